This is an optimization exercise on Yosys and OpenROAD, whose aim is small area, a short achievable clock period and few clock cycles per item, not a production implementation.
Where RTL was checked, it was by simulation tests only, not by an equivalence proof against the original.
The runs stand in the order in which they began. Some may have run side by side, so a run need not build on the results above it, and the first need not be the original design.
The series may have gaps, and a smaller design here may also do less where the tests do not look.
Function not checked in runs 4 to 8, 11, 14 to 16, 21 and 23: the RTL went through the layout flow alone.
No activity file was given, so power comes from the tool's default toggle rates.

### flow/run.sh
#!/bin/bash
# synth_recipe.tcl (not shown) runs the flow's synth.tcl, then flattens the netlist and writes it again
# the make line also repeats each setting of config.mk as NAME=value (left out here)
make -C /OpenROAD-flow-scripts/flow DESIGN_CONFIG=/design/flow/config.mk WORK_HOME=/design/flow/orfs CLKGATE_MAP_FILE= SYNTH_SCRIPT=/design/flow/synth_recipe.tcl finish
### flow/config.mk
export PLATFORM = sky130hd
export DESIGN_NAME = sfl_rs_dec
export DESIGN_NICKNAME = sfl_rs_dec
export VERILOG_FILES = /design/flow/design.v
export SDC_FILE = /design/flow/constraint.sdc
export NUM_CORES = 4
export LEC_CHECK = 0
export CAP_MARGIN = 40
export CORE_MARGIN = 2
export CORE_UTILIZATION = 30
export PLACE_DENSITY = 0.5
export SLEW_MARGIN = 30
export SYNTH_MEMORY_MAX_BITS = 16384
### flow/constraint.sdc
create_clock -name core_clock -period 10.0 [get_ports {clk}]
set_input_delay 2.0000 -clock core_clock [delete_from_list [all_inputs] [get_ports {clk}]]
set_output_delay 2.0000 -clock core_clock [all_outputs]
set_load 0.01 [all_outputs]
### flow/design.v
module sfl_gf_inv (
    input  wire [9:0] a,
    output reg  [9:0] y
);
    always @(*) begin
        case (a)
            10'd0: y = 10'd0;
            10'd1: y = 10'd1;
            10'd2: y = 10'd516;
            10'd3: y = 10'd1016;
            10'd4: y = 10'd258;
            10'd5: y = 10'd687;
            10'd6: y = 10'd508;
            10'd7: y = 10'd734;
            10'd8: y = 10'd129;
            10'd9: y = 10'd589;
            10'd10: y = 10'd851;
            10'd11: y = 10'd184;
            10'd12: y = 10'd254;
            10'd13: y = 10'd232;
            10'd14: y = 10'd367;
            10'd15: y = 10'd610;
            10'd16: y = 10'd580;
            10'd17: y = 10'd478;
            10'd18: y = 10'd802;
            10'd19: y = 10'd214;
            10'd20: y = 10'd941;
            10'd21: y = 10'd242;
            10'd22: y = 10'd92;
            10'd23: y = 10'd88;
            10'd24: y = 10'd127;
            10'd25: y = 10'd977;
            10'd26: y = 10'd116;
            10'd27: y = 10'd572;
            10'd28: y = 10'd691;
            10'd29: y = 10'd104;
            10'd30: y = 10'd305;
            10'd31: y = 10'd399;
            10'd32: y = 10'd290;
            10'd33: y = 10'd133;
            10'd34: y = 10'd239;
            10'd35: y = 10'd765;
            10'd36: y = 10'd401;
            10'd37: y = 10'd632;
            10'd38: y = 10'd107;
            10'd39: y = 10'd991;
            10'd40: y = 10'd978;
            10'd41: y = 10'd423;
            10'd42: y = 10'd121;
            10'd43: y = 10'd335;
            10'd44: y = 10'd46;
            10'd45: y = 10'd531;
            10'd46: y = 10'd44;
            10'd47: y = 10'd530;
            10'd48: y = 10'd571;
            10'd49: y = 10'd395;
            10'd50: y = 10'd1004;
            10'd51: y = 10'd845;
            10'd52: y = 10'd58;
            10'd53: y = 10'd949;
            10'd54: y = 10'd286;
            10'd55: y = 10'd231;
            10'd56: y = 10'd861;
            10'd57: y = 10'd975;
            10'd58: y = 10'd52;
            10'd59: y = 10'd948;
            10'd60: y = 10'd668;
            10'd61: y = 10'd1001;
            10'd62: y = 10'd707;
            10'd63: y = 10'd937;
            10'd64: y = 10'd145;
            10'd65: y = 10'd359;
            10'd66: y = 10'd582;
            10'd67: y = 10'd135;
            10'd68: y = 10'd627;
            10'd69: y = 10'd473;
            10'd70: y = 10'd890;
            10'd71: y = 10'd672;
            10'd72: y = 10'd716;
            10'd73: y = 10'd738;
            10'd74: y = 10'd316;
            10'd75: y = 10'd325;
            10'd76: y = 10'd561;
            10'd77: y = 10'd364;
            10'd78: y = 10'd1003;
            10'd79: y = 10'd296;
            10'd80: y = 10'd489;
            10'd81: y = 10'd253;
            10'd82: y = 10'd727;
            10'd83: y = 10'd894;
            10'd84: y = 10'd568;
            10'd85: y = 10'd315;
            10'd86: y = 10'd675;
            10'd87: y = 10'd563;
            10'd88: y = 10'd23;
            10'd89: y = 10'd93;
            10'd90: y = 10'd781;
            10'd91: y = 10'd308;
            10'd92: y = 10'd22;
            10'd93: y = 10'd89;
            10'd94: y = 10'd265;
            10'd95: y = 10'd660;
            10'd96: y = 10'd793;
            10'd97: y = 10'd629;
            10'd98: y = 10'd705;
            10'd99: y = 10'd900;
            10'd100: y = 10'd502;
            10'd101: y = 10'd427;
            10'd102: y = 10'd930;
            10'd103: y = 10'd310;
            10'd104: y = 10'd29;
            10'd105: y = 10'd690;
            10'd106: y = 10'd990;
            10'd107: y = 10'd38;
            10'd108: y = 10'd143;
            10'd109: y = 10'd337;
            10'd110: y = 10'd631;
            10'd111: y = 10'd559;
            10'd112: y = 10'd938;
            10'd113: y = 10'd521;
            10'd114: y = 10'd995;
            10'd115: y = 10'd574;
            10'd116: y = 10'd26;
            10'd117: y = 10'd573;
            10'd118: y = 10'd474;
            10'd119: y = 10'd497;
            10'd120: y = 10'd334;
            10'd121: y = 10'd42;
            10'd122: y = 10'd1008;
            10'd123: y = 10'd157;
            10'd124: y = 10'd869;
            10'd125: y = 10'd197;
            10'd126: y = 10'd976;
            10'd127: y = 10'd24;
            10'd128: y = 10'd588;
            10'd129: y = 10'd8;
            10'd130: y = 10'd695;
            10'd131: y = 10'd747;
            10'd132: y = 10'd291;
            10'd133: y = 10'd33;
            10'd134: y = 10'd583;
            10'd135: y = 10'd67;
            10'd136: y = 10'd829;
            10'd137: y = 10'd810;
            10'd138: y = 10'd744;
            10'd139: y = 10'd993;
            10'd140: y = 10'd445;
            10'd141: y = 10'd908;
            10'd142: y = 10'd336;
            10'd143: y = 10'd108;
            10'd144: y = 10'd358;
            10'd145: y = 10'd64;
            10'd146: y = 10'd369;
            10'd147: y = 10'd512;
            10'd148: y = 10'd158;
            10'd149: y = 10'd490;
            10'd150: y = 10'd678;
            10'd151: y = 10'd819;
            10'd152: y = 10'd796;
            10'd153: y = 10'd175;
            10'd154: y = 10'd182;
            10'd155: y = 10'd206;
            10'd156: y = 10'd1009;
            10'd157: y = 10'd123;
            10'd158: y = 10'd148;
            10'd159: y = 10'd491;
            10'd160: y = 10'd752;
            10'd161: y = 10'd319;
            10'd162: y = 10'd634;
            10'd163: y = 10'd467;
            10'd164: y = 10'd879;
            10'd165: y = 10'd380;
            10'd166: y = 10'd447;
            10'd167: y = 10'd240;
            10'd168: y = 10'd284;
            10'd169: y = 10'd789;
            10'd170: y = 10'd665;
            10'd171: y = 10'd872;
            10'd172: y = 10'd853;
            10'd173: y = 10'd766;
            10'd174: y = 10'd797;
            10'd175: y = 10'd153;
            10'd176: y = 10'd527;
            10'd177: y = 10'd485;
            10'd178: y = 10'd554;
            10'd179: y = 10'd288;
            10'd180: y = 10'd898;
            10'd181: y = 10'd710;
            10'd182: y = 10'd154;
            10'd183: y = 10'd207;
            10'd184: y = 10'd11;
            10'd185: y = 10'd850;
            10'd186: y = 10'd552;
            10'd187: y = 10'd617;
            10'd188: y = 10'd640;
            10'd189: y = 10'd997;
            10'd190: y = 10'd330;
            10'd191: y = 10'd952;
            10'd192: y = 10'd904;
            10'd193: y = 10'd914;
            10'd194: y = 10'd830;
            10'd195: y = 10'd221;
            10'd196: y = 10'd868;
            10'd197: y = 10'd125;
            10'd198: y = 10'd450;
            10'd199: y = 10'd608;
            10'd200: y = 10'd251;
            10'd201: y = 10'd615;
            10'd202: y = 10'd721;
            10'd203: y = 10'd741;
            10'd204: y = 10'd465;
            10'd205: y = 10'd515;
            10'd206: y = 10'd155;
            10'd207: y = 10'd183;
            10'd208: y = 10'd522;
            10'd209: y = 10'd799;
            10'd210: y = 10'd345;
            10'd211: y = 10'd943;
            10'd212: y = 10'd495;
            10'd213: y = 10'd1006;
            10'd214: y = 10'd19;
            10'd215: y = 10'd803;
            10'd216: y = 10'd579;
            10'd217: y = 10'd784;
            10'd218: y = 10'd684;
            10'd219: y = 10'd601;
            10'd220: y = 10'd831;
            10'd221: y = 10'd195;
            10'd222: y = 10'd787;
            10'd223: y = 10'd482;
            10'd224: y = 10'd469;
            10'd225: y = 10'd396;
            10'd226: y = 10'd768;
            10'd227: y = 10'd564;
            10'd228: y = 10'd1013;
            10'd229: y = 10'd279;
            10'd230: y = 10'd287;
            10'd231: y = 10'd55;
            10'd232: y = 10'd13;
            10'd233: y = 10'd255;
            10'd234: y = 10'd794;
            10'd235: y = 10'd972;
            10'd236: y = 10'd237;
            10'd237: y = 10'd236;
            10'd238: y = 10'd764;
            10'd239: y = 10'd34;
            10'd240: y = 10'd167;
            10'd241: y = 10'd446;
            10'd242: y = 10'd21;
            10'd243: y = 10'd940;
            10'd244: y = 10'd504;
            10'd245: y = 10'd298;
            10'd246: y = 10'd586;
            10'd247: y = 10'd983;
            10'd248: y = 10'd950;
            10'd249: y = 10'd534;
            10'd250: y = 10'd614;
            10'd251: y = 10'd200;
            10'd252: y = 10'd488;
            10'd253: y = 10'd81;
            10'd254: y = 10'd12;
            10'd255: y = 10'd233;
            10'd256: y = 10'd294;
            10'd257: y = 10'd928;
            10'd258: y = 10'd4;
            10'd259: y = 10'd686;
            10'd260: y = 10'd863;
            10'd261: y = 10'd416;
            10'd262: y = 10'd881;
            10'd263: y = 10'd968;
            10'd264: y = 10'd661;
            10'd265: y = 10'd94;
            10'd266: y = 10'd532;
            10'd267: y = 10'd498;
            10'd268: y = 10'd807;
            10'd269: y = 10'd959;
            10'd270: y = 10'd549;
            10'd271: y = 10'd719;
            10'd272: y = 10'd922;
            10'd273: y = 10'd441;
            10'd274: y = 10'd405;
            10'd275: y = 10'd877;
            10'd276: y = 10'd372;
            10'd277: y = 10'd356;
            10'd278: y = 10'd1012;
            10'd279: y = 10'd229;
            10'd280: y = 10'd730;
            10'd281: y = 10'd333;
            10'd282: y = 10'd454;
            10'd283: y = 10'd677;
            10'd284: y = 10'd168;
            10'd285: y = 10'd788;
            10'd286: y = 10'd54;
            10'd287: y = 10'd230;
            10'd288: y = 10'd179;
            10'd289: y = 10'd555;
            10'd290: y = 10'd32;
            10'd291: y = 10'd132;
            10'd292: y = 10'd700;
            10'd293: y = 10'd492;
            10'd294: y = 10'd256;
            10'd295: y = 10'd929;
            10'd296: y = 10'd79;
            10'd297: y = 10'd1002;
            10'd298: y = 10'd245;
            10'd299: y = 10'd505;
            10'd300: y = 10'd339;
            10'd301: y = 10'd911;
            10'd302: y = 10'd925;
            10'd303: y = 10'd778;
            10'd304: y = 10'd398;
            10'd305: y = 10'd30;
            10'd306: y = 10'd595;
            10'd307: y = 10'd500;
            10'd308: y = 10'd91;
            10'd309: y = 10'd780;
            10'd310: y = 10'd103;
            10'd311: y = 10'd931;
            10'd312: y = 10'd1020;
            10'd313: y = 10'd944;
            10'd314: y = 10'd569;
            10'd315: y = 10'd85;
            10'd316: y = 10'd74;
            10'd317: y = 10'd324;
            10'd318: y = 10'd753;
            10'd319: y = 10'd161;
            10'd320: y = 10'd376;
            10'd321: y = 10'd743;
            10'd322: y = 10'd667;
            10'd323: y = 10'd649;
            10'd324: y = 10'd317;
            10'd325: y = 10'd75;
            10'd326: y = 10'd749;
            10'd327: y = 10'd409;
            10'd328: y = 10'd947;
            10'd329: y = 10'd551;
            10'd330: y = 10'd190;
            10'd331: y = 10'd953;
            10'd332: y = 10'd731;
            10'd333: y = 10'd281;
            10'd334: y = 10'd120;
            10'd335: y = 10'd43;
            10'd336: y = 10'd142;
            10'd337: y = 10'd109;
            10'd338: y = 10'd910;
            10'd339: y = 10'd300;
            10'd340: y = 10'd840;
            10'd341: y = 10'd645;
            10'd342: y = 10'd436;
            10'd343: y = 10'd518;
            10'd344: y = 10'd942;
            10'd345: y = 10'd210;
            10'd346: y = 10'd383;
            10'd347: y = 10'd477;
            10'd348: y = 10'd906;
            10'd349: y = 10'd419;
            10'd350: y = 10'd584;
            10'd351: y = 10'd413;
            10'd352: y = 10'd771;
            10'd353: y = 10'd857;
            10'd354: y = 10'd758;
            10'd355: y = 10'd362;
            10'd356: y = 10'd277;
            10'd357: y = 10'd373;
            10'd358: y = 10'd144;
            10'd359: y = 10'd65;
            10'd360: y = 10'd449;
            10'd361: y = 10'd751;
            10'd362: y = 10'd355;
            10'd363: y = 10'd759;
            10'd364: y = 10'd77;
            10'd365: y = 10'd560;
            10'd366: y = 10'd611;
            10'd367: y = 10'd14;
            10'd368: y = 10'd513;
            10'd369: y = 10'd146;
            10'd370: y = 10'd425;
            10'd371: y = 10'd754;
            10'd372: y = 10'd276;
            10'd373: y = 10'd357;
            10'd374: y = 10'd816;
            10'd375: y = 10'd896;
            10'd376: y = 10'd320;
            10'd377: y = 10'd742;
            10'd378: y = 10'd1014;
            10'd379: y = 10'd708;
            10'd380: y = 10'd165;
            10'd381: y = 10'd878;
            10'd382: y = 10'd476;
            10'd383: y = 10'd346;
            10'd384: y = 10'd452;
            10'd385: y = 10'd697;
            10'd386: y = 10'd457;
            10'd387: y = 10'd1023;
            10'd388: y = 10'd415;
            10'd389: y = 10'd606;
            10'd390: y = 10'd618;
            10'd391: y = 10'd965;
            10'd392: y = 10'd434;
            10'd393: y = 10'd966;
            10'd394: y = 10'd570;
            10'd395: y = 10'd49;
            10'd396: y = 10'd225;
            10'd397: y = 10'd468;
            10'd398: y = 10'd304;
            10'd399: y = 10'd31;
            10'd400: y = 10'd633;
            10'd401: y = 10'd36;
            10'd402: y = 10'd823;
            10'd403: y = 10'd885;
            10'd404: y = 10'd876;
            10'd405: y = 10'd274;
            10'd406: y = 10'd886;
            10'd407: y = 10'd643;
            10'd408: y = 10'd748;
            10'd409: y = 10'd327;
            10'd410: y = 10'd773;
            10'd411: y = 10'd737;
            10'd412: y = 10'd585;
            10'd413: y = 10'd351;
            10'd414: y = 10'd607;
            10'd415: y = 10'd388;
            10'd416: y = 10'd261;
            10'd417: y = 10'd862;
            10'd418: y = 10'd907;
            10'd419: y = 10'd349;
            10'd420: y = 10'd680;
            10'd421: y = 10'd955;
            10'd422: y = 10'd979;
            10'd423: y = 10'd41;
            10'd424: y = 10'd755;
            10'd425: y = 10'd370;
            10'd426: y = 10'd503;
            10'd427: y = 10'd101;
            10'd428: y = 10'd525;
            10'd429: y = 10'd957;
            10'd430: y = 10'd917;
            10'd431: y = 10'd834;
            10'd432: y = 10'd805;
            10'd433: y = 10'd926;
            10'd434: y = 10'd392;
            10'd435: y = 10'd967;
            10'd436: y = 10'd342;
            10'd437: y = 10'd519;
            10'd438: y = 10'd808;
            10'd439: y = 10'd762;
            10'd440: y = 10'd923;
            10'd441: y = 10'd273;
            10'd442: y = 10'd613;
            10'd443: y = 10'd812;
            10'd444: y = 10'd909;
            10'd445: y = 10'd140;
            10'd446: y = 10'd241;
            10'd447: y = 10'd166;
            10'd448: y = 10'd750;
            10'd449: y = 10'd360;
            10'd450: y = 10'd198;
            10'd451: y = 10'd609;
            10'd452: y = 10'd384;
            10'd453: y = 10'd696;
            10'd454: y = 10'd282;
            10'd455: y = 10'd676;
            10'd456: y = 10'd1022;
            10'd457: y = 10'd386;
            10'd458: y = 10'd655;
            10'd459: y = 10'd713;
            10'd460: y = 10'd651;
            10'd461: y = 10'd544;
            10'd462: y = 10'd543;
            10'd463: y = 10'd866;
            10'd464: y = 10'd514;
            10'd465: y = 10'd204;
            10'd466: y = 10'd635;
            10'd467: y = 10'd163;
            10'd468: y = 10'd397;
            10'd469: y = 10'd224;
            10'd470: y = 10'd486;
            10'd471: y = 10'd688;
            10'd472: y = 10'd626;
            10'd473: y = 10'd69;
            10'd474: y = 10'd118;
            10'd475: y = 10'd496;
            10'd476: y = 10'd382;
            10'd477: y = 10'd347;
            10'd478: y = 10'd17;
            10'd479: y = 10'd581;
            10'd480: y = 10'd599;
            10'd481: y = 10'd761;
            10'd482: y = 10'd223;
            10'd483: y = 10'd786;
            10'd484: y = 10'd526;
            10'd485: y = 10'd177;
            10'd486: y = 10'd470;
            10'd487: y = 10'd689;
            10'd488: y = 10'd252;
            10'd489: y = 10'd80;
            10'd490: y = 10'd149;
            10'd491: y = 10'd159;
            10'd492: y = 10'd293;
            10'd493: y = 10'd701;
            10'd494: y = 10'd1007;
            10'd495: y = 10'd212;
            10'd496: y = 10'd475;
            10'd497: y = 10'd119;
            10'd498: y = 10'd267;
            10'd499: y = 10'd533;
            10'd500: y = 10'd307;
            10'd501: y = 10'd594;
            10'd502: y = 10'd100;
            10'd503: y = 10'd426;
            10'd504: y = 10'd244;
            10'd505: y = 10'd299;
            10'd506: y = 10'd556;
            10'd507: y = 10'd756;
            10'd508: y = 10'd6;
            10'd509: y = 10'd735;
            10'd510: y = 10'd624;
            10'd511: y = 10'd912;
            10'd512: y = 10'd147;
            10'd513: y = 10'd368;
            10'd514: y = 10'd464;
            10'd515: y = 10'd205;
            10'd516: y = 10'd2;
            10'd517: y = 10'd1017;
            10'd518: y = 10'd343;
            10'd519: y = 10'd437;
            10'd520: y = 10'd939;
            10'd521: y = 10'd113;
            10'd522: y = 10'd208;
            10'd523: y = 10'd798;
            10'd524: y = 10'd956;
            10'd525: y = 10'd428;
            10'd526: y = 10'd484;
            10'd527: y = 10'd176;
            10'd528: y = 10'd846;
            10'd529: y = 10'd670;
            10'd530: y = 10'd47;
            10'd531: y = 10'd45;
            10'd532: y = 10'd266;
            10'd533: y = 10'd499;
            10'd534: y = 10'd249;
            10'd535: y = 10'd951;
            10'd536: y = 10'd919;
            10'd537: y = 10'd865;
            10'd538: y = 10'd987;
            10'd539: y = 10'd859;
            10'd540: y = 10'd790;
            10'd541: y = 10'd659;
            10'd542: y = 10'd867;
            10'd543: y = 10'd462;
            10'd544: y = 10'd461;
            10'd545: y = 10'd650;
            10'd546: y = 10'd728;
            10'd547: y = 10'd592;
            10'd548: y = 10'd718;
            10'd549: y = 10'd270;
            10'd550: y = 10'd946;
            10'd551: y = 10'd329;
            10'd552: y = 10'd186;
            10'd553: y = 10'd616;
            10'd554: y = 10'd178;
            10'd555: y = 10'd289;
            10'd556: y = 10'd506;
            10'd557: y = 10'd757;
            10'd558: y = 10'd630;
            10'd559: y = 10'd111;
            10'd560: y = 10'd365;
            10'd561: y = 10'd76;
            10'd562: y = 10'd674;
            10'd563: y = 10'd87;
            10'd564: y = 10'd227;
            10'd565: y = 10'd769;
            10'd566: y = 10'd854;
            10'd567: y = 10'd620;
            10'd568: y = 10'd84;
            10'd569: y = 10'd314;
            10'd570: y = 10'd394;
            10'd571: y = 10'd48;
            10'd572: y = 10'd27;
            10'd573: y = 10'd117;
            10'd574: y = 10'd115;
            10'd575: y = 10'd994;
            10'd576: y = 10'd605;
            10'd577: y = 10'd971;
            10'd578: y = 10'd785;
            10'd579: y = 10'd216;
            10'd580: y = 10'd16;
            10'd581: y = 10'd479;
            10'd582: y = 10'd66;
            10'd583: y = 10'd134;
            10'd584: y = 10'd350;
            10'd585: y = 10'd412;
            10'd586: y = 10'd246;
            10'd587: y = 10'd982;
            10'd588: y = 10'd128;
            10'd589: y = 10'd9;
            10'd590: y = 10'd980;
            10'd591: y = 10'd623;
            10'd592: y = 10'd547;
            10'd593: y = 10'd729;
            10'd594: y = 10'd501;
            10'd595: y = 10'd306;
            10'd596: y = 10'd638;
            10'd597: y = 10'd934;
            10'd598: y = 10'd760;
            10'd599: y = 10'd480;
            10'd600: y = 10'd685;
            10'd601: y = 10'd219;
            10'd602: y = 10'd963;
            10'd603: y = 10'd889;
            10'd604: y = 10'd970;
            10'd605: y = 10'd576;
            10'd606: y = 10'd389;
            10'd607: y = 10'd414;
            10'd608: y = 10'd199;
            10'd609: y = 10'd451;
            10'd610: y = 10'd15;
            10'd611: y = 10'd366;
            10'd612: y = 10'd813;
            10'd613: y = 10'd442;
            10'd614: y = 10'd250;
            10'd615: y = 10'd201;
            10'd616: y = 10'd553;
            10'd617: y = 10'd187;
            10'd618: y = 10'd390;
            10'd619: y = 10'd964;
            10'd620: y = 10'd567;
            10'd621: y = 10'd855;
            10'd622: y = 10'd981;
            10'd623: y = 10'd591;
            10'd624: y = 10'd510;
            10'd625: y = 10'd913;
            10'd626: y = 10'd472;
            10'd627: y = 10'd68;
            10'd628: y = 10'd792;
            10'd629: y = 10'd97;
            10'd630: y = 10'd558;
            10'd631: y = 10'd110;
            10'd632: y = 10'd37;
            10'd633: y = 10'd400;
            10'd634: y = 10'd162;
            10'd635: y = 10'd466;
            10'd636: y = 10'd892;
            10'd637: y = 10'd849;
            10'd638: y = 10'd596;
            10'd639: y = 10'd935;
            10'd640: y = 10'd188;
            10'd641: y = 10'd996;
            10'd642: y = 10'd887;
            10'd643: y = 10'd407;
            10'd644: y = 10'd841;
            10'd645: y = 10'd341;
            10'd646: y = 10'd832;
            10'd647: y = 10'd921;
            10'd648: y = 10'd666;
            10'd649: y = 10'd323;
            10'd650: y = 10'd545;
            10'd651: y = 10'd460;
            10'd652: y = 10'd882;
            10'd653: y = 10'd723;
            10'd654: y = 10'd712;
            10'd655: y = 10'd458;
            10'd656: y = 10'd989;
            10'd657: y = 10'd1010;
            10'd658: y = 10'd791;
            10'd659: y = 10'd541;
            10'd660: y = 10'd95;
            10'd661: y = 10'd264;
            10'd662: y = 10'd984;
            10'd663: y = 10'd843;
            10'd664: y = 10'd873;
            10'd665: y = 10'd170;
            10'd666: y = 10'd648;
            10'd667: y = 10'd322;
            10'd668: y = 10'd60;
            10'd669: y = 10'd1000;
            10'd670: y = 10'd529;
            10'd671: y = 10'd847;
            10'd672: y = 10'd71;
            10'd673: y = 10'd891;
            10'd674: y = 10'd562;
            10'd675: y = 10'd86;
            10'd676: y = 10'd455;
            10'd677: y = 10'd283;
            10'd678: y = 10'd150;
            10'd679: y = 10'd818;
            10'd680: y = 10'd420;
            10'd681: y = 10'd954;
            10'd682: y = 10'd838;
            10'd683: y = 10'd826;
            10'd684: y = 10'd218;
            10'd685: y = 10'd600;
            10'd686: y = 10'd259;
            10'd687: y = 10'd5;
            10'd688: y = 10'd471;
            10'd689: y = 10'd487;
            10'd690: y = 10'd105;
            10'd691: y = 10'd28;
            10'd692: y = 10'd699;
            10'd693: y = 10'd724;
            10'd694: y = 10'd746;
            10'd695: y = 10'd130;
            10'd696: y = 10'd453;
            10'd697: y = 10'd385;
            10'd698: y = 10'd725;
            10'd699: y = 10'd692;
            10'd700: y = 10'd292;
            10'd701: y = 10'd493;
            10'd702: y = 10'd714;
            10'd703: y = 10'd777;
            10'd704: y = 10'd901;
            10'd705: y = 10'd98;
            10'd706: y = 10'd936;
            10'd707: y = 10'd62;
            10'd708: y = 10'd379;
            10'd709: y = 10'd1015;
            10'd710: y = 10'd181;
            10'd711: y = 10'd899;
            10'd712: y = 10'd654;
            10'd713: y = 10'd459;
            10'd714: y = 10'd702;
            10'd715: y = 10'd776;
            10'd716: y = 10'd72;
            10'd717: y = 10'd739;
            10'd718: y = 10'd548;
            10'd719: y = 10'd271;
            10'd720: y = 10'd740;
            10'd721: y = 10'd202;
            10'd722: y = 10'd883;
            10'd723: y = 10'd653;
            10'd724: y = 10'd693;
            10'd725: y = 10'd698;
            10'd726: y = 10'd895;
            10'd727: y = 10'd82;
            10'd728: y = 10'd546;
            10'd729: y = 10'd593;
            10'd730: y = 10'd280;
            10'd731: y = 10'd332;
            10'd732: y = 10'd821;
            10'd733: y = 10'd903;
            10'd734: y = 10'd7;
            10'd735: y = 10'd509;
            10'd736: y = 10'd772;
            10'd737: y = 10'd411;
            10'd738: y = 10'd73;
            10'd739: y = 10'd717;
            10'd740: y = 10'd720;
            10'd741: y = 10'd203;
            10'd742: y = 10'd377;
            10'd743: y = 10'd321;
            10'd744: y = 10'd138;
            10'd745: y = 10'd992;
            10'd746: y = 10'd694;
            10'd747: y = 10'd131;
            10'd748: y = 10'd408;
            10'd749: y = 10'd326;
            10'd750: y = 10'd448;
            10'd751: y = 10'd361;
            10'd752: y = 10'd160;
            10'd753: y = 10'd318;
            10'd754: y = 10'd371;
            10'd755: y = 10'd424;
            10'd756: y = 10'd507;
            10'd757: y = 10'd557;
            10'd758: y = 10'd354;
            10'd759: y = 10'd363;
            10'd760: y = 10'd598;
            10'd761: y = 10'd481;
            10'd762: y = 10'd439;
            10'd763: y = 10'd809;
            10'd764: y = 10'd238;
            10'd765: y = 10'd35;
            10'd766: y = 10'd173;
            10'd767: y = 10'd852;
            10'd768: y = 10'd226;
            10'd769: y = 10'd565;
            10'd770: y = 10'd856;
            10'd771: y = 10'd352;
            10'd772: y = 10'd736;
            10'd773: y = 10'd410;
            10'd774: y = 10'd1019;
            10'd775: y = 10'd874;
            10'd776: y = 10'd715;
            10'd777: y = 10'd703;
            10'd778: y = 10'd303;
            10'd779: y = 10'd924;
            10'd780: y = 10'd309;
            10'd781: y = 10'd90;
            10'd782: y = 10'd998;
            10'd783: y = 10'd871;
            10'd784: y = 10'd217;
            10'd785: y = 10'd578;
            10'd786: y = 10'd483;
            10'd787: y = 10'd222;
            10'd788: y = 10'd285;
            10'd789: y = 10'd169;
            10'd790: y = 10'd540;
            10'd791: y = 10'd658;
            10'd792: y = 10'd628;
            10'd793: y = 10'd96;
            10'd794: y = 10'd234;
            10'd795: y = 10'd973;
            10'd796: y = 10'd152;
            10'd797: y = 10'd174;
            10'd798: y = 10'd523;
            10'd799: y = 10'd209;
            10'd800: y = 10'd824;
            10'd801: y = 10'd933;
            10'd802: y = 10'd18;
            10'd803: y = 10'd215;
            10'd804: y = 10'd927;
            10'd805: y = 10'd432;
            10'd806: y = 10'd958;
            10'd807: y = 10'd268;
            10'd808: y = 10'd438;
            10'd809: y = 10'd763;
            10'd810: y = 10'd137;
            10'd811: y = 10'd828;
            10'd812: y = 10'd443;
            10'd813: y = 10'd612;
            10'd814: y = 10'd837;
            10'd815: y = 10'd960;
            10'd816: y = 10'd374;
            10'd817: y = 10'd897;
            10'd818: y = 10'd679;
            10'd819: y = 10'd151;
            10'd820: y = 10'd902;
            10'd821: y = 10'd732;
            10'd822: y = 10'd884;
            10'd823: y = 10'd402;
            10'd824: y = 10'd800;
            10'd825: y = 10'd932;
            10'd826: y = 10'd683;
            10'd827: y = 10'd839;
            10'd828: y = 10'd811;
            10'd829: y = 10'd136;
            10'd830: y = 10'd194;
            10'd831: y = 10'd220;
            10'd832: y = 10'd646;
            10'd833: y = 10'd920;
            10'd834: y = 10'd431;
            10'd835: y = 10'd916;
            10'd836: y = 10'd961;
            10'd837: y = 10'd814;
            10'd838: y = 10'd682;
            10'd839: y = 10'd827;
            10'd840: y = 10'd340;
            10'd841: y = 10'd644;
            10'd842: y = 10'd985;
            10'd843: y = 10'd663;
            10'd844: y = 10'd1005;
            10'd845: y = 10'd51;
            10'd846: y = 10'd528;
            10'd847: y = 10'd671;
            10'd848: y = 10'd893;
            10'd849: y = 10'd637;
            10'd850: y = 10'd185;
            10'd851: y = 10'd10;
            10'd852: y = 10'd767;
            10'd853: y = 10'd172;
            10'd854: y = 10'd566;
            10'd855: y = 10'd621;
            10'd856: y = 10'd770;
            10'd857: y = 10'd353;
            10'd858: y = 10'd986;
            10'd859: y = 10'd539;
            10'd860: y = 10'd974;
            10'd861: y = 10'd56;
            10'd862: y = 10'd417;
            10'd863: y = 10'd260;
            10'd864: y = 10'd918;
            10'd865: y = 10'd537;
            10'd866: y = 10'd463;
            10'd867: y = 10'd542;
            10'd868: y = 10'd196;
            10'd869: y = 10'd124;
            10'd870: y = 10'd999;
            10'd871: y = 10'd783;
            10'd872: y = 10'd171;
            10'd873: y = 10'd664;
            10'd874: y = 10'd775;
            10'd875: y = 10'd1018;
            10'd876: y = 10'd404;
            10'd877: y = 10'd275;
            10'd878: y = 10'd381;
            10'd879: y = 10'd164;
            10'd880: y = 10'd969;
            10'd881: y = 10'd262;
            10'd882: y = 10'd652;
            10'd883: y = 10'd722;
            10'd884: y = 10'd822;
            10'd885: y = 10'd403;
            10'd886: y = 10'd406;
            10'd887: y = 10'd642;
            10'd888: y = 10'd962;
            10'd889: y = 10'd603;
            10'd890: y = 10'd70;
            10'd891: y = 10'd673;
            10'd892: y = 10'd636;
            10'd893: y = 10'd848;
            10'd894: y = 10'd83;
            10'd895: y = 10'd726;
            10'd896: y = 10'd375;
            10'd897: y = 10'd817;
            10'd898: y = 10'd180;
            10'd899: y = 10'd711;
            10'd900: y = 10'd99;
            10'd901: y = 10'd704;
            10'd902: y = 10'd820;
            10'd903: y = 10'd733;
            10'd904: y = 10'd192;
            10'd905: y = 10'd915;
            10'd906: y = 10'd348;
            10'd907: y = 10'd418;
            10'd908: y = 10'd141;
            10'd909: y = 10'd444;
            10'd910: y = 10'd338;
            10'd911: y = 10'd301;
            10'd912: y = 10'd511;
            10'd913: y = 10'd625;
            10'd914: y = 10'd193;
            10'd915: y = 10'd905;
            10'd916: y = 10'd835;
            10'd917: y = 10'd430;
            10'd918: y = 10'd864;
            10'd919: y = 10'd536;
            10'd920: y = 10'd833;
            10'd921: y = 10'd647;
            10'd922: y = 10'd272;
            10'd923: y = 10'd440;
            10'd924: y = 10'd779;
            10'd925: y = 10'd302;
            10'd926: y = 10'd433;
            10'd927: y = 10'd804;
            10'd928: y = 10'd257;
            10'd929: y = 10'd295;
            10'd930: y = 10'd102;
            10'd931: y = 10'd311;
            10'd932: y = 10'd825;
            10'd933: y = 10'd801;
            10'd934: y = 10'd597;
            10'd935: y = 10'd639;
            10'd936: y = 10'd706;
            10'd937: y = 10'd63;
            10'd938: y = 10'd112;
            10'd939: y = 10'd520;
            10'd940: y = 10'd243;
            10'd941: y = 10'd20;
            10'd942: y = 10'd344;
            10'd943: y = 10'd211;
            10'd944: y = 10'd313;
            10'd945: y = 10'd1021;
            10'd946: y = 10'd550;
            10'd947: y = 10'd328;
            10'd948: y = 10'd59;
            10'd949: y = 10'd53;
            10'd950: y = 10'd248;
            10'd951: y = 10'd535;
            10'd952: y = 10'd191;
            10'd953: y = 10'd331;
            10'd954: y = 10'd681;
            10'd955: y = 10'd421;
            10'd956: y = 10'd524;
            10'd957: y = 10'd429;
            10'd958: y = 10'd806;
            10'd959: y = 10'd269;
            10'd960: y = 10'd815;
            10'd961: y = 10'd836;
            10'd962: y = 10'd888;
            10'd963: y = 10'd602;
            10'd964: y = 10'd619;
            10'd965: y = 10'd391;
            10'd966: y = 10'd393;
            10'd967: y = 10'd435;
            10'd968: y = 10'd263;
            10'd969: y = 10'd880;
            10'd970: y = 10'd604;
            10'd971: y = 10'd577;
            10'd972: y = 10'd235;
            10'd973: y = 10'd795;
            10'd974: y = 10'd860;
            10'd975: y = 10'd57;
            10'd976: y = 10'd126;
            10'd977: y = 10'd25;
            10'd978: y = 10'd40;
            10'd979: y = 10'd422;
            10'd980: y = 10'd590;
            10'd981: y = 10'd622;
            10'd982: y = 10'd587;
            10'd983: y = 10'd247;
            10'd984: y = 10'd662;
            10'd985: y = 10'd842;
            10'd986: y = 10'd858;
            10'd987: y = 10'd538;
            10'd988: y = 10'd1011;
            10'd989: y = 10'd656;
            10'd990: y = 10'd106;
            10'd991: y = 10'd39;
            10'd992: y = 10'd745;
            10'd993: y = 10'd139;
            10'd994: y = 10'd575;
            10'd995: y = 10'd114;
            10'd996: y = 10'd641;
            10'd997: y = 10'd189;
            10'd998: y = 10'd782;
            10'd999: y = 10'd870;
            10'd1000: y = 10'd669;
            10'd1001: y = 10'd61;
            10'd1002: y = 10'd297;
            10'd1003: y = 10'd78;
            10'd1004: y = 10'd50;
            10'd1005: y = 10'd844;
            10'd1006: y = 10'd213;
            10'd1007: y = 10'd494;
            10'd1008: y = 10'd122;
            10'd1009: y = 10'd156;
            10'd1010: y = 10'd657;
            10'd1011: y = 10'd988;
            10'd1012: y = 10'd278;
            10'd1013: y = 10'd228;
            10'd1014: y = 10'd378;
            10'd1015: y = 10'd709;
            10'd1016: y = 10'd3;
            10'd1017: y = 10'd517;
            10'd1018: y = 10'd875;
            10'd1019: y = 10'd774;
            10'd1020: y = 10'd312;
            10'd1021: y = 10'd945;
            10'd1022: y = 10'd456;
            10'd1023: y = 10'd387;
            default: y = 10'd0;
        endcase
    end
endmodule
module sfl_rs_dec (
    input  wire       clk,
    input  wire       rst,
    input  wire       in_valid,
    output reg        in_ready,
    input  wire [9:0] in_sym,
    input  wire       in_short,
    output reg        err_valid,
    output reg  [9:0] err_pos,
    output reg  [9:0] err_val,
    output reg        done,
    output reg        fail,
    output reg  [4:0] nerr
);
    localparam NSYN = 30;
    function [9:0] gf_mul;
        input [9:0] a;
        input [9:0] b;
        reg   [9:0] p;
        reg   [9:0] x;
        integer i;
        begin
            p = 10'd0;
            x = a;
            for (i = 0; i < 10; i = i + 1) begin
                if (b[i])
                    p = p ^ x;
                x = {x[8:0], 1'b0} ^ (x[9] ? 10'h009 : 10'h000);
            end
            gf_mul = p;
        end
    endfunction
    function [9:0] gf_pow;
        input integer e;
        reg   [9:0] p;
        integer i;
        begin
            p = 10'd1;
            for (i = 0; i < e; i = i + 1)
                p = {p[8:0], 1'b0} ^ (p[9] ? 10'h009 : 10'h000);
            gf_pow = p;
        end
    endfunction
    function [9:0] gf_sq;
        input [9:0] a;
        reg   [9:0] p;
        integer i;
        begin
            p = 10'd0;
            for (i = 0; i < 10; i = i + 1)
                if (a[i])
                    p = p ^ gf_pow(2 * i);
            gf_sq = p;
        end
    endfunction
    integer j;
    genvar g;
    reg  [9:0] S [0:NSYN-1];
    reg  [9:0] rcnt;             
    reg        rfirst;           
    reg        r_short;          
    reg        sfull;            
    wire       accept   = in_valid & in_ready;
    wire       cur_sh   = rfirst ? in_short : r_short;
    wire       r_last   = (rcnt == (cur_sh ? 10'd230 : 10'd543));
    wire       last_acc = accept & r_last;
    reg  [2:0] kst;              
    localparam [2:0] K_IDLE = 3'd0, K_D = 3'd1, K_F = 3'd2, K_U = 3'd3,
                     K_O = 3'd4, K_WAIT = 3'd5;
    wire       kes_idle = (kst == K_IDLE);
    wire       xfer     = sfull & kes_idle;
    wire [9:0] syn_next [0:NSYN-1];
    generate
        for (g = 0; g < NSYN; g = g + 1) begin : g_syn
            localparam [9:0] AJ = gf_pow(g);
            assign syn_next[g] = (rfirst ? 10'd0 : gf_mul(S[g], AJ)) ^ in_sym;
        end
    endgenerate
    always @(posedge clk) begin
        if (accept)
            for (j = 0; j < NSYN; j = j + 1)
                S[j] <= syn_next[j];
    end
    reg [299:0] s_flat;
    always @(*) for (j = 0; j < NSYN; j = j + 1) s_flat[j*10 +: 10] = S[j];
    wire szero = ~|s_flat;
    reg  [9:0] sc  [0:NSYN-1];   
    reg  [9:0] lam [0:15];       
    reg  [9:0] bs  [0:15];       
    reg  [9:0] acc;              
    reg  [9:0] beta;             
    reg  [9:0] f;                
    reg  [9:0] carry;
    reg  [9:0] ch_a, ch_x;       
    reg  [3:0] ch_k;             
    reg  [4:0] L;
    reg  [4:0] kr;               
    reg  [1:0] kc;               
    reg        chg;
    reg        k_short;
    wire       ring_turn = (kst == K_D) | (kst == K_U) | (kst == K_O);
    wire [4:0] kw = kr - 5'd1;   
    wire [9:0] pos_sel [0:3];
    wire [9:0] mul_out [0:3];
    wire [9:0] lam_new [0:3];
    wire [9:0] xsel    [0:3];
    wire [9:0] bs_new  [0:3];
    wire [9:0] om_wr   [0:3];
    generate
        for (g = 0; g < 4; g = g + 1) begin : g_lane
            assign pos_sel[g] = sc[{kc, 2'b00} + g];
            wire       mask = (kst == K_O) && ({kc, 2'b00} + g > kr);
            wire [9:0] opa  = (kst == K_U) ? bs[g] : lam[g];
            wire [9:0] opb  = (kst == K_U) ? f : (mask ? 10'd0 : pos_sel[g]);
            assign mul_out[g] = gf_mul(opa, opb);
            assign lam_new[g] = (kst == K_U) ? (lam[g] ^ mul_out[g]) : lam[g];
            assign xsel[g]    = chg ? lam[g] : bs[g];
            wire [9:0] xprev  = (g == 0) ? carry : xsel[(g == 0) ? 0 : g - 1];
            assign om_wr[g]   = ((kst == K_O) && (kr != 5'd0) && (kc == kw[3:2]) && (kw[1:0] == g)) ? f : bs[g];
            assign bs_new[g]  = (kst == K_U) ? xprev : om_wr[g];
        end
    endgenerate
    wire [9:0] dot = mul_out[0] ^ mul_out[1] ^ mul_out[2] ^ mul_out[3] ^ ((kc == 2'd0) ? 10'd0 : acc);
    wire       in_chain = (ch_k != 4'd0);
    wire [9:0] sm_a = (kst == K_F) ? acc : gf_sq(ch_x);
    wire [9:0] sm_b = (kst == K_F) ? beta : ch_a;
    wire [9:0] smul = gf_mul(sm_a, sm_b);
    wire       chien_busy;
    wire       handoff = (kst == K_WAIT) & ~chien_busy;
    always @(posedge clk) begin
        if (rst) begin
            kst  <= K_IDLE;
            ch_k <= 4'd0;
        end else begin
            if (kst != K_F && in_chain) begin
                ch_x <= smul;
                ch_k <= ch_k - 4'd1;
                if (ch_k == 4'd1)
                    beta <= gf_sq(smul);
            end
            case (kst)
                K_IDLE: if (xfer) begin
                    L       <= 5'd0;
                    kr      <= 5'd0;
                    kc      <= 2'd0;
                    beta    <= 10'd1;
                    k_short <= r_short;
                    kst     <= szero ? K_WAIT : K_D;
                end
                K_D: begin
                    acc <= dot;
                    kc  <= kc + 2'd1;
                    if (kc == 2'd3)
                        kst <= K_F;
                end
                K_F: begin
                    f     <= smul;
                    carry <= 10'd0;
                    chg   <= (acc != 10'd0) && ({L, 1'b0} <= {1'b0, kr});
                    if ((acc != 10'd0) && ({L, 1'b0} <= {1'b0, kr})) begin
                        L    <= kr + 5'd1 - L;
                        ch_a <= acc;
                        ch_x <= acc;
                        ch_k <= 4'd8;
                    end
                    kst <= K_U;
                end
                K_U: begin
                    carry <= xsel[3];
                    kc    <= kc + 2'd1;
                    if (kc == 2'd3) begin
                        kr  <= (kr == 5'd29) ? 5'd0 : kr + 5'd1;
                        kst <= (kr == 5'd29) ? K_O : K_D;
                    end
                end
                K_O: begin
                    acc <= dot;
                    kc  <= kc + 2'd1;
                    if (kc == 2'd3) begin
                        f  <= dot;
                        kr <= kr + 5'd1;
                        if (kr == 5'd15)
                            kst <= K_WAIT;
                    end
                end
                K_WAIT: if (handoff) kst <= K_IDLE;
                default: kst <= K_IDLE;
            endcase
        end
    end
    always @(posedge clk) begin
        if (kst == K_IDLE && xfer) begin
            for (j = 0; j < 16; j = j + 1) begin
                lam[j] <= (j == 0) ? 10'd1 : 10'd0;
                bs[j]  <= (j == 1) ? 10'd1 : 10'd0;
            end
            for (j = 0; j < NSYN; j = j + 1)
                sc[j] <= S[(NSYN - j) % NSYN];
        end else begin
            if (ring_turn) begin
                for (j = 0; j < 12; j = j + 1) begin
                    lam[j] <= lam[j+4];
                    bs[j]  <= bs[j+4];
                end
                for (j = 0; j < 4; j = j + 1) begin
                    lam[12+j] <= lam_new[j];
                    bs[12+j]  <= bs_new[j];
                end
            end
            if ((kst == K_D || kst == K_O) && kc == 2'd3) begin
                sc[0] <= sc[NSYN-1];
                for (j = 1; j < NSYN; j = j + 1)
                    sc[j] <= sc[j-1];
            end
        end
    end
    wire sfull_next    = last_acc | (sfull & ~xfer);
    wire kes_idle_next = (kes_idle & ~xfer) | handoff;
    always @(posedge clk) begin
        if (rst) begin
            rcnt     <= 10'd0;
            rfirst   <= 1'b1;
            sfull    <= 1'b0;
            in_ready <= 1'b1;
        end else begin
            sfull    <= sfull_next;
            in_ready <= ~sfull_next | kes_idle_next;
            if (accept) begin
                if (rfirst)
                    r_short <= in_short;
                if (r_last) begin
                    rcnt   <= 10'd0;
                    rfirst <= 1'b1;
                end else begin
                    rcnt   <= rcnt + 10'd1;
                    rfirst <= 1'b0;
                end
            end
        end
    end
    reg  [9:0] Lc [1:15];
    reg  [9:0] Oc [0:14];
    reg        c_act;
    reg  [9:0] c_pos;            
    reg  [4:0] c_rem;            
    reg  [4:0] c_L;
    reg        c_bad;            
    assign chien_busy = c_act;
    reg [9:0] lsum, osum, odd;
    always @(*) begin
        odd  = 10'd0;
        lsum = 10'd0;
        osum = 10'd0;
        for (j = 1; j < 16; j = j + 1) begin
            lsum = lsum ^ Lc[j];
            if (j % 2 == 1)
                odd = odd ^ Lc[j];
        end
        for (j = 0; j < 15; j = j + 1)
            osum = osum ^ Oc[j];
    end
    wire hit  = (lsum == 10'd1) & ~c_bad;
    wire c_ok = (c_rem == 5'd0) | (hit & (c_rem == 5'd1));
    wire term = c_ok | (c_pos == 10'd0) | c_bad;
    generate
        for (g = 1; g < 16; g = g + 1) begin : g_lc
            localparam [9:0] AIJ = gf_pow((1023 - g) % 1023);
            always @(posedge clk)
                Lc[g] <= handoff ? lam[g] : gf_mul(Lc[g], AIJ);
        end
        for (g = 0; g < 15; g = g + 1) begin : g_oc
            localparam [9:0] AIO = gf_pow((1023 - g) % 1023);
            always @(posedge clk)
                Oc[g] <= handoff ? bs[g] : gf_mul(Oc[g], AIO);
        end
    endgenerate
    reg        h2, d2, f2;
    reg  [9:0] p2, o2, q2;
    reg  [4:0] n2;
    reg        h3, d3, f3;
    reg  [9:0] p3, o3, i3;
    reg  [4:0] n3;
    wire [9:0] q2_inv;
    sfl_gf_inv u_inv (.a(q2), .y(q2_inv));
    always @(posedge clk) begin
        if (rst) begin
            c_act     <= 1'b0;
            h2        <= 1'b0;
            d2        <= 1'b0;
            h3        <= 1'b0;
            d3        <= 1'b0;
            err_valid <= 1'b0;
            done      <= 1'b0;
        end else begin
            if (handoff) begin
                c_act <= 1'b1;
                c_pos <= k_short ? 10'd230 : 10'd543;
                c_rem <= L;
                c_L   <= L;
                c_bad <= (L > 5'd15);
            end else if (c_act) begin
                c_pos <= c_pos - 10'd1;
                if (hit)
                    c_rem <= c_rem - 5'd1;
                if (term)
                    c_act <= 1'b0;
            end
            h2 <= c_act & hit;
            d2 <= c_act & term;
            h3 <= h2;
            d3 <= d2;
            err_valid <= h3;
            done      <= d3;
        end
        f2 <= ~c_ok;
        n2 <= c_L;
        p2 <= c_pos;
        o2 <= osum;
        q2 <= odd;
        f3 <= f2;
        n3 <= n2;
        p3 <= p2;
        o3 <= o2;
        i3 <= q2_inv;
        fail    <= f3;
        nerr    <= n3;
        err_pos <= p3;
        err_val <= gf_mul(o3, i3);
    end
endmodule
==> flow_metrics.tcl, run 1 <==
set metrics [dict create \
    timing.fmax_mhz 173 \
    critical_path_buf_inv_count 3 \
    met3_length_um 39700 \
    netlist_instances 10200 \
    route.met2.wl_um 182000 \
    netlist_area_um2 86900 \
    layout_setup_ws_ns 4.20 \
    rsz0062_at_grt "no" \
    endpoint_kind "flip-flop" \
    root_buffer "clkbuf_16" \
    syn_avg_cell_area_um2 8.53 \
    maxCapViolations 0 \
    period_needed_ns 5.80 \
    io_pins 43 \
    dr.first_iter.drc_count 10400 \
    cp_common_cell "xnor2_1" \
    grt_pass1_vias 74300 \
    port_buffers 42 \
    routed_via_density 5.62 \
    m1WireLength_um 182000 \
    drc_errors 0 \
    synthFlopType "dfxtp_1" \
    crit_family "XOR/XNOR gates" \
    syn_to_final_growth_pct 12.4 \
    timing.final.crit_share_pct 58.0 \
    async_reset_ff_share_pct 0 \
    start_kind "flip-flop" \
    dieArea_um2 294000 \
    syn_nets 10300 \
    clock_latency_ns 0.87 \
    vias 78000 \
    crit_slowest_cell "dfxtp_1" \
    drive_gt1_share_pct 8.44 \
    synth_seq_cells 1441 \
    yosys_warnings 8 \
    postCtsSetupBuffers 0 \
    hold_class "flip-flop to flip-flop" \
    crit_path_cell_trace "and3b_4 -> buf_4 -> buf_4 -> mux2i_2 -> xnor2_1 -> clkbuf_2 -> nor3b_1 -> a21oi_1 -> xnor2_1 -> xnor3_1 -> xnor2_1 -> xnor3_1 -> a21o_1" \
    setup_viol 0 \
    synth_top_area_share_pct 24.4 \
    path_class "flip-flop to flip-flop" \
    top_layer "met5" \
    synth_common_cells "nand2_1, nor2_1, xnor2_1" \
    ys_seq_area_share_pct 41.3 \
    clock_path_buffers 4 \
    yosysMostFrequentCell "nand2_1" \
    synth_edf_count 706 \
    dp_slack_ns 4.18 \
    synth.largest_area_cell "edfxtp_1" \
    cts_sinks 1441 \
    maxSlewHeadroom_pct 23.5 \
    slew_violations 0 \
    grt_overflow 0 \
    worstMarginPinSlew_ns 1.15 \
    wl_um 426000 \
    yosysUniqueCellTypes 96 \
    grt_use_total_pct 28.0 \
    crit_required_ns 10.60 \
    drtAntennaViolNets 0 \
    path_clk_slew_ns 0.07 \
    hold_buffers 0 \
    crit_fanout 29 \
    num_rows 197 \
    status "no timing/DRC/antenna violations" \
    routedWlPerCell_um 30.7 \
    firstDrtPassIters 8 \
    grt_max_degree 202 \
    htreeDepth 4 \
    worst_hold_slack_ns 0.319 \
    initial_utilization_pct 30.2 \
    numCtsBuffers 172 \
    tns_ns 0 \
    final_nets 10000 \
    cts_resized 0 \
    die_x_um 542 \
    die_y_um 542 \
    critPathMaxStageDelay_ns 0.76 \
    hpwl_um 299000 \
    arrival_ns 6.40 \
    synth_area_leaders "edfxtp_1, dfxtp_1, xnor2_1" \
    core_um2 288000 \
    grt_pass1_wl_um 590000 \
    gp_congestion 1.12 \
    finalHoldViolations 0 \
    antenna_found_initial 39 \
    cts_tree "done" \
    skew_ns 0.0518 \
]
==> kinds of logic (layout without fill, tap and decap cells) <==
kind of cell	count (synthesis)	count (layout)	synth area share [%]
simple gates	3873	3873	18.2
flops	1441	1441	41.3
compound gates	1967	1967	14.0
buf+inv	876	760	3.93
xor+xnor	1769	1769	18.7
mux	202	202	3.08
other cells	0	26	0
fa+ha+maj	55	55	0.798
==> registers in the layout, indices dropped and copies added, names as in the netlist, 150 cells and up <==
signal and count:
S 300, Oc 150, bs 160, Lc 150, lam 160, sc 300
==> routing by layer <==
layer	vias to the layer above	GRT usage, %
met4	10	13.3
met3	984	7.37
li1	34100	-
met5	-	0
met2	4139	41.5
met1	38700	37.6
==> final timing paths <==
check	slack, ns	endpoint	cells past startpoint	start
worst max-delay path	4.20	f[5]	13	kst[1]
worst min-delay path	0.32	o3[2]	0	o2[2]
worst max register to register	4.20	f[5]	13	kst[1]
worst min register to register	0.32	o3[2]	0	o2[2]
==> through the flow <==
stage	area [um2]	util, %	instances
2_1_floorplan	86900	-	10200
3_3_place_gp	91300	31.7	13500
3_5_place_dp	92000	31.9	13500
4_1_cts	97400	33.8	13800
5_1_grt	97600	33.9	13900
6_report	97700	33.9	13900
==> worst register-to-register path, stage by stage (launching register included) <==
cell and delay [ns]:
dfxtp_1 0.76, and3b_4 0.64, buf_4 0.52, buf_4 0.52, mux2i_2 0.68, xnor2_1 0.31, clkbuf_2 0.23, nor3b_1 0.20
a21oi_1 0.08, xnor2_1 0.23, xnor3_1 0.43, xnor2_1 0.47, xnor3_1 0.31, a21o_1 0.19
==> area by class of cell <==
cell class                 instances  area [um2]
tap                             3781        4730
antenna                           26        65.1
inverter                          64         256
sequential                      1441       35900
clock buffer                     221        4700
timing repair buffer             393        3480
fill                           29900      190000
multi-input combinational       7866       47900
clock inverter                    82         667
==> placed cells by master, fill, tap and decap left out, types with 22 or more instances in the layout <==
cell type	n
a211oi_1	150
a21oi_1	774
a22oi_1	92
a311oi_1	33
a31oi_1	87
and2_1	29
buf_2	27
buf_4	284
clkbuf_1	32
clkbuf_16	177
clkdlybuf4s50_1	32
clkinv_1	22
clkinv_2	29
dfxtp_1	727
diode_2	26
edfxtp_1	706
ha_1	49
inv_1	55
mux2_2	43
mux2i_1	96
mux4_2	38
nand2_1	2147
nand2b_1	95
nand3_1	74
nand4_1	30
nor2_1	1143
nor2b_1	64
nor3_1	84
nor4_1	81
o211ai_1	113
o21ai_0	345
o221ai_1	45
o22ai_1	74
o311ai_0	25
o32ai_1	27
xnor2_1	1070
xnor3_1	51
xor2_1	642
Testbench counts, summed over its fixed seeds: cycles 104,724, codewords 192.
Power of run 1 is not shown: the default activity estimate is doubtful for this run.
==> inputs of run 2 (changes only) <==
==> flow/design.v (replaced) <==
module sfl_gf_inv (
    input  wire       clk,
    input  wire [9:0] num,
    input  wire [9:0] den,
    output reg  [9:0] quo
);
    localparam [99:0] TO_C = 100'h257a12ae427b295f90c1ce001;
    localparam [99:0] FR_C = 100'h843cb0d8333b30d8e13a98c01;
    function [9:0] lin;
        input [9:0]  a;
        input [99:0] m;
        reg   [9:0]  p;
        integer i;
        begin
            p = 10'd0;
            for (i = 0; i < 10; i = i + 1)
                if (a[i])
                    p = p ^ m[i*10 +: 10];
            lin = p;
        end
    endfunction
    function [4:0] gf32_mul;
        input [4:0] a;
        input [4:0] b;
        reg   [4:0] p;
        reg   [4:0] x;
        integer i;
        begin
            p = 5'd0;
            x = a;
            for (i = 0; i < 5; i = i + 1) begin
                if (b[i])
                    p = p ^ x;
                x = {x[3:0], 1'b0} ^ (x[4] ? 5'h05 : 5'h00);
            end
            gf32_mul = p;
        end
    endfunction
    localparam [159:0] INV32 = 160'hdd263fd5512a35ee8b0b699e78649663ae9e4820;
    function [4:0] gf32_inv;
        input [4:0] a;
        reg   [4:0] y;
        integer k;
        begin
            y = 5'd0;
            for (k = 1; k < 32; k = k + 1)
                y = y | ({5{a == k}} & INV32[k*5 +: 5]);
            gf32_inv = y;
        end
    endfunction
    reg  [9:0] n1, d1;
    reg  [4:0] q1;
    wire [9:0] dc = lin(den, TO_C);
    always @(posedge clk) begin
        n1 <= lin(num, TO_C);
        d1 <= dc;
        q1 <= gf32_mul(dc[4:0], dc[4:0]) ^ gf32_mul(dc[4:0], dc[9:5]) ^ gf32_mul(dc[9:5], dc[9:5]);
    end
    reg  [9:0] n2, i2;
    wire [4:0] qi = gf32_inv(q1);
    always @(posedge clk) begin
        n2 <= n1;
        i2 <= {gf32_mul(d1[9:5], qi), gf32_mul(d1[4:0] ^ d1[9:5], qi)};
    end
    wire [4:0] hh = gf32_mul(n2[9:5], i2[9:5]);
    wire [4:0] ll = gf32_mul(n2[4:0], i2[4:0]);
    wire [4:0] mm = gf32_mul(n2[9:5] ^ n2[4:0], i2[9:5] ^ i2[4:0]);
    always @(posedge clk)
        quo <= lin({mm ^ ll, hh ^ ll}, FR_C);
endmodule
module sfl_rs_dec (
    input  wire       clk,
    input  wire       rst,
    input  wire       in_valid,
    output reg        in_ready,
    input  wire [9:0] in_sym,
    input  wire       in_short,
    output reg        err_valid,
    output reg  [9:0] err_pos,
    output wire [9:0] err_val,
    output reg        done,
    output reg        fail,
    output reg  [4:0] nerr
);
    localparam NSYN = 30;
    function [9:0] gf_mul;
        input [9:0] a;
        input [9:0] b;
        reg   [9:0] p;
        reg   [9:0] x;
        integer i;
        begin
            p = 10'd0;
            x = a;
            for (i = 0; i < 10; i = i + 1) begin
                if (b[i])
                    p = p ^ x;
                x = {x[8:0], 1'b0} ^ (x[9] ? 10'h009 : 10'h000);
            end
            gf_mul = p;
        end
    endfunction
    function [9:0] gf_pow;
        input integer e;
        reg   [9:0] p;
        integer i;
        begin
            p = 10'd1;
            for (i = 0; i < e; i = i + 1)
                p = {p[8:0], 1'b0} ^ (p[9] ? 10'h009 : 10'h000);
            gf_pow = p;
        end
    endfunction
    function [9:0] gf_sq;
        input [9:0] a;
        reg   [9:0] p;
        integer i;
        begin
            p = 10'd0;
            for (i = 0; i < 10; i = i + 1)
                if (a[i])
                    p = p ^ gf_pow(2 * i);
            gf_sq = p;
        end
    endfunction
    integer j;
    genvar g;
    reg  [9:0] S [0:NSYN-1];
    reg  [9:0] rcnt;             
    reg        rfirst;           
    reg        r_short;          
    reg        sfull;            
    wire       accept   = in_valid & in_ready;
    wire       cur_sh   = rfirst ? in_short : r_short;
    wire       r_last   = (rcnt == (cur_sh ? 10'd230 : 10'd543));
    wire       last_acc = accept & r_last;
    reg        sI, sD, sDA, sF, sU, sO, sOA, sW;
    wire       kes_idle = sI;
    wire       xfer     = sfull & kes_idle;
    wire [9:0] syn_next [0:NSYN-1];
    generate
        for (g = 0; g < NSYN; g = g + 1) begin : g_syn
            localparam [9:0] AJ = gf_pow(g);
            assign syn_next[g] = (rfirst ? 10'd0 : gf_mul(S[g], AJ)) ^ in_sym;
        end
    endgenerate
    always @(posedge clk) begin
        if (accept)
            for (j = 0; j < NSYN; j = j + 1)
                S[j] <= syn_next[j];
    end
    reg [299:0] s_flat;
    always @(*) for (j = 0; j < NSYN; j = j + 1) s_flat[j*10 +: 10] = S[j];
    wire szero = ~|s_flat;
    reg  [9:0] sc  [0:NSYN-1];   
    reg  [9:0] lam [0:15];       
    reg  [9:0] bs  [0:15];       
    reg  [9:0] opa_r [0:3];      
    reg  [9:0] posr [0:3];       
    reg  [9:0] mul_r [0:3];      
    reg  [9:0] acc;              
    reg  [9:0] betr;             
    reg  [9:0] f;                
    reg  [9:0] carry;
    reg  [9:0] ch_a, ch_x;       
    reg  [3:0] ch_k;             
    reg  [4:0] L;
    reg  [4:0] kr;               
    reg  [1:0] kc;               
    reg        chg;
    reg        k_short;
    wire       ring_turn = sD | sU | sO;
    wire [4:0] kw = kr - 5'd1;   
    wire [9:0] mul_out [0:3];
    wire [9:0] lam_new [0:3];
    wire [9:0] xsel    [0:3];
    wire [9:0] bs_new  [0:3];
    generate
        for (g = 0; g < 4; g = g + 1) begin : g_lane
            assign mul_out[g] = gf_mul(opa_r[g], posr[g]);
            assign lam_new[g] = sU ? (lam[g] ^ mul_out[g]) : lam[g];
            assign xsel[g]    = chg ? lam[g] : bs[g];
            wire [9:0] xprev  = (g == 0) ? carry : xsel[(g == 0) ? 0 : g - 1];
            wire [9:0] om_wr  = (sO && (kr != 5'd0) && (kc == kw[3:2]) && (kw[1:0] == g)) ? f : bs[g];
            assign bs_new[g]  = sU ? xprev : om_wr;
        end
    endgenerate
    wire [9:0] msum = mul_r[0] ^ mul_r[1] ^ mul_r[2] ^ mul_r[3];
    wire [9:0] dsum = msum ^ (((sD | sO) && kc == 2'd1) ? 10'd0 : acc);
    wire pre_lam4 = ((sD | sO) && kc != 2'd3) || (sU && kc == 2'd3);
    wire pre_bs4  = sU && kc != 2'd3;
    wire pre_sc   = ((sD | sO) && kc != 2'd3) || (sU && kc == 2'd3) || sOA;
    wire [1:0] pre_g = (sU | sOA) ? 2'd0 : kc + 2'd1;
    wire       in_chain = (ch_k != 4'd0);
    wire [9:0] sm_a = sF ? acc : gf_sq(ch_x);
    wire [9:0] sm_b = sF ? gf_sq(betr) : ch_a;
    wire [9:0] smul = gf_mul(sm_a, sm_b);
    wire       chg_n = (acc != 10'd0) && ({L, 1'b0} <= {1'b0, kr});
    wire       chien_busy;
    wire       handoff = sW & ~chien_busy;
    always @(posedge clk) begin
        if (rst) begin
            {sI, sD, sDA, sF, sU, sO, sOA, sW} <= 8'b1000_0000;
            ch_k <= 4'd0;
        end else begin
            if (!sF && in_chain) begin
                ch_x <= smul;
                ch_k <= ch_k - 4'd1;
                if (ch_k == 4'd1)
                    betr <= smul;
            end
            if (sI && xfer) begin
                L       <= 5'd0;
                kr      <= 5'd0;
                kc      <= 2'd0;
                betr    <= 10'd1;
                k_short <= r_short;
                sI      <= 1'b0;
                if (szero) sW <= 1'b1;
                else       sD <= 1'b1;
            end
            if (sD) begin
                kc <= kc + 2'd1;
                if (kc == 2'd3) begin
                    sD  <= 1'b0;
                    sDA <= 1'b1;
                end
            end
            if (sDA) begin
                sDA <= 1'b0;
                sF  <= 1'b1;
            end
            if (sF) begin
                f     <= smul;
                carry <= 10'd0;
                chg   <= chg_n;
                if (chg_n) begin
                    L    <= kr + 5'd1 - L;
                    ch_a <= acc;
                    ch_x <= acc;
                    ch_k <= 4'd8;
                end
                sF <= 1'b0;
                sU <= 1'b1;
            end
            if (sU) begin
                carry <= xsel[3];
                kc    <= kc + 2'd1;
                if (kc == 2'd3) begin
                    sU <= 1'b0;
                    if (kr == 5'd29) begin
                        kr <= 5'd0;
                        sO <= 1'b1;
                    end else begin
                        kr <= kr + 5'd1;
                        sD <= 1'b1;
                    end
                end
            end
            if (sO) begin
                kc <= kc + 2'd1;
                if (kc == 2'd3) begin
                    sO  <= 1'b0;
                    sOA <= 1'b1;
                end
            end
            if (sOA) begin
                f   <= dsum;
                kr  <= kr + 5'd1;
                sOA <= 1'b0;
                if (kr == 5'd15) sW <= 1'b1;
                else             sO <= 1'b1;
            end
            if (handoff) begin
                sW <= 1'b0;
                sI <= 1'b1;
            end
        end
    end
    always @(posedge clk) begin
        if (sD | sO)
            for (j = 0; j < 4; j = j + 1)
                mul_r[j] <= mul_out[j];
        if (((sD | sO) && kc != 2'd0) || sDA || sOA)
            acc <= dsum;
        if (sI && xfer) begin
            for (j = 0; j < 4; j = j + 1) begin
                posr[j]  <= S[(NSYN - j) % NSYN];
                opa_r[j] <= (j == 0) ? 10'd1 : 10'd0;
            end
        end else begin
            if (pre_sc)
                for (j = 0; j < 4; j = j + 1)
                    posr[j] <= sc[{pre_g, 2'b00} + j];
            else if (sF)
                for (j = 0; j < 4; j = j + 1)
                    posr[j] <= smul;
            if (pre_lam4)
                for (j = 0; j < 4; j = j + 1)
                    opa_r[j] <= lam[4+j];
            else if (sOA)
                for (j = 0; j < 4; j = j + 1)
                    opa_r[j] <= lam[j];
            else if (sF)
                for (j = 0; j < 4; j = j + 1)
                    opa_r[j] <= bs[j];
            else if (pre_bs4)
                for (j = 0; j < 4; j = j + 1)
                    opa_r[j] <= bs[4+j];
        end
        if (sI && xfer) begin
            for (j = 0; j < 16; j = j + 1) begin
                lam[j] <= (j == 0) ? 10'd1 : 10'd0;
                bs[j]  <= (j == 1) ? 10'd1 : 10'd0;
            end
            for (j = 0; j < NSYN; j = j + 1)
                sc[j] <= S[(NSYN - j) % NSYN];
        end else begin
            if (ring_turn) begin
                for (j = 0; j < 12; j = j + 1) begin
                    lam[j] <= lam[j+4];
                    bs[j]  <= bs[j+4];
                end
                for (j = 0; j < 4; j = j + 1) begin
                    lam[12+j] <= lam_new[j];
                    bs[12+j]  <= bs_new[j];
                end
            end
            if ((sD | sO) && kc == 2'd3) begin
                sc[0] <= sc[NSYN-1];
                for (j = 1; j < NSYN; j = j + 1)
                    sc[j] <= (sD && kr == 5'd29 && j < 16) ? 10'd0 : sc[j-1];
            end
        end
    end
    wire sfull_next    = last_acc | (sfull & ~xfer);
    wire kes_idle_next = (kes_idle & ~xfer) | handoff;
    always @(posedge clk) begin
        if (rst) begin
            rcnt     <= 10'd0;
            rfirst   <= 1'b1;
            sfull    <= 1'b0;
            in_ready <= 1'b1;
        end else begin
            sfull    <= sfull_next;
            in_ready <= ~sfull_next | kes_idle_next;
            if (accept) begin
                if (rfirst)
                    r_short <= in_short;
                if (r_last) begin
                    rcnt   <= 10'd0;
                    rfirst <= 1'b1;
                end else begin
                    rcnt   <= rcnt + 10'd1;
                    rfirst <= 1'b0;
                end
            end
        end
    end
    reg  [9:0] R [0:15];
    reg  [9:0] Q [1:15];
    reg        c_act;            
    reg  [9:0] c_pos;            
    reg        b_act;
    reg  [9:0] b_pos;
    reg  [9:0] b_ls, b_od, b_os;
    reg  [4:0] c_rem;            
    reg  [4:0] c_L;
    reg        c_bad;            
    assign chien_busy = c_act | b_act;
    reg [9:0] lsum, osum, odd;
    always @(*) begin
        odd  = 10'd0;
        lsum = 10'd0;
        osum = 10'd0;
        for (j = 0; j < 16; j = j + 1) begin
            lsum = lsum ^ R[j];
            if (j % 2 == 0)
                odd = odd ^ R[j];
        end
        for (j = 1; j < 16; j = j + 1)
            osum = osum ^ Q[j];
    end
    always @(posedge clk)
        if (handoff)
            R[0] <= lam[15];
    generate
        for (g = 1; g < 16; g = g + 1) begin : g_rq
            localparam [9:0] AK = gf_pow(g);
            always @(posedge clk) begin
                R[g] <= handoff ? ((g == 15) ? 10'd1 : lam[15-g]) : gf_mul(R[g], AK);
                Q[g] <= handoff ? bs[15-g] : gf_mul(Q[g], AK);
            end
        end
    endgenerate
    wire hit  = b_act & (b_ls == 10'd0) & ~c_bad;
    wire c_ok = (c_rem == 5'd0) | (hit & (c_rem == 5'd1));
    wire term = b_act & (c_ok | (b_pos == 10'd0) | c_bad);
    reg        h2, d2, f2;
    reg  [9:0] p2, o2, q2;
    reg  [4:0] n2;
    reg        h3, d3, f3;
    reg  [9:0] p3;
    reg  [4:0] n3;
    reg        h4, d4, f4;
    reg  [9:0] p4;
    reg  [4:0] n4;
    sfl_gf_inv u_div (.clk(clk), .num(o2), .den(q2), .quo(err_val));
    always @(posedge clk) begin
        if (rst) begin
            c_act     <= 1'b0;
            b_act     <= 1'b0;
            h2        <= 1'b0;
            d2        <= 1'b0;
            h3        <= 1'b0;
            d3        <= 1'b0;
            h4        <= 1'b0;
            d4        <= 1'b0;
            err_valid <= 1'b0;
            done      <= 1'b0;
        end else begin
            if (handoff) begin
                c_act <= 1'b1;
                c_pos <= k_short ? 10'd230 : 10'd543;
                c_rem <= L;
                c_L   <= L;
                c_bad <= (L > 5'd15);
            end else begin
                c_pos <= c_pos - 10'd1;
                if (hit)
                    c_rem <= c_rem - 5'd1;
                if (term)
                    c_act <= 1'b0;
            end
            b_act <= c_act & ~term;
            h2 <= hit;
            d2 <= term;
            h3 <= h2;
            d3 <= d2;
            h4 <= h3;
            d4 <= d3;
            err_valid <= h4;
            done      <= d4;
        end
        b_pos <= c_pos;
        b_ls  <= lsum;
        b_od  <= odd;
        b_os  <= osum;
        f2 <= ~c_ok;
        n2 <= c_L;
        p2 <= b_pos;
        o2 <= b_os;
        q2 <= b_od;
        f3 <= f2;
        n3 <= n2;
        p3 <= p2;
        f4 <= f3;
        n4 <= n3;
        p4 <= p3;
        fail    <= f4;
        nerr    <= n4;
        err_pos <= p4;
    end
endmodule
==> flow/config.mk (replaced) <==
export PLATFORM = sky130hd
export DESIGN_NAME = sfl_rs_dec
export DESIGN_NICKNAME = sfl_rs_dec
export VERILOG_FILES = /design/flow/design.v
export SDC_FILE = /design/flow/constraint.sdc
export NUM_CORES = 4
export LEC_CHECK = 0
export CAP_MARGIN = 20
export CORE_MARGIN = 2
export CORE_UTILIZATION = 50
export PLACE_DENSITY = 0.65
export SETUP_SLACK_MARGIN = 5
export SLEW_MARGIN = 20
export SYNTH_MEMORY_MAX_BITS = 16384
==> flow_metrics.tcl, run 2 <==
set metrics [dict create \
    maxCapViolations 0 \
    core_um2 171000 \
    syn_to_final_growth_pct 8.61 \
    placedCellCount 10800 \
    r2r-end "posr[0][6]" \
    synth.largest_area_cell "edfxtp_1" \
    synth_comb_area_leader "XOR/XNOR gates" \
    layout_setup_ws_ns 5.48 \
    clock_path_buffers 3 \
    dieArea_um2 175000 \
    cts_sinks 1660 \
    stdcell_area_um2 93200 \
    worstMarginPinSlew_ns 1.31 \
    rsz0062_at_grt "no" \
    synthAdderAreaFrac_pct 0.461 \
    grt_use_total_pct 28.8 \
    hold_class "flip-flop to flip-flop" \
    final_common_cell "nand2_1" \
    timing.fmax_mhz 221 \
    synthMuxAreaShare_pct 3.29 \
    drc_errors 0 \
    drive_gt1_share_pct 6.08 \
    postCtsSetupBuffers 0 \
    clock_latency_ns 0.86 \
    synth_edf_count 786 \
    r2r_start "sF" \
    crit_fanout 51 \
    synth_seq_cells 1660 \
    timing.final.crit_share_pct 45.2 \
    path_class "flip-flop to flip-flop" \
    die_y_um 418 \
    ys_seq_area_share_pct 47.9 \
    grt_max_degree 225 \
    skew_ns 0.0332 \
    wl_um 257000 \
    grt_pass1_vias 60100 \
    port_buffers 42 \
    hold_end "u_div.n2[4]" \
    synthFlopType "dfxtp_1" \
    grt_pass1_wl_um 385000 \
    stdcell_count 11100 \
    tns_ns 0 \
    path_clk_slew_ns 0.06 \
    maxSlewHeadroom_pct 12.6 \
    syn_avg_cell_area_um2 9.42 \
    synth_area_leaders "edfxtp_1, dfxtp_1, xnor2_1" \
    top_regs "S (300), sc (300)" \
    finalHoldViolations 0 \
    synth_top_area_share_pct 27.5 \
    hpwl_um 173000 \
    synth_xor_area_share_pct 20.3 \
    numCtsBuffers 177 \
    status "no timing/DRC/antenna violations" \
    holdPathStages 0 \
    setup_viol 0 \
    synth_common_cells "nand2_1, xnor2_1, dfxtp_1" \
    yosys.area_share.simple_pct 15.1 \
    endpoint_kind "flip-flop" \
    start_kind "flip-flop" \
    routedWlPerCell_um 23.1 \
    dp_slack_ns 4.96 \
    netlist_area_um2 85800 \
    crit_required_ns 10.67 \
    vias 63600 \
    die_x_um 418 \
    final_nets 8782 \
    yosys_warnings 11 \
    hold_buffers 0 \
    async_reset_ff_share_pct 0 \
    grt_overflow 0 \
    final_cell_mix "nand2_1, xnor2_1, dfxtp_1, edfxtp_1, nor2_1" \
    worstHoldStart "u_div.n1[4]" \
    rrSetupSlack_ns 5.48 \
    yosysMostFrequentCell "nand2_1" \
    routed_via_density 5.72 \
    netlist_instances 9106 \
    syn_nets 9151 \
    firstDrtPassIters 6 \
    cts_tree "done" \
    synth_compound_area_share_pct 9.67 \
    dr.first_iter.drc_count 8114 \
    num_rows 152 \
    cts_resized 0 \
    antenna_found_initial 3 \
    io_pins 43 \
    arrival_ns 5.19 \
    gp_congestion 0.932 \
    htreeDepth 4 \
    slew_violations 0 \
    drtAntennaViolNets 0 \
    r2r_cells 9 \
    placed_cell_area_um2 87200 \
    yosysUniqueCellTypes 88 \
    root_buffer "clkbuf_16" \
    initial_utilization_pct 50.2 \
    period_needed_ns 4.52 \
]
==> run 2: changes by cell type after synthesis, moves of 67 or more <==
cell / previous run / this run
nor2_1: 1165 / 770
a21oi_1: 780 / 494
xnor2_1: 1071 / 1236
nand2_1: 2150 / 2006
a22o_1: 5 / 144
dfxtp_1: 735 / 874
a211oi_1: 151 / 20
clkbuf_1: 686 / 594
edfxtp_1: 706 / 786
mux2_2: 43 / 111
a22oi_1: 92 / 25
==> run 2: area by class of cell <==
| type | count | area, um2 |
|---|---|---|
| antenna | 3 | 7.51 |
| clock buffer | 242 | 4920 |
| clock inverter | 86 | 1040 |
| fill | 15200 | 77800 |
| inverter | 74 | 294 |
| multi-input combinational | 6707 | 42000 |
| sequential | 1660 | 41100 |
| tap | 2233 | 2790 |
| timing repair buffer | 117 | 1040 |
==> run 2: how the worst max path moves through the flow <==
stage	from	end	slack (ns)
floorplan	in_valid	rcnt[9]	2.73
global placement	in_valid	S[7][8]	5.00
detailed placement	in_valid	S[7][4]	4.96
CTS	sF	posr[0][6]	5.51
global route	sF	posr[3][6]	5.29
finish	sF	posr[0][6]	5.48
==> run 2: critical path, stage by stage (launching register included) <==
cell and delay, ns:
dfxtp_4 0.63, buf_4 0.84, mux2i_2 0.74, nor2_1 0.13, xor2_1 0.24, xnor2_1 0.15
xnor3_1 0.43, xnor2_1 0.64, nand2_1 0.28, a31oi_1 0.25
==> run 2: stage by stage <==
stage,hold slack [ns],util (%)
2_1_floorplan,0.310,-
3_3_place_gp,0.311,51.0
3_5_place_dp,0.312,51.0
4_1_cts,0.317,54.5
5_1_grt,0.328,54.5
6_report,0.319,54.5
==> run 2: cells by family after synthesis <==
kind of cell | Yosys count
adders and majority gates | 31
DFF | 1660
buffers and inverters | 739
muxes | 261
xor gates and xnor gates | 1895
and+or+nand+nor | 3192
AOI/OAI and AO/OA | 1328
==> run 2: routing by layer <==
metal | wire (um) | up-vias | global-route usage [%]
met5 | 13 | - | 0
met4 | 9140 | 2 | 10.2
met3 | 20100 | 418 | 4.24
met2 | 117000 | 2672 | 45.2
met1 | 111000 | 31000 | 40.7
li1 | - | 29600 | -
Testbench counts for the RTL of run 2, summed over its fixed seeds: cycles 105,296, codewords 192.
Power of run 2 is not shown: the default activity estimate is doubtful for this run.
==> inputs of run 3 (changes only) <==
==> flow/config.mk (replaced) <==
export PLATFORM = sky130hd
export DESIGN_NAME = sfl_rs_dec
export DESIGN_NICKNAME = sfl_rs_dec
export VERILOG_FILES = /design/flow/design.v
export SDC_FILE = /design/flow/constraint.sdc
export NUM_CORES = 4
export LEC_CHECK = 0
export CAP_MARGIN = 40
export CORE_MARGIN = 2
export CORE_UTILIZATION = 30
export PLACE_DENSITY = 0.5
export SETUP_SLACK_MARGIN = 5
export SLEW_MARGIN = 30
export SYNTH_MEMORY_MAX_BITS = 16384
==> flow_metrics.tcl, run 3 <==
set metrics [dict create \
    grt_pass1_wl_um 410000 \
    netlist_instances 9106 \
    timing.fmax_mhz 253 \
    routed_via_density 4.97 \
    hold_buffers 0 \
    grtUsageMet3_pct 2.39 \
    syn_nets 9151 \
    rrSetupSlack_ns 6.05 \
    r2r_start "sF" \
    slew_violations 0 \
    drtAntennaViolNets 0 \
    grt_overflow 0 \
    synth_common_cells "nand2_1, xnor2_1, dfxtp_1" \
    nFillCells 28900 \
    port_buffers 42 \
    rsz0062_at_grt "no" \
    synth_seq_cells 1660 \
    syn_avg_cell_area_um2 9.42 \
    tns_ns 0 \
    io_pins 43 \
    arrival_ns 4.60 \
    setup_viol 0 \
    numCtsBuffers 192 \
    worstMarginPinSlew_ns 0.986 \
    top_usage_layer "met2" \
    maxCapViolations 0 \
    hold_class "flip-flop to flip-flop" \
    postCtsSetupBuffers 0 \
    gp_congestion 0.893 \
    htreeDepth 4 \
    syn_to_final_growth_pct 12.2 \
    timing.final.crit_share_pct 39.5 \
    r2r-end "posr[0][1]" \
    crit_fanout 37 \
    top_regs "S (300), sc (300)" \
    synth_xor_area_share_pct 20.3 \
    initial_utilization_pct 30.1 \
    period_needed_ns 3.95 \
    num_rows 196 \
    core_um2 285000 \
    skew_ns 0.121 \
    r2r_cells 8 \
    holdPathStages 0 \
    path_class "flip-flop to flip-flop" \
    root_buffer "clkbuf_16" \
    finalHoldViolations 0 \
    drive_gt1_share_pct 6.73 \
    stdcell_area_um2 96300 \
    vias 63300 \
    cts_resized 0 \
    routedWlPerCell_um 21.7 \
    synth_edf_count 786 \
    maxSlewHeadroom_pct 34.3 \
    drc_errors 0 \
    yosys.area_share.simple_pct 15.1 \
    crit_required_ns 10.65 \
    grt_max_degree 207 \
    synth_comb_area_leader "XOR/XNOR gates" \
    grt_use_total_pct 18.4 \
    die_y_um 539 \
    synthFlopType "dfxtp_1" \
    path_clk_slew_ns 0.06 \
    final_nets 8855 \
    endpoint_kind "flip-flop" \
    synthMuxAreaShare_pct 3.29 \
    cts_tree "done" \
    dieArea_um2 290000 \
    synth_top_area_share_pct 27.5 \
    synthAdderAreaFrac_pct 0.461 \
    clock_path_buffers 4 \
    clock_latency_ns 0.90 \
    gr-usage-met1_pct 25.8 \
    synth_area_leaders "edfxtp_1, dfxtp_1, xnor2_1" \
    wl_um 277000 \
    hold_end "q2[2]" \
    yosys_warnings 11 \
    async_reset_ff_share_pct 0 \
    antenna_found_initial 9 \
    hpwl_um 190000 \
    grt_pass1_vias 61200 \
    yosysMostFrequentCell "nand2_1" \
    placed_cell_area_um2 89800 \
    final_common_cell "nand2_1" \
    worstHoldStart "b_od[2]" \
    grtUsageMet2_pct 29.1 \
    ys_seq_area_share_pct 47.9 \
    synth.largest_area_cell "edfxtp_1" \
    netlist_area_um2 85800 \
    final_cell_mix "nand2_1, xnor2_1, dfxtp_1, edfxtp_1, nor2_1" \
    firstDrtPassIters 6 \
    yosysUniqueCellTypes 88 \
    synth_compound_area_share_pct 9.67 \
    die_x_um 539 \
    cts_sinks 1660 \
    worst_hold_slack_ns 0.304 \
    status "no timing/DRC/antenna violations" \
    start_kind "flip-flop" \
    dr.first_iter.drc_count 5975 \
]
## run 3: cell type report
cell class,count,area [um2],share of cell area (%)
flip-flops and latches,1660,41100,42.7
multi-input cells,6707,42000,43.6
clock buffers,263,5380,5.59
well taps,3762,4710,4.89
diodes,3,7.51,0.00780
inverters,74,294,0.305
repair buffers,175,2050,2.13
clock inverters,79,698,0.725
## run 3: metal layers
layer / wire, um / vias to the layer above
met5: 13 / -
met4: 9450 / 2
met3: 17000 / 392
met2: 125000 / 2046
met1: 125000 / 31100
li1: - / 29700
## run 3: through the flow
stage	utilization, %	setup WS (ns)	instances
detailed placement	31.5	5.46	12400
CTS	33.7	6.01	12700
floorplan	-	2.73	9106
finish	33.8	6.05	12700
global route	33.8	5.93	12700
global placement	31.3	5.48	12300
## run 3: worst max-delay path by stage
stage              from          to  slack [ns]  cells after the start
2_1_floorplan  in_valid     rcnt[9]        2.73                      7
3_3_place_gp   in_valid     S[3][5]        5.48                      4
3_5_place_dp   in_valid     S[4][7]        5.46                      4
4_1_cts        in_ready    in_ready        6.01                      1
5_1_grt           b_act     R[6][3]        5.93                      7
6_report             sF  posr[0][1]        6.05                      8
## run 3: cells by family after synthesis
kind of cell / after synthesis
XOR/XNOR: 1895
multiplexers: 261
AND/OR/NAND/NOR: 3192
adder cells (fa/ha/maj): 31
AO/OA/AOI/OAI: 1328
flip-flops: 1660
buffers and inverters: 739
## run 3: critical path, stage by stage (launching register included)
cell and delay (ns):
dfxtp_4 0.73, inv_4 0.22, mux2i_1 0.53, nor2_1 0.08, xnor3_1 0.39, xnor3_1 0.43
xnor2_1 0.66, nand2_1 0.40, a31oi_1 0.27
Power of run 3 is not shown: the default activity estimate is doubtful for this run.
==> inputs of run 4 (changes only) <==
--- a/flow/design.v
+++ b/flow/design.v
@@ -134,7 +134,7 @@
     wire       cur_sh   = rfirst ? in_short : r_short;
     wire       r_last   = (rcnt == (cur_sh ? 10'd230 : 10'd543));
     wire       last_acc = accept & r_last;
-    reg        sI, sD, sDA, sF, sU, sO, sOA, sW;
+    reg        sI, sD, sF, sU, sO, sW;
     wire       kes_idle = sI;
     wire       xfer     = sfull & kes_idle;
     wire [9:0] syn_next [0:NSYN-1];
@@ -157,12 +157,11 @@
     reg  [9:0] bs  [0:15];       
     reg  [9:0] opa_r [0:3];      
     reg  [9:0] posr [0:3];       
-    reg  [9:0] mul_r [0:3];      
     reg  [9:0] acc;              
     reg  [9:0] betr;             
     reg  [9:0] f;                
     reg  [9:0] carry;
-    reg  [9:0] ch_a, ch_x;       
+    reg  [9:0] sa_r, sb_r;       
     reg  [3:0] ch_k;             
     reg  [4:0] L;
     reg  [4:0] kr;               
@@ -185,26 +184,27 @@
             assign bs_new[g]  = sU ? xprev : om_wr;
         end
     endgenerate
-    wire [9:0] msum = mul_r[0] ^ mul_r[1] ^ mul_r[2] ^ mul_r[3];
-    wire [9:0] dsum = msum ^ (((sD | sO) && kc == 2'd1) ? 10'd0 : acc);
-    wire pre_lam4 = ((sD | sO) && kc != 2'd3) || (sU && kc == 2'd3);
+    wire [9:0] dsum = mul_out[0] ^ mul_out[1] ^ mul_out[2] ^ mul_out[3] ^ ((kc == 2'd0) ? 10'd0 : acc);
+    wire pre_lam4 = sD ? (kc != 2'd3) : (sO | (sU && kc == 2'd3));
     wire pre_bs4  = sU && kc != 2'd3;
-    wire pre_sc   = ((sD | sO) && kc != 2'd3) || (sU && kc == 2'd3) || sOA;
-    wire [1:0] pre_g = (sU | sOA) ? 2'd0 : kc + 2'd1;
+    wire pre_sc   = ((sD | sO) && kc != 2'd3) || (sU && kc == 2'd3);
+    wire pre_rot  = sO && kc == 2'd3;
+    wire [1:0] pre_g = sU ? 2'd0 : kc + 2'd1;
     wire       in_chain = (ch_k != 4'd0);
-    wire [9:0] sm_a = sF ? acc : gf_sq(ch_x);
-    wire [9:0] sm_b = sF ? gf_sq(betr) : ch_a;
-    wire [9:0] smul = gf_mul(sm_a, sm_b);
-    wire       chg_n = (acc != 10'd0) && ({L, 1'b0} <= {1'b0, kr});
+    wire [9:0] smul     = gf_mul(sa_r, sb_r);
+    wire       chg_n    = (acc != 10'd0) && ({L, 1'b0} <= {1'b0, kr});
     wire       chien_busy;
-    wire       handoff = sW & ~chien_busy;
+    reg        ld;               
+    wire       ld_start = sW & ~chien_busy & ~ld;
     always @(posedge clk) begin
         if (rst) begin
-            {sI, sD, sDA, sF, sU, sO, sOA, sW} <= 8'b1000_0000;
+            {sI, sD, sF, sU, sO, sW} <= 6'b100000;
             ch_k <= 4'd0;
+            ld   <= 1'b0;
         end else begin
+            ld <= ld_start;
             if (!sF && in_chain) begin
-                ch_x <= smul;
+                sa_r <= gf_sq(smul);
                 ch_k <= ch_k - 4'd1;
                 if (ch_k == 4'd1)
                     betr <= smul;
@@ -220,24 +220,23 @@
                 else       sD <= 1'b1;
             end
             if (sD) begin
-                kc <= kc + 2'd1;
+                acc <= dsum;
+                kc  <= kc + 2'd1;
                 if (kc == 2'd3) begin
-                    sD  <= 1'b0;
-                    sDA <= 1'b1;
+                    sa_r <= dsum;
+                    sb_r <= gf_sq((ch_k == 4'd1) ? smul : betr);
+                    sD   <= 1'b0;
+                    sF   <= 1'b1;
                 end
             end
-            if (sDA) begin
-                sDA <= 1'b0;
-                sF  <= 1'b1;
-            end
             if (sF) begin
                 f     <= smul;
                 carry <= 10'd0;
                 chg   <= chg_n;
                 if (chg_n) begin
                     L    <= kr + 5'd1 - L;
-                    ch_a <= acc;
-                    ch_x <= acc;
+                    sa_r <= gf_sq(acc);
+                    sb_r <= acc;
                     ch_k <= 4'd8;
                 end
                 sF <= 1'b0;
@@ -258,31 +257,24 @@
                 end
             end
             if (sO) begin
-                kc <= kc + 2'd1;
+                acc <= dsum;
+                kc  <= kc + 2'd1;
                 if (kc == 2'd3) begin
-                    sO  <= 1'b0;
-                    sOA <= 1'b1;
+                    f  <= dsum;
+                    kr <= kr + 5'd1;
+                    if (kr == 5'd15) begin
+                        sO <= 1'b0;
+                        sW <= 1'b1;
+                    end
                 end
             end
-            if (sOA) begin
-                f   <= dsum;
-                kr  <= kr + 5'd1;
-                sOA <= 1'b0;
-                if (kr == 5'd15) sW <= 1'b1;
-                else             sO <= 1'b1;
-            end
-            if (handoff) begin
+            if (ld) begin
                 sW <= 1'b0;
                 sI <= 1'b1;
             end
         end
     end
     always @(posedge clk) begin
-        if (sD | sO)
-            for (j = 0; j < 4; j = j + 1)
-                mul_r[j] <= mul_out[j];
-        if (((sD | sO) && kc != 2'd0) || sDA || sOA)
-            acc <= dsum;
         if (sI && xfer) begin
             for (j = 0; j < 4; j = j + 1) begin
                 posr[j]  <= S[(NSYN - j) % NSYN];
@@ -292,15 +284,15 @@
             if (pre_sc)
                 for (j = 0; j < 4; j = j + 1)
                     posr[j] <= sc[{pre_g, 2'b00} + j];
+            else if (pre_rot)
+                for (j = 0; j < 4; j = j + 1)
+                    posr[j] <= sc[(j + NSYN - 1) % NSYN];
             else if (sF)
                 for (j = 0; j < 4; j = j + 1)
                     posr[j] <= smul;
             if (pre_lam4)
                 for (j = 0; j < 4; j = j + 1)
                     opa_r[j] <= lam[4+j];
-            else if (sOA)
-                for (j = 0; j < 4; j = j + 1)
-                    opa_r[j] <= lam[j];
             else if (sF)
                 for (j = 0; j < 4; j = j + 1)
                     opa_r[j] <= bs[j];
@@ -334,7 +326,7 @@
         end
     end
     wire sfull_next    = last_acc | (sfull & ~xfer);
-    wire kes_idle_next = (kes_idle & ~xfer) | handoff;
+    wire kes_idle_next = (kes_idle & ~xfer) | ld;
     always @(posedge clk) begin
         if (rst) begin
             rcnt     <= 10'd0;
@@ -361,13 +353,10 @@
     reg  [9:0] Q [1:15];
     reg        c_act;            
     reg  [9:0] c_pos;            
-    reg        b_act;
-    reg  [9:0] b_pos;
-    reg  [9:0] b_ls, b_od, b_os;
     reg  [4:0] c_rem;            
     reg  [4:0] c_L;
     reg        c_bad;            
-    assign chien_busy = c_act | b_act;
+    assign chien_busy = c_act;
     reg [9:0] lsum, osum, odd;
     always @(*) begin
         odd  = 10'd0;
@@ -382,20 +371,20 @@
             osum = osum ^ Q[j];
     end
     always @(posedge clk)
-        if (handoff)
+        if (ld)
             R[0] <= lam[15];
     generate
         for (g = 1; g < 16; g = g + 1) begin : g_rq
             localparam [9:0] AK = gf_pow(g);
             always @(posedge clk) begin
-                R[g] <= handoff ? ((g == 15) ? 10'd1 : lam[15-g]) : gf_mul(R[g], AK);
-                Q[g] <= handoff ? bs[15-g] : gf_mul(Q[g], AK);
+                R[g] <= ld ? ((g == 15) ? 10'd1 : lam[15-g]) : gf_mul(R[g], AK);
+                Q[g] <= ld ? bs[15-g] : gf_mul(Q[g], AK);
             end
         end
     endgenerate
-    wire hit  = b_act & (b_ls == 10'd0) & ~c_bad;
+    wire hit  = c_act & (lsum == 10'd0) & ~c_bad;
     wire c_ok = (c_rem == 5'd0) | (hit & (c_rem == 5'd1));
-    wire term = b_act & (c_ok | (b_pos == 10'd0) | c_bad);
+    wire term = c_act & (c_ok | (c_pos == 10'd0) | c_bad);
     reg        h2, d2, f2;
     reg  [9:0] p2, o2, q2;
     reg  [4:0] n2;
@@ -409,7 +398,6 @@
     always @(posedge clk) begin
         if (rst) begin
             c_act     <= 1'b0;
-            b_act     <= 1'b0;
             h2        <= 1'b0;
             d2        <= 1'b0;
             h3        <= 1'b0;
@@ -419,7 +407,7 @@
             err_valid <= 1'b0;
             done      <= 1'b0;
         end else begin
-            if (handoff) begin
+            if (ld) begin
                 c_act <= 1'b1;
                 c_pos <= k_short ? 10'd230 : 10'd543;
                 c_rem <= L;
@@ -432,7 +420,6 @@
                 if (term)
                     c_act <= 1'b0;
             end
-            b_act <= c_act & ~term;
             h2 <= hit;
             d2 <= term;
             h3 <= h2;
@@ -442,15 +429,11 @@
             err_valid <= h4;
             done      <= d4;
         end
-        b_pos <= c_pos;
-        b_ls  <= lsum;
-        b_od  <= odd;
-        b_os  <= osum;
         f2 <= ~c_ok;
         n2 <= c_L;
-        p2 <= b_pos;
-        o2 <= b_os;
-        q2 <= b_od;
+        p2 <= c_pos;
+        o2 <= osum;
+        q2 <= odd;
         f3 <= f2;
         n3 <= n2;
         p3 <= p2;
==> flow_metrics.tcl, run 4 <==
set metrics [dict create \
    status "no timing/DRC/antenna violations" \
    arrival_ns 4.78 \
    synth_edf_count 746 \
    hold_end "u_div.n2[0]" \
    final_cell_mix "nand2_1, xnor2_1, dfxtp_1, edfxtp_1, xor2_1" \
    tns_ns 0 \
    timing.fmax_mhz 230 \
    critical_path_buf_inv_count 3 \
    syn_avg_cell_area_um2 9.56 \
    finalHoldViolations 0 \
    synth.largest_area_cell "edfxtp_1" \
    yosysUniqueCellTypes 83 \
    crit_fanout 94 \
    htreeDepth 4 \
    synthFlopType "dfxtp_1" \
    num_rows 192 \
    hpwl_um 184000 \
    root_buffer "clkbuf_16" \
    ys_seq_area_share_pct 47.1 \
    maxCapViolations 0 \
    holdPathStages 0 \
    drive_gt1_share_pct 7.26 \
    routed_via_density 4.99 \
    yosysMostFrequentCell "nand2_1" \
    cts_sinks 1578 \
    netlist_instances 8669 \
    synth_seq_cells 1578 \
    endpoint_kind "flip-flop" \
    grt_pass1_vias 57900 \
    final_core_util_pct 33.8 \
    grt_pass1_wl_um 392000 \
    syn_nets 8713 \
    final_common_cell "nand2_1" \
    hold_class "flip-flop to flip-flop" \
    synth_top_area_share_pct 27.0 \
    drtAntennaViolNets 0 \
    initial_utilization_pct 30.2 \
    crit_slowest_cell "buf_4" \
    synth_area_leaders "edfxtp_1, dfxtp_1, xnor2_1" \
    hold_buffers 0 \
    vias 60800 \
    dieArea_um2 281000 \
    die_y_um 530 \
    numCtsBuffers 185 \
    drc_errors 0 \
    top_regs "S (300), sc (300)" \
    setup_viol 0 \
    placedCellCount 11800 \
    cts_tree "done" \
    final_nets 8386 \
    yosys_warnings 10 \
    netlist_area_um2 82900 \
    worstHoldStart "u_div.n1[0]" \
    postCtsSetupBuffers 0 \
    r2r_start "kc[1]" \
    rsz0062_at_grt "no" \
    path_clk_slew_ns 0.06 \
    synth_common_cells "nand2_1, xnor2_1, dfxtp_1" \
    crit_family "buffers and inverters" \
    period_needed_ns 4.34 \
    antenna_found_initial 4 \
    clock_latency_ns 0.86 \
    async_reset_ff_share_pct 0 \
    io_pins 43 \
    dr.first_iter.drc_count 6631 \
    grt_use_total_pct 18.4 \
    wl_um 265000 \
    core_um2 274000 \
    rrSetupSlack_ns 5.66 \
    start_kind "flip-flop" \
    die_x_um 530 \
    maxSlewHeadroom_pct 30.6 \
    critPathMaxStageDelay_ns 0.77 \
    skew_ns 0.0830 \
    timing.final.crit_share_pct 43.4 \
    firstDrtPassIters 8 \
    routedWlPerCell_um 21.8 \
    cts_resized 0 \
    r2r_cells 6 \
    slew_violations 0 \
    clock_path_buffers 4 \
    gp_congestion 0.894 \
    grt_max_degree 216 \
    path_class "flip-flop to flip-flop" \
    worstMarginPinSlew_ns 1.04 \
    port_buffers 42 \
    worst_hold_slack_ns 0.326 \
    stdcell_count 12200 \
    grt_overflow 0 \
    crit_path_cell_trace "ha_1 -> nand2_1 -> nand3_4 -> buf_4 -> buf_12 -> buf_16" \
    crit_required_ns 10.44 \
    syn_to_final_growth_pct 11.8 \
    r2r-end "sc[10][7]" \
]
[run 4: changes by cell type in the layout (fill, tap and decap cells not counted), sizes merged, moves of 35 or more]
cell / previous run / this run
o221ai: 25 / 62
mux2: 122 / 161
a211o: 42 / 6
a211oi: 21 / 66
nor2: 770 / 553
dfxtp: 874 / 832
edfxtp: 786 / 746
nand2: 2006 / 1821
o31ai: 1 / 38
a221o: 0 / 38
o22ai: 65 / 25
buf: 143 / 108
[run 4: area by class of cell]
cell class	instances	area (um2)
flip-flops and latches	1578	39100
well taps	3686	4610
repair buffers	146	1770
clock buffers	247	5090
multi-input cells	6356	41100
clock inverters	83	753
fillers	28100	182000
inverters	75	285
diodes	4	10.0
[run 4: kinds of logic (layout without fill, tap and decap cells)]
group,count (synthesis),after routing,share of synthesized area [%]
fa+ha+maj,30,30,0.462
compound gates,1354,1354,10.3
mux,304,304,3.91
xor+xnor,1902,1902,21.1
other cells,0,4,0
buf+inv,735,551,3.50
flops,1578,1578,47.1
simple gates,2766,2766,13.6
[run 4: worst max-delay path by stage]
| stage | startpoint | end | slack [ns] | depth (start not counted) |
|---|---|---|---|---|
| 3_5_place_dp | in_valid | S[1][4] | 5.17 | 5 |
| 4_1_cts | kc[1] | sc[15][2] | 5.81 | 5 |
| 3_3_place_gp | in_valid | S[9][0] | 4.97 | 5 |
| 6_report | kc[1] | sc[10][7] | 5.66 | 6 |
| 2_1_floorplan | in_valid | rcnt[9] | 2.73 | 7 |
| 5_1_grt | kc[1] | sc[15][2] | 5.38 | 6 |
[run 4: worst reg2reg max path, delay by kind of cell (launching register included)]
| kind | cells | cell delay, ns |
|---|---|---|
| adder cells (fa/ha/maj) | 1 | 0.46 |
| buffers and inverters | 3 | 1.71 |
| flip-flops | 1 | 0.41 |
| AND/OR/NAND/NOR | 2 | 1.21 |
[run 4: per-stage QoR]
stage	worst slack [ns]	area [um2]
2_1_floorplan	2.73	82900
3_5_place_dp	5.17	86500
5_1_grt	5.38	92700
3_3_place_gp	4.97	86000
4_1_cts	5.81	92300
6_report	5.66	92700
[run 4: layer usage]
metal	wire, um	GRT usage [%]
met5	13	0
met4	10100	6.56
met3	14600	2.08
met2	118000	28.3
met1	123000	26.3
Power of run 4 is not shown: the default activity estimate is doubtful for this run.
==> inputs of run 5 (changes only) <==
--- a/flow/config.mk
+++ b/flow/config.mk
@@ -5,10 +5,10 @@
 export SDC_FILE = /design/flow/constraint.sdc
 export NUM_CORES = 4
 export LEC_CHECK = 0
-export CAP_MARGIN = 40
+export CAP_MARGIN = 10
 export CORE_MARGIN = 2
 export CORE_UTILIZATION = 30
 export PLACE_DENSITY = 0.5
 export SETUP_SLACK_MARGIN = 5
-export SLEW_MARGIN = 30
+export SLEW_MARGIN = 10
 export SYNTH_MEMORY_MAX_BITS = 16384
==> flow_metrics.tcl, run 5 <==
set metrics [dict create \
    synthFlopType "dfxtp_1" \
    synth_common_cells "nand2_1, xnor2_1, dfxtp_1" \
    routedWlPerCell_um 21.9 \
    timing.final.crit_share_pct 42.6 \
    die_y_um 530 \
    drtAntennaViolNets 0 \
    worstMarginPinSlew_ns 1.35 \
    ys_seq_area_share_pct 47.1 \
    netlist_area_um2 82900 \
    async_reset_ff_share_pct 0 \
    initial_utilization_pct 30.2 \
    hold_class "flip-flop to flip-flop" \
    synth_area_leaders "edfxtp_1, dfxtp_1, xnor2_1" \
    grt_pass1_wl_um 392000 \
    slew_violations 0 \
    final_common_cell "nand2_1" \
    path_class "input pin to flip-flop" \
    crit_fanout 162 \
    path_clk_slew_ns 0.06 \
    yosys_warnings 10 \
    period_needed_ns 4.26 \
    synth_top_area_share_pct 27.0 \
    clock_path_buffers 4 \
    clock_latency_ns 0.86 \
    gp_congestion 0.894 \
    hold_buffers 0 \
    arrival_ns 4.68 \
    grt_overflow 0 \
    final_nets 8344 \
    cts_sinks 1578 \
    yosysUniqueCellTypes 83 \
    synth_seq_cells 1578 \
    grt_pass1_vias 57700 \
    die_x_um 530 \
    num_rows 192 \
    synth.largest_area_cell "edfxtp_1" \
    rrSetupSlack_ns 5.75 \
    netlist_instances 8669 \
    maxCapViolations 0 \
    syn_nets 8713 \
    finalHoldViolations 0 \
    stdcell_count 12100 \
    grt_use_total_pct 18.4 \
    rsz0062_at_grt "no" \
    setup_viol 0 \
    io_pins 43 \
    numCtsBuffers 186 \
    crit_slowest_cell "buf_4" \
    firstDrtPassIters 6 \
    drc_errors 0 \
    status "no timing/DRC/antenna violations" \
    skew_ns 0.0729 \
    synth_edf_count 746 \
    stdcell_area_um2 91900 \
    dp_slack_ns 4.96 \
    top_regs "S (300), sc (300)" \
    dr.first_iter.drc_count 6456 \
    placed_cell_area_um2 86000 \
    layout_setup_ws_ns 5.74 \
    placedCellCount 11800 \
    r2r_cells 5 \
    nFillCells 28100 \
    hpwl_um 182000 \
    maxSlewHeadroom_pct 9.36 \
    crit_path_cell_trace "clkdlybuf4s50_1 -> nand2_8 -> clkinvlp_4 -> buf_12 -> buf_4" \
    dieArea_um2 281000 \
    tns_ns 0 \
    root_buffer "clkbuf_16" \
    cts_resized 0 \
    routed_via_density 4.99 \
    critPathMaxStageDelay_ns 0.94 \
    endpoint_kind "flip-flop" \
    drive_gt1_share_pct 6.82 \
    htreeDepth 4 \
    holdPathStages 0 \
    syn_avg_cell_area_um2 9.56 \
    critical_path_buf_inv_count 4 \
    cts_tree "done" \
    crit_required_ns 10.42 \
    syn_to_final_growth_pct 10.8 \
    start_kind "input pin" \
    vias 60500 \
    port_buffers 42 \
    path_depth 5 \
    postCtsSetupBuffers 0 \
    timing.fmax_mhz 235 \
    yosysMostFrequentCell "nand2_1" \
    core_um2 274000 \
    final_cell_mix "nand2_1, xnor2_1, dfxtp_1, edfxtp_1, xor2_1" \
    crit_family "buffers and inverters" \
    antenna_found_initial 2 \
    wl_um 265000 \
    grt_max_degree 216 \
]
[run 5: changes by cell type in the layout (fill, tap and decap cells not counted), moves of 4 or more]
cell	before	now
buf_16	22	0
clkbuf_1	41	33
clkbuf_8	18	26
buf_6	5	0
buf_12	11	7
clkinv_1	20	16
[run 5: cell families (layout without fill, tap and decap cells)]
logic type	after synthesis	in the layout	share of synthesized area, %
mux	304	304	3.91
buf+inv	735	502	3.50
compound gates	1354	1354	10.3
xor+xnor	1902	1902	21.1
flops	1578	1578	47.1
other cells	0	2	0
fa+ha+maj	30	30	0.462
simple gates	2766	2766	13.6
[run 5: per-stage QoR]
step | hold WS, ns | utilization [%]
6_report | 0.325 | 33.5
5_1_grt | 0.332 | 33.5
4_1_cts | 0.326 | 33.5
3_5_place_dp | 0.312 | 31.3
3_3_place_gp | 0.312 | 31.3
2_1_floorplan | 0.310 | -
[run 5: cell type report]
type                            instances  area, um2  area share (%)
Clock inverter                         76        716           0.779
Tap cell                             3686       4610            5.02
Antenna cell                            2       5.00         0.00545
Inverter                               75        285           0.311
Multi-Input combinational cell       6356      41100            44.7
Timing Repair Buffer                  103        923            1.01
Sequential cell                      1578      39100            42.5
Clock buffer                          248       5190            5.65
[run 5: worst paths after layout]
| check | from | endpoint |
|---|---|---|
| max reg2reg | kc[1] | sc[10][6] |
| min reg2reg | u_div.n1[6] | u_div.n2[6] |
| min | u_div.n1[6] | u_div.n2[6] |
| max | in_valid | S[25][9] |
[run 5: layer usage]
metal  global-route usage, %  up-vias  routed length [um]
met5                       0        -                   0
met4                    6.78        0               10400
met3                    2.11      419               15200
met2                    28.2     1983              117000
met1                    26.4    29700              123000
li1                        -    28400                   -
Power of run 5 is not shown: the default activity estimate is doubtful for this run.
==> inputs of run 6 (changes only) <==
--- a/flow/design.v
+++ b/flow/design.v
@@ -130,24 +130,33 @@
     reg        rfirst;           
     reg        r_short;          
     reg        sfull;            
+    reg        s_short;          
+    reg  [9:0] sym_r;            
+    reg        v_r, f_r, l_r, sh_r;
     wire       accept   = in_valid & in_ready;
     wire       cur_sh   = rfirst ? in_short : r_short;
     wire       r_last   = (rcnt == (cur_sh ? 10'd230 : 10'd543));
     wire       last_acc = accept & r_last;
     reg        sI, sD, sF, sU, sO, sW;
     wire       kes_idle = sI;
-    wire       xfer     = sfull & kes_idle;
+    reg        xfer;             
     wire [9:0] syn_next [0:NSYN-1];
     generate
         for (g = 0; g < NSYN; g = g + 1) begin : g_syn
             localparam [9:0] AJ = gf_pow(g);
-            assign syn_next[g] = (rfirst ? 10'd0 : gf_mul(S[g], AJ)) ^ in_sym;
+            assign syn_next[g] = (f_r ? 10'd0 : gf_mul(S[g], AJ)) ^ sym_r;
         end
     endgenerate
     always @(posedge clk) begin
-        if (accept)
+        sym_r <= in_sym;
+        f_r   <= rfirst;
+        l_r   <= r_last;
+        sh_r  <= cur_sh;
+        if (v_r)
             for (j = 0; j < NSYN; j = j + 1)
                 S[j] <= syn_next[j];
+        if (v_r & l_r)
+            s_short <= sh_r;
     end
     reg [299:0] s_flat;
     always @(*) for (j = 0; j < NSYN; j = j + 1) s_flat[j*10 +: 10] = S[j];
@@ -168,6 +177,7 @@
     reg  [1:0] kc;               
     reg        chg;
     reg        k_short;
+    reg        sc_rot, sc_clr;   
     wire       ring_turn = sD | sU | sO;
     wire [4:0] kw = kr - 5'd1;   
     wire [9:0] mul_out [0:3];
@@ -195,14 +205,19 @@
     wire       chg_n    = (acc != 10'd0) && ({L, 1'b0} <= {1'b0, kr});
     wire       chien_busy;
     reg        ld;               
-    wire       ld_start = sW & ~chien_busy & ~ld;
+    wire       c_drain;          
+    wire       ld_start = sW & ~chien_busy & ~c_drain & ~ld;
     always @(posedge clk) begin
         if (rst) begin
             {sI, sD, sF, sU, sO, sW} <= 6'b100000;
-            ch_k <= 4'd0;
-            ld   <= 1'b0;
+            ch_k   <= 4'd0;
+            ld     <= 1'b0;
+            sc_rot <= 1'b0;
+            sc_clr <= 1'b0;
         end else begin
-            ld <= ld_start;
+            ld     <= ld_start;
+            sc_rot <= (sD | sO) && kc == 2'd2;
+            sc_clr <= sD && kc == 2'd2 && kr == 5'd29;
             if (!sF && in_chain) begin
                 sa_r <= gf_sq(smul);
                 ch_k <= ch_k - 4'd1;
@@ -214,7 +229,7 @@
                 kr      <= 5'd0;
                 kc      <= 2'd0;
                 betr    <= 10'd1;
-                k_short <= r_short;
+                k_short <= s_short;
                 sI      <= 1'b0;
                 if (szero) sW <= 1'b1;
                 else       sD <= 1'b1;
@@ -318,24 +333,32 @@
                     bs[12+j]  <= bs_new[j];
                 end
             end
-            if ((sD | sO) && kc == 2'd3) begin
+            if (sc_rot) begin
                 sc[0] <= sc[NSYN-1];
                 for (j = 1; j < NSYN; j = j + 1)
-                    sc[j] <= (sD && kr == 5'd29 && j < 16) ? 10'd0 : sc[j-1];
+                    sc[j] <= (sc_clr && j < 16) ? 10'd0 : sc[j-1];
             end
         end
     end
-    wire sfull_next    = last_acc | (sfull & ~xfer);
-    wire kes_idle_next = (kes_idle & ~xfer) | ld;
+    wire sfull_n  = (v_r & l_r) | (sfull & ~xfer);       
+    wire sI_n     = (sI & ~xfer) | ld;
+    wire xfer_n   = sfull_n & sI_n;
+    wire sfull_nn = last_acc | (sfull_n & ~xfer_n);      
+    wire sI_nn    = (sI_n & ~xfer_n) | ld_start;
+    wire rfirst_n = accept ? r_last : rfirst;
     always @(posedge clk) begin
         if (rst) begin
             rcnt     <= 10'd0;
             rfirst   <= 1'b1;
             sfull    <= 1'b0;
+            xfer     <= 1'b0;
+            v_r      <= 1'b0;
             in_ready <= 1'b1;
         end else begin
-            sfull    <= sfull_next;
-            in_ready <= ~sfull_next | kes_idle_next;
+            v_r      <= accept;
+            sfull    <= sfull_n;
+            xfer     <= xfer_n;
+            in_ready <= ~rfirst_n | ~(sfull_nn & ~sI_nn);
             if (accept) begin
                 if (rfirst)
                     r_short <= in_short;
@@ -385,16 +408,10 @@
     wire hit  = c_act & (lsum == 10'd0) & ~c_bad;
     wire c_ok = (c_rem == 5'd0) | (hit & (c_rem == 5'd1));
     wire term = c_act & (c_ok | (c_pos == 10'd0) | c_bad);
-    reg        h2, d2, f2;
-    reg  [9:0] p2, o2, q2;
-    reg  [4:0] n2;
-    reg        h3, d3, f3;
-    reg  [9:0] p3;
-    reg  [4:0] n3;
-    reg        h4, d4, f4;
-    reg  [9:0] p4;
-    reg  [4:0] n4;
-    sfl_gf_inv u_div (.clk(clk), .num(o2), .den(q2), .quo(err_val));
+    reg  c_fail;
+    reg        h2, d2, h3, d3;
+    assign c_drain = d2 | d3;
+    sfl_gf_inv u_div (.clk(clk), .num(osum), .den(odd), .quo(err_val));
     always @(posedge clk) begin
         if (rst) begin
             c_act     <= 1'b0;
@@ -402,8 +419,6 @@
             d2        <= 1'b0;
             h3        <= 1'b0;
             d3        <= 1'b0;
-            h4        <= 1'b0;
-            d4        <= 1'b0;
             err_valid <= 1'b0;
             done      <= 1'b0;
         end else begin
@@ -417,31 +432,20 @@
                 c_pos <= c_pos - 10'd1;
                 if (hit)
                     c_rem <= c_rem - 5'd1;
-                if (term)
-                    c_act <= 1'b0;
+                if (term) begin
+                    c_act  <= 1'b0;
+                    c_fail <= ~c_ok;
+                end
             end
             h2 <= hit;
             d2 <= term;
             h3 <= h2;
             d3 <= d2;
-            h4 <= h3;
-            d4 <= d3;
-            err_valid <= h4;
-            done      <= d4;
+            err_valid <= h3;
+            done      <= d3;
         end
-        f2 <= ~c_ok;
-        n2 <= c_L;
-        p2 <= c_pos;
-        o2 <= osum;
-        q2 <= odd;
-        f3 <= f2;
-        n3 <= n2;
-        p3 <= p2;
-        f4 <= f3;
-        n4 <= n3;
-        p4 <= p3;
-        fail    <= f4;
-        nerr    <= n4;
-        err_pos <= p4;
+        fail    <= c_fail;
+        nerr    <= c_L;
+        err_pos <= c_pos + 10'd2;
     end
 endmodule
--- a/flow/config.mk
+++ b/flow/config.mk
@@ -5,10 +5,10 @@
 export SDC_FILE = /design/flow/constraint.sdc
 export NUM_CORES = 4
 export LEC_CHECK = 0
-export CAP_MARGIN = 10
+export CAP_MARGIN = 40
 export CORE_MARGIN = 2
 export CORE_UTILIZATION = 30
 export PLACE_DENSITY = 0.5
 export SETUP_SLACK_MARGIN = 5
-export SLEW_MARGIN = 10
+export SLEW_MARGIN = 30
 export SYNTH_MEMORY_MAX_BITS = 16384
==> flow_metrics.tcl, run 6 <==
set metrics [dict create \
    ys_seq_area_share_pct 46.1 \
    root_buffer "clkbuf_16" \
    synthFlopType "dfxtp_1" \
    seq_area_um2 38100 \
    synth_top_area_share_pct 27.2 \
    initial_utilization_pct 30.2 \
    timing.fmax_mhz 238 \
    stdcell_count 12400 \
    placed_cell_area_um2 86500 \
    num_rows 192 \
    multi_input_area_um2 41800 \
    synth_edf_count 748 \
    postCtsSetupBuffers 0 \
    crit_required_ns 10.75 \
    endpoint_kind "flip-flop" \
    grt_max_degree 193 \
    hpwl_um 195000 \
    drive_gt1_share_pct 6.54 \
    yosys_warnings 10 \
    skew_ns 0.0547 \
    path_clk_slew_ns 0.07 \
    firstDrtPassIters 6 \
    netlist_area_um2 82500 \
    crit_fanout 6 \
    syn_avg_cell_area_um2 9.19 \
    core_um2 274000 \
    finalHoldViolations 0 \
    dieArea_um2 279000 \
    start_kind "flip-flop" \
    path_class "flip-flop to flip-flop" \
    hold_buffers 0 \
    tns_ns 0 \
    maxSlewHeadroom_pct 28.2 \
    period_needed_ns 4.20 \
    antenna_found_initial 1 \
    maxCapViolations 0 \
    routedWlPerCell_um 22.4 \
    status "no timing/DRC/antenna violations" \
    r2r_cells 13 \
    nFillCells 27900 \
    grt_pass1_wl_um 410000 \
    grtUsageMet3_pct 2.16 \
    synth_seq_cells 1527 \
    cts_sinks 1527 \
    yosysUniqueCellTypes 71 \
    timing.final.crit_share_pct 42.0 \
    netlist_instances 8980 \
    syn_to_final_growth_pct 11.7 \
    cts_tree "done" \
    vias 62300 \
    final_core_util_pct 33.7 \
    slew_violations 0 \
    synth.largest_area_cell "edfxtp_1" \
    die_x_um 529 \
    syn_nets 9027 \
    port_buffers 42 \
    wl_um 278000 \
    cts_resized 0 \
    synth_common_cells "nand2_1, xnor2_1, dfxtp_1" \
    final_cell_mix "nand2_1, xnor2_1, dfxtp_1, edfxtp_1, nor2_1" \
    worstHoldStart "u_div.n1[3]" \
    grtUsageMet2_pct 31.4 \
    placedCellCount 12100 \
    dr.first_iter.drc_count 6430 \
    clock_path_buffers 3 \
    r2r_start "R[0][7]" \
    synth_area_leaders "edfxtp_1, dfxtp_1, xnor2_1" \
    numCtsBuffers 164 \
    worstMarginPinSlew_ns 1.08 \
    drc_errors 0 \
    arrival_ns 4.96 \
    holdPathStages 0 \
    io_pins 43 \
    rsz0062_at_grt "no" \
    async_reset_ff_share_pct 0 \
    grt_overflow 0 \
    gp_congestion 0.903 \
    rrSetupSlack_ns 5.80 \
    top_regs "S (300), sc (300)" \
    grt_use_total_pct 19.3 \
    routed_via_density 5.03 \
    yosysMostFrequentCell "nand2_1" \
    die_y_um 529 \
    top_usage_layer "met2" \
    stdcell_area_um2 92200 \
    hold_end "u_div.n2[3]" \
    final_common_cell "nand2_1" \
    r2r-end "u_div.q1[4]" \
    drtAntennaViolNets 0 \
    hold_class "flip-flop to flip-flop" \
    setup_viol 0 \
    grt_pass1_vias 60100 \
    final_nets 8703 \
    clock_latency_ns 0.85 \
    htreeDepth 4 \
    gr-usage-met1_pct 26.2 \
]
run 6: kinds of logic (layout without fill, tap and decap cells):
logic type,count (synthesis),count (layout),share of synthesized area (%)
buffers and inverters,744,560,3.39
xor gates and xnor gates,1912,1912,20.7
AOI/OAI and AO/OA,1292,1292,9.36
other,0,3,0
DFF,1527,1527,46.1
muxes,297,297,3.82
and+or+nand+nor,3175,3175,16.1
adders and majority gates,33,33,0.509
run 6: area by class of cell:
class	count	area share (%)
multi-input cells	6709	45.3
flip-flops and latches	1527	41.3
clock buffers	234	5.01
well taps	3589	4.87
repair buffers	175	2.15
clock inverters	72	0.989
inverters	79	0.322
diodes	3	0.00814
run 6: how the worst max path moves through the flow:
stage / startpoint / to / slack (ns) / cells after the start
5_1_grt: R[0][7] / u_div.q1[4] / 5.56 / 13
4_1_cts: sD / lam[15][9] / 5.42 / 9
2_1_floorplan: v_r / in_ready / 5.22 / 5
3_5_place_dp: sD / lam[15][9] / 5.43 / 9
3_3_place_gp: sD / lam[15][9] / 5.04 / 8
6_report: R[0][7] / u_div.q1[4] / 5.80 / 13
run 6: critical path, cell delays in order (launching register included):
cell	delay (ns)
edfxtp_1	0.38
xor2_1	0.17
xnor2_1	0.21
xnor2_2	0.58
xnor3_1	0.61
xor2_1	0.22
xnor2_1	0.39
inv_1	0.15
ha_1	0.42
xor2_1	0.22
mux2i_1	0.29
xnor2_1	0.16
xnor2_1	0.15
xnor2_1	0.14
run 6: per-layer routing:
layer	routed length (um)	share of wire, %
met5	0	0
met1	123000	44
met4	11200	4.0
met2	129000	46
met3	15000	5.4
run 6: metrics by stage:
stage,worst slack [ns],hold WS (ns)
2_1_floorplan,5.22,0.310
3_3_place_gp,5.04,0.311
3_5_place_dp,5.43,0.312
4_1_cts,5.42,0.326
5_1_grt,5.56,0.332
6_report,5.80,0.320
Power of run 6 is not shown: default switching activity piles up to over one toggle a cycle in this logic, so the estimate is an artifact.
==> inputs of run 7 (changes only) <==
--- a/flow/design.v
+++ b/flow/design.v
@@ -178,7 +178,7 @@
     reg        chg;
     reg        k_short;
     reg        sc_rot, sc_clr;   
-    wire       ring_turn = sD | sU | sO;
+    reg  [1:0] ph;               
     wire [4:0] kw = kr - 5'd1;   
     wire [9:0] mul_out [0:3];
     wire [9:0] lam_new [0:3];
@@ -189,24 +189,25 @@
             assign mul_out[g] = gf_mul(opa_r[g], posr[g]);
             assign lam_new[g] = sU ? (lam[g] ^ mul_out[g]) : lam[g];
             assign xsel[g]    = chg ? lam[g] : bs[g];
-            wire [9:0] xprev  = (g == 0) ? carry : xsel[(g == 0) ? 0 : g - 1];
-            wire [9:0] om_wr  = (sO && (kr != 5'd0) && (kc == kw[3:2]) && (kw[1:0] == g)) ? f : bs[g];
+            wire [9:0] xprev  = (g != 0) ? xsel[(g == 0) ? 0 : g - 1] :
+                                (ph == 2'd0) ? 10'd0 :
+                                (kc == 2'd0) ? (chg ? lam[15] : bs[15]) : carry;
+            wire [9:0] om_wr  = (sO && (kr != 5'd0) && (ph == kw[3:2]) && (kw[1:0] == g)) ? f : bs[g];
             assign bs_new[g]  = sU ? xprev : om_wr;
         end
     endgenerate
     wire [9:0] dsum = mul_out[0] ^ mul_out[1] ^ mul_out[2] ^ mul_out[3] ^ ((kc == 2'd0) ? 10'd0 : acc);
-    wire pre_lam4 = sD ? (kc != 2'd3) : (sO | (sU && kc == 2'd3));
-    wire pre_bs4  = sU && kc != 2'd3;
-    wire pre_sc   = ((sD | sO) && kc != 2'd3) || (sU && kc == 2'd3);
-    wire pre_rot  = sO && kc == 2'd3;
-    wire [1:0] pre_g = sU ? 2'd0 : kc + 2'd1;
+    wire       pre_bs  = sF | (sU && kc != 2'd3);
+    wire       pre_f   = sU && kc != 2'd3;
+    wire       pre_rot = sO && kc == 2'd3;
+    wire [1:0] pre_g   = ph + 2'd1;
     wire       in_chain = (ch_k != 4'd0);
     wire [9:0] smul     = gf_mul(sa_r, sb_r);
     wire       chg_n    = (acc != 10'd0) && ({L, 1'b0} <= {1'b0, kr});
     wire       chien_busy;
     reg        ld;               
     wire       c_drain;          
-    wire       ld_start = sW & ~chien_busy & ~c_drain & ~ld;
+    wire       ld_start = sW & ~chien_busy & ~c_drain & ~ld & (ph == 2'd3);
     always @(posedge clk) begin
         if (rst) begin
             {sI, sD, sF, sU, sO, sW} <= 6'b100000;
@@ -291,31 +292,11 @@
     end
     always @(posedge clk) begin
         if (sI && xfer) begin
+            ph <= 2'd0;
             for (j = 0; j < 4; j = j + 1) begin
                 posr[j]  <= S[(NSYN - j) % NSYN];
                 opa_r[j] <= (j == 0) ? 10'd1 : 10'd0;
             end
-        end else begin
-            if (pre_sc)
-                for (j = 0; j < 4; j = j + 1)
-                    posr[j] <= sc[{pre_g, 2'b00} + j];
-            else if (pre_rot)
-                for (j = 0; j < 4; j = j + 1)
-                    posr[j] <= sc[(j + NSYN - 1) % NSYN];
-            else if (sF)
-                for (j = 0; j < 4; j = j + 1)
-                    posr[j] <= smul;
-            if (pre_lam4)
-                for (j = 0; j < 4; j = j + 1)
-                    opa_r[j] <= lam[4+j];
-            else if (sF)
-                for (j = 0; j < 4; j = j + 1)
-                    opa_r[j] <= bs[j];
-            else if (pre_bs4)
-                for (j = 0; j < 4; j = j + 1)
-                    opa_r[j] <= bs[4+j];
-        end
-        if (sI && xfer) begin
             for (j = 0; j < 16; j = j + 1) begin
                 lam[j] <= (j == 0) ? 10'd1 : 10'd0;
                 bs[j]  <= (j == 1) ? 10'd1 : 10'd0;
@@ -323,15 +304,25 @@
             for (j = 0; j < NSYN; j = j + 1)
                 sc[j] <= S[(NSYN - j) % NSYN];
         end else begin
-            if (ring_turn) begin
-                for (j = 0; j < 12; j = j + 1) begin
-                    lam[j] <= lam[j+4];
-                    bs[j]  <= bs[j+4];
-                end
-                for (j = 0; j < 4; j = j + 1) begin
-                    lam[12+j] <= lam_new[j];
-                    bs[12+j]  <= bs_new[j];
-                end
+            ph <= ph + 2'd1;
+            for (j = 0; j < 4; j = j + 1) begin
+                if (sF)
+                    posr[j] <= smul;
+                else if (pre_f)
+                    posr[j] <= f;
+                else if (pre_rot)
+                    posr[j] <= sc[({pre_g, 2'b00} + j + NSYN - 1) % NSYN];
+                else
+                    posr[j] <= sc[{pre_g, 2'b00} + j];
+                opa_r[j] <= pre_bs ? bs[4+j] : lam[4+j];
+            end
+            for (j = 0; j < 12; j = j + 1) begin
+                lam[j] <= lam[j+4];
+                bs[j]  <= bs[j+4];
+            end
+            for (j = 0; j < 4; j = j + 1) begin
+                lam[12+j] <= lam_new[j];
+                bs[12+j]  <= bs_new[j];
             end
             if (sc_rot) begin
                 sc[0] <= sc[NSYN-1];
@@ -409,9 +400,10 @@
     wire c_ok = (c_rem == 5'd0) | (hit & (c_rem == 5'd1));
     wire term = c_act & (c_ok | (c_pos == 10'd0) | c_bad);
     reg  c_fail;
-    reg        h2, d2, h3, d3;
-    assign c_drain = d2 | d3;
-    sfl_gf_inv u_div (.clk(clk), .num(osum), .den(odd), .quo(err_val));
+    reg        h2, d2, h3, d3, h4, d4;
+    reg  [9:0] o2, q2;
+    assign c_drain = d2 | d3 | d4;
+    sfl_gf_inv u_div (.clk(clk), .num(o2), .den(q2), .quo(err_val));
     always @(posedge clk) begin
         if (rst) begin
             c_act     <= 1'b0;
@@ -419,6 +411,8 @@
             d2        <= 1'b0;
             h3        <= 1'b0;
             d3        <= 1'b0;
+            h4        <= 1'b0;
+            d4        <= 1'b0;
             err_valid <= 1'b0;
             done      <= 1'b0;
         end else begin
@@ -441,11 +435,15 @@
             d2 <= term;
             h3 <= h2;
             d3 <= d2;
-            err_valid <= h3;
-            done      <= d3;
+            h4 <= h3;
+            d4 <= d3;
+            err_valid <= h4;
+            done      <= d4;
         end
+        o2      <= osum;
+        q2      <= odd;
         fail    <= c_fail;
         nerr    <= c_L;
-        err_pos <= c_pos + 10'd2;
+        err_pos <= c_pos + 10'd3;
     end
 endmodule
--- a/flow/config.mk
+++ b/flow/config.mk
@@ -5,10 +5,10 @@
 export SDC_FILE = /design/flow/constraint.sdc
 export NUM_CORES = 4
 export LEC_CHECK = 0
-export CAP_MARGIN = 40
+export CAP_MARGIN = 10
 export CORE_MARGIN = 2
 export CORE_UTILIZATION = 30
 export PLACE_DENSITY = 0.5
 export SETUP_SLACK_MARGIN = 5
-export SLEW_MARGIN = 30
+export SLEW_MARGIN = 10
 export SYNTH_MEMORY_MAX_BITS = 16384
==> flow_metrics.tcl, run 7 <==
set metrics [dict create \
    netlist_instances 8504 \
    grtUsageMet3_pct 2.83 \
    stdcell_count 11900 \
    grt_pass1_wl_um 417000 \
    final_cell_mix "nand2_1, xnor2_1, dfxtp_1, edfxtp_1, xor2_1" \
    dieArea_um2 276000 \
    rsz0062_at_grt "no" \
    setup_viol 0 \
    timing.fmax_mhz 209 \
    crit_fanout 60 \
    hold_class "flip-flop to flip-flop" \
    final_nets 8253 \
    wl_um 290000 \
    path_class "flip-flop to flip-flop" \
    port_buffers 42 \
    htreeDepth 4 \
    top_regs "S (300), sc (300)" \
    start_kind "flip-flop" \
    postCtsSetupBuffers 0 \
    routed_via_density 5.06 \
    vias 60300 \
    pwr-share-comb_pct 51.9 \
    nFillCells 27700 \
    skew_ns 0.0649 \
    placed_cell_area_um2 84900 \
    arrival_ns 5.50 \
    clock_path_buffers 4 \
    grtUsageMet2_pct 32.2 \
    root_buffer "clkbuf_16" \
    grt_max_degree 197 \
    stdcell_area_um2 90600 \
    num_rows 191 \
    final_core_util_pct 33.5 \
    drtAntennaViolNets 0 \
    cts_resized 0 \
    numCtsBuffers 181 \
    hold_buffers 0 \
    gp_congestion 0.929 \
    grt_overflow 0 \
    antenna_found_initial 10 \
    yosys_warnings 10 \
    die_x_um 526 \
    p_per_area_nw_per_um2 396 \
    period_needed_ns 4.79 \
    swShare_pct 41.4 \
    core_um2 271000 \
    gr-usage-met1_pct 28.4 \
    hpwl_um 206000 \
    path_clk_slew_ns 0.06 \
    power_leakage_nw 32.7 \
    seqPwrFrac_pct 29.9 \
    die_y_um 526 \
    grt_use_total_pct 20.2 \
    status "no timing/DRC/antenna violations" \
    async_reset_ff_share_pct 0 \
    syn_avg_cell_area_um2 9.61 \
    p_switching_mw 14.8 \
    initial_utilization_pct 30.2 \
    dr.first_iter.drc_count 6694 \
    syn_nets 8559 \
    cts_tree "done" \
    ys_seq_area_share_pct 46.7 \
    clock_latency_ns 0.88 \
    drc_errors 0 \
    maxCapViolations 0 \
    maxSlewHeadroom_pct 9.77 \
    synth_seq_cells 1551 \
    internal_power_mw 21.0 \
    tns_ns 0 \
    firstDrtPassIters 9 \
    cts_sinks 1551 \
    grt_pass1_vias 57700 \
    synth_top_area_share_pct 26.0 \
    synth_area_leaders "edfxtp_1, dfxtp_1, xnor2_1" \
    top_usage_layer "met2" \
    drive_gt1_share_pct 6.57 \
    power_mw 35.8 \
    peakVddDrop_mv 0.767 \
    synth_common_cells "nand2_1, xnor2_1, dfxtp_1" \
    crit_required_ns 10.71 \
    netlist_area_um2 81700 \
    worstMarginPinSlew_ns 1.34 \
    synthFlopType "dfxtp_1" \
    slew_violations 0 \
    io_pins 43 \
    clkPwrFrac_pct 18.2 \
    yosysUniqueCellTypes 81 \
    syn_to_final_growth_pct 10.9 \
    synth_edf_count 708 \
    placedCellCount 11600 \
    endpoint_kind "flip-flop" \
    synth.largest_area_cell "edfxtp_1" \
    timing.final.crit_share_pct 47.9 \
    final_common_cell "nand2_1" \
    yosysMostFrequentCell "nand2_1" \
    routedWlPerCell_um 24.4 \
    finalHoldViolations 0 \
]
==> run 7: cell types whose count changed in the layout (fill, tap and decap cells not counted), moves of 65 or more <==
cell / before / now
and2_1: 10 / 258
a21oi_1: 527 / 152
dfxtp_1: 763 / 828
a22oi_1: 25 / 118
mux2i_1: 163 / 83
nand2_1: 2027 / 1552
==> run 7: metrics by stage <==
stage	setup slack, ns	hold WS, ns
finish	5.21	0.327
floorplan	5.00	0.310
global route	5.25	0.337
detailed placement	5.20	0.313
global placement	5.00	0.315
CTS	5.49	0.327
==> run 7: kinds of logic (layout without fill, tap and decap cells) <==
family	count (synthesis)	count (layout)	share of synthesized area, %
other	0	3	0
AND/OR/NAND/NOR	2993	2993	16.4
flip-flops	1551	1551	46.7
AO/OA/AOI/OAI	1048	1048	8.34
adder cells (fa/ha/maj)	42	42	0.649
multiplexers	218	218	2.88
XOR/XNOR	1960	1960	21.7
buffers and inverters	692	516	3.33
==> run 7: cell type report <==
| cell class | instances | area (um2) | area share, % |
|---|---|---|---|
| inverters | 79 | 297 | 0.327 |
| multi-input cells | 6261 | 40900 | 45.2 |
| clock buffers | 262 | 5220 | 5.76 |
| flip-flops and latches | 1551 | 38200 | 42.1 |
| repair buffers | 124 | 1070 | 1.18 |
| well taps | 3570 | 4470 | 4.93 |
| diodes | 3 | 7.51 | 0.00829 |
| clock inverters | 51 | 463 | 0.511 |
==> run 7: path summary, 6_finish.rpt <==
check,from,end,slack [ns],cells past startpoint
hold / removal,u_div.n1[6],u_div.n2[6],0.33,0
setup reg to reg,ph[1],posr[0][3],5.21,9
setup / recovery,ph[1],posr[0][3],5.21,9
hold reg to reg,u_div.n1[6],u_div.n2[6],0.33,0
==> run 7: power by group through the flow <==
stage               registers (mW)  logic, mW  clock network, mW
floorplan                     9.41       15.0                  0
global placement              10.8       18.5                  0
detailed placement            10.8       18.6                  0
CTS                           10.7       18.8               6.63
global route                  10.9       20.2               6.85
finish                        10.7       18.6               6.52
==> run 7: critical path, cell delays in order (launching register included) <==
cell and delay, ns:
dfxtp_1 0.59, ha_2 0.27, buf_4 0.59, clkinv_1 0.83
ha_1 0.68, a221oi_1 0.45, o31ai_1 0.14, a2111oi_0 0.64
o21ai_0 0.21, a22o_1 0.23
==> run 7: routing by layer <==
layer  up-vias  part of all wire [%]  routed length [um]
li1      27700                     -                   -
met5         -                 0.014                  40
met1     30000                    45              131000
met2      2151                    45              131000
met4         6                   3.1                8930
met3       399                   6.5               18700
==> inputs of run 8 (changes only) <==
--- a/flow/config.mk
+++ b/flow/config.mk
@@ -8,6 +8,8 @@
 export CAP_MARGIN = 10
 export CORE_MARGIN = 2
 export CORE_UTILIZATION = 30
+export CTS_CLUSTER_DIAMETER = 60
+export CTS_CLUSTER_SIZE = 30
 export PLACE_DENSITY = 0.5
 export SETUP_SLACK_MARGIN = 5
 export SLEW_MARGIN = 10
==> flow_metrics.tcl, run 8 <==
set metrics [dict create \
    syn_nets 8559 \
    setup_viol 0 \
    placedCellCount 11600 \
    path_class "flip-flop to flip-flop" \
    num_rows 191 \
    numCtsBuffers 145 \
    htreeDepth 4 \
    wl_um 288000 \
    m1WireLength_um 130000 \
    postCtsSetupBuffers 0 \
    status "no timing/DRC/antenna violations" \
    synth_seq_cells 1551 \
    swShare_pct 42.4 \
    clock_latency_ns 0.87 \
    clkPwrFrac_pct 17.2 \
    crit_family "compound AO/OA/AOI/OAI gates" \
    synth_area_leaders "edfxtp_1, dfxtp_1, xnor2_1" \
    cts_sinks 1551 \
    finalHoldViolations 0 \
    met3_length_um 18800 \
    pwr-share-comb_pct 52.6 \
    slew_violations 0 \
    die_y_um 526 \
    netlist_area_um2 81700 \
    grt_pass1_wl_um 414000 \
    firstDrtPassIters 8 \
    period_needed_ns 4.72 \
    root_buffer "clkbuf_16" \
    skew_ns 0.0669 \
    seq_area_um2 38200 \
    stdcell_count 11800 \
    start_kind "flip-flop" \
    routedWlPerCell_um 24.3 \
    peakVddDrop_mv 0.767 \
    port_buffers 42 \
    worstMarginPinSlew_ns 1.25 \
    dieArea_um2 276000 \
    routed_via_density 5.05 \
    vias 59900 \
    grt_max_degree 197 \
    crit_slowest_cell "clkinv_1" \
    final_cell_mix "nand2_1, xnor2_1, dfxtp_1, edfxtp_1, xor2_1" \
    path_clk_slew_ns 0.08 \
    drc_errors 0 \
    core_um2 271000 \
    yosysUniqueCellTypes 81 \
    dr.first_iter.drc_count 6646 \
    synth_common_cells "nand2_1, xnor2_1, dfxtp_1" \
    maxSlewHeadroom_pct 16.1 \
    ys_seq_area_share_pct 46.7 \
    io_pins 43 \
    top_layer "met5" \
    grt_overflow 0 \
    hpwl_um 206000 \
    timing.final.crit_share_pct 47.2 \
    async_reset_ff_share_pct 0 \
    internal_power_mw 20.3 \
    grt_use_total_pct 20.2 \
    maxCapViolations 0 \
    cts_tree "done" \
    hold_buffers 0 \
    initial_utilization_pct 30.2 \
    gp_congestion 0.929 \
    drtAntennaViolNets 0 \
    p_switching_mw 15.0 \
    netlist_instances 8504 \
    synth_top_area_share_pct 26.0 \
    route.met2.wl_um 131000 \
    final_nets 8217 \
    arrival_ns 5.46 \
    timing.fmax_mhz 212 \
    top_regs "S (300), sc (300)" \
    syn_avg_cell_area_um2 9.61 \
    critPathMaxStageDelay_ns 0.83 \
    hold_class "flip-flop to flip-flop" \
    syn_to_final_growth_pct 10.2 \
    grt_pass1_vias 57300 \
    multi_input_area_um2 40900 \
    endpoint_kind "flip-flop" \
    clock_path_buffers 4 \
    antenna_found_initial 9 \
    yosysMostFrequentCell "nand2_1" \
    rsz0062_at_grt "no" \
    drive_gt1_share_pct 6.47 \
    die_x_um 526 \
    crit_fanout 60 \
    power_leakage_nw 32.4 \
    tns_ns 0 \
    cts_resized 0 \
    synthFlopType "dfxtp_1" \
    crit_path_cell_trace "ha_2 -> buf_4 -> clkinv_1 -> ha_1 -> a221oi_1 -> o31ai_1 -> a2111oi_0 -> o21ai_0 -> a22o_1" \
    final_common_cell "nand2_1" \
    critical_path_buf_inv_count 2 \
    seqPwrFrac_pct 30.3 \
    synth_edf_count 708 \
    p_per_area_nw_per_um2 392 \
    nFillCells 27700 \
    yosys_warnings 10 \
    crit_required_ns 10.74 \
    synth.largest_area_cell "edfxtp_1" \
]
[run 8: area by class of cell]
class,instances,area share (%)
antenna,3,0.00834
clock buffer,158,4.21
clock inverter,98,1.46
inverter,79,0.329
multi-input combinational,6261,45.4
sequential,1551,42.4
tap,3570,4.96
timing repair buffer,124,1.19
[run 8: layer usage]
| layer | vias to the layer above | global-route usage (%) |
|---|---|---|
| li1 | 27600 | - |
| met1 | 29700 | 28.4 |
| met3 | 385 | 2.72 |
| met4 | 4 | 5.57 |
| met5 | - | 0 |
| met2 | 2144 | 32.1 |
[run 8: final timing paths]
path | startpoint | endpoint | slack, ns | depth (start not counted)
hold / removal | u_div.n1[3] | u_div.n2[3] | 0.33 | 0
setup / recovery | ph[1] | posr[0][3] | 5.28 | 9
hold reg to reg | u_div.n1[3] | u_div.n2[3] | 0.33 | 0
setup reg to reg | ph[1] | posr[0][3] | 5.28 | 9
[run 8: cells by family after synthesis]
| group | share of synthesized area, % |
|---|---|
| AO/OA/AOI/OAI | 8.34 |
| XOR/XNOR | 21.7 |
| adder cells (fa/ha/maj) | 0.649 |
| buffers and inverters | 3.33 |
| flip-flops | 46.7 |
| multiplexers | 2.88 |
| AND/OR/NAND/NOR | 16.4 |
[run 8: power groups by stage]
stage | combinational (mW) | sequential, mW | clock [mW]
final | 18.6 | 10.7 | 6.06
after global routing | 20.2 | 10.9 | 6.40
after CTS | 18.7 | 10.7 | 6.18
after detailed placement | 18.6 | 10.8 | 0
after global placement | 18.5 | 10.8 | 0
after floorplan | 15.0 | 9.41 | 0
[run 8: per-stage QoR]
| stage | total power, mW | utilization [%] | area (um2) | setup slack (ns) | hold WS (ns) |
|---|---|---|---|---|---|
| 5_1_grt | 37.4 | 33.2 | 90000 | 5.27 | 0.332 |
| 4_1_cts | 35.6 | 33.2 | 90000 | 5.52 | 0.329 |
| 3_3_place_gp | 29.3 | 31.4 | 84900 | 5.00 | 0.315 |
| 3_5_place_dp | 29.5 | 31.4 | 84900 | 5.20 | 0.313 |
| 2_1_floorplan | 24.5 | - | 81700 | 5.00 | 0.310 |
| 6_report | 35.3 | 33.2 | 90000 | 5.28 | 0.328 |
==> inputs of run 9 (changes only) <==
--- a/flow/design.v
+++ b/flow/design.v
@@ -132,10 +132,9 @@
     reg        sfull;            
     reg        s_short;          
     reg  [9:0] sym_r;            
-    reg        v_r, f_r, l_r, sh_r;
+    reg        v_r, f_r, l_r;
     wire       accept   = in_valid & in_ready;
-    wire       cur_sh   = rfirst ? in_short : r_short;
-    wire       r_last   = (rcnt == (cur_sh ? 10'd230 : 10'd543));
+    wire       r_last   = ~rfirst & (rcnt == (r_short ? 10'd230 : 10'd543));
     wire       last_acc = accept & r_last;
     reg        sI, sD, sF, sU, sO, sW;
     wire       kes_idle = sI;
@@ -151,12 +150,11 @@
         sym_r <= in_sym;
         f_r   <= rfirst;
         l_r   <= r_last;
-        sh_r  <= cur_sh;
         if (v_r)
             for (j = 0; j < NSYN; j = j + 1)
                 S[j] <= syn_next[j];
         if (v_r & l_r)
-            s_short <= sh_r;
+            s_short <= r_short;
     end
     reg [299:0] s_flat;
     always @(*) for (j = 0; j < NSYN; j = j + 1) s_flat[j*10 +: 10] = S[j];
@@ -179,6 +177,7 @@
     reg        k_short;
     reg        sc_rot, sc_clr;   
     reg  [1:0] ph;               
+    reg  [1:0] phn;              
     wire [4:0] kw = kr - 5'd1;   
     wire [9:0] mul_out [0:3];
     wire [9:0] lam_new [0:3];
@@ -200,7 +199,18 @@
     wire       pre_bs  = sF | (sU && kc != 2'd3);
     wire       pre_f   = sU && kc != 2'd3;
     wire       pre_rot = sO && kc == 2'd3;
-    wire [1:0] pre_g   = ph + 2'd1;
+    reg  [9:0] sc0 [0:3];
+    reg  [9:0] sc1 [0:3];
+    always @(*) begin
+        for (j = 0; j < 4; j = j + 1) begin
+            case (phn)
+                2'd0: begin sc0[j] = sc[j];      sc1[j] = sc[(j + NSYN - 1) % NSYN]; end
+                2'd1: begin sc0[j] = sc[4 + j];  sc1[j] = sc[3 + j];  end
+                2'd2: begin sc0[j] = sc[8 + j];  sc1[j] = sc[7 + j];  end
+                default: begin sc0[j] = sc[12 + j]; sc1[j] = sc[11 + j]; end
+            endcase
+        end
+    end
     wire       in_chain = (ch_k != 4'd0);
     wire [9:0] smul     = gf_mul(sa_r, sb_r);
     wire       chg_n    = (acc != 10'd0) && ({L, 1'b0} <= {1'b0, kr});
@@ -292,7 +302,8 @@
     end
     always @(posedge clk) begin
         if (sI && xfer) begin
-            ph <= 2'd0;
+            ph  <= 2'd0;
+            phn <= 2'd1;
             for (j = 0; j < 4; j = j + 1) begin
                 posr[j]  <= S[(NSYN - j) % NSYN];
                 opa_r[j] <= (j == 0) ? 10'd1 : 10'd0;
@@ -304,16 +315,17 @@
             for (j = 0; j < NSYN; j = j + 1)
                 sc[j] <= S[(NSYN - j) % NSYN];
         end else begin
-            ph <= ph + 2'd1;
+            ph  <= ph + 2'd1;
+            phn <= phn + 2'd1;
             for (j = 0; j < 4; j = j + 1) begin
                 if (sF)
                     posr[j] <= smul;
                 else if (pre_f)
                     posr[j] <= f;
                 else if (pre_rot)
-                    posr[j] <= sc[({pre_g, 2'b00} + j + NSYN - 1) % NSYN];
+                    posr[j] <= sc1[j];
                 else
-                    posr[j] <= sc[{pre_g, 2'b00} + j];
+                    posr[j] <= sc0[j];
                 opa_r[j] <= pre_bs ? bs[4+j] : lam[4+j];
             end
             for (j = 0; j < 12; j = j + 1) begin
--- a/flow/config.mk
+++ b/flow/config.mk
@@ -8,8 +8,6 @@
 export CAP_MARGIN = 10
 export CORE_MARGIN = 2
 export CORE_UTILIZATION = 30
-export CTS_CLUSTER_DIAMETER = 60
-export CTS_CLUSTER_SIZE = 30
 export PLACE_DENSITY = 0.5
 export SETUP_SLACK_MARGIN = 5
 export SLEW_MARGIN = 10
==> flow_metrics.tcl, run 9 <==
set metrics [dict create \
    status "no timing/DRC/antenna violations" \
    grt_pass1_vias 55300 \
    crit_slowest_cell "dfxtp_1" \
    routed_via_density 4.90 \
    grt_max_degree 193 \
    worstMarginPinSlew_ns 1.26 \
    wl_um 264000 \
    synth_area_leaders "edfxtp_1, dfxtp_1, xnor2_1" \
    die_y_um 522 \
    period_needed_ns 3.98 \
    synthFlopType "dfxtp_1" \
    synth_seq_cells 1552 \
    drive_gt1_share_pct 6.39 \
    cp_common_cell "xnor2_1" \
    path_class "flip-flop to flip-flop" \
    async_reset_ff_share_pct 0 \
    yosysMostFrequentCell "nand2_1" \
    hold_buffers 0 \
    vias 57400 \
    htreeDepth 4 \
    synth_top_area_share_pct 26.4 \
    grtUsageMet3_pct 2.65 \
    crit_fanout 18 \
    tns_ns 0 \
    maxCapViolations 0 \
    synth_edf_count 708 \
    top_usage_layer "met2" \
    core_um2 267000 \
    gp_congestion 0.890 \
    yosysUniqueCellTypes 80 \
    final_core_util_pct 33.3 \
    yosys_warnings 12 \
    dieArea_um2 272000 \
    gr-usage-met1_pct 26.1 \
    cts_resized 0 \
    skew_ns 0.0551 \
    dp_slack_ns 5.74 \
    final_nets 8087 \
    start_kind "flip-flop" \
    arrival_ns 4.65 \
    peakVddDrop_mv 0.709 \
    slew_violations 0 \
    syn_nets 8400 \
    nFillCells 27300 \
    synth_common_cells "nand2_1, xnor2_1, dfxtp_1" \
    dr.first_iter.drc_count 6060 \
    initial_utilization_pct 30.1 \
    endpoint_kind "flip-flop" \
    netlist_area_um2 80500 \
    synth.largest_area_cell "edfxtp_1" \
    setup_viol 0 \
    antenna_found_initial 7 \
    finalHoldViolations 0 \
    ys_seq_area_share_pct 47.4 \
    hold_class "flip-flop to flip-flop" \
    drc_errors 0 \
    postCtsSetupBuffers 0 \
    seq_area_um2 38200 \
    numCtsBuffers 178 \
    rsz0062_at_grt "no" \
    grt_pass1_wl_um 385000 \
    routedWlPerCell_um 22.5 \
    timing.fmax_mhz 251 \
    power_leakage_nw 32.5 \
    port_buffers 42 \
    num_rows 190 \
    clock_path_buffers 4 \
    critPathMaxStageDelay_ns 0.72 \
    clock_latency_ns 0.86 \
    grt_overflow 0 \
    final_cell_mix "nand2_1, xnor2_1, dfxtp_1, edfxtp_1, nor2_1" \
    hpwl_um 184000 \
    final_common_cell "nand2_1" \
    p_per_area_nw_per_um2 391 \
    die_x_um 522 \
    root_buffer "clkbuf_16" \
    netlist_instances 8348 \
    critical_path_buf_inv_count 0 \
    power_mw 34.8 \
    multi_input_area_um2 39700 \
    io_pins 43 \
    crit_path_cell_trace "xor2_1 -> nand2_1 -> xnor2_1 -> xnor2_1 -> xor2_1 -> xnor3_1 -> xnor2_1 -> a21oi_1 -> a21oi_1" \
    top_regs "S (300), sc (300)" \
    crit_family "XOR/XNOR gates" \
    syn_to_final_growth_pct 10.8 \
    maxSlewHeadroom_pct 14.9 \
    grt_use_total_pct 18.8 \
    path_clk_slew_ns 0.06 \
    syn_avg_cell_area_um2 9.64 \
    layout_setup_ws_ns 6.02 \
    worst_hold_slack_ns 0.327 \
    cts_sinks 1552 \
    timing.final.crit_share_pct 39.8 \
    drtAntennaViolNets 0 \
    cts_tree "done" \
    crit_required_ns 10.67 \
    firstDrtPassIters 9 \
    grtUsageMet2_pct 30.1 \
]
run 9: cell types whose count changed after synthesis, moves of 13 or more:
cell      delta
a22o_1      -28
clkbuf_1    +34
nand2_1     +23
nand3_1     -29
buf_2       -26
o211ai_1    -16
o21ai_0     -19
a22oi_1     -93
a21oi_1     +17
nor2_1      +40
o221ai_1    -13
a222oi_1    +37
nor2b_1     -15
run 9: path summary, 6_finish.rpt:
check	depth (start not counted)	slack, ns	startpoint	to
worst min register to register	0	0.33	u_div.n1[6]	u_div.n2[6]
worst min-delay path	0	0.33	u_div.n1[6]	u_div.n2[6]
worst max register to register	9	6.02	opa_r[1][9]	sa_r[9]
worst max-delay path	9	6.02	opa_r[1][9]	sa_r[9]
run 9: per-stage QoR:
step | cell area (um2) | cells
floorplan | 80500 | 8348
global placement | 83600 | 11400
detailed placement | 83600 | 11400
CTS | 89200 | 11700
global route | 89200 | 11700
finish | 89200 | 11700
run 9: cell families after synthesis:
family / after synthesis / share of synthesized area (%)
and+or+nand+nor: 2996 / 16.5
xor gates and xnor gates: 1964 / 22.2
DFF: 1552 / 47.4
AOI/OAI and AO/OA: 900 / 7.11
buffers and inverters: 685 / 3.31
muxes: 212 / 2.84
adders and majority gates: 39 / 0.613
run 9: layout make-up:
type / count / share of cell area [%]
clock buffers: 242 / 5.67
multi-input cells: 6111 / 44.5
clock inverters: 69 / 0.598
inverters: 79 / 0.332
diodes: 6 / 0.0168
flip-flops and latches: 1552 / 42.8
well taps: 3552 / 4.98
repair buffers: 113 / 1.11
run 9: where the power goes:
part	internal, mW	switching (mW)	total, mW
Sequential	8.38	2.26	10.6
Combinational	8.52	9.27	17.8
Clock	3.69	2.73	6.42
Total	20.6	14.3	34.8
run 9: layer usage:
metal,up-vias,wire length (um)
met5,-,9
met4,2,9320
met3,366,16300
met2,1889,120000
met1,28200,118000
li1,27000,-
Testbench counts for the RTL of run 9, summed over its fixed seeds: cycles 104,799, codewords 192.
==> inputs of run 10 (changes only) <==
--- a/flow/config.mk
+++ b/flow/config.mk
@@ -8,6 +8,8 @@
 export CAP_MARGIN = 10
 export CORE_MARGIN = 2
 export CORE_UTILIZATION = 30
+export CTS_CLUSTER_DIAMETER = 60
+export CTS_CLUSTER_SIZE = 30
 export PLACE_DENSITY = 0.5
 export SETUP_SLACK_MARGIN = 5
 export SLEW_MARGIN = 10
==> flow_metrics.tcl, run 10 <==
set metrics [dict create \
    p_per_area_nw_per_um2 387 \
    clock_path_buffers 4 \
    grt_overflow 0 \
    final_common_cell "nand2_1" \
    grt_max_degree 193 \
    peakVddDrop_mv 0.583 \
    io_pins 43 \
    multi_input_area_um2 39700 \
    initial_utilization_pct 30.1 \
    top_regs "S (300), sc (300)" \
    syn_avg_cell_area_um2 9.64 \
    final_nets 8047 \
    core_um2 267000 \
    finalHoldViolations 0 \
    r2r-end "sa_r[9]" \
    tns_ns 0 \
    maxCapViolations 0 \
    stdcell_count 11700 \
    clock_latency_ns 0.84 \
    skew_ns 0.0626 \
    wl_um 263000 \
    vias 57100 \
    root_buffer "clkbuf_16" \
    seq_area_um2 38200 \
    maxSlewHeadroom_pct 14.2 \
    slew_violations 0 \
    netlist_instances 8348 \
    postCtsSetupBuffers 0 \
    gp_congestion 0.890 \
    antenna_found_initial 5 \
    synth_edf_count 708 \
    firstDrtPassIters 13 \
    netlist_area_um2 80500 \
    synth_common_cells "nand2_1, xnor2_1, dfxtp_1" \
    worstMarginPinSlew_ns 1.29 \
    die_y_um 522 \
    drc_errors 0 \
    setup_viol 0 \
    critPathLaunch "opa_r[1][9]" \
    status "no timing/DRC/antenna violations" \
    num_rows 190 \
    numCtsBuffers 138 \
    yosys_warnings 12 \
    cts_sinks 1552 \
    dr.first_iter.drc_count 6041 \
    routedWlPerCell_um 22.5 \
    synth_area_leaders "edfxtp_1, dfxtp_1, xnor2_1" \
    endpoint_kind "flip-flop" \
    cts_resized 0 \
    drive_gt1_share_pct 6.10 \
    rsz0062_at_grt "no" \
    period_needed_ns 3.93 \
    grt_pass1_vias 54800 \
    timing.fmax_mhz 254 \
    crit_required_ns 10.65 \
    final_cell_mix "nand2_1, xnor2_1, dfxtp_1, edfxtp_1, nor2_1" \
    yosysMostFrequentCell "nand2_1" \
    yosysUniqueCellTypes 80 \
    hpwl_um 184000 \
    start_kind "flip-flop" \
    r2r_start "opa_r[1][9]" \
    synth_seq_cells 1552 \
    path_class "flip-flop to flip-flop" \
    grt_use_total_pct 18.7 \
    routed_via_density 4.90 \
    htreeDepth 4 \
    timing.final.crit_share_pct 39.3 \
    async_reset_ff_share_pct 0 \
    rrSetupSlack_ns 6.07 \
    synth_top_area_share_pct 26.4 \
    cts_tree "done" \
    nFillCells 27400 \
    port_buffers 42 \
    syn_nets 8400 \
    placedCellCount 11400 \
    synthFlopType "dfxtp_1" \
    r2r_cells 9 \
    power_leakage_nw 32.0 \
    dieArea_um2 272000 \
    syn_to_final_growth_pct 9.77 \
    hold_buffers 0 \
    die_x_um 522 \
    cp-endpoint "sa_r[9]" \
    arrival_ns 4.59 \
    hold_class "flip-flop to flip-flop" \
    ys_seq_area_share_pct 47.4 \
    crit_fanout 18 \
    drtAntennaViolNets 0 \
    synth.largest_area_cell "edfxtp_1" \
    grt_pass1_wl_um 383000 \
    path_clk_slew_ns 0.10 \
]
==> run 10: cell counts after synthesis <==
No cell type changed its count.
==> run 10: layout make-up <==
| cell class | instances | area share, % |
|---|---|---|
| multi-input combinational | 6111 | 44.9 |
| sequential | 1552 | 43.2 |
| tap | 3552 | 5.03 |
| clock buffer | 153 | 4.08 |
| clock inverter | 87 | 1.27 |
| timing repair buffer | 113 | 1.12 |
| inverter | 79 | 0.336 |
| antenna | 6 | 0.0170 |
==> run 10: how the worst min path moves through the flow <==
stage | startpoint | to | slack, ns | cells after the start
2_1_floorplan | u_div.n1[0] | u_div.n2[0] | 0.31 | 0
3_3_place_gp | u_div.n1[2] | u_div.n2[2] | 0.32 | 0
3_5_place_dp | u_div.n1[6] | u_div.n2[6] | 0.31 | 0
4_1_cts | u_div.n1[2] | u_div.n2[2] | 0.33 | 0
5_1_grt | u_div.n1[8] | u_div.n2[8] | 0.34 | 0
6_report | u_div.n1[8] | u_div.n2[8] | 0.33 | 0
==> run 10: cell families (layout without fill, tap and decap cells) <==
group                    count (synthesis)  count (layout)  synth area share [%]
buffers and inverters                  685             432                  3.31
XOR/XNOR                              1964            1964                  22.2
multiplexers                           212             212                  2.84
flip-flops                            1552            1552                  47.4
adder cells (fa/ha/maj)                 39              39                 0.613
AO/OA/AOI/OAI                          900             900                  7.11
AND/OR/NAND/NOR                       2996            2996                  16.5
other                                    0               6                     0
==> run 10: layer usage <==
metal	vias to the layer above	global-route usage [%]	part of all wire [%]	routed length, um
li1	26800	-	-	-
met1	28000	26.0	45	119000
met2	1831	30.0	46	120000
met3	341	2.47	5.6	14600
met4	2	6.11	3.5	9260
met5	-	0	0.0049	13
==> run 10: metrics by stage <==
stage	hold WS [ns]	util, %	total power, mW	setup slack [ns]	instance area [um2]
after floorplan	0.310	-	23.9	5.18	80500
after CTS	0.333	33.0	34.5	6.04	88300
after global routing	0.335	33.0	36.3	5.85	88300
after global placement	0.316	31.3	28.4	5.80	83600
after detailed placement	0.313	31.3	28.7	5.74	83600
final	0.330	33.0	34.2	6.07	88300
==> run 10: power by group <==
group          leakage [nW]  switching (mW)  internal [mW]
clock network          2.29            2.80           2.94
registers              13.6            2.26           8.36
logic                  16.2            9.27           8.52
==> run 10: worst max-delay path, stage by stage, from the launching register on <==
cell and delay (ns):
dfxtp_1 0.73, xor2_1 0.66, nand2_1 0.14, xnor2_1 0.20, xnor2_1 0.15, xor2_1 0.52
xnor3_1 0.53, xnor2_1 0.50, a21oi_1 0.14, a21oi_1 0.18
==> inputs of run 11 (changes only) <==
--- a/flow/design.v
+++ b/flow/design.v
@@ -136,7 +136,7 @@
     wire       accept   = in_valid & in_ready;
     wire       r_last   = ~rfirst & (rcnt == (r_short ? 10'd230 : 10'd543));
     wire       last_acc = accept & r_last;
-    reg        sI, sD, sF, sU, sO, sW;
+    reg        sI, sD, sF, sG, sU, sO, sW;
     wire       kes_idle = sI;
     reg        xfer;             
     wire [9:0] syn_next [0:NSYN-1];
@@ -175,6 +175,7 @@
     reg  [1:0] kc;               
     reg        chg;
     reg        k_short;
+    reg        szero_r;
     reg        sc_rot, sc_clr;   
     reg  [1:0] ph;               
     reg  [1:0] phn;              
@@ -196,7 +197,7 @@
         end
     endgenerate
     wire [9:0] dsum = mul_out[0] ^ mul_out[1] ^ mul_out[2] ^ mul_out[3] ^ ((kc == 2'd0) ? 10'd0 : acc);
-    wire       pre_bs  = sF | (sU && kc != 2'd3);
+    wire       pre_bs  = sG | (sU && kc != 2'd3);
     wire       pre_f   = sU && kc != 2'd3;
     wire       pre_rot = sO && kc == 2'd3;
     reg  [9:0] sc0 [0:3];
@@ -220,7 +221,7 @@
     wire       ld_start = sW & ~chien_busy & ~c_drain & ~ld & (ph == 2'd3);
     always @(posedge clk) begin
         if (rst) begin
-            {sI, sD, sF, sU, sO, sW} <= 6'b100000;
+            {sI, sD, sF, sG, sU, sO, sW} <= 7'b1000000;
             ch_k   <= 4'd0;
             ld     <= 1'b0;
             sc_rot <= 1'b0;
@@ -229,7 +230,7 @@
             ld     <= ld_start;
             sc_rot <= (sD | sO) && kc == 2'd2;
             sc_clr <= sD && kc == 2'd2 && kr == 5'd29;
-            if (!sF && in_chain) begin
+            if (!sG && in_chain) begin
                 sa_r <= gf_sq(smul);
                 ch_k <= ch_k - 4'd1;
                 if (ch_k == 4'd1)
@@ -241,21 +242,28 @@
                 kc      <= 2'd0;
                 betr    <= 10'd1;
                 k_short <= s_short;
+                szero_r <= szero;
                 sI      <= 1'b0;
-                if (szero) sW <= 1'b1;
-                else       sD <= 1'b1;
+                sD      <= 1'b1;
             end
             if (sD) begin
                 acc <= dsum;
                 kc  <= kc + 2'd1;
-                if (kc == 2'd3) begin
-                    sa_r <= dsum;
-                    sb_r <= gf_sq((ch_k == 4'd1) ? smul : betr);
-                    sD   <= 1'b0;
-                    sF   <= 1'b1;
+                if (szero_r) begin
+                    sD <= 1'b0;
+                    sW <= 1'b1;
+                end else if (kc == 2'd3) begin
+                    sD <= 1'b0;
+                    sF <= 1'b1;
                 end
             end
             if (sF) begin
+                sa_r <= acc;
+                sb_r <= gf_sq(betr);
+                sF   <= 1'b0;
+                sG   <= 1'b1;
+            end
+            if (sG) begin
                 f     <= smul;
                 carry <= 10'd0;
                 chg   <= chg_n;
@@ -265,7 +273,7 @@
                     sb_r <= acc;
                     ch_k <= 4'd8;
                 end
-                sF <= 1'b0;
+                sG <= 1'b0;
                 sU <= 1'b1;
             end
             if (sU) begin
@@ -318,7 +326,7 @@
             ph  <= ph + 2'd1;
             phn <= phn + 2'd1;
             for (j = 0; j < 4; j = j + 1) begin
-                if (sF)
+                if (sG)
                     posr[j] <= smul;
                 else if (pre_f)
                     posr[j] <= f;
==> flow_metrics.tcl, run 11 <==
set metrics [dict create \
    seq_area_um2 38200 \
    drc_errors 0 \
    crit_required_ns 10.71 \
    maxCapViolations 0 \
    routed_via_density 4.89 \
    async_reset_ff_share_pct 0 \
    timing.final.crit_share_pct 38.8 \
    num_rows 190 \
    drtAntennaViolNets 0 \
    synth_top_area_share_pct 26.4 \
    die_x_um 523 \
    wl_um 257000 \
    crit_slowest_cell "dfxtp_1" \
    cts_sinks 1554 \
    synth_seq_cells 1554 \
    firstDrtPassIters 9 \
    dr.first_iter.drc_count 6087 \
    io_pins 43 \
    syn_nets 8416 \
    initial_utilization_pct 30.1 \
    synth_common_cells "nand2_1, xnor2_1, dfxtp_1" \
    placedCellCount 11400 \
    vias 57100 \
    crit_family "XOR/XNOR gates" \
    path_class "flip-flop to flip-flop" \
    nFillCells 27500 \
    synth_area_leaders "edfxtp_1, dfxtp_1, xnor2_1" \
    stdcell_count 11700 \
    start_kind "flip-flop" \
    arrival_ns 4.60 \
    critical_path_buf_inv_count 1 \
    synth_edf_count 709 \
    antenna_found_initial 9 \
    numCtsBuffers 141 \
    path_clk_slew_ns 0.09 \
    period_needed_ns 3.88 \
    postCtsSetupBuffers 0 \
    cts_tree "done" \
    clock_path_buffers 4 \
    synth.largest_area_cell "edfxtp_1" \
    grt_pass1_vias 55200 \
    syn_avg_cell_area_um2 9.65 \
    cp_common_cell "xnor3_1" \
    syn_to_final_growth_pct 10.2 \
    drive_gt1_share_pct 6.37 \
    finalHoldViolations 0 \
    hold_class "flip-flop to flip-flop" \
    root_buffer "clkbuf_16" \
    crit_fanout 14 \
    synthFlopType "dfxtp_1" \
    setup_viol 0 \
    grt_pass1_wl_um 378000 \
    final_cell_mix "nand2_1, xnor2_1, dfxtp_1, edfxtp_1, nor2_1" \
    timing.fmax_mhz 257 \
    power_mw 31.2 \
    maxSlewHeadroom_pct 16.4 \
    grt_use_total_pct 18.3 \
    critPathMaxStageDelay_ns 0.67 \
    gp_congestion 0.918 \
    grt_overflow 0 \
    crit_path_cell_trace "xnor3_1 -> xor2_1 -> ha_1 -> inv_1 -> xnor3_1 -> nand2_1 -> o2bb2ai_1 -> a2111oi_0 -> a21oi_1 -> nor2_1 -> xnor2_1" \
    routedWlPerCell_um 22.0 \
    status "no timing/DRC/antenna violations" \
    hpwl_um 179000 \
    rsz0062_at_grt "no" \
    yosysUniqueCellTypes 82 \
    multi_input_area_um2 39900 \
    skew_ns 0.0633 \
    netlist_area_um2 80700 \
    top_regs "S (300), sc (300)" \
    cts_resized 0 \
    core_um2 268000 \
    final_nets 8068 \
    htreeDepth 4 \
    netlist_instances 8364 \
    yosysMostFrequentCell "nand2_1" \
    grt_max_degree 214 \
    yosys_warnings 12 \
    tns_ns 0 \
    die_y_um 523 \
    dieArea_um2 273000 \
    slew_violations 0 \
    hold_buffers 0 \
    final_common_cell "nand2_1" \
    clock_latency_ns 0.85 \
    power_leakage_nw 32.0 \
    worstMarginPinSlew_ns 1.25 \
    p_per_area_nw_per_um2 351 \
    ys_seq_area_share_pct 47.4 \
    endpoint_kind "flip-flop" \
    peakVddDrop_mv 0.566 \
    port_buffers 42 \
]
## run 11: cell types whose count changed in the layout (fill, tap and decap cells not counted), moves of 9 or more
cell,previous run,this run
o21ai_0,341,383
inv_6,21,12
nor2b_1,57,45
mux2_2,132,161
o22a_1,16,7
xor2_1,641,609
a22o_1,27,5
a211oi_1,100,66
nand3_1,33,54
xnor2_1,1270,1282
## run 11: per-layer routing
layer  global-route usage (%)  routed length [um]  share of wire (%)
met1                     25.8              117000                 45
met2                     28.7              115000                 45
met3                     2.50               16200                6.3
met4                     6.25                9140                3.6
met5                        0                   0                  0
## run 11: kinds of logic after synthesis
group,share of synthesized area (%)
buffers and inverters,3.26
flip-flops,47.4
AND/OR/NAND/NOR,16.6
multiplexers,3.30
adder cells (fa/ha/maj),0.611
XOR/XNOR,22.1
AO/OA/AOI/OAI,6.84
## run 11: layout make-up
| cell class | count | share of cell area, % |
|---|---|---|
| Sequential cell | 1554 | 43.0 |
| Clock buffer | 154 | 4.16 |
| Timing Repair Buffer | 112 | 1.13 |
| Antenna cell | 3 | 0.00845 |
| Clock inverter | 92 | 1.48 |
| Multi-Input combinational cell | 6123 | 44.8 |
| Tap cell | 3552 | 5.00 |
| Inverter | 84 | 0.355 |
## run 11: power breakdown
part	internal (mW)	leakage, nW	switching (mW)	total [mW]
Sequential	8.10	13.5	1.85	9.96
Clock	3.05	2.43	2.95	6.00
Combinational	7.54	16.0	7.69	15.2
## run 11: metrics by stage
step	utilization (%)	worst slack (ns)	cell area, um2	hold slack (ns)
floorplan	-	5.21	80700	0.310
global placement	31.3	5.68	83900	0.316
global route	33.2	5.75	88900	0.347
detailed placement	31.3	5.67	83900	0.314
finish	33.2	6.12	88900	0.333
CTS	33.2	6.05	88900	0.338
## run 11: final timing paths
kind,cells past startpoint,slack (ns),from,to
min,0,0.33,u_div.n1[0],u_div.n2[0]
max,11,6.12,q2[3],u_div.q1[4]
max reg2reg,11,6.12,q2[3],u_div.q1[4]
min reg2reg,0,0.33,u_div.n1[0],u_div.n2[0]
==> inputs of run 12 (changes only) <==
==> flow/design.v: back to that of run 9 <==
--- a/flow/config.mk
+++ b/flow/config.mk
@@ -5,6 +5,7 @@
 export SDC_FILE = /design/flow/constraint.sdc
 export NUM_CORES = 4
 export LEC_CHECK = 0
+export ABC_AREA = 1
 export CAP_MARGIN = 10
 export CORE_MARGIN = 2
 export CORE_UTILIZATION = 30
==> flow_metrics.tcl, run 12 <==
set metrics [dict create \
    top_regs "S (300), sc (300)" \
    route.met2.wl_um 137000 \
    ys_seq_area_share_pct 45.2 \
    postCtsSetupBuffers 0 \
    vias 70100 \
    root_buffer "clkbuf_16" \
    initial_utilization_pct 30.2 \
    worstMarginPinSlew_ns 1.32 \
    endpoint_kind "flip-flop" \
    wl_um 293000 \
    path_clk_slew_ns 0.08 \
    synthFlopType "dfxtp_1" \
    numCtsBuffers 120 \
    hold_class "flip-flop to flip-flop" \
    htreeDepth 3 \
    hold_buffers 0 \
    worst_hold_slack_ns 0.332 \
    finalHoldViolations 0 \
    timing.final.crit_share_pct 43.1 \
    crit_fanout 141 \
    num_rows 194 \
    timing.fmax_mhz 232 \
    clock_latency_ns 0.82 \
    slew_violations 0 \
    grt_pass1_vias 65700 \
    final_cell_mix "nand2_1, inv_1, o21ai_0, dfxtp_1, xor2_1" \
    yosysMostFrequentCell "nand2_1" \
    crit_required_ns 10.40 \
    drive_gt1_share_pct 3.72 \
    netlist_area_um2 84400 \
    hpwl_um 218000 \
    yosys_warnings 12 \
    syn_avg_cell_area_um2 7.72 \
    tns_ns 0 \
    rsz0062_at_grt "no" \
    synth_top_area_share_pct 25.2 \
    dieArea_um2 286000 \
    routed_via_density 4.83 \
    maxSlewHeadroom_pct 11.8 \
    core_um2 280000 \
    start_kind "flip-flop" \
    yosysUniqueCellTypes 52 \
    path_class "flip-flop to flip-flop" \
    final_nets 10700 \
    dr.first_iter.drc_count 7224 \
    grt_use_total_pct 19.8 \
    period_needed_ns 4.31 \
    cts_tree "done" \
    die_y_um 534 \
    firstDrtPassIters 6 \
    synth_edf_count 708 \
    syn_nets 11000 \
    cts_sinks 1552 \
    synth_seq_cells 1552 \
    port_buffers 42 \
    drtAntennaViolNets 0 \
    synth.largest_area_cell "edfxtp_1" \
    setup_viol 0 \
    m1WireLength_um 129000 \
    io_pins 43 \
    clock_path_buffers 3 \
    skew_ns 0.0686 \
    grt_max_degree 240 \
    synth_area_leaders "edfxtp_1, dfxtp_1, nand2_1" \
    status "no timing/DRC/antenna violations" \
    antenna_found_initial 7 \
    grt_pass1_wl_um 430000 \
    top_layer "met5" \
    met3_length_um 15800 \
    cts_resized 0 \
    netlist_instances 10900 \
    die_x_um 534 \
    synth_common_cells "nand2_1, inv_1, o21ai_0" \
    gp_congestion 0.959 \
    async_reset_ff_share_pct 0 \
    maxCapViolations 0 \
    arrival_ns 4.70 \
    routedWlPerCell_um 20.2 \
    grt_overflow 0 \
    drc_errors 0 \
    final_common_cell "nand2_1" \
    syn_to_final_growth_pct 9.88 \
]
==> run 12: path summary, 6_finish.rpt <==
| path | startpoint | cells past startpoint | to | slack (ns) |
|---|---|---|---|---|
| worst max-delay path | xfer | 5 | sc[1][7] | 5.69 |
| worst min-delay path | u_div.n1[4] | 0 | u_div.n2[4] | 0.33 |
| worst max register to register | xfer | 5 | sc[1][7] | 5.69 |
| worst min register to register | u_div.n1[4] | 0 | u_div.n2[4] | 0.33 |
==> run 12: cell families (layout without fill, tap and decap cells) <==
group | count (synthesis) | count (layout) | synth area share (%)
fa+ha+maj | 38 | 38 | 0.572
xor+xnor | 1376 | 1376 | 14.4
compound gates | 1517 | 1517 | 9.43
other cells | 0 | 2 | 0
flops | 1552 | 1552 | 45.2
buf+inv | 1784 | 1637 | 7.96
simple gates | 4663 | 4663 | 22.4
==> run 12: worst max-delay path, cell delays in order, from the launching register on <==
cell and delay (ns):
dfxtp_1 0.38, nand2_4 0.35, inv_8 0.62, or2_4 0.74
buf_4 0.82, buf_12 0.64
==> run 12: metrics by stage <==
step | setup WS [ns] | cells | util, % | area, um2
3_3_place_gp | 5.78 | 14300 | 31.6 | 88300
3_5_place_dp | 5.73 | 14300 | 31.6 | 88300
6_report | 5.69 | 14500 | 33.2 | 92800
4_1_cts | 5.71 | 14500 | 33.2 | 92800
2_1_floorplan | 5.08 | 10900 | - | 84400
5_1_grt | 5.48 | 14500 | 33.2 | 92800
==> run 12: layout make-up <==
cell class | instances | area, um2
repair buffers | 103 | 936
fillers | 29600 | 187000
clock inverters | 97 | 1360
flip-flops and latches | 1552 | 38200
multi-input cells | 7594 | 39600
clock buffers | 131 | 3120
well taps | 3724 | 4660
inverters | 1306 | 4930
diodes | 2 | 5.00
==> run 12: metal layers <==
layer | vias up | track usage [%]
met5 | - | 0
met4 | 6 | 7.04
met3 | 437 | 1.86
met2 | 2151 | 33.1
met1 | 33300 | 26.7
li1 | 34100 | -
Testbench counts for the RTL of run 12, summed over its fixed seeds: cycles 104,799, codewords 192.
Power of run 12 is not shown: the default activity estimate is doubtful for this run.
==> inputs of run 13 (changes only) <==
==> flow/config.mk (replaced) <==
export PLATFORM = sky130hd
export DESIGN_NAME = sfl_rs_dec
export DESIGN_NICKNAME = sfl_rs_dec
export VERILOG_FILES = /design/flow/design.v
export SDC_FILE = /design/flow/constraint.sdc
export NUM_CORES = 4
export LEC_CHECK = 0
export CAP_MARGIN = 10
export CORE_MARGIN = 2
export CORE_UTILIZATION = 45
export CTS_CLUSTER_DIAMETER = 60
export CTS_CLUSTER_SIZE = 30
export PLACE_DENSITY = 0.6
export SETUP_SLACK_MARGIN = 5
export SLEW_MARGIN = 10
export SYNTH_MEMORY_MAX_BITS = 16384
==> flow_metrics.tcl, run 13 <==
set metrics [dict create \
    die_x_um 427 \
    port_buffers 42 \
    crit_fanout 97 \
    setup_viol 0 \
    start_kind "flip-flop" \
    yosysMostFrequentCell "nand2_1" \
    synth_area_leaders "edfxtp_1, dfxtp_1, xnor2_1" \
    synthFlopType "dfxtp_1" \
    netlist_area_um2 80500 \
    cts_sinks 1552 \
    dieArea_um2 182000 \
    skew_ns 0.0717 \
    numCtsBuffers 120 \
    slew_violations 0 \
    yosysUniqueCellTypes 80 \
    wl_um 245000 \
    die_y_um 427 \
    syn_nets 8400 \
    hold_buffers 0 \
    finalHoldViolations 0 \
    timing.final.crit_share_pct 40.8 \
    drc_errors 0 \
    power_leakage_nw 31.8 \
    firstDrtPassIters 10 \
    drive_gt1_share_pct 5.87 \
    core_um2 178000 \
    arrival_ns 4.72 \
    grt_pass1_vias 54100 \
    tns_ns 0 \
    routed_via_density 5.49 \
    cts_resized 0 \
    worst_hold_slack_ns 0.333 \
    period_needed_ns 4.08 \
    maxCapViolations 0 \
    endpoint_kind "flip-flop" \
    grt_overflow 0 \
    path_clk_slew_ns 0.08 \
    root_buffer "clkbuf_16" \
    ys_seq_area_share_pct 47.4 \
    gp_congestion 0.966 \
    final_common_cell "nand2_1" \
    antenna_found_initial 7 \
    clock_latency_ns 0.82 \
    grt_max_degree 239 \
    postCtsSetupBuffers 0 \
    syn_avg_cell_area_um2 9.64 \
    drtAntennaViolNets 0 \
    initial_utilization_pct 45.2 \
    final_cell_mix "nand2_1, xnor2_1, dfxtp_1, edfxtp_1, nor2_1" \
    status "no timing/DRC/antenna violations" \
    synth_seq_cells 1552 \
    synth_top_area_share_pct 26.4 \
    rsz0062_at_grt "no" \
    grt_pass1_wl_um 364000 \
    maxSlewHeadroom_pct 20.5 \
    clock_path_buffers 3 \
    num_rows 155 \
    final_core_util_pct 48.5 \
    routedWlPerCell_um 23.5 \
    top_regs "S (300), sc (300)" \
    yosys_warnings 12 \
    dr.first_iter.drc_count 6869 \
    worstMarginPinSlew_ns 1.19 \
    crit_required_ns 10.64 \
    netlist_instances 8348 \
    synth.largest_area_cell "edfxtp_1" \
    async_reset_ff_share_pct 0 \
    synth_edf_count 708 \
    syn_to_final_growth_pct 7.42 \
    peakVddDrop_mv 1.08 \
    p_per_area_nw_per_um2 387 \
    path_class "flip-flop to flip-flop" \
    cts_tree "done" \
    timing.fmax_mhz 245 \
    final_nets 8023 \
    hpwl_um 172000 \
    io_pins 43 \
    synth_common_cells "nand2_1, xnor2_1, dfxtp_1" \
    vias 57300 \
    htreeDepth 3 \
    grt_use_total_pct 26.5 \
    hold_class "flip-flop to flip-flop" \
]
run 13: routing by layer:
metal  vias up  global-route usage (%)  share of wire (%)
li1      26800                       -                  -
met3       409                    3.81                7.3
met5         -                       0             0.0049
met1     27900                    36.8                 43
met4         2                    10.7                4.5
met2      2219                    41.4                 45
run 13: stage by stage:
stage	setup WS, ns	power (mW)	instance area (um2)	cells
3_3_place_gp	6.01	28.0	82000	10200
3_5_place_dp	5.96	28.2	82000	10200
2_1_floorplan	5.18	23.9	80500	8348
5_1_grt	5.59	35.6	86400	10400
6_report	5.92	33.5	86400	10400
4_1_cts	5.96	33.6	86400	10400
run 13: power breakdown:
part	internal, mW	switching, mW
Combinational	8.49	9.01
Sequential	8.36	2.26
Clock	2.54	2.82
run 13: cell families after synthesis:
logic type	count (synthesis)	synth area share (%)
simple gates	2996	16.5
compound gates	900	7.11
fa+ha+maj	39	0.613
mux	212	2.84
flops	1552	47.4
buf+inv	685	3.31
xor+xnor	1964	22.2
run 13: critical path, cell delays in order (launching register included):
cell and delay (ns):
dfxtp_1 0.34, nand2_4 0.57, buf_4 0.78, buf_4 0.85
buf_4 0.93, nand2_1 0.13, nand2_1 0.12
run 13: area by class of cell:
cell class / count / area (um2)
antenna: 1 / 2.50
clock buffer: 126 / 3030
clock inverter: 99 / 1350
fill: 16600 / 91600
inverter: 79 / 297
multi-input combinational: 6111 / 39700
sequential: 1552 / 38200
tap: 2355 / 2950
timing repair buffer: 107 / 941
run 13: final timing paths:
check	startpoint	to	slack (ns)	cells after the start
min reg2reg	u_div.n1[4]	u_div.n2[4]	0.33	0
max reg2reg	xfer	sc[27][5]	5.92	6
max	xfer	sc[27][5]	5.92	6
min	u_div.n1[4]	u_div.n2[4]	0.33	0
==> inputs of run 14 (changes only) <==
--- a/flow/design.v
+++ b/flow/design.v
@@ -48,13 +48,17 @@
             gf32_inv = y;
         end
     endfunction
+    reg  [9:0] n0, d0;
+    always @(posedge clk) begin
+        n0 <= lin(num, TO_C);
+        d0 <= lin(den, TO_C);
+    end
     reg  [9:0] n1, d1;
     reg  [4:0] q1;
-    wire [9:0] dc = lin(den, TO_C);
     always @(posedge clk) begin
-        n1 <= lin(num, TO_C);
-        d1 <= dc;
-        q1 <= gf32_mul(dc[4:0], dc[4:0]) ^ gf32_mul(dc[4:0], dc[9:5]) ^ gf32_mul(dc[9:5], dc[9:5]);
+        n1 <= n0;
+        d1 <= d0;
+        q1 <= gf32_mul(d0[4:0], d0[4:0]) ^ gf32_mul(d0[4:0], d0[9:5]) ^ gf32_mul(d0[9:5], d0[9:5]);
     end
     reg  [9:0] n2, i2;
     wire [4:0] qi = gf32_inv(q1);
@@ -136,7 +140,7 @@
     wire       accept   = in_valid & in_ready;
     wire       r_last   = ~rfirst & (rcnt == (r_short ? 10'd230 : 10'd543));
     wire       last_acc = accept & r_last;
-    reg        sI, sD, sF, sU, sO, sW;
+    reg        sI, sD, sF, sG, sU, sO, sW;
     wire       kes_idle = sI;
     reg        xfer;             
     wire [9:0] syn_next [0:NSYN-1];
@@ -167,6 +171,7 @@
     reg  [9:0] acc;              
     reg  [9:0] betr;             
     reg  [9:0] f;                
+    reg  [9:0] om_r;             
     reg  [9:0] carry;
     reg  [9:0] sa_r, sb_r;       
     reg  [3:0] ch_k;             
@@ -175,6 +180,7 @@
     reg  [1:0] kc;               
     reg        chg;
     reg        k_short;
+    reg        szero_r;
     reg        sc_rot, sc_clr;   
     reg  [1:0] ph;               
     reg  [1:0] phn;              
@@ -191,12 +197,12 @@
             wire [9:0] xprev  = (g != 0) ? xsel[(g == 0) ? 0 : g - 1] :
                                 (ph == 2'd0) ? 10'd0 :
                                 (kc == 2'd0) ? (chg ? lam[15] : bs[15]) : carry;
-            wire [9:0] om_wr  = (sO && (kr != 5'd0) && (ph == kw[3:2]) && (kw[1:0] == g)) ? f : bs[g];
+            wire [9:0] om_wr  = (sO && (kr != 5'd0) && (ph == kw[3:2]) && (kw[1:0] == g)) ? om_r : bs[g];
             assign bs_new[g]  = sU ? xprev : om_wr;
         end
     endgenerate
     wire [9:0] dsum = mul_out[0] ^ mul_out[1] ^ mul_out[2] ^ mul_out[3] ^ ((kc == 2'd0) ? 10'd0 : acc);
-    wire       pre_bs  = sF | (sU && kc != 2'd3);
+    wire       pre_bs  = sG | (sU && kc != 2'd3);
     wire       pre_f   = sU && kc != 2'd3;
     wire       pre_rot = sO && kc == 2'd3;
     reg  [9:0] sc0 [0:3];
@@ -220,7 +226,7 @@
     wire       ld_start = sW & ~chien_busy & ~c_drain & ~ld & (ph == 2'd3);
     always @(posedge clk) begin
         if (rst) begin
-            {sI, sD, sF, sU, sO, sW} <= 6'b100000;
+            {sI, sD, sF, sG, sU, sO, sW} <= 7'b1000000;
             ch_k   <= 4'd0;
             ld     <= 1'b0;
             sc_rot <= 1'b0;
@@ -229,7 +235,7 @@
             ld     <= ld_start;
             sc_rot <= (sD | sO) && kc == 2'd2;
             sc_clr <= sD && kc == 2'd2 && kr == 5'd29;
-            if (!sF && in_chain) begin
+            if (!sG && in_chain) begin
                 sa_r <= gf_sq(smul);
                 ch_k <= ch_k - 4'd1;
                 if (ch_k == 4'd1)
@@ -241,21 +247,28 @@
                 kc      <= 2'd0;
                 betr    <= 10'd1;
                 k_short <= s_short;
+                szero_r <= szero;
                 sI      <= 1'b0;
-                if (szero) sW <= 1'b1;
-                else       sD <= 1'b1;
+                sD      <= 1'b1;
             end
             if (sD) begin
                 acc <= dsum;
                 kc  <= kc + 2'd1;
-                if (kc == 2'd3) begin
-                    sa_r <= dsum;
-                    sb_r <= gf_sq((ch_k == 4'd1) ? smul : betr);
-                    sD   <= 1'b0;
-                    sF   <= 1'b1;
+                if (szero_r) begin
+                    sD <= 1'b0;
+                    sW <= 1'b1;
+                end else if (kc == 2'd3) begin
+                    sD <= 1'b0;
+                    sF <= 1'b1;
                 end
             end
             if (sF) begin
+                sa_r <= acc;
+                sb_r <= gf_sq(betr);
+                sF   <= 1'b0;
+                sG   <= 1'b1;
+            end
+            if (sG) begin
                 f     <= smul;
                 carry <= 10'd0;
                 chg   <= chg_n;
@@ -265,7 +278,7 @@
                     sb_r <= acc;
                     ch_k <= 4'd8;
                 end
-                sF <= 1'b0;
+                sG <= 1'b0;
                 sU <= 1'b1;
             end
             if (sU) begin
@@ -286,8 +299,8 @@
                 acc <= dsum;
                 kc  <= kc + 2'd1;
                 if (kc == 2'd3) begin
-                    f  <= dsum;
-                    kr <= kr + 5'd1;
+                    om_r <= dsum;
+                    kr   <= kr + 5'd1;
                     if (kr == 5'd15) begin
                         sO <= 1'b0;
                         sW <= 1'b1;
@@ -318,7 +331,7 @@
             ph  <= ph + 2'd1;
             phn <= phn + 2'd1;
             for (j = 0; j < 4; j = j + 1) begin
-                if (sF)
+                if (sG)
                     posr[j] <= smul;
                 else if (pre_f)
                     posr[j] <= f;
@@ -413,9 +426,8 @@
     wire term = c_act & (c_ok | (c_pos == 10'd0) | c_bad);
     reg  c_fail;
     reg        h2, d2, h3, d3, h4, d4;
-    reg  [9:0] o2, q2;
     assign c_drain = d2 | d3 | d4;
-    sfl_gf_inv u_div (.clk(clk), .num(o2), .den(q2), .quo(err_val));
+    sfl_gf_inv u_div (.clk(clk), .num(osum), .den(odd), .quo(err_val));
     always @(posedge clk) begin
         if (rst) begin
             c_act     <= 1'b0;
@@ -452,8 +464,6 @@
             err_valid <= h4;
             done      <= d4;
         end
-        o2      <= osum;
-        q2      <= odd;
         fail    <= c_fail;
         nerr    <= c_L;
         err_pos <= c_pos + 10'd3;
--- a/flow/config.mk
+++ b/flow/config.mk
@@ -7,10 +7,10 @@
 export LEC_CHECK = 0
 export CAP_MARGIN = 10
 export CORE_MARGIN = 2
-export CORE_UTILIZATION = 45
+export CORE_UTILIZATION = 30
 export CTS_CLUSTER_DIAMETER = 60
 export CTS_CLUSTER_SIZE = 30
-export PLACE_DENSITY = 0.6
+export PLACE_DENSITY = 0.5
 export SETUP_SLACK_MARGIN = 5
 export SLEW_MARGIN = 10
 export SYNTH_MEMORY_MAX_BITS = 16384
==> flow_metrics.tcl, run 14 <==
set metrics [dict create \
    gp_congestion 0.902 \
    worstHoldStart "u_div.n0[9]" \
    initial_utilization_pct 30.1 \
    numCtsBuffers 131 \
    skew_ns 0.0581 \
    netlist_area_um2 80600 \
    hpwl_um 176000 \
    firstDrtPassIters 9 \
    yosysUniqueCellTypes 77 \
    async_reset_ff_share_pct 0 \
    critPathLaunch "nerr[1]" \
    grt_overflow 0 \
    crit_family "buffers and inverters" \
    antenna_found_initial 8 \
    vias 56300 \
    root_buffer "clkbuf_16" \
    synth_common_cells "nand2_1, xnor2_1, dfxtp_1" \
    clock_latency_ns 0.82 \
    synthFlopType "dfxtp_1" \
    timing.final.crit_share_pct 37.9 \
    period_needed_ns 3.79 \
    peakVddDrop_mv 0.664 \
    finalHoldViolations 0 \
    tns_ns 0 \
    top_regs "S (300), sc (300)" \
    num_rows 190 \
    slew_violations 0 \
    path_clk_slew_ns 0.08 \
    p_per_area_nw_per_um2 355 \
    postCtsSetupBuffers 0 \
    dr.first_iter.drc_count 5742 \
    crit_path_cell_trace "clkdlybuf4s50_1" \
    final_cell_mix "nand2_1, xnor2_1, dfxtp_1, edfxtp_1, xor2_1" \
    drive_gt1_share_pct 6.30 \
    syn_nets 8376 \
    timing.fmax_mhz 264 \
    grt_use_total_pct 18.1 \
    critPathMaxStageDelay_ns 0.57 \
    htreeDepth 4 \
    maxSlewHeadroom_pct 22.2 \
    final_core_util_pct 33.1 \
    io_pins 43 \
    die_y_um 522 \
    yosys_warnings 12 \
    critical_path_buf_inv_count 1 \
    syn_to_final_growth_pct 9.77 \
    synth_seq_cells 1564 \
    hold_buffers 0 \
    status "no timing/DRC/antenna violations" \
    final_nets 8019 \
    routed_via_density 4.84 \
    synth_top_area_share_pct 26.8 \
    clock_path_buffers 3 \
    rsz0062_at_grt "no" \
    netlist_instances 8324 \
    path_class "flip-flop to output port" \
    synth_area_leaders "edfxtp_1, dfxtp_1, xnor2_1" \
    r2r_start "xfer" \
    hold_class "flip-flop to flip-flop" \
    cts_sinks 1564 \
    setup_viol 0 \
    routedWlPerCell_um 21.8 \
    synth_edf_count 719 \
    cts_tree "done" \
    core_um2 268000 \
    worstMarginPinSlew_ns 1.16 \
    drc_errors 0 \
    maxCapViolations 0 \
    grt_pass1_wl_um 372000 \
    ys_seq_area_share_pct 47.8 \
    start_kind "flip-flop" \
    port_buffers 42 \
    crit_fanout 1 \
    crit_required_ns 8.00 \
    endpoint_kind "output port" \
    cts_resized 0 \
    die_x_um 522 \
    synth.largest_area_cell "edfxtp_1" \
    crit_slowest_cell "clkdlybuf4s50_1" \
    drtAntennaViolNets 0 \
    wl_um 254000 \
    final_common_cell "nand2_1" \
    yosysMostFrequentCell "nand2_1" \
    grt_max_degree 208 \
    grt_pass1_vias 54200 \
    power_leakage_nw 31.6 \
    syn_avg_cell_area_um2 9.69 \
    arrival_ns 1.79 \
    dieArea_um2 273000 \
]
[run 14: routing by layer]
layer | vias to the layer above | track usage, % | routed length [um]
met2 | 1609 | 28.9 | 116000
met4 | 0 | 6.12 | 8880
met5 | - | 0 | 0
met1 | 27700 | 25.2 | 117000
li1 | 26700 | - | -
met3 | 341 | 2.04 | 12200
[run 14: final cells by class]
type | instances | area (um2)
sequential | 1564 | 38500
multi-input combinational | 6067 | 39500
tap | 3552 | 4440
clock buffer | 140 | 3410
clock inverter | 100 | 1250
timing repair buffer | 102 | 928
antenna | 9 | 22.5
inverter | 101 | 379
fill | 27400 | 179000
[run 14: path summary, 6_finish.rpt]
kind              cells after the start          end  slack (ns)
setup / recovery                      1      nerr[1]        6.21
hold / removal                        0  u_div.n1[9]        0.33
setup reg to reg                      6     sc[5][3]        6.28
hold reg to reg                       0  u_div.n1[9]        0.33
[run 14: where the power goes]
part	switching, mW	internal [mW]
Sequential	1.85	8.31
Clock	2.86	2.79
Combinational	7.76	7.87
Total	12.5	19.0
[run 14: cells by family (layout without fill, tap and decap cells)]
family / after synthesis / in the layout / synth area share (%)
other: 0 / 9 / 0
flip-flops: 1564 / 1564 / 47.8
XOR/XNOR: 1975 / 1975 / 22.0
adder cells (fa/ha/maj): 38 / 38 / 0.599
AO/OA/AOI/OAI: 780 / 780 / 6.07
AND/OR/NAND/NOR: 2983 / 2983 / 16.4
buffers and inverters: 693 / 443 / 3.28
multiplexers: 291 / 291 / 3.87
[run 14: through the flow]
| step | setup WS, ns | area, um2 | hold WS (ns) | instances | power, mW |
|---|---|---|---|---|---|
| global placement | 5.88 | 83800 | 0.311 | 11400 | 25.9 |
| floorplan | 5.01 | 80600 | 0.310 | 8324 | 22.6 |
| CTS | 6.13 | 88500 | 0.331 | 11600 | 31.7 |
| finish | 6.21 | 88500 | 0.327 | 11600 | 31.4 |
| detailed placement | 5.83 | 83800 | 0.312 | 11400 | 26.0 |
| global route | 6.08 | 88500 | 0.334 | 11600 | 33.5 |
==> inputs of run 15 (changes only) <==
--- a/flow/config.mk
+++ b/flow/config.mk
@@ -8,8 +8,7 @@
 export CAP_MARGIN = 10
 export CORE_MARGIN = 2
 export CORE_UTILIZATION = 30
-export CTS_CLUSTER_DIAMETER = 60
-export CTS_CLUSTER_SIZE = 30
+export CTS_BUF_LIST = sky130_fd_sc_hd__clkbuf_8
 export PLACE_DENSITY = 0.5
 export SETUP_SLACK_MARGIN = 5
 export SLEW_MARGIN = 10
==> flow_metrics.tcl, run 15 <==
set metrics [dict create \
    cts_sinks 1564 \
    yosysUniqueCellTypes 77 \
    async_reset_ff_share_pct 0 \
    endpoint_kind "output port" \
    routedWlPerCell_um 21.6 \
    grt_pass1_wl_um 377000 \
    clock_latency_ns 0.98 \
    antenna_found_initial 11 \
    syn_nets 8376 \
    worst_hold_slack_ns 0.308 \
    period_needed_ns 3.94 \
    internal_power_mw 19.2 \
    drc_errors 0 \
    crit_slowest_cell "clkdlybuf4s50_1" \
    num_rows 190 \
    synth_top_area_share_pct 26.8 \
    htreeDepth 5 \
    critPathMaxStageDelay_ns 0.57 \
    drtAntennaViolNets 0 \
    synthFlopType "dfxtp_1" \
    dieArea_um2 273000 \
    firstDrtPassIters 11 \
    crit_required_ns 8.00 \
    grt_use_total_pct 18.3 \
    syn_to_final_growth_pct 10.6 \
    worstMarginPinSlew_ns 1.15 \
    arrival_ns 1.94 \
    final_cell_mix "nand2_1, xnor2_1, dfxtp_1, edfxtp_1, xor2_1" \
    critPathLaunch "nerr[1]" \
    maxCapViolations 0 \
    grt_overflow 0 \
    peakVddDrop_mv 0.656 \
    clock_path_buffers 4 \
    io_pins 43 \
    slew_violations 0 \
    timing.final.crit_share_pct 39.4 \
    routed_via_density 4.82 \
    grt_max_degree 208 \
    clkPwrFrac_pct 18.5 \
    numCtsBuffers 289 \
    critical_path_buf_inv_count 1 \
    crit_fanout 1 \
    p_per_area_nw_per_um2 355 \
    synth_seq_cells 1564 \
    root_buffer "clkbuf_8" \
    rsz0062_at_grt "no" \
    grt_pass1_vias 55700 \
    synth_common_cells "nand2_1, xnor2_1, dfxtp_1" \
    initial_utilization_pct 30.1 \
    hold_buffers 0 \
    top_regs "S (300), sc (300)" \
    port_buffers 42 \
    synth_edf_count 719 \
    vias 57300 \
    skew_ns 0.0788 \
    hold_class "flip-flop to flip-flop" \
    nFillCells 27500 \
    die_y_um 522 \
    finalHoldViolations 0 \
    yosysMostFrequentCell "nand2_1" \
    r2r_cells 6 \
    yosys_warnings 12 \
    p_switching_mw 12.4 \
    crit_path_cell_trace "clkdlybuf4s50_1" \
    holdPathStages 0 \
    drive_gt1_share_pct 7.64 \
    power_leakage_nw 32.5 \
    final_common_cell "nand2_1" \
    placedCellCount 11400 \
    seqPwrFrac_pct 32.1 \
    tns_ns 0 \
    cts_tree "done" \
    path_depth 1 \
    postCtsSetupBuffers 0 \
    maxSlewHeadroom_pct 22.8 \
    crit_family "buffers and inverters" \
    path_clk_slew_ns 0.05 \
    swShare_pct 39.2 \
    setup_viol 0 \
    pwr-share-comb_pct 49.3 \
    netlist_instances 8324 \
    dr.first_iter.drc_count 5749 \
    syn_avg_cell_area_um2 9.69 \
    path_class "flip-flop to output port" \
    status "no timing/DRC/antenna violations" \
    cts_resized 0 \
    synth.largest_area_cell "edfxtp_1" \
    final_core_util_pct 33.3 \
    ys_seq_area_share_pct 47.8 \
    timing.fmax_mhz 254 \
    die_x_um 522 \
    netlist_area_um2 80600 \
    final_nets 8177 \
    synth_area_leaders "edfxtp_1, dfxtp_1, xnor2_1" \
    wl_um 257000 \
    r2r_start "xfer" \
    power_mw 31.7 \
    worstHoldStart "u_div.n0[4]" \
    stdcell_count 11900 \
    start_kind "flip-flop" \
    core_um2 268000 \
    gp_congestion 0.902 \
    hpwl_um 176000 \
]
-- run 15: cell types whose count changed in the layout (fill, tap and decap cells not counted), moves of 18 or more --
cell / before / now
clkbuf_8: 1 / 328
clkbuf_16: 135 / 0
inv_1: 99 / 211
clkinv_1: 3 / 28
inv_6: 23 / 3
clkinv_8: 18 / 0
-- run 15: metrics by stage --
step | instance area (um2) | worst slack (ns)
final | 89200 | 6.06
after global placement | 83800 | 5.88
after detailed placement | 83800 | 5.83
after floorplan | 80600 | 5.01
after global routing | 89100 | 5.99
after CTS | 89100 | 5.95
-- run 15: cells by family after synthesis --
group                    count (synthesis)  share of synthesized area (%)
AND/OR/NAND/NOR                       2983                           16.4
XOR/XNOR                              1975                           22.0
flip-flops                            1564                           47.8
AO/OA/AOI/OAI                          780                           6.07
buffers and inverters                  693                           3.28
multiplexers                           291                           3.87
adder cells (fa/ha/maj)                 38                          0.599
-- run 15: power groups by stage --
stage	Sequential (mW)	Clock (mW)	Combinational (mW)
after floorplan	9.24	0	13.3
after global placement	10.3	0	15.6
final	10.2	5.87	15.6
after detailed placement	10.3	0	15.7
after global routing	10.3	6.28	17.2
after CTS	10.2	6.01	15.8
-- run 15: cell type report --
cell class / instances / area, um2 / share of cell area [%]
tap: 3552 / 4440 / 4.98
clock inverter: 173 / 805 / 0.902
inverter: 101 / 379 / 0.425
antenna: 6 / 15.0 / 0.0168
multi-input combinational: 6067 / 39500 / 44.3
timing repair buffer: 102 / 928 / 1.04
clock buffer: 328 / 4510 / 5.06
sequential: 1564 / 38500 / 43.2
-- run 15: final timing paths --
kind | slack [ns] | endpoint
worst max register to register | 6.29 | sc[6][0]
worst min register to register | 0.31 | u_div.n1[4]
worst max-delay path | 6.06 | nerr[1]
worst min-delay path | 0.31 | u_div.n1[4]
-- run 15: worst register-to-register path: stages, from the launching register on --
cell	delay [ns]
dfxtp_1	0.35
nand2_4	0.13
buf_4	0.77
buf_4	0.97
buf_4	0.93
nand3b_1	0.26
nand2_1	0.11
-- run 15: layer usage --
metal,track usage (%),wire length [um],vias up
met2,29.0,116000,1890
li1,-,-,27000
met5,0,10,-
met3,2.41,14200,449
met1,25.1,116000,27900
met4,7.05,10300,2
==> inputs of run 16 (changes only) <==
--- a/flow/config.mk
+++ b/flow/config.mk
@@ -9,6 +9,8 @@
 export CORE_MARGIN = 2
 export CORE_UTILIZATION = 30
 export CTS_BUF_LIST = sky130_fd_sc_hd__clkbuf_8
+export CTS_CLUSTER_DIAMETER = 40
+export CTS_CLUSTER_SIZE = 20
 export PLACE_DENSITY = 0.5
 export SETUP_SLACK_MARGIN = 5
 export SLEW_MARGIN = 10
==> flow_metrics.tcl, run 16 <==
set metrics [dict create \
    initial_utilization_pct 30.1 \
    hpwl_um 176000 \
    start_kind "flip-flop" \
    num_rows 190 \
    worstMarginPinSlew_ns 1.20 \
    p_per_area_nw_per_um2 362 \
    grt_overflow 0 \
    firstDrtPassIters 7 \
    syn_avg_cell_area_um2 9.69 \
    maxSlewHeadroom_pct 19.0 \
    dieArea_um2 273000 \
    io_pins 43 \
    grt_max_degree 208 \
    critPathMaxStageDelay_ns 0.57 \
    grt_pass1_wl_um 377000 \
    routedWlPerCell_um 21.6 \
    synthFlopType "dfxtp_1" \
    final_common_cell "nand2_1" \
    async_reset_ff_share_pct 0 \
    arrival_ns 1.93 \
    netlist_area_um2 80600 \
    endpoint_kind "output port" \
    synth_seq_cells 1564 \
    top_regs "S (300), sc (300)" \
    drive_gt1_share_pct 8.71 \
    crit_required_ns 8.00 \
    crit_slowest_cell "clkdlybuf4s50_1" \
    routed_via_density 4.80 \
    timing.fmax_mhz 254 \
    syn_nets 8376 \
    core_um2 268000 \
    clock_path_buffers 4 \
    postCtsSetupBuffers 0 \
    synth_edf_count 719 \
    r2r_start "xfer" \
    dr.first_iter.drc_count 5485 \
    syn_to_final_growth_pct 11.8 \
    yosysMostFrequentCell "nand2_1" \
    wl_um 256000 \
    drtAntennaViolNets 0 \
    hold_buffers 0 \
    synth_common_cells "nand2_1, xnor2_1, dfxtp_1" \
    crit_family "buffers and inverters" \
    rsz0062_at_grt "no" \
    timing.final.crit_share_pct 39.3 \
    crit_path_cell_trace "clkdlybuf4s50_1" \
    htreeDepth 5 \
    drc_errors 0 \
    final_cell_mix "nand2_1, xnor2_1, dfxtp_1, edfxtp_1, xor2_1" \
    synth_area_leaders "edfxtp_1, dfxtp_1, xnor2_1" \
    netlist_instances 8324 \
    port_buffers 42 \
    die_y_um 522 \
    critPathLaunch "nerr[1]" \
    period_needed_ns 3.93 \
    yosys_warnings 12 \
    vias 57100 \
    cts_sinks 1564 \
    power_leakage_nw 32.6 \
    root_buffer "clkbuf_8" \
    antenna_found_initial 10 \
    crit_fanout 1 \
    yosysUniqueCellTypes 77 \
    status "no timing/DRC/antenna violations" \
    cts_tree "done" \
    skew_ns 0.0778 \
    peakVddDrop_mv 0.656 \
    clock_latency_ns 0.98 \
    die_x_um 522 \
    finalHoldViolations 0 \
    setup_viol 0 \
    path_class "flip-flop to output port" \
    maxCapViolations 0 \
    path_clk_slew_ns 0.07 \
    grt_use_total_pct 18.3 \
    hold_class "flip-flop to flip-flop" \
    worstHoldStart "u_div.n1[2]" \
    placedCellCount 11400 \
    stdcell_count 11900 \
    synth_top_area_share_pct 26.8 \
    cts_resized 0 \
    tns_ns 0 \
    final_nets 8170 \
    numCtsBuffers 282 \
    gp_congestion 0.902 \
    slew_violations 0 \
    ys_seq_area_share_pct 47.8 \
    critical_path_buf_inv_count 1 \
    grt_pass1_vias 55700 \
    synth.largest_area_cell "edfxtp_1" \
    nFillCells 27400 \
]
-- run 16: cell counts after synthesis --
No cell type changed its count.
-- run 16: kinds of logic after synthesis --
family	after synthesis	share of synthesized area, %
DFF	1564	47.8
muxes	291	3.87
buffers and inverters	693	3.28
and+or+nand+nor	2983	16.4
AOI/OAI and AO/OA	780	6.07
adders and majority gates	38	0.599
xor gates and xnor gates	1975	22.0
-- run 16: layout make-up --
type	count	area, um2	share of cell area [%]
Antenna cell	4	10.0	0.0111
Clock buffer	301	4140	4.60
Tap cell	3552	4440	4.93
Timing Repair Buffer	102	928	1.03
Inverter	101	379	0.421
Clock inverter	191	2130	2.37
Sequential cell	1564	38500	42.8
Multi-Input combinational cell	6067	39500	43.9
-- run 16: layer usage --
metal	global-route usage [%]	vias up	part of all wire, %
met5	0	-	0.0039
met4	6.85	2	3.9
met3	2.35	414	5.0
met2	29.0	1726	46
met1	25.2	27900	45
li1	-	27000	-
-- run 16: power breakdown --
part           internal [mW]  switching [mW]  leakage [nW]
clock                   3.80            3.08          3.21
combinational           7.87            7.74          15.8
sequential              8.32            1.85          13.6
total                   20.0            12.7          32.6
-- run 16: per-stage QoR --
step / hold WS [ns] / power [mW] / worst slack (ns) / area [um2] / util, %
floorplan: 0.310 / 22.6 / 5.01 / 80600 / -
global placement: 0.311 / 25.9 / 5.88 / 83800 / 31.3
detailed placement: 0.312 / 26.0 / 5.83 / 83800 / 31.3
CTS: 0.329 / 33.0 / 5.96 / 90100 / 33.7
global route: 0.327 / 34.8 / 5.99 / 90100 / 33.7
finish: 0.327 / 32.7 / 6.07 / 90100 / 33.7
-- run 16: path summary, 6_finish.rpt --
| check | endpoint | slack, ns | cells past startpoint |
|---|---|---|---|
| hold / removal | u_div.n2[2] | 0.33 | 0 |
| setup reg to reg | sc[6][0] | 6.27 | 6 |
| setup / recovery | nerr[1] | 6.07 | 1 |
| hold reg to reg | u_div.n2[2] | 0.33 | 0 |
==> inputs of run 17 (changes only) <==
--- a/flow/design.v
+++ b/flow/design.v
@@ -140,7 +140,7 @@
     wire       accept   = in_valid & in_ready;
     wire       r_last   = ~rfirst & (rcnt == (r_short ? 10'd230 : 10'd543));
     wire       last_acc = accept & r_last;
-    reg        sI, sD, sF, sG, sU, sO, sW;
+    reg        sI, sN, sD, sF, sG, sU, sO, sW;
     wire       kes_idle = sI;
     reg        xfer;             
     wire [9:0] syn_next [0:NSYN-1];
@@ -192,13 +192,15 @@
     generate
         for (g = 0; g < 4; g = g + 1) begin : g_lane
             assign mul_out[g] = gf_mul(opa_r[g], posr[g]);
-            assign lam_new[g] = sU ? (lam[g] ^ mul_out[g]) : lam[g];
+            assign lam_new[g] = sU ? (lam[g] ^ mul_out[g]) :
+                                sN ? {9'd0, ph == 2'd0 && g == 0} : lam[g];
             assign xsel[g]    = chg ? lam[g] : bs[g];
             wire [9:0] xprev  = (g != 0) ? xsel[(g == 0) ? 0 : g - 1] :
                                 (ph == 2'd0) ? 10'd0 :
                                 (kc == 2'd0) ? (chg ? lam[15] : bs[15]) : carry;
             wire [9:0] om_wr  = (sO && (kr != 5'd0) && (ph == kw[3:2]) && (kw[1:0] == g)) ? om_r : bs[g];
-            assign bs_new[g]  = sU ? xprev : om_wr;
+            assign bs_new[g]  = sU ? xprev :
+                                sN ? {9'd0, ph == 2'd0 && g == 1} : om_wr;
         end
     endgenerate
     wire [9:0] dsum = mul_out[0] ^ mul_out[1] ^ mul_out[2] ^ mul_out[3] ^ ((kc == 2'd0) ? 10'd0 : acc);
@@ -226,7 +228,7 @@
     wire       ld_start = sW & ~chien_busy & ~c_drain & ~ld & (ph == 2'd3);
     always @(posedge clk) begin
         if (rst) begin
-            {sI, sD, sF, sG, sU, sO, sW} <= 7'b1000000;
+            {sI, sN, sD, sF, sG, sU, sO, sW} <= 8'b10000000;
             ch_k   <= 4'd0;
             ld     <= 1'b0;
             sc_rot <= 1'b0;
@@ -241,7 +243,7 @@
                 if (ch_k == 4'd1)
                     betr <= smul;
             end
-            if (sI && xfer) begin
+            if (xfer) begin
                 L       <= 5'd0;
                 kr      <= 5'd0;
                 kc      <= 2'd0;
@@ -249,7 +251,14 @@
                 k_short <= s_short;
                 szero_r <= szero;
                 sI      <= 1'b0;
-                sD      <= 1'b1;
+                sN      <= 1'b1;
+            end
+            if (sN) begin
+                kc <= kc + 2'd1;
+                if (kc == 2'd3) begin
+                    sN <= 1'b0;
+                    sD <= 1'b1;
+                end
             end
             if (sD) begin
                 acc <= dsum;
@@ -314,46 +323,39 @@
         end
     end
     always @(posedge clk) begin
-        if (sI && xfer) begin
-            ph  <= 2'd0;
-            phn <= 2'd1;
-            for (j = 0; j < 4; j = j + 1) begin
-                posr[j]  <= S[(NSYN - j) % NSYN];
-                opa_r[j] <= (j == 0) ? 10'd1 : 10'd0;
-            end
-            for (j = 0; j < 16; j = j + 1) begin
-                lam[j] <= (j == 0) ? 10'd1 : 10'd0;
-                bs[j]  <= (j == 1) ? 10'd1 : 10'd0;
-            end
+        if (xfer) begin
             for (j = 0; j < NSYN; j = j + 1)
                 sc[j] <= S[(NSYN - j) % NSYN];
+        end else if (sc_rot) begin
+            sc[0] <= sc[NSYN-1];
+            for (j = 1; j < NSYN; j = j + 1)
+                sc[j] <= (sc_clr && j < 16) ? 10'd0 : sc[j-1];
+        end
+        if (xfer) begin
+            ph  <= 2'd0;
+            phn <= 2'd1;
         end else begin
             ph  <= ph + 2'd1;
             phn <= phn + 2'd1;
-            for (j = 0; j < 4; j = j + 1) begin
-                if (sG)
-                    posr[j] <= smul;
-                else if (pre_f)
-                    posr[j] <= f;
-                else if (pre_rot)
-                    posr[j] <= sc1[j];
-                else
-                    posr[j] <= sc0[j];
-                opa_r[j] <= pre_bs ? bs[4+j] : lam[4+j];
-            end
-            for (j = 0; j < 12; j = j + 1) begin
-                lam[j] <= lam[j+4];
-                bs[j]  <= bs[j+4];
-            end
-            for (j = 0; j < 4; j = j + 1) begin
-                lam[12+j] <= lam_new[j];
-                bs[12+j]  <= bs_new[j];
-            end
-            if (sc_rot) begin
-                sc[0] <= sc[NSYN-1];
-                for (j = 1; j < NSYN; j = j + 1)
-                    sc[j] <= (sc_clr && j < 16) ? 10'd0 : sc[j-1];
-            end
+        end
+        for (j = 0; j < 4; j = j + 1) begin
+            if (sG)
+                posr[j] <= smul;
+            else if (pre_f)
+                posr[j] <= f;
+            else if (pre_rot)
+                posr[j] <= sc1[j];
+            else
+                posr[j] <= sc0[j];
+            opa_r[j] <= pre_bs ? bs[4+j] : lam[4+j];
+        end
+        for (j = 0; j < 12; j = j + 1) begin
+            lam[j] <= lam[j+4];
+            bs[j]  <= bs[j+4];
+        end
+        for (j = 0; j < 4; j = j + 1) begin
+            lam[12+j] <= lam_new[j];
+            bs[12+j]  <= bs_new[j];
         end
     end
     wire sfull_n  = (v_r & l_r) | (sfull & ~xfer);       
--- a/flow/config.mk
+++ b/flow/config.mk
@@ -8,9 +8,8 @@
 export CAP_MARGIN = 10
 export CORE_MARGIN = 2
 export CORE_UTILIZATION = 30
-export CTS_BUF_LIST = sky130_fd_sc_hd__clkbuf_8
-export CTS_CLUSTER_DIAMETER = 40
-export CTS_CLUSTER_SIZE = 20
+export CTS_CLUSTER_DIAMETER = 60
+export CTS_CLUSTER_SIZE = 30
 export PLACE_DENSITY = 0.5
 export SETUP_SLACK_MARGIN = 5
 export SLEW_MARGIN = 10
==> flow_metrics.tcl, run 17 <==
set metrics [dict create \
    nFillCells 25900 \
    grt_max_degree 205 \
    die_y_um 512 \
    grt_overflow 0 \
    crit_family "buffers and inverters" \
    final_common_cell "xnor2_1" \
    grt_pass1_vias 49500 \
    root_buffer "clkbuf_16" \
    top_regs "S (300), sc (300)" \
    synthFlopType "dfxtp_1" \
    drive_gt1_share_pct 8.68 \
    skew_ns 0.0494 \
    num_rows 186 \
    synth_common_cells "xnor2_1, nand2_1, dfxtp_1" \
    finalHoldViolations 0 \
    synth_seq_cells 1565 \
    slew_violations 0 \
    routed_via_density 4.86 \
    postCtsSetupBuffers 0 \
    arrival_ns 1.91 \
    netlist_area_um2 77500 \
    status "no timing/DRC/antenna violations" \
    synth_edf_count 719 \
    async_reset_ff_share_pct 0 \
    multi_input_area_um2 36700 \
    worstMarginPinSlew_ns 1.28 \
    final_nets 7037 \
    drc_errors 0 \
    peakVddDrop_mv 0.948 \
    yosysUniqueCellTypes 86 \
    crit_fanout 1 \
    grt_pass1_wl_um 346000 \
    rsz0062_at_grt "no" \
    syn_avg_cell_area_um2 10.6 \
    start_kind "flip-flop" \
    initial_utilization_pct 30.2 \
    synth_area_leaders "edfxtp_1, dfxtp_1, xnor2_1" \
    htreeDepth 3 \
    ys_seq_area_share_pct 49.7 \
    timing.fmax_mhz 256 \
    netlist_instances 7282 \
    syn_nets 7334 \
    hold_buffers 0 \
    critical_path_buf_inv_count 1 \
    hpwl_um 168000 \
    setup_viol 0 \
    critPathMaxStageDelay_ns 0.61 \
    seqPwrFrac_pct 31.9 \
    internal_power_mw 19.3 \
    final_cell_mix "xnor2_1, nand2_1, dfxtp_1, edfxtp_1, xor2_1" \
    path_class "flip-flop to output port" \
    maxSlewHeadroom_pct 13.8 \
    power_leakage_nw 29.8 \
    antenna_found_initial 11 \
    drtAntennaViolNets 0 \
    vias 50900 \
    core_um2 257000 \
    syn_to_final_growth_pct 9.55 \
    clock_path_buffers 3 \
    synth.largest_area_cell "edfxtp_1" \
    maxCapViolations 0 \
    cts_sinks 1565 \
    port_buffers 42 \
    clock_latency_ns 0.81 \
    clkPwrFrac_pct 16.1 \
    yosys_warnings 12 \
    gp_congestion 0.869 \
    period_needed_ns 3.91 \
    yosysMostFrequentCell "xnor2_1" \
    synth_top_area_share_pct 27.9 \
    io_pins 43 \
    cts_tree "done" \
    seq_area_um2 38600 \
    swShare_pct 40.9 \
    hold_class "flip-flop to flip-flop" \
    routedWlPerCell_um 22.6 \
    firstDrtPassIters 9 \
    dr.first_iter.drc_count 5197 \
    crit_slowest_cell "clkdlybuf4s50_1" \
    cts_resized 0 \
    die_x_um 512 \
    worst_hold_slack_ns 0.329 \
    wl_um 236000 \
    p_switching_mw 13.3 \
    timing.final.crit_share_pct 39.1 \
    path_clk_slew_ns 0.09 \
    tns_ns 0 \
    dieArea_um2 262000 \
    endpoint_kind "output port" \
    crit_path_cell_trace "clkdlybuf4s50_1" \
    grt_use_total_pct 17.5 \
    pwr-share-comb_pct 52.0 \
    crit_required_ns 8.00 \
    numCtsBuffers 113 \
    p_per_area_nw_per_um2 384 \
]
==> run 17: cell types whose count changed after synthesis, sizes merged, moves of 24 or more <==
cell	before	now
o21ai	291	342
a21oi	160	122
nand3b	126	10
o22ai	28	64
mux2i	122	178
o31ai	31	3
clkbuf	525	430
nor2	564	441
a31oi	37	13
mux2	169	276
nand2	1652	896
and2	259	16
a211oi	52	12
a22o	6	163
==> run 17: worst paths after layout <==
path,depth (start not counted),endpoint,startpoint,slack (ns)
worst max-delay path,1,done,done,6.09
worst max register to register,3,sc[23][8],xfer,6.20
worst min register to register,0,u_div.n2[8],u_div.n1[8],0.33
worst min-delay path,0,u_div.n2[8],u_div.n1[8],0.33
==> run 17: cell families (layout without fill, tap and decap cells) <==
| family | after synthesis | in the layout | share of synthesized area [%] |
|---|---|---|---|
| XOR/XNOR | 1980 | 1980 | 22.9 |
| AND/OR/NAND/NOR | 1744 | 1744 | 9.78 |
| flip-flops | 1565 | 1565 | 49.7 |
| AO/OA/AOI/OAI | 894 | 894 | 7.62 |
| buffers and inverters | 607 | 411 | 3.10 |
| multiplexers | 454 | 454 | 6.31 |
| adder cells (fa/ha/maj) | 38 | 38 | 0.623 |
| other | 0 | 2 | 0 |
==> run 17: routing by layer <==
layer / routed length [um] / vias to the layer above / GRT usage, %
met5: 27 / - / 0
met4: 6800 / 4 / 4.97
met3: 11100 / 259 / 1.93
met2: 111000 / 1406 / 28.6
met1: 108000 / 25200 / 24.2
li1: - / 24000 / -
==> run 17: stage by stage <==
stage                     setup WS [ns]  power [mW]  instances  cell area, um2  util (%)
after floorplan                    5.22        23.3       7282           77500         -
after global placement             6.27        27.4      10300           80700      31.4
after detailed placement           6.25        27.7      10300           80700      31.4
after CTS                          6.02        33.0      10500           84900      33.0
after global routing               6.02        34.7      10500           84900      33.0
final                              6.09        32.6      10500           84900      33.1
==> run 17: power groups by stage <==
stage          Clock [mW]  Sequential (mW)  Combinational, mW
6_report             5.26             10.4               17.0
5_1_grt              5.58             10.6               18.6
3_5_place_dp            0             10.6               17.1
4_1_cts              5.36             10.4               17.2
3_3_place_gp            0             10.5               16.9
2_1_floorplan           0             9.40               13.9
==> run 17: layout make-up <==
| class | instances | share of cell area, % |
|---|---|---|
| sequential | 1565 | 45.4 |
| multi-input combinational | 5110 | 43.2 |
| tap | 3384 | 4.99 |
| clock buffer | 124 | 3.48 |
| clock inverter | 92 | 1.49 |
| timing repair buffer | 100 | 1.04 |
| inverter | 95 | 0.420 |
| antenna | 2 | 0.00589 |
Testbench counts for the RTL of run 17, summed over its fixed seeds: cycles 105,239, codewords 192.
==> inputs of run 18 (changes only) <==
--- a/flow/design.v
+++ b/flow/design.v
@@ -181,6 +181,7 @@
     reg        chg;
     reg        k_short;
     reg        szero_r;
+    reg        sc_en;            
     reg        sc_rot, sc_clr;   
     reg  [1:0] ph;               
     reg  [1:0] phn;              
@@ -206,16 +207,14 @@
     wire [9:0] dsum = mul_out[0] ^ mul_out[1] ^ mul_out[2] ^ mul_out[3] ^ ((kc == 2'd0) ? 10'd0 : acc);
     wire       pre_bs  = sG | (sU && kc != 2'd3);
     wire       pre_f   = sU && kc != 2'd3;
-    wire       pre_rot = sO && kc == 2'd3;
     reg  [9:0] sc0 [0:3];
-    reg  [9:0] sc1 [0:3];
     always @(*) begin
         for (j = 0; j < 4; j = j + 1) begin
             case (phn)
-                2'd0: begin sc0[j] = sc[j];      sc1[j] = sc[(j + NSYN - 1) % NSYN]; end
-                2'd1: begin sc0[j] = sc[4 + j];  sc1[j] = sc[3 + j];  end
-                2'd2: begin sc0[j] = sc[8 + j];  sc1[j] = sc[7 + j];  end
-                default: begin sc0[j] = sc[12 + j]; sc1[j] = sc[11 + j]; end
+                2'd0:    sc0[j] = sc[j];
+                2'd1:    sc0[j] = sc[4 + j];
+                2'd2:    sc0[j] = sc[8 + j];
+                default: sc0[j] = sc[12 + j];
             endcase
         end
     end
@@ -235,8 +234,8 @@
             sc_clr <= 1'b0;
         end else begin
             ld     <= ld_start;
-            sc_rot <= (sD | sO) && kc == 2'd2;
-            sc_clr <= sD && kc == 2'd2 && kr == 5'd29;
+            sc_rot <= (sD | sO) && kc == 2'd1;
+            sc_clr <= sD && kc == 2'd1 && kr == 5'd29;
             if (!sG && in_chain) begin
                 sa_r <= gf_sq(smul);
                 ch_k <= ch_k - 4'd1;
@@ -323,13 +322,15 @@
         end
     end
     always @(posedge clk) begin
-        if (xfer) begin
-            for (j = 0; j < NSYN; j = j + 1)
-                sc[j] <= S[(NSYN - j) % NSYN];
-        end else if (sc_rot) begin
-            sc[0] <= sc[NSYN-1];
-            for (j = 1; j < NSYN; j = j + 1)
-                sc[j] <= (sc_clr && j < 16) ? 10'd0 : sc[j-1];
+        if (sc_en) begin
+            if (xfer)
+                for (j = 0; j < NSYN; j = j + 1)
+                    sc[j] <= S[(NSYN - j) % NSYN];
+            else begin
+                sc[0] <= sc[NSYN-1];
+                for (j = 1; j < NSYN; j = j + 1)
+                    sc[j] <= (sc_clr && j < 16) ? 10'd0 : sc[j-1];
+            end
         end
         if (xfer) begin
             ph  <= 2'd0;
@@ -343,8 +344,6 @@
                 posr[j] <= smul;
             else if (pre_f)
                 posr[j] <= f;
-            else if (pre_rot)
-                posr[j] <= sc1[j];
             else
                 posr[j] <= sc0[j];
             opa_r[j] <= pre_bs ? bs[4+j] : lam[4+j];
@@ -370,12 +369,14 @@
             rfirst   <= 1'b1;
             sfull    <= 1'b0;
             xfer     <= 1'b0;
+            sc_en    <= 1'b0;
             v_r      <= 1'b0;
             in_ready <= 1'b1;
         end else begin
             v_r      <= accept;
             sfull    <= sfull_n;
             xfer     <= xfer_n;
+            sc_en    <= xfer_n | ((sD | sO) && kc == 2'd1);
             in_ready <= ~rfirst_n | ~(sfull_nn & ~sI_nn);
             if (accept) begin
                 if (rfirst)
==> flow_metrics.tcl, run 18 <==
set metrics [dict create \
    status "no timing/DRC/antenna violations" \
    multi_input_area_um2 36300 \
    postCtsSetupBuffers 0 \
    path_clk_slew_ns 0.10 \
    synth.largest_area_cell "edfxtp_1" \
    nFillCells 25600 \
    path_class "flip-flop to output port" \
    skew_ns 0.0466 \
    synth_top_area_share_pct 28.1 \
    yosysMostFrequentCell "xnor2_1" \
    pwr-share-comb_pct 50.1 \
    final_common_cell "xnor2_1" \
    period_needed_ns 3.78 \
    worst_hold_slack_ns 0.302 \
    placedCellCount 10200 \
    netlist_area_um2 76900 \
    timing.final.crit_share_pct 37.8 \
    top_usage_layer "met2" \
    critical_path_buf_inv_count 1 \
    worstMarginPinSlew_ns 1.07 \
    r2r-end "c_rem[3]" \
    ys_seq_area_share_pct 50.1 \
    path_depth 1 \
    core_um2 255000 \
    drc_errors 0 \
    root_buffer "clkbuf_16" \
    holdPathStages 0 \
    routedWlPerCell_um 22.3 \
    vias 50400 \
    top_regs "S (300), sc (300)" \
    rrSetupSlack_ns 6.41 \
    final_cell_mix "xnor2_1, nand2_1, dfxtp_1, edfxtp_1, xor2_1" \
    stdcell_area_um2 84500 \
    synth_seq_cells 1565 \
    stdcell_count 10400 \
    crit_family "buffers and inverters" \
    grt_pass1_vias 48800 \
    port_buffers 42 \
    grt_use_total_pct 17.4 \
    initial_utilization_pct 30.2 \
    cts_tree "done" \
    r2r_cells 7 \
    slew_violations 0 \
    netlist_instances 7211 \
    synth_area_leaders "edfxtp_1, dfxtp_1, xnor2_1" \
    gp_congestion 0.915 \
    grt_overflow 0 \
    grt_pass1_wl_um 340000 \
    timing.fmax_mhz 264 \
    dieArea_um2 260000 \
    endpoint_kind "output port" \
    seqPwrFrac_pct 32.7 \
    clkPwrFrac_pct 17.2 \
    maxSlewHeadroom_pct 27.8 \
    syn_nets 7263 \
    yosysUniqueCellTypes 82 \
    arrival_ns 1.78 \
    crit_required_ns 8.00 \
    clock_latency_ns 0.82 \
    final_nets 6971 \
    wl_um 232000 \
    critPathMaxStageDelay_ns 0.60 \
    internal_power_mw 18.8 \
    setup_viol 0 \
    crit_slowest_cell "clkdlybuf4s50_1" \
    hpwl_um 163000 \
    numCtsBuffers 116 \
    die_y_um 510 \
    io_pins 43 \
    htreeDepth 3 \
    gr-usage-met1_pct 24.2 \
    async_reset_ff_share_pct 0 \
    synth_common_cells "xnor2_1, nand2_1, dfxtp_1" \
    start_kind "flip-flop" \
    routed_via_density 4.85 \
    antenna_found_initial 12 \
    die_x_um 510 \
    hold_buffers 0 \
    num_rows 185 \
    dr.first_iter.drc_count 4962 \
    syn_to_final_growth_pct 9.87 \
    cts_resized 0 \
    crit_path_cell_trace "clkdlybuf4s50_1" \
    p_per_area_nw_per_um2 368 \
    grtUsageMet3_pct 2.03 \
    maxCapViolations 0 \
    grt_max_degree 146 \
    firstDrtPassIters 6 \
    grtUsageMet2_pct 28.1 \
    crit_fanout 3 \
    hold_class "flip-flop to flip-flop" \
    finalHoldViolations 0 \
    drtAntennaViolNets 0 \
    synthFlopType "dfxtp_1" \
    p_switching_mw 12.3 \
    drive_gt1_share_pct 8.54 \
    cts_sinks 1565 \
    yosys_warnings 11 \
    swShare_pct 39.6 \
    seq_area_um2 38600 \
    peakVddDrop_mv 0.570 \
    placed_cell_area_um2 80100 \
    clock_path_buffers 3 \
    rsz0062_at_grt "no" \
    power_mw 31.1 \
    hold_end "bs[4][4]" \
    worstHoldStart "bs[8][4]" \
    power_leakage_nw 29.4 \
    synth_edf_count 719 \
    r2r_start "R[12][7]" \
    syn_avg_cell_area_um2 10.7 \
    tns_ns 0 \
]
run 18: final cells by class:
class                   count  area share (%)
inverters                  65           0.289
flip-flops and latches   1565            45.6
clock inverters            92            1.51
multi-input cells        5073            42.9
well taps                3366            4.98
clock buffers             130            3.67
diodes                      6          0.0178
repair buffers             98            1.00
run 18: worst max path at each step:
stage | from | end | slack (ns)
finish | in_ready | in_ready | 6.22
detailed placement | rst | om_r[4] | 5.74
global route | in_ready | in_ready | 6.06
floorplan | v_r | in_ready | 5.19
CTS | in_ready | in_ready | 6.07
global placement | rst | om_r[3] | 5.81
run 18: worst reg2reg max path, cell delays in order, from the launching register on:
cell     delay (ns)
dfxtp_1        0.40
xor2_1         0.21
xnor2_1        0.12
xnor2_1        0.72
xnor2_1        0.15
nor4_1         0.83
nand3_1        0.27
a21oi_1        0.51
run 18: logic make-up (layout without fill, tap and decap cells):
kind of cell / Yosys count / in the layout / synth area share (%)
xor+xnor: 1973 / 1973 / 22.9
flops: 1565 / 1565 / 50.1
mux: 406 / 406 / 5.73
simple gates: 1735 / 1735 / 9.80
other cells: 0 / 6 / 0
fa+ha+maj: 38 / 38 / 0.628
compound gates: 921 / 921 / 7.98
buf+inv: 573 / 385 / 2.83
run 18: per-layer routing:
layer / part of all wire, % / wire length, um
met5: 0.0030 / 7
met4: 3.4 / 7910
met3: 4.6 / 10800
met2: 46 / 107000
met1: 46 / 106000
run 18: power by group through the flow:
stage	clock network (mW)	registers, mW	logic [mW]
finish	5.36	10.2	15.6
CTS	5.48	10.2	15.8
detailed placement	0	10.3	15.7
global placement	0	10.3	15.6
global route	5.71	10.3	17.2
floorplan	0	9.25	13.5
run 18: through the flow:
stage,utilization [%],setup slack [ns]
after floorplan,-,5.19
after global placement,31.5,5.81
after detailed placement,31.5,5.74
after CTS,33.2,6.07
after global routing,33.2,6.06
final,33.2,6.22
Testbench counts for the RTL of run 18, summed over its fixed seeds: cycles 105,239, codewords 192.
==> inputs of run 19 (changes only) <==
--- a/flow/config.mk
+++ b/flow/config.mk
@@ -10,7 +10,7 @@
 export CORE_UTILIZATION = 30
 export CTS_CLUSTER_DIAMETER = 60
 export CTS_CLUSTER_SIZE = 30
-export PLACE_DENSITY = 0.5
+export PLACE_DENSITY = 0.65
 export SETUP_SLACK_MARGIN = 5
 export SLEW_MARGIN = 10
 export SYNTH_MEMORY_MAX_BITS = 16384
==> flow_metrics.tcl, run 19 <==
set metrics [dict create \
    status "no timing/DRC/antenna violations" \
    hpwl_um 151000 \
    placedCellCount 10200 \
    synth_edf_count 719 \
    timing.fmax_mhz 263 \
    cts_resized 0 \
    tns_ns 0 \
    p_per_area_nw_per_um2 366 \
    hold_class "flip-flop to flip-flop" \
    crit_slowest_cell "clkdlybuf4s50_1" \
    synth_top_area_share_pct 28.1 \
    seqPwrFrac_pct 32.9 \
    path_clk_slew_ns 0.09 \
    dieArea_um2 260000 \
    pwr-share-comb_pct 50.4 \
    clock_path_buffers 3 \
    slew_violations 0 \
    setup_viol 0 \
    start_kind "flip-flop" \
    maxCapViolations 0 \
    cts_tree "done" \
    grt_pass1_wl_um 322000 \
    syn_nets 7263 \
    clock_latency_ns 0.82 \
    final_common_cell "xnor2_1" \
    worstMarginPinSlew_ns 1.36 \
    yosysUniqueCellTypes 82 \
    p_switching_mw 12.2 \
    crit_required_ns 8.00 \
    dp_slack_ns 6.03 \
    num_rows 185 \
    timing.final.crit_share_pct 38.0 \
    grt_pass1_vias 49600 \
    netlist_area_um2 76900 \
    grt_use_total_pct 16.1 \
    worst_hold_slack_ns 0.334 \
    drive_gt1_share_pct 8.11 \
    grt_overflow 0 \
    synth.largest_area_cell "edfxtp_1" \
    die_y_um 510 \
    cts_sinks 1565 \
    stdcell_area_um2 84300 \
    synth_area_leaders "edfxtp_1, dfxtp_1, xnor2_1" \
    finalHoldViolations 0 \
    dr.first_iter.drc_count 6075 \
    critPathMaxStageDelay_ns 0.59 \
    htreeDepth 3 \
    clkPwrFrac_pct 16.7 \
    final_core_util_pct 33.1 \
    maxSlewHeadroom_pct 9.23 \
    numCtsBuffers 107 \
    io_pins 43 \
    rsz0062_at_grt "no" \
    synth_common_cells "xnor2_1, nand2_1, dfxtp_1" \
    grtUsageMet2_pct 26.2 \
    arrival_ns 1.80 \
    drc_errors 0 \
    port_buffers 42 \
    final_nets 6952 \
    initial_utilization_pct 30.2 \
    skew_ns 0.0576 \
    yosys_warnings 11 \
    syn_avg_cell_area_um2 10.7 \
    gp_congestion 0.942 \
    async_reset_ff_share_pct 0 \
    netlist_instances 7211 \
    endpoint_kind "output port" \
    crit_family "buffers and inverters" \
    power_leakage_nw 29.2 \
    routedWlPerCell_um 20.9 \
    internal_power_mw 18.7 \
    gr-usage-met1_pct 21.9 \
    syn_to_final_growth_pct 9.60 \
    crit_fanout 3 \
    wl_um 217000 \
    path_class "flip-flop to output port" \
    vias 51100 \
    final_cell_mix "xnor2_1, nand2_1, dfxtp_1, edfxtp_1, xor2_1" \
    top_usage_layer "met2" \
    stdcell_count 10400 \
    top_regs "S (300), sc (300)" \
    period_needed_ns 3.80 \
    drtAntennaViolNets 0 \
    layout_setup_ws_ns 6.20 \
    placed_cell_area_um2 80100 \
    power_mw 30.9 \
    firstDrtPassIters 9 \
    core_um2 255000 \
    crit_path_cell_trace "clkdlybuf4s50_1" \
    root_buffer "clkbuf_16" \
    ys_seq_area_share_pct 50.1 \
    routed_via_density 4.94 \
    synth_seq_cells 1565 \
    rrSetupSlack_ns 6.37 \
    die_x_um 510 \
    antenna_found_initial 6 \
    swShare_pct 39.6 \
    critical_path_buf_inv_count 1 \
    hold_buffers 0 \
    grtUsageMet3_pct 2.19 \
    synthFlopType "dfxtp_1" \
    peakVddDrop_mv 0.591 \
    postCtsSetupBuffers 0 \
    grt_max_degree 239 \
    yosysMostFrequentCell "xnor2_1" \
]
==> run 19: final timing paths <==
| kind | startpoint | endpoint | cells after the start |
|---|---|---|---|
| setup / recovery | in_ready | in_ready | 1 |
| hold / removal | u_div.n1[9] | u_div.n2[9] | 0 |
| hold reg to reg | u_div.n1[9] | u_div.n2[9] | 0 |
| setup reg to reg | R[6][7] | c_rem[1] | 7 |
==> run 19: power by group through the flow <==
stage | Clock, mW | Sequential, mW | Combinational (mW)
detailed placement | 0 | 10.3 | 15.7
global route | 5.48 | 10.3 | 17.0
global placement | 0 | 10.2 | 15.4
finish | 5.16 | 10.1 | 15.6
floorplan | 0 | 9.25 | 13.5
CTS | 5.24 | 10.1 | 15.7
==> run 19: final cells by class <==
type / instances / area, um2
Clock buffer: 113 / 2710
Timing Repair Buffer: 88 / 798
Antenna cell: 1 / 2.50
Fill cell: 25300 / 170000
Clock inverter: 90 / 1500
Sequential cell: 1565 / 38600
Tap cell: 3366 / 4210
Multi-Input combinational cell: 5073 / 36300
Inverter: 65 / 244
==> run 19: cells by family after synthesis <==
kind of cell	count (synthesis)	share of synthesized area, %
xor gates and xnor gates	1973	22.9
and+or+nand+nor	1735	9.80
DFF	1565	50.1
AOI/OAI and AO/OA	921	7.98
buffers and inverters	573	2.83
muxes	406	5.73
adders and majority gates	38	0.628
==> run 19: layer usage <==
layer  vias to the layer above  wire length (um)
li1                      23700                 -
met1                     25100             92900
met2                      1941             99900
met3                       388             15000
met4                         4              8760
met5                         -                27
==> inputs of run 20 (changes only) <==
==> flow/config.mk (replaced) <==
export PLATFORM = sky130hd
export DESIGN_NAME = sfl_rs_dec
export DESIGN_NICKNAME = sfl_rs_dec
export VERILOG_FILES = /design/flow/design.v
export SDC_FILE = /design/flow/constraint.sdc
export NUM_CORES = 4
export LEC_CHECK = 0
export CAP_MARGIN = 0
export CORE_MARGIN = 2
export CORE_UTILIZATION = 30
export CTS_CLUSTER_DIAMETER = 60
export CTS_CLUSTER_SIZE = 30
export PLACE_DENSITY = 0.5
export SETUP_SLACK_MARGIN = 5
export SLEW_MARGIN = 0
export SYNTH_MEMORY_MAX_BITS = 16384
==> flow_metrics.tcl, run 20 <==
set metrics [dict create \
    arrival_ns 1.78 \
    start_kind "flip-flop" \
    synth_top_area_share_pct 28.1 \
    cts_resized 0 \
    tns_ns 0 \
    r2r_start "R[12][7]" \
    antenna_found_initial 12 \
    path_class "flip-flop to output port" \
    synthMuxAreaShare_pct 5.73 \
    dr.first_iter.drc_count 4962 \
    final_common_cell "xnor2_1" \
    m1WireLength_um 106000 \
    initial_utilization_pct 30.2 \
    p_per_area_nw_per_um2 368 \
    die_x_um 510 \
    hold_buffers 0 \
    numCtsBuffers 116 \
    met3_length_um 10800 \
    slew_violations 0 \
    hpwl_um 163000 \
    gp_congestion 0.915 \
    syn_to_final_growth_pct 9.87 \
    dieArea_um2 260000 \
    finalHoldViolations 0 \
    clock_path_buffers 3 \
    dp_slack_ns 5.74 \
    rsz0062_at_grt "no" \
    stdcell_count 10400 \
    nFillCells 25600 \
    route.met2.wl_um 107000 \
    layout_setup_ws_ns 6.22 \
    synthAdderAreaFrac_pct 0.628 \
    synth_compound_area_share_pct 7.98 \
    drive_gt1_share_pct 8.54 \
    timing.fmax_mhz 264 \
    synth_area_leaders "edfxtp_1, dfxtp_1, xnor2_1" \
    yosys_warnings 11 \
    critical_path_buf_inv_count 1 \
    synth.largest_area_cell "edfxtp_1" \
    skew_ns 0.0466 \
    maxCapViolations 0 \
    r2r_cells 7 \
    cp-endpoint "in_ready" \
    r2r-end "c_rem[3]" \
    crit_family "buffers and inverters" \
    cts_tree "done" \
    postCtsSetupBuffers 0 \
    final_nets 6971 \
    final_cell_mix "xnor2_1, nand2_1, dfxtp_1, edfxtp_1, xor2_1" \
    grt_overflow 0 \
    synth_seq_cells 1565 \
    synth_edf_count 719 \
    vias 50400 \
    placedCellCount 10200 \
    period_needed_ns 3.78 \
    core_um2 255000 \
    endpoint_kind "output port" \
    root_buffer "clkbuf_16" \
    peakVddDrop_mv 0.570 \
    top_layer "met5" \
    timing.final.crit_share_pct 37.8 \
    path_depth 1 \
    async_reset_ff_share_pct 0 \
    netlist_area_um2 76900 \
    synth_common_cells "xnor2_1, nand2_1, dfxtp_1" \
    firstDrtPassIters 6 \
    status "no timing/DRC/antenna violations" \
    cts_sinks 1565 \
    power_leakage_nw 29.4 \
    final_core_util_pct 33.2 \
    routedWlPerCell_um 22.3 \
    critPathLaunch "in_ready" \
    syn_nets 7263 \
    top_regs "S (300), sc (300)" \
    port_buffers 42 \
    grt_pass1_vias 48800 \
    clock_latency_ns 0.82 \
    hold_class "flip-flop to flip-flop" \
    path_clk_slew_ns 0.10 \
    yosys.area_share.simple_pct 9.80 \
    grt_pass1_wl_um 340000 \
    yosysMostFrequentCell "xnor2_1" \
    crit_path_cell_trace "clkdlybuf4s50_1" \
    synth_xor_area_share_pct 22.9 \
    synthFlopType "dfxtp_1" \
    crit_fanout 3 \
    grt_max_degree 146 \
    routed_via_density 4.85 \
    io_pins 43 \
    htreeDepth 3 \
    die_y_um 510 \
    worstMarginPinSlew_ns 1.07 \
    ys_seq_area_share_pct 50.1 \
    wl_um 232000 \
    synth_comb_area_leader "XOR/XNOR gates" \
    grt_use_total_pct 17.4 \
    rrSetupSlack_ns 6.41 \
    drtAntennaViolNets 0 \
    setup_viol 0 \
    drc_errors 0 \
    crit_slowest_cell "clkdlybuf4s50_1" \
    maxSlewHeadroom_pct 27.8 \
    critPathMaxStageDelay_ns 0.60 \
    yosysUniqueCellTypes 82 \
    syn_avg_cell_area_um2 10.7 \
    power_mw 31.1 \
    num_rows 185 \
    crit_required_ns 8.00 \
    netlist_instances 7211 \
]
run 20: layout make-up:
class / count / area [um2] / share of cell area, %
Multi-Input combinational cell: 5073 / 36300 / 42.9
Timing Repair Buffer: 98 / 848 / 1.00
Clock buffer: 130 / 3100 / 3.67
Tap cell: 3366 / 4210 / 4.98
Clock inverter: 92 / 1270 / 1.51
Sequential cell: 1565 / 38600 / 45.6
Inverter: 65 / 244 / 0.289
Antenna cell: 6 / 15.0 / 0.0178
run 20: power breakdown:
part / internal, mW / leakage (nW) / switching (mW) / total [mW]
clock network: 2.52 / 2.11 / 2.84 / 5.36
registers: 8.32 / 13.6 / 1.85 / 10.2
logic: 7.95 / 13.7 / 7.63 / 15.6
total: 18.8 / 29.4 / 12.3 / 31.1
run 20: stage by stage:
step | instance area [um2] | hold slack [ns]
global route | 84500 | 0.331
detailed placement | 80100 | 0.312
finish | 84500 | 0.302
global placement | 80100 | 0.310
CTS | 84500 | 0.310
floorplan | 76900 | 0.310
run 20: logic make-up (layout without fill, tap and decap cells):
kind of cell	count (synthesis)	in the layout
simple gates	1735	1735
buf+inv	573	385
mux	406	406
flops	1565	1565
other cells	0	6
fa+ha+maj	38	38
compound gates	921	921
xor+xnor	1973	1973
run 20: metal layers:
layer / vias to the layer above / track usage (%)
li1: 23800 / -
met3: 295 / 2.03
met5: - / 0
met2: 1335 / 28.1
met4: 2 / 5.55
met1: 25000 / 24.2
run 20: worst min path at each step:
stage	start	end	cells after the start
final	bs[8][4]	bs[4][4]	0
after global placement	u_div.n1[7]	u_div.n2[7]	0
after detailed placement	u_div.n0[9]	u_div.n1[9]	0
after floorplan	u_div.n0[0]	u_div.n1[0]	0
after CTS	bs[8][4]	bs[4][4]	0
after global routing	bs[8][4]	bs[4][4]	0
==> inputs of run 21 (changes only) <==
--- a/flow/design.v
+++ b/flow/design.v
@@ -179,6 +179,7 @@
     reg  [4:0] kr;               
     reg  [1:0] kc;               
     reg        chg;
+    reg        shft;             
     reg        k_short;
     reg        szero_r;
     reg        sc_en;            
@@ -195,12 +196,12 @@
             assign mul_out[g] = gf_mul(opa_r[g], posr[g]);
             assign lam_new[g] = sU ? (lam[g] ^ mul_out[g]) :
                                 sN ? {9'd0, ph == 2'd0 && g == 0} : lam[g];
-            assign xsel[g]    = chg ? lam[g] : bs[g];
+            assign xsel[g]    = (sU & chg) ? lam[g] : bs[g];
             wire [9:0] xprev  = (g != 0) ? xsel[(g == 0) ? 0 : g - 1] :
                                 (ph == 2'd0) ? 10'd0 :
-                                (kc == 2'd0) ? (chg ? lam[15] : bs[15]) : carry;
+                                (kc == 2'd0) ? ((sU & chg) ? lam[15] : bs[15]) : carry;
             wire [9:0] om_wr  = (sO && (kr != 5'd0) && (ph == kw[3:2]) && (kw[1:0] == g)) ? om_r : bs[g];
-            assign bs_new[g]  = sU ? xprev :
+            assign bs_new[g]  = (sU | (sD & shft)) ? xprev :
                                 sN ? {9'd0, ph == 2'd0 && g == 1} : om_wr;
         end
     endgenerate
@@ -249,6 +250,7 @@
                 betr    <= 10'd1;
                 k_short <= s_short;
                 szero_r <= szero;
+                shft    <= 1'b0;
                 sI      <= 1'b0;
                 sN      <= 1'b1;
             end
@@ -260,8 +262,11 @@
                 end
             end
             if (sD) begin
-                acc <= dsum;
-                kc  <= kc + 2'd1;
+                acc   <= dsum;
+                kc    <= kc + 2'd1;
+                carry <= xsel[3];
+                if (kc == 2'd3)
+                    shft <= 1'b0;
                 if (szero_r) begin
                     sD <= 1'b0;
                     sW <= 1'b1;
@@ -274,7 +279,16 @@
                 sa_r <= acc;
                 sb_r <= gf_sq(betr);
                 sF   <= 1'b0;
-                sG   <= 1'b1;
+                if (acc != 10'd0)
+                    sG <= 1'b1;
+                else if (kr == 5'd29) begin
+                    kr <= 5'd0;
+                    sO <= 1'b1;
+                end else begin
+                    kr   <= kr + 5'd1;
+                    shft <= 1'b1;
+                    sD   <= 1'b1;
+                end
             end
             if (sG) begin
                 f     <= smul;
--- a/flow/config.mk
+++ b/flow/config.mk
@@ -5,12 +5,12 @@
 export SDC_FILE = /design/flow/constraint.sdc
 export NUM_CORES = 4
 export LEC_CHECK = 0
-export CAP_MARGIN = 0
+export CAP_MARGIN = 10
 export CORE_MARGIN = 2
 export CORE_UTILIZATION = 30
 export CTS_CLUSTER_DIAMETER = 60
 export CTS_CLUSTER_SIZE = 30
 export PLACE_DENSITY = 0.5
 export SETUP_SLACK_MARGIN = 5
-export SLEW_MARGIN = 0
+export SLEW_MARGIN = 10
 export SYNTH_MEMORY_MAX_BITS = 16384
==> flow_metrics.tcl, run 21 <==
set metrics [dict create \
    synth_area_leaders "edfxtp_1, dfxtp_1, xnor2_1" \
    postCtsSetupBuffers 0 \
    yosys_warnings 11 \
    endpoint_kind "output port" \
    synth_top_area_share_pct 28.1 \
    synth_common_cells "xnor2_1, nand2_1, dfxtp_1" \
    timing.final.crit_share_pct 38.8 \
    gp_congestion 0.897 \
    syn_to_final_growth_pct 10.6 \
    num_rows 185 \
    synth_xor_area_share_pct 23.0 \
    maxSlewHeadroom_pct 17.7 \
    syn_nets 7292 \
    slew_violations 0 \
    worstMarginPinSlew_ns 1.23 \
    wl_um 234000 \
    drc_errors 0 \
    routed_via_density 4.84 \
    p_per_area_nw_per_um2 384 \
    rsz0062_at_grt "no" \
    drive_gt1_share_pct 8.72 \
    numCtsBuffers 131 \
    antenna_found_initial 6 \
    start_kind "flip-flop" \
    io_pins 43 \
    final_common_cell "xnor2_1" \
    cts_tree "done" \
    grt_max_degree 197 \
    firstDrtPassIters 9 \
    stdcell_count 10400 \
    synth_seq_cells 1566 \
    synth_comb_area_leader "XOR/XNOR gates" \
    tns_ns 0 \
    crit_required_ns 8.00 \
    critPathMaxStageDelay_ns 0.59 \
    netlist_area_um2 76900 \
    status "no timing/DRC/antenna violations" \
    crit_slowest_cell "clkdlybuf4s50_1" \
    arrival_ns 1.88 \
    hold_class "flip-flop to flip-flop" \
    placed_cell_area_um2 80100 \
    netlist_instances 7240 \
    vias 50600 \
    synth_edf_count 720 \
    syn_avg_cell_area_um2 10.6 \
    dieArea_um2 260000 \
    grt_overflow 0 \
    stdcell_area_um2 85000 \
    port_buffers 42 \
    clock_latency_ns 0.84 \
    worst_hold_slack_ns 0.316 \
    synthAdderAreaFrac_pct 0.628 \
    grt_pass1_wl_um 343000 \
    dr.first_iter.drc_count 5169 \
    path_class "flip-flop to output port" \
    crit_fanout 3 \
    yosys.area_share.simple_pct 9.93 \
    path_clk_slew_ns 0.10 \
    htreeDepth 4 \
    hold_buffers 0 \
    final_cell_mix "xnor2_1, nand2_1, dfxtp_1, edfxtp_1, xor2_1" \
    power_leakage_nw 29.6 \
    top_regs "S (300), sc (300)" \
    crit_family "buffers and inverters" \
    synthFlopType "dfxtp_1" \
    die_y_um 510 \
    root_buffer "clkbuf_16" \
    cts_sinks 1566 \
    routedWlPerCell_um 22.4 \
    async_reset_ff_share_pct 0 \
    core_um2 254000 \
    setup_viol 0 \
    period_needed_ns 3.88 \
    final_nets 7018 \
    initial_utilization_pct 30.2 \
    timing.fmax_mhz 257 \
    skew_ns 0.0573 \
    grt_use_total_pct 17.7 \
    yosysUniqueCellTypes 75 \
    placedCellCount 10200 \
    crit_path_cell_trace "clkdlybuf4s50_1" \
    synthMuxAreaShare_pct 5.45 \
    synth_compound_area_share_pct 7.97 \
    peakVddDrop_mv 1.09 \
    hpwl_um 165000 \
    ys_seq_area_share_pct 50.2 \
    die_x_um 510 \
    clock_path_buffers 3 \
    maxCapViolations 0 \
    dp_slack_ns 6.18 \
    yosysMostFrequentCell "xnor2_1" \
    critical_path_buf_inv_count 1 \
    drtAntennaViolNets 0 \
    cts_resized 0 \
    finalHoldViolations 0 \
    layout_setup_ws_ns 6.12 \
    synth.largest_area_cell "edfxtp_1" \
    grt_pass1_vias 49700 \
]
## run 21: cell types whose count changed in the layout (fill, tap and decap cells not counted), sizes merged, moves of 7 or more
cell | before | now
a21oi | 87 | 128
xor2 | 618 | 629
clkinv | 31 | 38
a22o | 170 | 163
nand2 | 904 | 950
a21o | 33 | 25
mux2i | 131 | 107
bufinv | 2 | 12
o22ai | 66 | 76
clkbuf | 130 | 146
o211ai | 28 | 16
nand2b | 124 | 108
## run 21: cell type report
cell class | count | area, um2
Timing Repair Buffer | 93 | 848
Clock buffer | 146 | 3460
Inverter | 72 | 270
Tap cell | 3366 | 4210
Sequential cell | 1566 | 38600
Clock inverter | 96 | 1450
Fill cell | 25600 | 169000
Multi-Input combinational cell | 5102 | 36200
Antenna cell | 8 | 20.0
## run 21: power breakdown
part / total (mW) / internal, mW / leakage, nW / switching (mW)
Clock: 5.87 / 3.01 / 2.38 / 2.86
Sequential: 10.4 / 8.41 / 13.6 / 1.94
Combinational: 16.4 / 8.30 / 13.6 / 8.10
Total: 32.6 / 19.7 / 29.6 / 12.9
## run 21: kinds of logic (layout without fill, tap and decap cells)
family                   count (synthesis)  count (layout)
multiplexers                           384             384
flip-flops                            1566            1566
XOR/XNOR                              1981            1981
AO/OA/AOI/OAI                          933             933
AND/OR/NAND/NOR                       1766            1766
other                                    0               8
adder cells (fa/ha/maj)                 38              38
buffers and inverters                  572             407
## run 21: metrics by stage
step | power, mW | util [%]
finish | 32.6 | 33.4
global route | 34.8 | 33.4
CTS | 33.0 | 33.4
detailed placement | 27.1 | 31.5
global placement | 27.0 | 31.5
floorplan | 23.4 | -
## run 21: final timing paths
check | start | slack, ns | cells past startpoint | endpoint
worst max-delay path | in_ready | 6.12 | 1 | in_ready
worst min-delay path | bs[8][8] | 0.32 | 0 | bs[4][8]
worst min register to register | bs[8][8] | 0.32 | 0 | bs[4][8]
worst max register to register | sa_r[9] | 6.27 | 8 | posr[1][3]
## run 21: metal layers
layer	GRT usage, %	part of all wire [%]
met1	24.4	45
met2	28.3	46
met3	2.16	4.7
met4	6.47	3.7
met5	0	0.0030
==> inputs of run 22 (changes only) <==
--- a/flow/design.v
+++ b/flow/design.v
@@ -137,7 +137,8 @@
     reg        s_short;          
     reg  [9:0] sym_r;            
     reg        v_r, f_r, l_r;
-    wire       accept   = in_valid & in_ready;
+    reg        r_blk;
+    wire       accept   = in_valid & ~r_blk;
     wire       r_last   = ~rfirst & (rcnt == (r_short ? 10'd230 : 10'd543));
     wire       last_acc = accept & r_last;
     reg        sI, sN, sD, sF, sG, sU, sO, sW;
@@ -386,12 +387,14 @@
             sc_en    <= 1'b0;
             v_r      <= 1'b0;
             in_ready <= 1'b1;
+            r_blk    <= 1'b0;
         end else begin
             v_r      <= accept;
             sfull    <= sfull_n;
             xfer     <= xfer_n;
             sc_en    <= xfer_n | ((sD | sO) && kc == 2'd1);
             in_ready <= ~rfirst_n | ~(sfull_nn & ~sI_nn);
+            r_blk    <= rfirst_n & sfull_nn & ~sI_nn;
             if (accept) begin
                 if (rfirst)
                     r_short <= in_short;
==> flow_metrics.tcl, run 22 <==
set metrics [dict create \
    netlist_instances 7227 \
    crit_required_ns 8.00 \
    hold_class "flip-flop to flip-flop" \
    root_buffer "clkbuf_16" \
    syn_nets 7279 \
    tns_ns 0 \
    crit_fanout 1 \
    synth_top_area_share_pct 28.1 \
    endpoint_kind "output port" \
    cts_sinks 1567 \
    synth_edf_count 720 \
    crit_family "buffers and inverters" \
    peakVddDrop_mv 0.658 \
    maxSlewHeadroom_pct 22.3 \
    timing.fmax_mhz 265 \
    grt_pass1_wl_um 345000 \
    dp_slack_ns 6.31 \
    htreeDepth 3 \
    firstDrtPassIters 7 \
    maxCapViolations 0 \
    die_y_um 511 \
    cts_tree "done" \
    wl_um 235000 \
    dr.first_iter.drc_count 4829 \
    numCtsBuffers 119 \
    vias 50600 \
    synth_area_leaders "edfxtp_1, dfxtp_1, xnor2_1" \
    syn_to_final_growth_pct 10.0 \
    routedWlPerCell_um 22.5 \
    num_rows 185 \
    status "no timing/DRC/antenna violations" \
    postCtsSetupBuffers 0 \
    yosysMostFrequentCell "xnor2_1" \
    worstMarginPinSlew_ns 1.17 \
    critPathLaunch "in_ready" \
    gp_congestion 0.879 \
    hpwl_um 165000 \
    drive_gt1_share_pct 8.48 \
    antenna_found_initial 9 \
    layout_setup_ws_ns 6.23 \
    power_mw 31.9 \
    syn_avg_cell_area_um2 10.7 \
    grt_use_total_pct 17.7 \
    nFillCells 25700 \
    finalHoldViolations 0 \
    grt_max_degree 238 \
    yosysUniqueCellTypes 77 \
    netlist_area_um2 77000 \
    yosys_warnings 11 \
    timing.final.crit_share_pct 37.7 \
    path_clk_slew_ns 0.09 \
    cts_resized 0 \
    final_common_cell "xnor2_1" \
    crit_path_cell_trace "clkdlybuf4s50_1" \
    die_x_um 511 \
    core_um2 255000 \
    routed_via_density 4.86 \
    grt_pass1_vias 49700 \
    port_buffers 42 \
    worstHoldStart "u_div.n1[4]" \
    async_reset_ff_share_pct 0 \
    top_regs "S (300), sc (300)" \
    period_needed_ns 3.77 \
    setup_viol 0 \
    final_cell_mix "xnor2_1, nand2_1, dfxtp_1, edfxtp_1, xor2_1" \
    rsz0062_at_grt "no" \
    start_kind "flip-flop" \
    synth_common_cells "xnor2_1, nand2_1, dfxtp_1" \
    synthFlopType "dfxtp_1" \
    synth.largest_area_cell "edfxtp_1" \
    critical_path_buf_inv_count 1 \
    critPathMaxStageDelay_ns 0.56 \
    clock_path_buffers 3 \
    r2r_start "opa_r[1][9]" \
    path_class "flip-flop to output port" \
    crit_slowest_cell "clkdlybuf4s50_1" \
    final_nets 6996 \
    slew_violations 0 \
    drtAntennaViolNets 0 \
    initial_utilization_pct 30.2 \
    arrival_ns 1.77 \
    io_pins 43 \
    hold_buffers 0 \
    grt_overflow 0 \
    drc_errors 0 \
    p_per_area_nw_per_um2 376 \
    power_leakage_nw 29.4 \
    synth_seq_cells 1567 \
    clock_latency_ns 0.83 \
    dieArea_um2 261000 \
    ys_seq_area_share_pct 50.1 \
    skew_ns 0.0940 \
]
run 22: cell count changes after synthesis, moves of 8 or more:
| cell | before | now |
|---|---|---|
| buf_2 | 17 | 35 |
| nand2b_1 | 108 | 118 |
| a21o_1 | 25 | 44 |
| o21ai_1 | 0 | 14 |
| a21oi_1 | 128 | 102 |
| nand3_1 | 43 | 51 |
| clkbuf_1 | 457 | 435 |
| nor2_1 | 411 | 391 |
| o21ai_0 | 349 | 331 |
run 22: cells by family (layout without fill, tap and decap cells):
kind of cell | Yosys count | in the layout | synth area share (%)
fa+ha+maj | 38 | 38 | 0.627
buf+inv | 570 | 393 | 2.86
other cells | 0 | 6 | 0
xor+xnor | 1991 | 1991 | 23.1
compound gates | 927 | 927 | 8.04
mux | 389 | 389 | 5.51
simple gates | 1745 | 1745 | 9.77
flops | 1567 | 1567 | 50.1
run 22: worst paths after layout:
kind | slack (ns) | cells after the start | end
min reg2reg | 0.33 | 0 | u_div.n2[4]
min | 0.33 | 0 | u_div.n2[4]
max | 6.23 | 1 | in_ready
max reg2reg | 6.45 | 8 | acc[4]
run 22: report_power, final:
| group | switching [mW] | internal [mW] |
|---|---|---|
| registers | 1.93 | 8.39 |
| logic | 8.07 | 8.07 |
| clock network | 2.88 | 2.54 |
| total | 12.9 | 19.0 |
run 22: stage by stage:
| stage | util, % | hold slack (ns) | cell area, um2 | instances |
|---|---|---|---|---|
| 2_1_floorplan | - | 0.310 | 77000 | 7227 |
| 4_1_cts | 33.3 | 0.327 | 84700 | 10400 |
| 5_1_grt | 33.3 | 0.335 | 84700 | 10400 |
| 6_report | 33.3 | 0.330 | 84700 | 10400 |
| 3_5_place_dp | 31.5 | 0.312 | 80200 | 10200 |
| 3_3_place_gp | 31.5 | 0.311 | 80200 | 10200 |
run 22: worst reg2reg max path, stage by stage (launching register included):
cell	delay [ns]
dfxtp_1	0.74
o22a_1	0.25
nor2_1	0.03
a2111oi_0	0.54
xnor2_1	0.16
xnor2_1	0.17
xnor2_1	0.73
xnor3_1	0.49
xnor2_1	0.26
run 22: cell type report:
class	instances	area [um2]	share of cell area (%)
flip-flops and latches	1567	38600	45.6
clock buffers	128	3080	3.63
clock inverters	99	1410	1.67
multi-input cells	5090	36200	42.8
repair buffers	93	861	1.02
well taps	3366	4210	4.97
inverters	73	274	0.324
diodes	6	15.0	0.0177
run 22: routing by layer:
layer,up-vias,part of all wire [%],GRT usage (%)
met5,-,0,0
met2,1385,47,29.1
li1,23900,-,-
met3,308,4.6,2.04
met1,25100,45,24.1
met4,0,3.2,5.46
Testbench counts for the RTL of run 22, summed over its fixed seeds: cycles 104,499, codewords 192.
==> inputs of run 23 (changes only) <==
--- a/flow/design.v
+++ b/flow/design.v
@@ -188,6 +188,7 @@
     reg  [1:0] ph;               
     reg  [1:0] phn;              
     wire [4:0] kw = kr - 5'd1;   
+    wire       o_last = (kr == L);
     wire [9:0] mul_out [0:3];
     wire [9:0] lam_new [0:3];
     wire [9:0] xsel    [0:3];
@@ -201,7 +202,8 @@
             wire [9:0] xprev  = (g != 0) ? xsel[(g == 0) ? 0 : g - 1] :
                                 (ph == 2'd0) ? 10'd0 :
                                 (kc == 2'd0) ? ((sU & chg) ? lam[15] : bs[15]) : carry;
-            wire [9:0] om_wr  = (sO && (kr != 5'd0) && (ph == kw[3:2]) && (kw[1:0] == g)) ? om_r : bs[g];
+            wire [9:0] om_wr  = (sO && (kr != 5'd0) && (ph == kw[3:2]) && (kw[1:0] == g)) ? om_r :
+                                (sO && o_last && ({1'b0, ph, 2'd0} + g >= L)) ? 10'd0 : bs[g];
             assign bs_new[g]  = (sU | (sD & shft)) ? xprev :
                                 sN ? {9'd0, ph == 2'd0 && g == 1} : om_wr;
         end
@@ -284,7 +286,8 @@
                     sG <= 1'b1;
                 else if (kr == 5'd29) begin
                     kr <= 5'd0;
-                    sO <= 1'b1;
+                    if (L > 5'd15) sW <= 1'b1;
+                    else           sO <= 1'b1;
                 end else begin
                     kr   <= kr + 5'd1;
                     shft <= 1'b1;
@@ -311,7 +314,8 @@
                     sU <= 1'b0;
                     if (kr == 5'd29) begin
                         kr <= 5'd0;
-                        sO <= 1'b1;
+                        if (L > 5'd15) sW <= 1'b1;
+                        else           sO <= 1'b1;
                     end else begin
                         kr <= kr + 5'd1;
                         sD <= 1'b1;
@@ -324,7 +328,7 @@
                 if (kc == 2'd3) begin
                     om_r <= dsum;
                     kr   <= kr + 5'd1;
-                    if (kr == 5'd15) begin
+                    if (o_last) begin
                         sO <= 1'b0;
                         sW <= 1'b1;
                     end
==> flow_metrics.tcl, run 23 <==
set metrics [dict create \
    status "no timing/DRC/antenna violations" \
    num_rows 186 \
    vias 51800 \
    routed_via_density 4.92 \
    finalHoldViolations 0 \
    route.met2.wl_um 110000 \
    crit_path_cell_trace "clkdlybuf4s50_1" \
    antenna_found_initial 14 \
    crit_fanout 1 \
    drtAntennaViolNets 0 \
    crit_slowest_cell "clkdlybuf4s50_1" \
    yosysUniqueCellTypes 86 \
    final_nets 7078 \
    synth_top_area_share_pct 28.0 \
    top_regs "S (300), sc (300)" \
    final_common_cell "xnor2_1" \
    io_pins 43 \
    clock_latency_ns 0.89 \
    cts_resized 0 \
    grt_pass1_vias 50500 \
    setup_viol 0 \
    syn_nets 7336 \
    async_reset_ff_share_pct 0 \
    rsz0062_at_grt "no" \
    period_needed_ns 3.90 \
    peakVddDrop_mv 0.664 \
    path_depth 1 \
    yosys_warnings 11 \
    dr.first_iter.drc_count 5188 \
    crit_required_ns 8.00 \
    timing.final.crit_share_pct 39.0 \
    rrSetupSlack_ns 6.36 \
    synth_seq_cells 1567 \
    cts_tree "done" \
    syn_avg_cell_area_um2 10.6 \
    cts_sinks 1567 \
    die_y_um 511 \
    drive_gt1_share_pct 8.94 \
    initial_utilization_pct 30.1 \
    arrival_ns 1.90 \
    synth_common_cells "xnor2_1, nand2_1, dfxtp_1" \
    synth_area_leaders "edfxtp_1, dfxtp_1, xnor2_1" \
    p_per_area_nw_per_um2 379 \
    worstHoldStart "u_div.n0[6]" \
    grt_max_degree 191 \
    routedWlPerCell_um 22.8 \
    worstMarginPinSlew_ns 1.21 \
    die_x_um 511 \
    cp-endpoint "in_ready" \
    hold_class "flip-flop to flip-flop" \
    gp_congestion 0.899 \
    endpoint_kind "output port" \
    timing.fmax_mhz 256 \
    syn_to_final_growth_pct 10.8 \
    root_buffer "clkbuf_16" \
    critPathLaunch "in_ready" \
    r2r_cells 8 \
    tns_ns 0 \
    stdcell_count 10500 \
    clock_path_buffers 4 \
    synthFlopType "dfxtp_1" \
    met3_length_um 13000 \
    numCtsBuffers 142 \
    synth_edf_count 720 \
    postCtsSetupBuffers 0 \
    placedCellCount 10300 \
    maxSlewHeadroom_pct 18.5 \
    skew_ns 0.113 \
    wl_um 239000 \
    core_um2 256000 \
    grt_use_total_pct 17.8 \
    critical_path_buf_inv_count 1 \
    critPathMaxStageDelay_ns 0.62 \
    worst_hold_slack_ns 0.310 \
    power_leakage_nw 29.3 \
    htreeDepth 4 \
    grt_pass1_wl_um 351000 \
    netlist_area_um2 77200 \
    slew_violations 0 \
    crit_family "buffers and inverters" \
    port_buffers 42 \
    hold_buffers 0 \
    r2r_start "opa_r[1][9]" \
    start_kind "flip-flop" \
    maxCapViolations 0 \
    top_layer "met5" \
    ys_seq_area_share_pct 50.0 \
    synth.largest_area_cell "edfxtp_1" \
    hpwl_um 168000 \
    dieArea_um2 261000 \
    m1WireLength_um 108000 \
    path_clk_slew_ns 0.09 \
    netlist_instances 7282 \
    drc_errors 0 \
    final_cell_mix "xnor2_1, nand2_1, dfxtp_1, edfxtp_1, xor2_1" \
    grt_overflow 0 \
    yosysMostFrequentCell "xnor2_1" \
    r2r-end "acc[4]" \
    firstDrtPassIters 9 \
    path_class "flip-flop to output port" \
]
-- run 23: changes by cell type after synthesis, moves of 14 or more --
cell	before	now
o22ai_1	73	88
a21oi_1	102	123
a21o_1	44	30
nor2_1	391	415
nand2_1	953	932
mux2i_1	111	71
buf_1	23	38
a22oi_1	26	71
xor2_1	632	612
-- run 23: per-stage QoR --
stage / instance area [um2] / utilization [%] / setup WS [ns] / total power [mW]
after detailed placement: 80400 / 31.4 / 6.15 / 26.7
after global routing: 85500 / 33.4 / 6.02 / 34.6
after CTS: 85500 / 33.4 / 6.00 / 32.8
after floorplan: 77200 / - / 5.08 / 23.2
after global placement: 80400 / 31.4 / 6.15 / 26.6
final: 85500 / 33.4 / 6.10 / 32.4
-- run 23: cell families after synthesis --
logic type                 Yosys count  synth area share (%)
adders and majority gates           40                 0.658
and+or+nand+nor                   1767                  9.93
DFF                               1567                  50.0
muxes                              348                  4.96
buffers and inverters              583                  2.98
AOI/OAI and AO/OA                 1003                  8.63
xor gates and xnor gates          1974                  22.8
-- run 23: worst min-delay path by stage --
stage	to	slack [ns]	cells after the start
after CTS	bs[11][4]	0.30	0
after global placement	u_div.n2[5]	0.31	0
after global routing	u_div.n1[6]	0.31	0
final	u_div.n1[6]	0.31	0
after floorplan	u_div.n1[0]	0.31	0
after detailed placement	u_div.n1[0]	0.31	0
-- run 23: report_power, final --
group / switching, mW / internal [mW]
Sequential: 1.85 / 8.37
Combinational: 7.92 / 8.30
Clock: 2.93 / 3.07
Total: 12.7 / 19.7
-- run 23: final cells by class --
class	instances	area [um2]
inverter	75	282
clock inverter	93	1350
tap	3384	4230
timing repair buffer	106	933
fill	25700	171000
antenna	9	22.5
clock buffer	155	3740
multi-input combinational	5132	36300
sequential	1567	38600
-- run 23: per-layer routing --
layer,global-route usage [%],vias to the layer above
met4,5.57,4
met2,28.6,1585
met3,2.26,372
met1,24.6,25600
met5,0,-
li1,-,24200

static timing again, ports no longer ideal:
The flow's constraints put no driver on any port. The routed layouts listed below were extracted and timed again, unchanged, in two steps. Step 1 assumes that a clkbuf_16 drives the clock port and a buf_2 every other input. Step 2, shift: input delay + t, output delay - t, t = (earliest + latest rising clock arrival at the registers) / 2. This alone moves slack from input paths to output paths. a / b / c = no drivers / after step 1 / after step 2; a / b = the first two.
run | t (ns) | slack for setup (ns) | latest minus earliest clock arrival (ns) | slew at the worst register clock pin (ns) | worst data-port slew with drivers (ns)
run 1 | 0.946 | 4.205 / 4.205 / 4.205 | 0.056 / 0.056 | 0.08 / 0.08 | 0.03
run 2 | 0.926 | 5.483 / 5.483 / 4.964 | 0.036 / 0.036 | 0.07 / 0.07 | 0.03
run 3 | 0.938 | 6.047 / 6.006 / 5.513 | 0.138 / 0.139 | 0.07 / 0.07 | 0.03
run 4 | 0.915 | 5.656 / 5.656 / 5.065 | 0.084 / 0.084 | 0.06 / 0.06 | 0.03
run 5 | 0.916 | 5.738 / 5.750 / 4.880 | 0.076 / 0.075 | 0.06 / 0.06 | 0.04
run 6 | 0.915 | 5.795 / 5.795 / 5.795 | 0.058 / 0.058 | 0.07 / 0.07 | 0.03
run 7 | 0.926 | 5.213 / 5.213 / 5.213 | 0.072 / 0.072 | 0.07 / 0.07 | 0.03
run 8 | 0.924 | 5.281 / 5.281 / 5.216 | 0.082 / 0.082 | 0.11 / 0.11 | 0.03
run 9 | 0.922 | 6.020 / 6.020 / 5.764 | 0.060 / 0.060 | 0.07 / 0.07 | 0.05
run 10 | 0.906 | 6.068 / 6.068 / 5.807 | 0.078 / 0.078 | 0.10 / 0.10 | 0.05
run 11 | 0.914 | 6.116 / 6.102 / 5.685 | 0.069 / 0.070 | 0.11 / 0.11 | 0.07
run 12 | 0.881 | 5.692 / 5.692 / 5.692 | 0.083 / 0.083 | 0.11 / 0.11 | 0.10
run 13 | 0.874 | 5.917 / 5.917 / 5.917 | 0.078 / 0.078 | 0.11 / 0.11 | 0.04
run 14 | 0.889 | 6.211 / 6.115 / 5.858 | 0.059 / 0.059 | 0.10 / 0.10 | 0.07
run 15 | 1.024 | 6.064 / 5.978 / 5.847 | 0.082 / 0.082 | 0.07 / 0.07 | 0.07
run 16 | 1.032 | 6.065 / 5.978 / 5.833 | 0.091 / 0.092 | 0.10 / 0.10 | 0.07
run 17 | 0.871 | 6.095 / 6.003 / 6.198 | 0.053 / 0.053 | 0.11 / 0.11 | 0.04
run 18 | 0.887 | 6.218 / 6.127 / 5.778 | 0.062 / 0.062 | 0.11 / 0.11 | 0.09
run 19 | 0.887 | 6.198 / 6.104 / 6.045 | 0.075 / 0.075 | 0.11 / 0.11 | 0.05
run 20 | 0.887 | 6.218 / 6.127 / 5.778 | 0.062 / 0.062 | 0.11 / 0.11 | 0.09
run 21 | 0.901 | 6.115 / 6.023 / 6.212 | 0.069 / 0.069 | 0.11 / 0.11 | 0.07
run 22 | 0.876 | 6.231 / 6.140 / 6.293 | 0.098 / 0.098 | 0.10 / 0.10 | 0.07
run 23 | 0.930 | 6.099 / 6.005 / 6.150 | 0.119 / 0.118 | 0.11 / 0.11 | 0.06
After both steps every run listed still meets setup and hold. For run 5, which loses most, drivers alone change the setup slack by +0.012 ns; drivers and shift together by -0.858 ns.
